Background: an optimization exercise with open tools, aiming at small area, a short achievable clock period and few clock cycles. Do not read the settings as production practice. At most, simulation tests tie the RTL to the original design; equivalence was not proved. Runs are listed by start time; runs that overlapped did not see each other's results, and the first one shown may already differ from the original design. Not every run is shown, and edits may drop behaviour that the tests do not exercise. No functional check of the RTL was part of runs 1 and 2.

==> design.v <==
module thm_ff (
    input  wire        clk,
    input  wire        rst,
    input  wire        cmd_valid,
    output wire        cmd_ready,
    input  wire [1:0]  cmd_op,
    input  wire [4:0]  cmd_idx,
    input  wire [15:0] cmd_data,
    input  wire [11:0] cmd_half,
    input  wire [7:0]  cmd_w0,
    input  wire [7:0]  cmd_w1,
    input  wire [7:0]  cmd_w2,
    input  wire [7:0]  cmd_w3,
    input  wire [15:0] cmd_gain,
    input  wire [15:0] cmd_dclk,
    input  wire [15:0] cmd_heat,
    input  wire [15:0] cmd_stamp,
    input  wire [1:0]  cmd_dist,
    input  wire        cmd_last,
    output reg         res_valid,
    output reg  [15:0] res_q,
    output reg  [15:0] res_ff
);
    localparam OP_FTAB = 2'd0;
    localparam OP_CFG  = 2'd1;
    localparam OP_CELL = 2'd2;
    localparam S_IDLE   = 3'd0;
    localparam S_DIV    = 3'd1;
    localparam S_HEAT   = 3'd2;
    localparam S_ACC    = 3'd3;
    localparam S_QFIN   = 3'd4;
    localparam S_BASE   = 3'd5;
    localparam S_FF     = 3'd6;
    integer k;
    reg [2:0]  state;
    reg [15:0] ftab [0:31];
    reg [11:0] half;
    reg [7:0]  w [0:3];
    reg [15:0] gain;
    reg [15:0] c_heat;
    reg [1:0]  c_dist;
    reg        c_last;
    reg [15:0] c_age;
    reg [4:0]  div_cnt;
    reg [22:0] div_dvd;
    reg [11:0] div_rem;
    reg [22:0] div_q;
    wire [12:0] div_trial = {div_rem, div_dvd[22]};
    wire        div_ge    = div_trial >= {1'b0, half};
    wire [12:0] div_diff  = div_trial - {1'b0, half};
    reg  [16:0] t_val;
    wire [7:0]  t_idx = div_q[7:0];
    always @(*) begin
            case (t_idx)
            8'd0: t_val = 17'd65536;
            8'd1: t_val = 17'd65359;
            8'd2: t_val = 17'd65182;
            8'd3: t_val = 17'd65006;
            8'd4: t_val = 17'd64830;
            8'd5: t_val = 17'd64655;
            8'd6: t_val = 17'd64480;
            8'd7: t_val = 17'd64306;
            8'd8: t_val = 17'd64132;
            8'd9: t_val = 17'd63958;
            8'd10: t_val = 17'd63785;
            8'd11: t_val = 17'd63613;
            8'd12: t_val = 17'd63441;
            8'd13: t_val = 17'd63269;
            8'd14: t_val = 17'd63098;
            8'd15: t_val = 17'd62928;
            8'd16: t_val = 17'd62757;
            8'd17: t_val = 17'd62588;
            8'd18: t_val = 17'd62419;
            8'd19: t_val = 17'd62250;
            8'd20: t_val = 17'd62081;
            8'd21: t_val = 17'd61914;
            8'd22: t_val = 17'd61746;
            8'd23: t_val = 17'd61579;
            8'd24: t_val = 17'd61413;
            8'd25: t_val = 17'd61247;
            8'd26: t_val = 17'd61081;
            8'd27: t_val = 17'd60916;
            8'd28: t_val = 17'd60751;
            8'd29: t_val = 17'd60587;
            8'd30: t_val = 17'd60423;
            8'd31: t_val = 17'd60260;
            8'd32: t_val = 17'd60097;
            8'd33: t_val = 17'd59934;
            8'd34: t_val = 17'd59772;
            8'd35: t_val = 17'd59611;
            8'd36: t_val = 17'd59449;
            8'd37: t_val = 17'd59289;
            8'd38: t_val = 17'd59128;
            8'd39: t_val = 17'd58968;
            8'd40: t_val = 17'd58809;
            8'd41: t_val = 17'd58650;
            8'd42: t_val = 17'd58491;
            8'd43: t_val = 17'd58333;
            8'd44: t_val = 17'd58176;
            8'd45: t_val = 17'd58018;
            8'd46: t_val = 17'd57861;
            8'd47: t_val = 17'd57705;
            8'd48: t_val = 17'd57549;
            8'd49: t_val = 17'd57393;
            8'd50: t_val = 17'd57238;
            8'd51: t_val = 17'd57083;
            8'd52: t_val = 17'd56929;
            8'd53: t_val = 17'd56775;
            8'd54: t_val = 17'd56622;
            8'd55: t_val = 17'd56468;
            8'd56: t_val = 17'd56316;
            8'd57: t_val = 17'd56163;
            8'd58: t_val = 17'd56012;
            8'd59: t_val = 17'd55860;
            8'd60: t_val = 17'd55709;
            8'd61: t_val = 17'd55558;
            8'd62: t_val = 17'd55408;
            8'd63: t_val = 17'd55258;
            8'd64: t_val = 17'd55109;
            8'd65: t_val = 17'd54960;
            8'd66: t_val = 17'd54811;
            8'd67: t_val = 17'd54663;
            8'd68: t_val = 17'd54515;
            8'd69: t_val = 17'd54368;
            8'd70: t_val = 17'd54221;
            8'd71: t_val = 17'd54074;
            8'd72: t_val = 17'd53928;
            8'd73: t_val = 17'd53782;
            8'd74: t_val = 17'd53637;
            8'd75: t_val = 17'd53492;
            8'd76: t_val = 17'd53347;
            8'd77: t_val = 17'd53203;
            8'd78: t_val = 17'd53059;
            8'd79: t_val = 17'd52916;
            8'd80: t_val = 17'd52773;
            8'd81: t_val = 17'd52630;
            8'd82: t_val = 17'd52488;
            8'd83: t_val = 17'd52346;
            8'd84: t_val = 17'd52204;
            8'd85: t_val = 17'd52063;
            8'd86: t_val = 17'd51922;
            8'd87: t_val = 17'd51782;
            8'd88: t_val = 17'd51642;
            8'd89: t_val = 17'd51502;
            8'd90: t_val = 17'd51363;
            8'd91: t_val = 17'd51224;
            8'd92: t_val = 17'd51085;
            8'd93: t_val = 17'd50947;
            8'd94: t_val = 17'd50810;
            8'd95: t_val = 17'd50672;
            8'd96: t_val = 17'd50535;
            8'd97: t_val = 17'd50399;
            8'd98: t_val = 17'd50262;
            8'd99: t_val = 17'd50126;
            8'd100: t_val = 17'd49991;
            8'd101: t_val = 17'd49856;
            8'd102: t_val = 17'd49721;
            8'd103: t_val = 17'd49586;
            8'd104: t_val = 17'd49452;
            8'd105: t_val = 17'd49319;
            8'd106: t_val = 17'd49185;
            8'd107: t_val = 17'd49052;
            8'd108: t_val = 17'd48920;
            8'd109: t_val = 17'd48787;
            8'd110: t_val = 17'd48655;
            8'd111: t_val = 17'd48524;
            8'd112: t_val = 17'd48393;
            8'd113: t_val = 17'd48262;
            8'd114: t_val = 17'd48131;
            8'd115: t_val = 17'd48001;
            8'd116: t_val = 17'd47871;
            8'd117: t_val = 17'd47742;
            8'd118: t_val = 17'd47613;
            8'd119: t_val = 17'd47484;
            8'd120: t_val = 17'd47356;
            8'd121: t_val = 17'd47228;
            8'd122: t_val = 17'd47100;
            8'd123: t_val = 17'd46973;
            8'd124: t_val = 17'd46846;
            8'd125: t_val = 17'd46719;
            8'd126: t_val = 17'd46593;
            8'd127: t_val = 17'd46467;
            8'd128: t_val = 17'd46341;
            8'd129: t_val = 17'd46216;
            8'd130: t_val = 17'd46091;
            8'd131: t_val = 17'd45966;
            8'd132: t_val = 17'd45842;
            8'd133: t_val = 17'd45718;
            8'd134: t_val = 17'd45594;
            8'd135: t_val = 17'd45471;
            8'd136: t_val = 17'd45348;
            8'd137: t_val = 17'd45225;
            8'd138: t_val = 17'd45103;
            8'd139: t_val = 17'd44981;
            8'd140: t_val = 17'd44859;
            8'd141: t_val = 17'd44738;
            8'd142: t_val = 17'd44617;
            8'd143: t_val = 17'd44497;
            8'd144: t_val = 17'd44376;
            8'd145: t_val = 17'd44256;
            8'd146: t_val = 17'd44137;
            8'd147: t_val = 17'd44017;
            8'd148: t_val = 17'd43898;
            8'd149: t_val = 17'd43780;
            8'd150: t_val = 17'd43661;
            8'd151: t_val = 17'd43543;
            8'd152: t_val = 17'd43425;
            8'd153: t_val = 17'd43308;
            8'd154: t_val = 17'd43191;
            8'd155: t_val = 17'd43074;
            8'd156: t_val = 17'd42958;
            8'd157: t_val = 17'd42841;
            8'd158: t_val = 17'd42726;
            8'd159: t_val = 17'd42610;
            8'd160: t_val = 17'd42495;
            8'd161: t_val = 17'd42380;
            8'd162: t_val = 17'd42265;
            8'd163: t_val = 17'd42151;
            8'd164: t_val = 17'd42037;
            8'd165: t_val = 17'd41923;
            8'd166: t_val = 17'd41810;
            8'd167: t_val = 17'd41697;
            8'd168: t_val = 17'd41584;
            8'd169: t_val = 17'd41472;
            8'd170: t_val = 17'd41360;
            8'd171: t_val = 17'd41248;
            8'd172: t_val = 17'd41136;
            8'd173: t_val = 17'd41025;
            8'd174: t_val = 17'd40914;
            8'd175: t_val = 17'd40804;
            8'd176: t_val = 17'd40693;
            8'd177: t_val = 17'd40583;
            8'd178: t_val = 17'd40473;
            8'd179: t_val = 17'd40364;
            8'd180: t_val = 17'd40255;
            8'd181: t_val = 17'd40146;
            8'd182: t_val = 17'd40037;
            8'd183: t_val = 17'd39929;
            8'd184: t_val = 17'd39821;
            8'd185: t_val = 17'd39714;
            8'd186: t_val = 17'd39606;
            8'd187: t_val = 17'd39499;
            8'd188: t_val = 17'd39392;
            8'd189: t_val = 17'd39286;
            8'd190: t_val = 17'd39180;
            8'd191: t_val = 17'd39074;
            8'd192: t_val = 17'd38968;
            8'd193: t_val = 17'd38863;
            8'd194: t_val = 17'd38757;
            8'd195: t_val = 17'd38653;
            8'd196: t_val = 17'd38548;
            8'd197: t_val = 17'd38444;
            8'd198: t_val = 17'd38340;
            8'd199: t_val = 17'd38236;
            8'd200: t_val = 17'd38133;
            8'd201: t_val = 17'd38030;
            8'd202: t_val = 17'd37927;
            8'd203: t_val = 17'd37824;
            8'd204: t_val = 17'd37722;
            8'd205: t_val = 17'd37620;
            8'd206: t_val = 17'd37518;
            8'd207: t_val = 17'd37417;
            8'd208: t_val = 17'd37316;
            8'd209: t_val = 17'd37215;
            8'd210: t_val = 17'd37114;
            8'd211: t_val = 17'd37014;
            8'd212: t_val = 17'd36914;
            8'd213: t_val = 17'd36814;
            8'd214: t_val = 17'd36715;
            8'd215: t_val = 17'd36615;
            8'd216: t_val = 17'd36516;
            8'd217: t_val = 17'd36417;
            8'd218: t_val = 17'd36319;
            8'd219: t_val = 17'd36221;
            8'd220: t_val = 17'd36123;
            8'd221: t_val = 17'd36025;
            8'd222: t_val = 17'd35928;
            8'd223: t_val = 17'd35831;
            8'd224: t_val = 17'd35734;
            8'd225: t_val = 17'd35637;
            8'd226: t_val = 17'd35541;
            8'd227: t_val = 17'd35445;
            8'd228: t_val = 17'd35349;
            8'd229: t_val = 17'd35253;
            8'd230: t_val = 17'd35158;
            8'd231: t_val = 17'd35063;
            8'd232: t_val = 17'd34968;
            8'd233: t_val = 17'd34874;
            8'd234: t_val = 17'd34779;
            8'd235: t_val = 17'd34685;
            8'd236: t_val = 17'd34591;
            8'd237: t_val = 17'd34498;
            8'd238: t_val = 17'd34405;
            8'd239: t_val = 17'd34312;
            8'd240: t_val = 17'd34219;
            8'd241: t_val = 17'd34126;
            8'd242: t_val = 17'd34034;
            8'd243: t_val = 17'd33942;
            8'd244: t_val = 17'd33850;
            8'd245: t_val = 17'd33759;
            8'd246: t_val = 17'd33667;
            8'd247: t_val = 17'd33576;
            8'd248: t_val = 17'd33486;
            8'd249: t_val = 17'd33395;
            8'd250: t_val = 17'd33305;
            8'd251: t_val = 17'd33215;
            8'd252: t_val = 17'd33125;
            8'd253: t_val = 17'd33035;
            8'd254: t_val = 17'd32946;
            8'd255: t_val = 17'd32857;
            default: t_val = 17'd0;
            endcase
    end
    reg [15:0] h;
    wire [32:0] heat_p  = c_heat * t_val;
    wire [14:0] x_hi    = div_q[22:8];
    wire [32:0] heat_s  = heat_p >> (5'd16 + x_hi[3:0]);
    reg [29:0] q_acc;
    reg [15:0] q;
    wire [21:0] q_sh    = q_acc[29:8];
    wire [4:0]  fi      = q[15:11];
    wire [15:0] f_lo    = ftab[fi];
    wire [15:0] f_hi    = ftab[fi + 5'd1];
    wire signed [16:0] f_diff = $signed({1'b0, f_hi}) - $signed({1'b0, f_lo});
    wire signed [28:0] f_prod = f_diff * $signed({1'b0, q[10:0]});
    wire signed [28:0] base_i = $signed({13'd0, f_lo}) + (f_prod >>> 11);
    reg  signed [17:0] base;
    wire signed [17:0] dev    = base - 18'sd32768;
    wire signed [34:0] g_prod = $signed({1'b0, gain}) * dev;
    wire signed [34:0] ff_raw = 35'sd32768 + (g_prod >>> 12);
    wire [15:0] cell_age = cmd_dclk - cmd_stamp;            
    assign cmd_ready = (state == S_IDLE) && !rst;
    always @(posedge clk) begin
        if (rst) begin
            state     <= S_IDLE;
            for (k = 0; k < 32; k = k + 1) ftab[k] <= 16'd0;
            half      <= 12'd1;
            for (k = 0; k < 4; k = k + 1) w[k] <= 8'd0;
            gain      <= 16'd0;
            c_heat    <= 16'd0;
            c_dist    <= 2'd0;
            c_last    <= 1'b0;
            c_age     <= 16'd0;
            div_cnt   <= 5'd0;
            div_dvd   <= 23'd0;
            div_rem   <= 12'd0;
            div_q     <= 23'd0;
            h         <= 16'd0;
            q_acc     <= 30'd0;
            q         <= 16'd0;
            base      <= 18'sd0;
            res_valid <= 1'b0;
            res_q     <= 16'd0;
            res_ff    <= 16'd0;
        end else begin
            res_valid <= 1'b0;
            case (state)
            S_IDLE: begin
                if (cmd_valid) begin
                    case (cmd_op)
                    OP_FTAB: ftab[cmd_idx] <= cmd_data;
                    OP_CFG: begin
                        if (cmd_half != 12'd0 && cmd_half <= 12'd2048)
                            half <= cmd_half;
                        w[0] <= cmd_w0;
                        w[1] <= cmd_w1;
                        w[2] <= cmd_w2;
                        w[3] <= cmd_w3;
                        gain <= cmd_gain;
                    end
                    OP_CELL: begin
                        c_heat  <= cmd_heat;
                        c_dist  <= cmd_dist;
                        c_last  <= cmd_last;
                        c_age   <= cell_age;
                        div_cnt <= 5'd0;
                        div_dvd <= {cell_age[14:0], 8'd0};
                        div_rem <= 12'd0;
                        div_q   <= 23'd0;
                        state   <= S_DIV;
                    end
                    default: ;
                    endcase
                end
            end
            S_DIV: begin
                div_rem <= div_ge ? div_diff[11:0] : div_trial[11:0];
                div_q   <= {div_q[21:0], div_ge};
                div_dvd <= {div_dvd[21:0], 1'b0};
                div_cnt <= div_cnt + 5'd1;
                if (div_cnt == 5'd22)
                    state <= S_HEAT;
            end
            S_HEAT: begin
                if (c_age[15] || x_hi >= 15'd16)
                    h <= 16'd0;
                else
                    h <= heat_s[15:0];
                state <= S_ACC;
            end
            S_ACC: begin
                q_acc <= q_acc + w[c_dist] * h;
                state <= c_last ? S_QFIN : S_IDLE;
            end
            S_QFIN: begin
                q     <= (q_sh > 22'd65535) ? 16'hFFFF : q_sh[15:0];
                q_acc <= 30'd0;
                state <= S_BASE;
            end
            S_BASE: begin
                if (fi == 5'd31)
                    base <= $signed({2'b00, f_lo});
                else
                    base <= base_i[17:0];
                state <= S_FF;
            end
            S_FF: begin
                res_valid <= 1'b1;
                res_q     <= q;
                res_ff    <= (ff_raw < 0) ? 16'd0 :
                             (ff_raw > 35'sd65535) ? 16'hFFFF : ff_raw[15:0];
                state     <= S_IDLE;
            end
            default: state <= S_IDLE;
            endcase
        end
    end
endmodule
==> run.sh <==
#!/bin/bash
# synth_recipe.tcl (not shown) runs the flow's synth.tcl, then flattens the netlist and writes it again
# the make line also repeats each setting of config.mk as NAME=value (left out here)
make -C /OpenROAD-flow-scripts/flow DESIGN_CONFIG=/design/flow/config.mk WORK_HOME=/design/flow/orfs CLKGATE_MAP_FILE= SYNTH_SCRIPT=/design/flow/synth_recipe.tcl finish
==> config.mk <==
export PLATFORM = sky130hd
export DESIGN_NAME = thm_ff
export DESIGN_NICKNAME = thm_ff
export VERILOG_FILES = /design/flow/design.v
export SDC_FILE = /design/flow/constraint.sdc
export NUM_CORES = 4
export LEC_CHECK = 0
export CAP_MARGIN = 20
export CORE_MARGIN = 2
export CORE_UTILIZATION = 40
export PLACE_DENSITY = 0.6
export SLEW_MARGIN = 20
export SYNTH_MEMORY_MAX_BITS = 8192
==> constraint.sdc <==
create_clock -name core_clock -period 12.0 [get_ports {clk}]
set_input_delay 2.4000 -clock core_clock [delete_from_list [all_inputs] [get_ports {clk}]]
set_output_delay 2.4000 -clock core_clock [all_outputs]
set_load 0.01 [all_outputs]
==> reports/metrics.csv, run 1 <==
metric,value,unit
cts_tree,done,
min_path_type,reg2reg,
slew_viol_final,0,
yosys-top-cells-area,"fa_1 21%, edfxtp_1 20%, mux4_2 9.8%",
die-area,0.193,mm²
path_clk_slew,0.06,ns
drtAntennaViolNets,0,
drt-vias-per-instance,5.72,
io_buffers,170,
final-seq-area,0.0209,mm²
core,0.188,mm²
rows,159,
cp_slowest_stage_delay,0.56,ns
nNetsFinal,8865,
vias,58100,
yosysWarnings,2,
crit_slowest_cell,o211ai_1,
dieWidth,439,µm
synth_seq_cells,785,
cap_violations,0,
finalCoreUtilization,44.6,%
n_fill_cell,17700,
cts_root_buffer,clkbuf_16,
synth_seq_area_share,27.5,%
async_reset_ff_share,0,%
relSlewSlack,17.3,%
numCtsBuffers,93,
clock_latency,0.75,ns
synthMuxAreaShare,10.7,%
ys.flop_type,edfxtp_1,
track_usage,25.1,%
finalSetupViolCount,0,
dpl.hpwl,173000,µm
cts-htree-levels,3,
worst_pin_slew,1.24,ns
synth_compound_area_share,9.37,%
layout-drive-gt1-share,10.6,%
cp-end-kind,register,
tns,0,ns
rr_worst_depth,43,
worstSetupPathType,reg2reg,
drc,0,
cp_num_cells,43,
die_y,439,µm
synthCells,7641,
grt_pass1_wl,370000,µm
synthAdderAreaFrac,26.8,%
antenna_found_initial,5,
drtIter0Drc,6040,
cp_max_fo,34,
cts_buffer_depth,3,
routed_wirelength,244000,µm
grt_pass1_vias,59700,
hold_path_depth,2,
grt_remaining_overflow,0,
multiInputGateArea,0.0496,mm²
netlist.top_cell.by_area,fa_1,
outcome,"complete, no violations",
postCtsHoldBufs,0,
synth_top_cell_area_share,20.5,%
ios,171,
grt_max_degree,70,
finalWorstPathRequiredPeriod,11.30,ns
gp_congestion,0.975,
fin_skew,0.0470,ns
avgSynthCellArea,9.92,µm²
path_buf_inv,6,
rsz0062_at_grt,false,
cts.sinks,785,
syn-cell-area,0.0758,mm²
synthDistinctLibCells,87,
critPathLaunchType,register,
synthSimpleGateAreaFrac,16.7,%
synth_comb_area_leader,adder cells,
syn_to_final_growth,10.6,%
period_share,94.2,%
drtPass1Iterations,6,
final_cell_mix,"1006 x inv_1, 949 x nand2_1, 834 x and2_1",
initial_core_util,40.3,%
synth_edf_count,512,
syn-num-nets,8936,
hold_viol_final,0,
arrival,11.95,ns
fmax,0.0885,GHz
crit_family,compound AO/OA/AOI/OAI gates,
final_common_cell,inv_1,
routedWlPerCell,24.0,µm
cp.required,12.64,ns
synth-xor-area-share,1.35,%
-- state kept, by name, indices dropped and copies added (netlist names), 2 cells and up, named ones only --
| name | flops |
|---|---|
| base | 18 |
| h | 16 |
| ftab | 512 |
| res_ff | 16 |
| q_acc | 30 |
| c_dist | 2 |
| gain | 16 |
| w | 32 |
| res_q | 16 |
| q | 16 |
| state | 3 |
| div_cnt | 5 |
| half | 12 |
| div_rem | 12 |
| t_val | 17 |
| div_q | 23 |
| div_dvd | 15 |
| c_heat | 16 |
-- routing by layer --
layer | routed length (µm) | GRT usage (%)
met5 | 26 | 0
met4 | 10400 | 9.99
met3 | 20500 | 4.51
met2 | 114000 | 40.3
met1 | 99200 | 33.7
-- cells in the mapped netlist, types with 14 or more instances --
| library cell | n |
|---|---|
| o211ai_1 | 49 |
| o21bai_1 | 15 |
| nand2_1 | 950 |
| inv_1 | 1007 |
| a311oi_1 | 19 |
| or2_2 | 23 |
| edfxtp_1 | 512 |
| o21a_1 | 25 |
| xor2_1 | 43 |
| o31ai_1 | 14 |
| mux2_2 | 32 |
| nor2b_1 | 60 |
| o211a_1 | 15 |
| dfxtp_1 | 273 |
| a22oi_1 | 61 |
| and2_1 | 833 |
| o311ai_0 | 16 |
| a211o_1 | 15 |
| nor4_1 | 22 |
| mux4_2 | 328 |
| clkbuf_1 | 449 |
| nor2_1 | 333 |
| a31oi_1 | 51 |
| a21o_1 | 46 |
| nand3_1 | 99 |
| o22ai_1 | 18 |
| a211oi_1 | 61 |
| ha_1 | 381 |
| nand4_1 | 15 |
| a21oi_1 | 296 |
| o21ai_0 | 256 |
| mux2i_1 | 32 |
| and3_1 | 30 |
| nor3_1 | 119 |
| nand2b_1 | 36 |
| xnor2_1 | 74 |
| buf_1 | 64 |
| fa_1 | 777 |
| or3_1 | 17 |
-- metrics by stage --
step	hold slack [ns]	instances	setup WS, ns	area [µm²]
5_1_grt	0.470	10100	0.0298	83800
4_1_cts	0.455	10100	0.338	83500
2_1_floorplan	0.432	7641	0.787	75800
3_5_place_dp	0.447	9955	0.397	80300
3_3_place_gp	0.440	9953	0.651	80300
6_report	0.453	10100	0.697	83800
-- final timing paths --
| kind | startpoint | endpoint | slack, ns |
|---|---|---|---|
| max | register | base[16] | 0.70 |
| min | w[2][0] | w[2][0] | 0.45 |
| max reg2reg | register | base[16] | 0.70 |
| min reg2reg | w[2][0] | w[2][0] | 0.45 |
-- timing repair --
action                     4_1_cts  5_1_grt
setup buffers                    0       11
setup endpoints to repair        0        6
resized for setup                0       14
-- cell families after synthesis --
kind of cell             after synthesis
AND/OR/NAND/NOR                     2571
AO/OA/AOI/OAI                       1092
adder cells (fa/ha/maj)             1158
multiplexers                         393
XOR/XNOR                             117
flip-flops                           785
buffers and inverters               1525
-- cell type report --
cell class | count | share of cell area [%]
well taps | 2495 | 3.72
clock inverters | 55 | 0.819
clock buffers | 116 | 3.03
diodes | 5 | 0.0149
flip-flops and latches | 785 | 24.9
inverters | 1010 | 4.52
repair buffers | 349 | 3.89
multi-input cells | 5331 | 59.1
-- tightest hold or removal path: cells and delay by family, from the launching register on --
kind | cells | cell delay [ns]
simple gates | 1 | 0.05
flops | 1 | 0.31
compound gates | 1 | 0.05
Power of run 1 is not shown: the default activity estimate is doubtful for this run.
==> inputs of run 2 (changes only) <==
==> design.v (replaced) <==
module thm_ff (
    input  wire        clk,
    input  wire        rst,
    input  wire        cmd_valid,
    output wire        cmd_ready,
    input  wire [1:0]  cmd_op,
    input  wire [4:0]  cmd_idx,
    input  wire [15:0] cmd_data,
    input  wire [11:0] cmd_half,
    input  wire [7:0]  cmd_w0,
    input  wire [7:0]  cmd_w1,
    input  wire [7:0]  cmd_w2,
    input  wire [7:0]  cmd_w3,
    input  wire [15:0] cmd_gain,
    input  wire [15:0] cmd_dclk,
    input  wire [15:0] cmd_heat,
    input  wire [15:0] cmd_stamp,
    input  wire [1:0]  cmd_dist,
    input  wire        cmd_last,
    output reg         res_valid,
    output wire [15:0] res_q,
    output wire [15:0] res_ff
);
    localparam OP_FTAB = 2'd0;
    localparam OP_CFG  = 2'd1;
    localparam OP_CELL = 2'd2;
    localparam FQ = 3;                   
    reg rst_q;
    always @(posedge clk) rst_q <= rst;
    reg [11:0] half;
    reg [7:0]  w0, w1, w2, w3;
    reg [15:0] gain;
    reg        rdy;
    assign cmd_ready = rdy;
    wire take      = cmd_valid & rdy & ~rst;
    wire take_cell = take & (cmd_op == OP_CELL);
    wire take_last = take_cell & cmd_last;
    wire take_tc   = take & ~cmd_op[1];           
    reg        c_v;
    reg [15:0] c_dclk, c_stamp, c_heat;
    reg [1:0]  c_dist;
    reg        c_last;
    always @(posedge clk) begin
        c_v     <= take_cell & ~rst_q;
        c_dclk  <= cmd_dclk;
        c_stamp <= cmd_stamp;
        c_heat  <= cmd_heat;
        c_dist  <= cmd_dist;
        c_last  <= cmd_last;
    end
    reg        p_v;
    reg        p_cfg;
    reg [4:0]  p_idx;
    reg [15:0] p_data;
    reg [11:0] p_half;
    reg [31:0] p_w;
    reg [15:0] p_gain;
    always @(posedge clk) begin
        if (rdy) begin
            p_cfg  <= cmd_op[0];
            p_idx  <= cmd_idx;
            p_data <= cmd_data;
            p_half <= cmd_half;
            p_w    <= {cmd_w3, cmd_w2, cmd_w1, cmd_w0};
            p_gain <= cmd_gain;
        end
    end
    reg  [2:0]   ph;
    reg  [3:0]   clr_cnt;
    wire         clr = (clr_cnt != 4'd0);
    reg  [15:0]  rg [0:3][0:7];
    wire         ftab_go;
    integer s, k;
    always @(posedge clk) begin
        for (s = 0; s < 4; s = s + 1) begin
            for (k = 0; k < 7; k = k + 1) rg[s][k] <= rg[s][k+1];
            if (ftab_go && p_idx[4:3] == s)
                rg[s][7] <= p_data;
            else if (clr)
                rg[s][7] <= 16'd0;
            else
                rg[s][7] <= rg[s][0];
        end
    end
    always @(posedge clk) begin
        if (rst_q) begin
            ph      <= 3'd0;
            clr_cnt <= 4'd8;
        end else begin
            ph <= ph + 3'd1;
            if (clr) clr_cnt <= clr_cnt - 4'd1;
        end
    end
    wire [15:0] c_age = c_dclk - c_stamp;
    reg        pa_v;
    reg        pa_last;
    reg [1:0] pa_dist;
    reg        pa_ok;
    reg [15:0] pa_heat;
    reg [11:0] pa_r;
    reg [11:0] pa_dq;
    wire [11:0] ca_r = {1'b0, c_age[14:4]};
    wire [11:0] ca_dq = {c_age[3:0], 8'd0};
    always @(posedge clk) begin
        pa_v    <= c_v & ~rst_q;
        pa_last <= c_last;
        pa_dist <= c_dist;
        pa_heat <= c_heat;
        pa_ok   <= ~c_age[15] && ({1'b0, c_age[14:4]} < half);
        pa_r    <= ca_r;
        pa_dq   <= ca_dq;
    end
    reg        pd0_v;
    reg        pd0_last;
    reg [1:0] pd0_dist;
    reg        pd0_ok;
    reg [15:0] pd0_heat;
    reg [11:0] pd0_r;
    reg [11:0] pd0_dq;
    wire [12:0] pd0_r0_t = {pa_r, pa_dq[11]};
    wire [13:0] pd0_r0_u = {pd0_r0_t, 1'b1} + {({13{~pa_r[11]}} ^ {1'b0, half}), ~pa_r[11]};
    wire [12:0] pd0_r0_s = pd0_r0_u[13:1];
    wire [11:0] pd0_r0 = pd0_r0_s[11:0];
    wire [11:0] pd0_dq0 = {pa_dq[10:0], ~pd0_r0_s[12]};
    wire [12:0] pd0_r1_t = {pd0_r0, pd0_dq0[11]};
    wire [13:0] pd0_r1_u = {pd0_r1_t, 1'b1} + {({13{~pd0_r0[11]}} ^ {1'b0, half}), ~pd0_r0[11]};
    wire [12:0] pd0_r1_s = pd0_r1_u[13:1];
    wire [11:0] pd0_r1 = pd0_r1_s[11:0];
    wire [11:0] pd0_dq1 = {pd0_dq0[10:0], ~pd0_r1_s[12]};
    always @(posedge clk) begin
        pd0_v <= pa_v & ~rst_q;
        pd0_last <= pa_last;
        pd0_dist <= pa_dist;
        pd0_ok <= pa_ok;
        pd0_heat <= pa_heat;
        pd0_r  <= pd0_r1;
        pd0_dq <= pd0_dq1;
    end
    reg        pd1_v;
    reg        pd1_last;
    reg [1:0] pd1_dist;
    reg        pd1_ok;
    reg [15:0] pd1_heat;
    reg [11:0] pd1_r;
    reg [11:0] pd1_dq;
    wire [12:0] pd1_r0_t = {pd0_r, pd0_dq[11]};
    wire [13:0] pd1_r0_u = {pd1_r0_t, 1'b1} + {({13{~pd0_r[11]}} ^ {1'b0, half}), ~pd0_r[11]};
    wire [12:0] pd1_r0_s = pd1_r0_u[13:1];
    wire [11:0] pd1_r0 = pd1_r0_s[11:0];
    wire [11:0] pd1_dq0 = {pd0_dq[10:0], ~pd1_r0_s[12]};
    wire [12:0] pd1_r1_t = {pd1_r0, pd1_dq0[11]};
    wire [13:0] pd1_r1_u = {pd1_r1_t, 1'b1} + {({13{~pd1_r0[11]}} ^ {1'b0, half}), ~pd1_r0[11]};
    wire [12:0] pd1_r1_s = pd1_r1_u[13:1];
    wire [11:0] pd1_r1 = pd1_r1_s[11:0];
    wire [11:0] pd1_dq1 = {pd1_dq0[10:0], ~pd1_r1_s[12]};
    always @(posedge clk) begin
        pd1_v <= pd0_v & ~rst_q;
        pd1_last <= pd0_last;
        pd1_dist <= pd0_dist;
        pd1_ok <= pd0_ok;
        pd1_heat <= pd0_heat;
        pd1_r  <= pd1_r1;
        pd1_dq <= pd1_dq1;
    end
    reg        pd2_v;
    reg        pd2_last;
    reg [1:0] pd2_dist;
    reg        pd2_ok;
    reg [15:0] pd2_heat;
    reg [11:0] pd2_r;
    reg [11:0] pd2_dq;
    wire [12:0] pd2_r0_t = {pd1_r, pd1_dq[11]};
    wire [13:0] pd2_r0_u = {pd2_r0_t, 1'b1} + {({13{~pd1_r[11]}} ^ {1'b0, half}), ~pd1_r[11]};
    wire [12:0] pd2_r0_s = pd2_r0_u[13:1];
    wire [11:0] pd2_r0 = pd2_r0_s[11:0];
    wire [11:0] pd2_dq0 = {pd1_dq[10:0], ~pd2_r0_s[12]};
    wire [12:0] pd2_r1_t = {pd2_r0, pd2_dq0[11]};
    wire [13:0] pd2_r1_u = {pd2_r1_t, 1'b1} + {({13{~pd2_r0[11]}} ^ {1'b0, half}), ~pd2_r0[11]};
    wire [12:0] pd2_r1_s = pd2_r1_u[13:1];
    wire [11:0] pd2_r1 = pd2_r1_s[11:0];
    wire [11:0] pd2_dq1 = {pd2_dq0[10:0], ~pd2_r1_s[12]};
    always @(posedge clk) begin
        pd2_v <= pd1_v & ~rst_q;
        pd2_last <= pd1_last;
        pd2_dist <= pd1_dist;
        pd2_ok <= pd1_ok;
        pd2_heat <= pd1_heat;
        pd2_r  <= pd2_r1;
        pd2_dq <= pd2_dq1;
    end
    reg        pd3_v;
    reg        pd3_last;
    reg [1:0] pd3_dist;
    reg        pd3_ok;
    reg [15:0] pd3_heat;
    reg [11:0] pd3_r;
    reg [11:0] pd3_dq;
    wire [12:0] pd3_r0_t = {pd2_r, pd2_dq[11]};
    wire [13:0] pd3_r0_u = {pd3_r0_t, 1'b1} + {({13{~pd2_r[11]}} ^ {1'b0, half}), ~pd2_r[11]};
    wire [12:0] pd3_r0_s = pd3_r0_u[13:1];
    wire [11:0] pd3_r0 = pd3_r0_s[11:0];
    wire [11:0] pd3_dq0 = {pd2_dq[10:0], ~pd3_r0_s[12]};
    wire [12:0] pd3_r1_t = {pd3_r0, pd3_dq0[11]};
    wire [13:0] pd3_r1_u = {pd3_r1_t, 1'b1} + {({13{~pd3_r0[11]}} ^ {1'b0, half}), ~pd3_r0[11]};
    wire [12:0] pd3_r1_s = pd3_r1_u[13:1];
    wire [11:0] pd3_r1 = pd3_r1_s[11:0];
    wire [11:0] pd3_dq1 = {pd3_dq0[10:0], ~pd3_r1_s[12]};
    always @(posedge clk) begin
        pd3_v <= pd2_v & ~rst_q;
        pd3_last <= pd2_last;
        pd3_dist <= pd2_dist;
        pd3_ok <= pd2_ok;
        pd3_heat <= pd2_heat;
        pd3_r  <= pd3_r1;
        pd3_dq <= pd3_dq1;
    end
    reg        pd4_v;
    reg        pd4_last;
    reg [1:0] pd4_dist;
    reg        pd4_ok;
    reg [15:0] pd4_heat;
    reg [11:0] pd4_r;
    reg [11:0] pd4_dq;
    wire [12:0] pd4_r0_t = {pd3_r, pd3_dq[11]};
    wire [13:0] pd4_r0_u = {pd4_r0_t, 1'b1} + {({13{~pd3_r[11]}} ^ {1'b0, half}), ~pd3_r[11]};
    wire [12:0] pd4_r0_s = pd4_r0_u[13:1];
    wire [11:0] pd4_r0 = pd4_r0_s[11:0];
    wire [11:0] pd4_dq0 = {pd3_dq[10:0], ~pd4_r0_s[12]};
    wire [12:0] pd4_r1_t = {pd4_r0, pd4_dq0[11]};
    wire [13:0] pd4_r1_u = {pd4_r1_t, 1'b1} + {({13{~pd4_r0[11]}} ^ {1'b0, half}), ~pd4_r0[11]};
    wire [12:0] pd4_r1_s = pd4_r1_u[13:1];
    wire [11:0] pd4_r1 = pd4_r1_s[11:0];
    wire [11:0] pd4_dq1 = {pd4_dq0[10:0], ~pd4_r1_s[12]};
    always @(posedge clk) begin
        pd4_v <= pd3_v & ~rst_q;
        pd4_last <= pd3_last;
        pd4_dist <= pd3_dist;
        pd4_ok <= pd3_ok;
        pd4_heat <= pd3_heat;
        pd4_r  <= pd4_r1;
        pd4_dq <= pd4_dq1;
    end
    reg        pd5_v;
    reg        pd5_last;
    reg [1:0] pd5_dist;
    reg        pd5_ok;
    reg [15:0] pd5_heat;
    reg [11:0] pd5_r;
    reg [11:0] pd5_dq;
    wire [12:0] pd5_r0_t = {pd4_r, pd4_dq[11]};
    wire [13:0] pd5_r0_u = {pd5_r0_t, 1'b1} + {({13{~pd4_r[11]}} ^ {1'b0, half}), ~pd4_r[11]};
    wire [12:0] pd5_r0_s = pd5_r0_u[13:1];
    wire [11:0] pd5_r0 = pd5_r0_s[11:0];
    wire [11:0] pd5_dq0 = {pd4_dq[10:0], ~pd5_r0_s[12]};
    wire [12:0] pd5_r1_t = {pd5_r0, pd5_dq0[11]};
    wire [13:0] pd5_r1_u = {pd5_r1_t, 1'b1} + {({13{~pd5_r0[11]}} ^ {1'b0, half}), ~pd5_r0[11]};
    wire [12:0] pd5_r1_s = pd5_r1_u[13:1];
    wire [11:0] pd5_r1 = pd5_r1_s[11:0];
    wire [11:0] pd5_dq1 = {pd5_dq0[10:0], ~pd5_r1_s[12]};
    always @(posedge clk) begin
        pd5_v <= pd4_v & ~rst_q;
        pd5_last <= pd4_last;
        pd5_dist <= pd4_dist;
        pd5_ok <= pd4_ok;
        pd5_heat <= pd4_heat;
        pd5_r  <= pd5_r1;
        pd5_dq <= pd5_dq1;
    end
    reg [15:0] rom_t;
    always @(*) begin
        case (pd5_dq[7:0])
        8'd0: rom_t = 16'd0;
        8'd1: rom_t = 16'd65359;
        8'd2: rom_t = 16'd65182;
        8'd3: rom_t = 16'd65006;
        8'd4: rom_t = 16'd64830;
        8'd5: rom_t = 16'd64655;
        8'd6: rom_t = 16'd64480;
        8'd7: rom_t = 16'd64306;
        8'd8: rom_t = 16'd64132;
        8'd9: rom_t = 16'd63958;
        8'd10: rom_t = 16'd63785;
        8'd11: rom_t = 16'd63613;
        8'd12: rom_t = 16'd63441;
        8'd13: rom_t = 16'd63269;
        8'd14: rom_t = 16'd63098;
        8'd15: rom_t = 16'd62928;
        8'd16: rom_t = 16'd62757;
        8'd17: rom_t = 16'd62588;
        8'd18: rom_t = 16'd62419;
        8'd19: rom_t = 16'd62250;
        8'd20: rom_t = 16'd62081;
        8'd21: rom_t = 16'd61914;
        8'd22: rom_t = 16'd61746;
        8'd23: rom_t = 16'd61579;
        8'd24: rom_t = 16'd61413;
        8'd25: rom_t = 16'd61247;
        8'd26: rom_t = 16'd61081;
        8'd27: rom_t = 16'd60916;
        8'd28: rom_t = 16'd60751;
        8'd29: rom_t = 16'd60587;
        8'd30: rom_t = 16'd60423;
        8'd31: rom_t = 16'd60260;
        8'd32: rom_t = 16'd60097;
        8'd33: rom_t = 16'd59934;
        8'd34: rom_t = 16'd59772;
        8'd35: rom_t = 16'd59611;
        8'd36: rom_t = 16'd59449;
        8'd37: rom_t = 16'd59289;
        8'd38: rom_t = 16'd59128;
        8'd39: rom_t = 16'd58968;
        8'd40: rom_t = 16'd58809;
        8'd41: rom_t = 16'd58650;
        8'd42: rom_t = 16'd58491;
        8'd43: rom_t = 16'd58333;
        8'd44: rom_t = 16'd58176;
        8'd45: rom_t = 16'd58018;
        8'd46: rom_t = 16'd57861;
        8'd47: rom_t = 16'd57705;
        8'd48: rom_t = 16'd57549;
        8'd49: rom_t = 16'd57393;
        8'd50: rom_t = 16'd57238;
        8'd51: rom_t = 16'd57083;
        8'd52: rom_t = 16'd56929;
        8'd53: rom_t = 16'd56775;
        8'd54: rom_t = 16'd56622;
        8'd55: rom_t = 16'd56468;
        8'd56: rom_t = 16'd56316;
        8'd57: rom_t = 16'd56163;
        8'd58: rom_t = 16'd56012;
        8'd59: rom_t = 16'd55860;
        8'd60: rom_t = 16'd55709;
        8'd61: rom_t = 16'd55558;
        8'd62: rom_t = 16'd55408;
        8'd63: rom_t = 16'd55258;
        8'd64: rom_t = 16'd55109;
        8'd65: rom_t = 16'd54960;
        8'd66: rom_t = 16'd54811;
        8'd67: rom_t = 16'd54663;
        8'd68: rom_t = 16'd54515;
        8'd69: rom_t = 16'd54368;
        8'd70: rom_t = 16'd54221;
        8'd71: rom_t = 16'd54074;
        8'd72: rom_t = 16'd53928;
        8'd73: rom_t = 16'd53782;
        8'd74: rom_t = 16'd53637;
        8'd75: rom_t = 16'd53492;
        8'd76: rom_t = 16'd53347;
        8'd77: rom_t = 16'd53203;
        8'd78: rom_t = 16'd53059;
        8'd79: rom_t = 16'd52916;
        8'd80: rom_t = 16'd52773;
        8'd81: rom_t = 16'd52630;
        8'd82: rom_t = 16'd52488;
        8'd83: rom_t = 16'd52346;
        8'd84: rom_t = 16'd52204;
        8'd85: rom_t = 16'd52063;
        8'd86: rom_t = 16'd51922;
        8'd87: rom_t = 16'd51782;
        8'd88: rom_t = 16'd51642;
        8'd89: rom_t = 16'd51502;
        8'd90: rom_t = 16'd51363;
        8'd91: rom_t = 16'd51224;
        8'd92: rom_t = 16'd51085;
        8'd93: rom_t = 16'd50947;
        8'd94: rom_t = 16'd50810;
        8'd95: rom_t = 16'd50672;
        8'd96: rom_t = 16'd50535;
        8'd97: rom_t = 16'd50399;
        8'd98: rom_t = 16'd50262;
        8'd99: rom_t = 16'd50126;
        8'd100: rom_t = 16'd49991;
        8'd101: rom_t = 16'd49856;
        8'd102: rom_t = 16'd49721;
        8'd103: rom_t = 16'd49586;
        8'd104: rom_t = 16'd49452;
        8'd105: rom_t = 16'd49319;
        8'd106: rom_t = 16'd49185;
        8'd107: rom_t = 16'd49052;
        8'd108: rom_t = 16'd48920;
        8'd109: rom_t = 16'd48787;
        8'd110: rom_t = 16'd48655;
        8'd111: rom_t = 16'd48524;
        8'd112: rom_t = 16'd48393;
        8'd113: rom_t = 16'd48262;
        8'd114: rom_t = 16'd48131;
        8'd115: rom_t = 16'd48001;
        8'd116: rom_t = 16'd47871;
        8'd117: rom_t = 16'd47742;
        8'd118: rom_t = 16'd47613;
        8'd119: rom_t = 16'd47484;
        8'd120: rom_t = 16'd47356;
        8'd121: rom_t = 16'd47228;
        8'd122: rom_t = 16'd47100;
        8'd123: rom_t = 16'd46973;
        8'd124: rom_t = 16'd46846;
        8'd125: rom_t = 16'd46719;
        8'd126: rom_t = 16'd46593;
        8'd127: rom_t = 16'd46467;
        8'd128: rom_t = 16'd46341;
        8'd129: rom_t = 16'd46216;
        8'd130: rom_t = 16'd46091;
        8'd131: rom_t = 16'd45966;
        8'd132: rom_t = 16'd45842;
        8'd133: rom_t = 16'd45718;
        8'd134: rom_t = 16'd45594;
        8'd135: rom_t = 16'd45471;
        8'd136: rom_t = 16'd45348;
        8'd137: rom_t = 16'd45225;
        8'd138: rom_t = 16'd45103;
        8'd139: rom_t = 16'd44981;
        8'd140: rom_t = 16'd44859;
        8'd141: rom_t = 16'd44738;
        8'd142: rom_t = 16'd44617;
        8'd143: rom_t = 16'd44497;
        8'd144: rom_t = 16'd44376;
        8'd145: rom_t = 16'd44256;
        8'd146: rom_t = 16'd44137;
        8'd147: rom_t = 16'd44017;
        8'd148: rom_t = 16'd43898;
        8'd149: rom_t = 16'd43780;
        8'd150: rom_t = 16'd43661;
        8'd151: rom_t = 16'd43543;
        8'd152: rom_t = 16'd43425;
        8'd153: rom_t = 16'd43308;
        8'd154: rom_t = 16'd43191;
        8'd155: rom_t = 16'd43074;
        8'd156: rom_t = 16'd42958;
        8'd157: rom_t = 16'd42841;
        8'd158: rom_t = 16'd42726;
        8'd159: rom_t = 16'd42610;
        8'd160: rom_t = 16'd42495;
        8'd161: rom_t = 16'd42380;
        8'd162: rom_t = 16'd42265;
        8'd163: rom_t = 16'd42151;
        8'd164: rom_t = 16'd42037;
        8'd165: rom_t = 16'd41923;
        8'd166: rom_t = 16'd41810;
        8'd167: rom_t = 16'd41697;
        8'd168: rom_t = 16'd41584;
        8'd169: rom_t = 16'd41472;
        8'd170: rom_t = 16'd41360;
        8'd171: rom_t = 16'd41248;
        8'd172: rom_t = 16'd41136;
        8'd173: rom_t = 16'd41025;
        8'd174: rom_t = 16'd40914;
        8'd175: rom_t = 16'd40804;
        8'd176: rom_t = 16'd40693;
        8'd177: rom_t = 16'd40583;
        8'd178: rom_t = 16'd40473;
        8'd179: rom_t = 16'd40364;
        8'd180: rom_t = 16'd40255;
        8'd181: rom_t = 16'd40146;
        8'd182: rom_t = 16'd40037;
        8'd183: rom_t = 16'd39929;
        8'd184: rom_t = 16'd39821;
        8'd185: rom_t = 16'd39714;
        8'd186: rom_t = 16'd39606;
        8'd187: rom_t = 16'd39499;
        8'd188: rom_t = 16'd39392;
        8'd189: rom_t = 16'd39286;
        8'd190: rom_t = 16'd39180;
        8'd191: rom_t = 16'd39074;
        8'd192: rom_t = 16'd38968;
        8'd193: rom_t = 16'd38863;
        8'd194: rom_t = 16'd38757;
        8'd195: rom_t = 16'd38653;
        8'd196: rom_t = 16'd38548;
        8'd197: rom_t = 16'd38444;
        8'd198: rom_t = 16'd38340;
        8'd199: rom_t = 16'd38236;
        8'd200: rom_t = 16'd38133;
        8'd201: rom_t = 16'd38030;
        8'd202: rom_t = 16'd37927;
        8'd203: rom_t = 16'd37824;
        8'd204: rom_t = 16'd37722;
        8'd205: rom_t = 16'd37620;
        8'd206: rom_t = 16'd37518;
        8'd207: rom_t = 16'd37417;
        8'd208: rom_t = 16'd37316;
        8'd209: rom_t = 16'd37215;
        8'd210: rom_t = 16'd37114;
        8'd211: rom_t = 16'd37014;
        8'd212: rom_t = 16'd36914;
        8'd213: rom_t = 16'd36814;
        8'd214: rom_t = 16'd36715;
        8'd215: rom_t = 16'd36615;
        8'd216: rom_t = 16'd36516;
        8'd217: rom_t = 16'd36417;
        8'd218: rom_t = 16'd36319;
        8'd219: rom_t = 16'd36221;
        8'd220: rom_t = 16'd36123;
        8'd221: rom_t = 16'd36025;
        8'd222: rom_t = 16'd35928;
        8'd223: rom_t = 16'd35831;
        8'd224: rom_t = 16'd35734;
        8'd225: rom_t = 16'd35637;
        8'd226: rom_t = 16'd35541;
        8'd227: rom_t = 16'd35445;
        8'd228: rom_t = 16'd35349;
        8'd229: rom_t = 16'd35253;
        8'd230: rom_t = 16'd35158;
        8'd231: rom_t = 16'd35063;
        8'd232: rom_t = 16'd34968;
        8'd233: rom_t = 16'd34874;
        8'd234: rom_t = 16'd34779;
        8'd235: rom_t = 16'd34685;
        8'd236: rom_t = 16'd34591;
        8'd237: rom_t = 16'd34498;
        8'd238: rom_t = 16'd34405;
        8'd239: rom_t = 16'd34312;
        8'd240: rom_t = 16'd34219;
        8'd241: rom_t = 16'd34126;
        8'd242: rom_t = 16'd34034;
        8'd243: rom_t = 16'd33942;
        8'd244: rom_t = 16'd33850;
        8'd245: rom_t = 16'd33759;
        8'd246: rom_t = 16'd33667;
        8'd247: rom_t = 16'd33576;
        8'd248: rom_t = 16'd33486;
        8'd249: rom_t = 16'd33395;
        8'd250: rom_t = 16'd33305;
        8'd251: rom_t = 16'd33215;
        8'd252: rom_t = 16'd33125;
        8'd253: rom_t = 16'd33035;
        8'd254: rom_t = 16'd32946;
        8'd255: rom_t = 16'd32857;
        default: rom_t = 16'd0;
        endcase
    end
    reg        pt_v;
    reg        pt_last;
    reg [1:0] pt_dist;
    reg        pt_ok;
    reg [15:0] pt_heat;
    reg        pt_f0;
    reg [15:0] pt_t;
    reg [3:0] pt_e;
    always @(posedge clk) begin
        pt_v <= pd5_v & ~rst_q;
        pt_last <= pd5_last;
        pt_dist <= pd5_dist;
        pt_ok <= pd5_ok;
        pt_heat <= pd5_heat;
        pt_f0 <= (pd5_dq[7:0] == 8'd0);
        pt_t  <= rom_t;
        pt_e  <= pd5_dq[11:8];
    end
    wire [23:0] pt_pl = pt_heat * pt_t[7:0];
    reg        pm_v;
    reg        pm_last;
    reg [1:0] pm_dist;
    reg        pm_ok;
    reg [15:0] pm_heat;
    reg        pm_f0;
    reg [7:0] pm_th;
    reg [15:0] pm_pl;
    reg [3:0] pm_e;
    always @(posedge clk) begin
        pm_v <= pt_v & ~rst_q;
        pm_last <= pt_last;
        pm_dist <= pt_dist;
        pm_ok <= pt_ok;
        pm_heat <= pt_heat;
        pm_f0 <= pt_f0;
        pm_e <= pt_e;
        pm_th <= pt_t[15:8];
        pm_pl <= pt_pl[23:8];
    end
    wire [23:0] pm_ph = pm_heat * pm_th + {8'd0, pm_pl};
    reg        ph2_v;
    reg        ph2_last;
    reg [1:0] ph2_dist;
    reg        ph2_ok;
    reg [15:0] ph2_hm;
    reg [3:0] ph2_e;
    always @(posedge clk) begin
        ph2_v <= pm_v & ~rst_q;
        ph2_last <= pm_last;
        ph2_dist <= pm_dist;
        ph2_ok <= pm_ok;
        ph2_e <= pm_e;
        ph2_hm <= pm_f0 ? pm_heat : pm_ph[23:8];
    end
    reg  [7:0]  ph2_w;
    always @(*) begin
        case (ph2_dist)
        2'd0: ph2_w = w0;
        2'd1: ph2_w = w1;
        2'd2: ph2_w = w2;
        default: ph2_w = w3;
        endcase
        if (!ph2_ok) ph2_w = 8'd0;
    end
    reg        ps_v, ps_last;
    reg [15:0] ps_h;
    reg [7:0]  ps_w;
    always @(posedge clk) begin
        ps_v    <= ph2_v & ~rst_q;
        ps_last <= ph2_last;
        ps_h    <= ph2_hm >> ph2_e;
        ps_w    <= ph2_w;
    end
    reg  [29:0] acc;
    wire [29:0] acc_n  = acc + ps_w * ps_h;
    reg         fin_v;
    reg  [21:0] fin_q;
    always @(posedge clk) begin
        if (rst_q) begin
            acc   <= 30'd0;
            fin_v <= 1'b0;
        end else begin
            if (ps_v) acc <= ps_last ? 30'd0 : acc_n;
            fin_v <= ps_v & ps_last;
        end
        fin_q <= acc_n[29:8];
    end
    reg [15:0] fq [0:FQ-1];
    reg [1:0]  fcnt;
    wire [15:0] fin_qc = (fin_q[21:16] != 6'd0) ? 16'hFFFF : fin_q[15:0];
    wire        f_pop;
    integer j;
    always @(posedge clk) begin
        for (j = 0; j < FQ; j = j + 1) begin
            if (f_pop) begin
                if (fin_v && fcnt == j + 1) fq[j] <= fin_qc;
                else if (j < FQ - 1)        fq[j] <= fq[j+1];
            end else begin
                if (fin_v && fcnt == j)     fq[j] <= fin_qc;
            end
        end
        if (rst_q) fcnt <= 2'd0;
        else       fcnt <= fcnt + {1'd0, fin_v} - {1'd0, f_pop};
    end
    localparam F_IDLE = 3'd0, F_SUB = 3'd1, F_MUL1 = 3'd2, F_DEV = 3'd3, F_MUL2 = 3'd4, F_OUT = 3'd5;
    reg  [2:0]  fst;
    reg  [2:0]  fcn;
    reg  [15:0] u_q;                     
    reg  [15:0] u_lo;                    
    reg  signed [16:0] u_mc;             
    reg  signed [17:0] u_acc;
    reg  [15:0] u_m;                     
    wire [15:0] hq   = fq[0];
    wire [4:0]  hi_i = hq[15:11];
    wire [4:0]  hi_n = hi_i + 5'd1;
    assign f_pop = (fst == F_IDLE) && (fcnt != 2'd0) && !clr && (ph == hi_i[2:0]);
    wire [15:0] rd_lo = rg[hi_i[4:3]][0];
    wire [15:0] rd_hi = (hi_i == 5'd31) ? rd_lo : rg[hi_n[4:3]][1];
    wire signed [17:0] st1 = u_acc + (u_m[0] ? {u_mc[16], u_mc} : 18'sd0);
    wire signed [17:0] sa1 = st1 >>> 1;
    wire signed [17:0] st2 = sa1 + (u_m[1] ? {u_mc[16], u_mc} : 18'sd0);
    wire signed [17:0] sa2 = st2 >>> 1;
    wire [15:0]        m2  = {st2[0], st1[0], u_m[15:2]};
    wire [16:0] base  = {1'b0, u_lo} + u_acc[16:0];           
    wire signed [21:0] ffv = {u_acc, u_m[15:12]};             
    wire signed [22:0] ffr = 23'sd32768 + ffv;
    always @(posedge clk) begin
        res_valid <= 1'b0;
        if (rst_q) begin
            fst <= F_IDLE;
        end else begin
            case (fst)
            F_IDLE: if (f_pop) begin
                u_q   <= hq;
                u_lo  <= rd_lo;
                u_mc  <= {1'b0, rd_hi};
                u_m   <= {4'd0, hq[10:0], 1'b0};
                fst   <= F_SUB;
            end
            F_SUB: begin
                u_mc  <= u_mc - {1'b0, u_lo};
                u_acc <= 18'sd0;
                fcn   <= 3'd5;
                fst   <= F_MUL1;
            end
            F_MUL1: begin
                u_acc <= sa2;
                u_m   <= m2;
                fcn   <= fcn - 3'd1;
                if (fcn == 3'd0) fst <= F_DEV;
            end
            F_DEV: begin
                u_mc  <= {~base[15], ~base[15], base[14:0]};        
                u_acc <= 18'sd0;
                u_m   <= gain;
                fcn   <= 3'd7;
                fst   <= F_MUL2;
            end
            F_MUL2: begin
                u_acc <= sa2;
                u_m   <= m2;
                fcn   <= fcn - 3'd1;
                if (fcn == 3'd0) fst <= F_OUT;
            end
            F_OUT: begin
                u_mc      <= ffr[22] ? 17'd0 : (ffr[21:16] != 6'd0) ? 17'hFFFF : {1'b0, ffr[15:0]};
                res_valid <= ~rst;
                fst       <= F_IDLE;
            end
            default: fst <= F_IDLE;
            endcase
        end
    end
    assign res_q  = u_q;
    assign res_ff = u_mc[15:0];
    reg  [2:0] nseg;
    wire [2:0] nseg_n = nseg + {2'd0, take_last} - {2'd0, f_pop};
    wire pipe_busy = c_v | pa_v | pd0_v | pd1_v | pd2_v | pd3_v | pd4_v | pd5_v | pt_v | pm_v | ph2_v | ps_v | fin_v;
    wire f_rd      = !pipe_busy && fcnt == 2'd0;
    wire f_gn      = f_rd && fst != F_SUB && fst != F_MUL1;
    assign ftab_go = p_v && !p_cfg && f_rd && ph == p_idx[2:0];
    wire   cfg_go  = p_v &&  p_cfg && f_gn;
    wire   p_v_n   = take_tc | (p_v & ~ftab_go & ~cfg_go);
    wire pipe_busy_n = c_v | pa_v | pd0_v | pd1_v | pd2_v | pd3_v | pd4_v | pd5_v | pt_v | pm_v | ph2_v | (ps_v & ps_last);
    wire [1:0] fcnt_n = fcnt + {1'd0, fin_v} - {1'd0, f_pop};
    wire f_rd_n    = !pipe_busy_n && fcnt_n == 2'd0;
    wire f_gn_n    = f_rd_n && !f_pop && fst != F_SUB && !(fst == F_MUL1 && fcn != 3'd0);
    wire [2:0] ph_n  = ph + 3'd1;
    wire go_tc     = cmd_op[0] ? f_gn_n : (f_rd_n && ph_n == cmd_idx[2:0]);
    wire go_p      = p_cfg     ? f_gn_n : (f_rd_n && ph_n == p_idx[2:0]);
    wire rdy_p     = ~p_v | ftab_go | cfg_go | go_p;      
    wire rdy_c     = ~take_cell & (~p_v | ftab_go | cfg_go | go_p);
    always @(posedge clk) begin
        if (rst_q) begin
            nseg <= 3'd0;
            p_v  <= 1'b0;
            rdy  <= ~rst;
            half <= 12'd1;
            w0 <= 8'd0; w1 <= 8'd0; w2 <= 8'd0; w3 <= 8'd0;
            gain <= 16'd0;
        end else begin
            nseg <= nseg_n;
            p_v  <= p_v_n;
            rdy  <= ~rst & (take_tc ? go_tc : (~p_v_n | go_p)) & (nseg_n < FQ);
            if (cfg_go) begin
                if (p_half != 12'd0 && p_half <= 12'd2048) half <= p_half;
                w0 <= p_w[7:0]; w1 <= p_w[15:8]; w2 <= p_w[23:16]; w3 <= p_w[31:24];
                gain <= p_gain;
            end
        end
    end
endmodule
--- a/config.mk
+++ b/config.mk
@@ -5,6 +5,7 @@
 export SDC_FILE = /design/flow/constraint.sdc
 export NUM_CORES = 4
 export LEC_CHECK = 0
+export ABC_CLOCK_PERIOD_IN_PS = 4000
 export CAP_MARGIN = 20
 export CORE_MARGIN = 2
 export CORE_UTILIZATION = 40
==> run 2 against run 1 <==
  * Cell count is 16% lower
  * Still clean
  * Clock skew is 0.0019 ns lower
  * Core utilization is 1.1 points higher
  * Setup slack better by 5.5 ns
  * Global-route usage shrank 6.5 points
  * Sequential cell count grew 535
  * First-iteration DRC count down 43%
  * Synthesized cell count shrank 18%
  * Sequential share of layout area is 15 points higher
  * Non-clock buffer count is 132 lower
  * Fmax up 96%
  * Critical path type unchanged
  * Design area fell by 15%
==> reports/metrics.csv, run 2 <==
metric,value,unit,change
drtAntennaViolNets,0,,unchanged
grt_pass1_wl,240000,µm,-35%
cp-end-kind,register,,
drt-vias-per-instance,5.12,,-11%
cp_slowest_stage_delay,0.79,ns,+0.23 ns
avgSynthCellArea,10.1,µm²,+2.1%
rsz0062_at_grt,false,,
path_cells,nand2_1 -> fa_1 -> inv_1 -> ha_1 -> ha_1 -> inv_1 -> fa_1 -> inv_1 -> ha_1 -> fa_1 -> a21o_1 -> a21oi_1 -> o21bai_1 -> a2111o_1 -> a31oi_1 -> o21ai_1 -> o41ai_1 -> nand4b_1 -> nand3_1 -> a31o_2,,
reg_top3,"rg: 512 flops, fq: 48 flops, p_w: 32 flops",,
worstSetupPathType,reg2reg,,
crit_slowest_cell,dfxtp_1,,
cp.required,12.65,ns,about the same
hold_viol_final,0,,unchanged
routedWlPerCell,17.7,µm,-26%
largest_reg_flops,512,,unchanged
routed_wirelength,150000,µm,-38%
period_share,48.2,%,-46 points
syn-num-nets,7062,,-21%
synthDistinctLibCells,91,,+4.6%
rows,145,,-8.8%
nNetsFinal,7131,,-20%
critPathLaunch,ps_w[1],,
ios,171,,unchanged
async_reset_ff_share,0,%,unchanged
synth_seq_cells,1320,,+68%
critical_path.endpoint,acc[23],,
worst_pin_slew,1.06,ns,-0.178 ns
rrSetupSlack,6.22,ns,+5.52 ns
n_fill_cell,14600,,-18%
synth_seq_area_share,45.0,%,+17 points
layout-drive-gt1-share,6.21,%,-4.4 points
ys.flop_type,dfxtp_1,,
netlist.top_cell.by_area,dfxtp_1,,
initial_core_util,40.4,%,+0.066 points
cp_num_cells,20,,-53%
drtPass1Iterations,6,,unchanged
cts_tree,done,,
r2r-end,acc[23],,
tns,0,ns,unchanged
yosysWarnings,3,,+1
track_usage,18.6,%,-6.5 points
synthCells,6241,,-18%
drtIter0Drc,3418,,-43%
grt_remaining_overflow,0,,unchanged
path_buf_inv,3,,-3
post_dp_cell_area,0.0668,mm²,-17%
largest-register,rg,,
arrival,6.43,ns,-5.52 ns
die_y,401,µm,-8.6%
cap_violations,0,,unchanged
slew_viol_final,0,,unchanged
synth_most_common_cell,dfxtp_1,,
stdcell_area,0.0716,mm²,-15%
drc,0,,unchanged
min_path_type,reg2reg,,
critPathLaunchType,register,,
syn-cell-area,0.0632,mm²,-17%
cts_buffer_depth,3,,unchanged
dpl.hpwl,108000,µm,-38%
final_cell_mix,"1115 x dfxtp_1, 618 x nand2_1, 540 x inv_1",,
postCtsSetupRepairBufs,0,,unchanged
cp_max_fo,16,,-53%
postCtsHoldBufs,0,,unchanged
final_common_cell,dfxtp_1,,
cts_root_buffer,clkbuf_16,,
relSlewSlack,29.0,%,+12 points
io_buffers,170,,unchanged
fmax,0.173,GHz,+96%
yosys-top-cells-area,"dfxtp_1 36%, edfxtp_1 9.5%, fa_1 9.3%",,
clock_latency,0.77,ns,+0.02 ns
dieWidth,401,µm,-8.6%
outcome,"complete, no violations",,
fin_skew,0.0451,ns,-0.00190 ns
syn_to_final_growth,13.3,%,
die-area,0.161,mm²,-16%
cts.sinks,1320,,+68%
grt_pass1_vias,43700,,-27%
ctsResizeCount,0,,unchanged
synth_edf_count,199,,-61%
path_clk_slew,0.06,ns,about the same
synthTopCellsByCount,"1121 x dfxtp_1, 618 x nand2_1, 542 x inv_1, 405 x nor2_1, 389 x ha_1",,
rr_worst_depth,20,,-53%
r2r_start,ps_w[1],,
crit_family,adder cells,,
grt_max_degree,95,,+36%
antenna_found_initial,8,,+3
cts-htree-levels,4,,+1
vias,43400,,-25%
numCtsBuffers,136,,+46%
gp_congestion,0.909,,-6.7%
finalSetupViolCount,0,,unchanged
synth_top_cell_area_share,35.5,%,+15 points
core,0.157,mm²,-17%
finalWorstPathRequiredPeriod,5.78,ns,-5.52 ns
## run 2: changes by cell type after synthesis, sizes merged, moves of 36 or more
cell    previous run  this run
edfxtp           512       199
dfxtp            273      1121
nand2            950       618
clkbuf           450       215
inv             1009       542
fa               777       295
and2             834       290
mux4             328        52
a21oi            297       362
nor2             333       405
xor2              43        88
a22oi             61        25
xnor2             74       281
## run 2: final cells by class
| class | instances | area [µm²] | share of cell area [%] |
|---|---|---|---|
| multi-input cells | 4091 | 31700 | 44.2 |
| repair buffers | 217 | 2050 | 2.87 |
| flip-flops and latches | 1320 | 28400 | 39.7 |
| clock inverters | 58 | 781 | 1.09 |
| diodes | 4 | 10.0 | 0.0140 |
| well taps | 2058 | 2570 | 3.60 |
| clock buffers | 194 | 4020 | 5.62 |
| inverters | 544 | 2040 | 2.85 |
## run 2: worst min path at each step
| stage | start | slack, ns | end | cells after the start |
|---|---|---|---|---|
| 2_1_floorplan | c_dist[0] | 0.31 | pa_dist[0] | 0 |
| 3_3_place_gp | rg[21][0] | 0.31 | rg[20][0] | 0 |
| 3_5_place_dp | pm_dist[1] | 0.31 | ph2_dist[1] | 0 |
| 4_1_cts | rg[6][14] | 0.31 | rg[5][14] | 0 |
| 5_1_grt | rg[6][14] | 0.32 | rg[5][14] | 0 |
| 6_report | rg[6][14] | 0.31 | rg[5][14] | 0 |
## run 2: logic make-up (layout without fill, tap and decap cells)
group,after synthesis,in the layout,share of synthesized area (%)
and+or+nand+nor,1760,1760,13.2
DFF,1320,1320,45.0
AOI/OAI and AO/OA,1171,1171,11.9
buffers and inverters,830,1013,5.04
adders and majority gates,684,684,17.0
xor gates and xnor gates,369,369,5.13
muxes,107,107,2.74
other,0,4,0
## run 2: per-layer routing
layer  GRT usage, %  vias to the layer above  share of wire, %
met3           3.45                      250               5.5
li1               -                    21200                 -
met2           30.0                     1037                46
met4           6.28                        0               2.8
met5              0                        -                 0
met1           25.1                    21000                46
## run 2: worst reg2reg max path: stages, from the launching register on
cell	delay, ns
dfxtp_1	0.79
nand2_1	0.15
fa_1	0.51
inv_1	0.04
ha_1	0.26
ha_1	0.27
inv_1	0.04
fa_1	0.47
inv_1	0.04
ha_1	0.21
fa_1	0.46
a21o_1	0.20
a21oi_1	0.22
o21bai_1	0.13
a2111o_1	0.47
a31oi_1	0.27
o21ai_1	0.16
o41ai_1	0.40
nand4b_1	0.17
nand3_1	0.13
a31o_2	0.26
## run 2: metrics by stage
step / std cells / util, % / hold slack (ns) / worst slack [ns]
final: 8486 / 45.7 / 0.309 / 6.22
after global routing: 8485 / 45.7 / 0.315 / 5.86
after CTS: 8482 / 45.7 / 0.313 / 6.15
after detailed placement: 8230 / 42.6 / 0.312 / 6.18
after global placement: 8230 / 42.6 / 0.310 / 6.34
after floorplan: 6241 / - / 0.310 / 6.77
Power of run 2 is not shown: the default activity estimate is doubtful for this run.
## Run 3: large edit since run 2, in outline
design.v: 742 -> 1322 lines; modules unchanged: 0
  thm_ff: edited, 742 -> 1322 lines, shown in part
==> module thm_ff, changes in run 3, first 53 of 1786 lines <==
@@ -28,6 +28,7 @@
     reg rst_q;
     always @(posedge clk) rst_q <= rst;
     reg [11:0] half;
+    reg [13:0] half3;                    
     reg [7:0]  w0, w1, w2, w3;
     reg [15:0] gain;
     reg        rdy;
@@ -91,542 +92,1097 @@
             if (clr) clr_cnt <= clr_cnt - 4'd1;
         end
     end
-    wire [15:0] c_age = c_dclk - c_stamp;
-    reg        pa_v;
-    reg        pa_last;
-    reg [1:0] pa_dist;
-    reg        pa_ok;
+    reg        pa_v, pa_last;
+    reg [1:0]  pa_dist;
     reg [15:0] pa_heat;
-    reg [11:0] pa_r;
-    reg [11:0] pa_dq;
-    wire [11:0] ca_r = {1'b0, c_age[14:4]};
-    wire [11:0] ca_dq = {c_age[3:0], 8'd0};
+    reg [15:0] pa_a;
     always @(posedge clk) begin
         pa_v    <= c_v & ~rst_q;
         pa_last <= c_last;
         pa_dist <= c_dist;
         pa_heat <= c_heat;
-        pa_ok   <= ~c_age[15] && ({1'b0, c_age[14:4]} < half);
-        pa_r    <= ca_r;
-        pa_dq   <= ca_dq;
-    end
-    reg        pd0_v;
-    reg        pd0_last;
-    reg [1:0] pd0_dist;
-    reg        pd0_ok;
-    reg [15:0] pd0_heat;
-    reg [11:0] pd0_r;
-    reg [11:0] pd0_dq;
-    wire [12:0] pd0_r0_t = {pa_r, pa_dq[11]};
-    wire [13:0] pd0_r0_u = {pd0_r0_t, 1'b1} + {({13{~pa_r[11]}} ^ {1'b0, half}), ~pa_r[11]};
-    wire [12:0] pd0_r0_s = pd0_r0_u[13:1];
-    wire [11:0] pd0_r0 = pd0_r0_s[11:0];
-    wire [11:0] pd0_dq0 = {pa_dq[10:0], ~pd0_r0_s[12]};
-    wire [12:0] pd0_r1_t = {pd0_r0, pd0_dq0[11]};
-    wire [13:0] pd0_r1_u = {pd0_r1_t, 1'b1} + {({13{~pd0_r0[11]}} ^ {1'b0, half}), ~pd0_r0[11]};
-    wire [12:0] pd0_r1_s = pd0_r1_u[13:1];
-    wire [11:0] pd0_r1 = pd0_r1_s[11:0];
-    wire [11:0] pd0_dq1 = {pd0_dq0[10:0], ~pd0_r1_s[12]};
-    always @(posedge clk) begin
-        pd0_v <= pa_v & ~rst_q;
--- a/config.mk
+++ b/config.mk
@@ -5,7 +5,6 @@
 export SDC_FILE = /design/flow/constraint.sdc
 export NUM_CORES = 4
 export LEC_CHECK = 0
-export ABC_CLOCK_PERIOD_IN_PS = 4000
 export CAP_MARGIN = 20
 export CORE_MARGIN = 2
 export CORE_UTILIZATION = 40
==> run 3 against run 2 <==
  * Critical endpoint is now u_acc[17]
  * Sequential share of layout area grew 0.29 points
  * Count of clock-buffer cells in the layout grew 16
  * Setup slack gained 0.93 ns
==> reports/metrics.csv, run 3 <==
metric,value,unit,change
async_reset_ff_share,0,%,unchanged
dpl.hpwl,130000,µm,+21%
drt-vias-per-instance,5.28,,+3.3%
drtIter0Drc,3766,,+10%
synth_compound_area_share,12.5,%,+0.59 points
cp-end-kind,register,,
top_layer_used,met5,,
yosysWarnings,5,,+2
synth_most_common_cell,dfxtp_1,,
cp.required,12.53,ns,-0.12 ns
core,0.169,mm²,+8.0%
rsz0062_at_grt,false,,
fmax,0.206,GHz,+19%
cts_buffer_depth,3,,unchanged
layout-drive-gt1-share,6.35,%,+0.14 points
synth_seq_area_share,45.4,%,+0.47 points
reg_top3,"rg: 512 flops, fq: 42 flops, p_w: 32 flops",,
critPathLaunchType,register,,
crit_family,compound AO/OA/AOI/OAI gates,,
grt_remaining_overflow,0,,unchanged
met2_length,80400,µm,+17%
routed_wirelength,179000,µm,+19%
final-seq-area,0.0309,mm²,+8.7%
syn-num-nets,7510,,+6.3%
ios,171,,unchanged
routedWlPerCell,19.7,µm,+11%
synth_seq_cells,1430,,+8.3%
initial_core_util,40.2,%,-0.16 points
synthDistinctLibCells,92,,+1.1%
tns,0,ns,unchanged
synth_comb_area_leader,adder cells,,
rows,151,,+4.1%
vias,48100,,+11%
postCtsSetupRepairBufs,0,,unchanged
wl_met1,82400,µm,+19%
synthSimpleGateAreaFrac,13.7,%,+0.51 points
avgSynthCellArea,10.3,µm²,+1.6%
wl_met3,10100,µm,+21%
track_usage,20.6,%,+2.0 points
crit_slowest_cell,a2111oi_0,,
finalSetupViolCount,0,,unchanged
numCtsBuffers,153,,+13%
post_dp_cell_area,0.0721,mm²,+8.0%
outcome,"complete, no violations",,
grt_pass1_vias,48500,,+11%
postCtsHoldBufs,0,,unchanged
synthTopCellsByCount,"1204 x dfxtp_1, 601 x nand2_1, 557 x inv_1, 424 x ha_1, 374 x a21oi_1",,
largest-register,rg,,
gp_congestion,0.967,,+6.4%
grt_max_degree,76,,-20%
ctsResizeCount,0,,unchanged
cp_max_fo,20,,+4
place_inst,8815,,+7.1%
period_share,40.4,%,-7.7 points
clock_latency,0.80,ns,+0.03 ns
stdcell_area,0.0772,mm²,+7.9%
r2r_start,b_neg,,
cts_root_buffer,clkbuf_16,,
path_buf_inv,1,,-2
cp_slowest_stage_delay,0.92,ns,+0.13 ns
synthCells,6609,,+5.9%
hold_viol_final,0,,unchanged
die-area,0.173,mm²,+7.5%
final_common_cell,dfxtp_1,,
slew_viol_final,0,,unchanged
synth_top_cell_area_share,35.5,%,-0.058 points
nNetsFinal,7653,,+7.3%
path_clk_slew,0.07,ns,about the same
syn_to_final_growth,13.6,%,
relSlewSlack,26.1,%,-2.9 points
worst_pin_slew,1.11,ns,+0.0466 ns
drtAntennaViolNets,0,,unchanged
final_cell_mix,"1197 x dfxtp_1, 601 x nand2_1, 557 x inv_1",,
drtPass1Iterations,6,,unchanged
largest_reg_flops,512,,unchanged
hold_start,rg[26][14],,
path_cells,or3_1 -> a21boi_0 -> fa_1 -> inv_1 -> fa_1 -> nor2b_1 -> o21a_1 -> o21ai_0 -> a2111oi_0 -> o31ai_1 -> o21ai_0 -> o21a_1 -> nor2_1 -> o211ai_1 -> a21oi_1,,
synth_edf_count,226,,+14%
netlist.top_cell.by_area,dfxtp_1,,
worstSetupPathType,reg2reg,,
n_fill_cell,15800,,+8.6%
stdcell_count,9097,,+7.2%
cts.sinks,1430,,+8.3%
critPathLaunch,b_neg,,
antenna_found_initial,2,,-6
die_y,416,µm,+3.7%
synth-xor-area-share,2.67,%,-2.5 points
io_buffers,170,,unchanged
grt_pass1_wl,279000,µm,+16%
yosys-top-cells-area,"dfxtp_1 35%, fa_1 10%, edfxtp_1 10%",,
ys.flop_type,dfxtp_1,,
synthAdderAreaFrac,17.8,%,+0.77 points
cap_violations,0,,unchanged
synthMuxAreaShare,3.38,%,+0.65 points
cts-htree-levels,4,,unchanged
min_path_type,reg2reg,,
cts_tree,done,,
finalWorstPathRequiredPeriod,4.85,ns,-0.928 ns
worst_hold_slack,0.301,ns,-0.00821 ns
fin_skew,0.0522,ns,+0.00716 ns
drc,0,,unchanged
syn-cell-area,0.0680,mm²,+7.6%
arrival,5.38,ns,-1.05 ns
dieWidth,416,µm,+3.7%
multiInputGateArea,0.0341,mm²,+7.7%
run 3: cell families after synthesis:
kind of cell / Yosys count
and+or+nand+nor: 1896
AOI/OAI and AO/OA: 1337
xor gates and xnor gates: 207
muxes: 164
adders and majority gates: 764
DFF: 1430
buffers and inverters: 811
run 3: layer usage:
| metal | vias up | global-route usage, % |
|---|---|---|
| met5 | - | 0 |
| met4 | 2 | 7.24 |
| met3 | 312 | 3.28 |
| met2 | 1360 | 32.6 |
| met1 | 23500 | 28.5 |
| li1 | 22900 | - |
run 3: area by class of cell:
| class | count | area share [%] |
|---|---|---|
| multi-input cells | 4368 | 44.1 |
| diodes | 1 | 0.00324 |
| well taps | 2218 | 3.59 |
| inverters | 561 | 2.73 |
| clock inverters | 71 | 1.00 |
| flip-flops and latches | 1430 | 40.0 |
| repair buffers | 238 | 2.86 |
| clock buffers | 210 | 5.65 |
run 3: metrics by stage:
stage	utilization [%]	worst slack, ns
global route	45.7	6.83
detailed placement	42.6	7.24
CTS	45.7	7.20
floorplan	-	6.56
global placement	42.6	7.16
finish	45.7	7.15
run 3: path summary, 6_finish.rpt:
check	endpoint	slack [ns]	depth (start not counted)
worst max-delay path	u_acc[17]	7.15	15
worst min-delay path	rg[25][14]	0.30	0
worst max register to register	u_acc[17]	7.15	15
worst min register to register	rg[25][14]	0.30	0
run 3: worst register-to-register path: stages, from the launching register on:
cell and delay [ns]:
edfxtp_1 0.75, or3_1 0.49, a21boi_0 0.23, fa_1 0.23
inv_1 0.06, fa_1 0.40, nor2b_1 0.16, o21a_1 0.15
o21ai_0 0.16, a2111oi_0 0.92, o31ai_1 0.29, o21ai_0 0.28
o21a_1 0.14, nor2_1 0.05, o211ai_1 0.17, a21oi_1 0.09
Testbench counts for the RTL of run 3, summed over its fixed seeds: cycles 57,353.
Power of run 3 is not shown: the default activity estimate is doubtful for this run.
==> inputs of run 4 (changes only) <==
--- a/design.v
+++ b/design.v
@@ -1196,24 +1196,29 @@
     reg  signed [16:0] u_mc;             
     reg  signed [18:0] u_acc;
     reg  [17:0] u_m;                     
-    reg         u_mb;                    
+    reg  [18:0] u_ppx;                   
+    reg         u_ppc;                   
     wire [15:0] hq   = fq[0];
     assign f_pop = (fst == F_IDLE) && (fcnt != 2'd0) && !clr && (ph == hq[13:11]);
     wire [15:0] rd_lo = rg[fsl[0]][0];
     wire [15:0] rd_hi = (hq[15:11] == 5'd31) ? rg[3][0] : rg[fsh[0]][1];
-    reg         b_neg, b_two, b_nz;
-    function [2:0] bdec;                  
+    function [19:0] bpp;
         input m1, m0, mb;
+        input [16:0] mc;
+        reg neg, two, nz;
+        reg [18:0] mag;
         begin
-            bdec[2] = m1 & ~(m0 & mb);
-            bdec[1] = (m1 & ~m0 & ~mb) | (~m1 & m0 & mb);
-            bdec[0] = ~((m1 & m0 & mb) | (~m1 & ~m0 & ~mb));
+            neg = m1 & ~(m0 & mb);
+            two = (m1 & ~m0 & ~mb) | (~m1 & m0 & mb);
+            nz  = ~((m1 & m0 & mb) | (~m1 & ~m0 & ~mb));
+            mag = two ? {mc[16], mc, 1'b0} : {mc[16], mc[16], mc};
+            bpp = nz ? {mag ^ {19{neg}}, neg} : 20'd0;
         end
     endfunction
-    wire [18:0] b_mag = b_two ? {u_mc[16], u_mc, 1'b0} : {u_mc[16], u_mc[16], u_mc};
-    wire [18:0] b_pp  = b_nz ? (b_mag ^ {19{b_neg}}) : 19'd0;
-    wire signed [18:0] b_sum = u_acc + b_pp + {18'd0, b_nz & b_neg};
+    wire signed [18:0] b_sum = u_acc + u_ppx + {18'd0, u_ppc};
+    wire [16:0] sub_d = u_mc - {1'b0, u_lo};
     wire [17:0] base  = {2'b0, u_lo} + {u_acc[16:0], u_m[17]};    
+    wire [16:0] dev   = {~base[15], ~base[15], base[14:0]};    
     wire signed [24:0] ffv = {u_acc, u_m[17:12]};                 
     wire signed [25:0] ffr = 26'sd32768 + ffv;
     always @(posedge clk) begin
@@ -1227,38 +1232,34 @@
                 u_lo  <= rd_lo;
                 u_mc  <= {1'b0, rd_hi};
                 u_m   <= {7'd0, hq[10:0]};
-                {b_neg, b_two, b_nz} <= bdec(hq[1], hq[0], 1'b0);
                 fst   <= F_SUB;
             end
             F_SUB: begin
-                u_mc  <= u_mc - {1'b0, u_lo};
+                u_mc  <= sub_d;
+                {u_ppx, u_ppc} <= bpp(u_m[1], u_m[0], 1'b0, sub_d);
                 u_acc <= 19'sd0;
-                u_mb  <= 1'b0;
                 fcn   <= 4'd5;
                 fst   <= F_MUL1;
             end
             F_MUL1: begin
                 u_acc <= b_sum >>> 2;
                 u_m   <= {b_sum[1:0], u_m[17:2]};
-                u_mb  <= u_m[1];
-                {b_neg, b_two, b_nz} <= bdec(u_m[3], u_m[2], u_m[1]);
+                {u_ppx, u_ppc} <= bpp(u_m[3], u_m[2], u_m[1], u_mc);
                 fcn   <= fcn - 4'd1;
                 if (fcn == 4'd0) fst <= F_DEV;
             end
             F_DEV: begin
-                u_mc  <= {~base[15], ~base[15], base[14:0]};        
+                u_mc  <= dev;
+                {u_ppx, u_ppc} <= bpp(gain[1], gain[0], 1'b0, dev);
                 u_acc <= 19'sd0;
                 u_m   <= {2'd0, gain};
-                u_mb  <= 1'b0;
-                {b_neg, b_two, b_nz} <= bdec(gain[1], gain[0], 1'b0);
                 fcn   <= 4'd8;
                 fst   <= F_MUL2;
             end
             F_MUL2: begin
                 u_acc <= b_sum >>> 2;
                 u_m   <= {b_sum[1:0], u_m[17:2]};
-                u_mb  <= u_m[1];
-                {b_neg, b_two, b_nz} <= bdec(u_m[3], u_m[2], u_m[1]);
+                {u_ppx, u_ppc} <= bpp(u_m[3], u_m[2], u_m[1], u_mc);
                 fcn   <= fcn - 4'd1;
                 if (fcn == 4'd0) fst <= F_OUT;
             end
@@ -1276,29 +1277,40 @@
     reg  [2:0] nseg;
     wire [2:0] nseg_p = nseg - {2'd0, f_pop};
     wire [2:0] nseg_n = nseg_p + {2'd0, take_last};
+    wire dev_ev    = (fst == F_DEV);
+    reg  [2:0] n_dev;
+    reg        g_pend;
+    reg  [2:0] g_cnt;
+    reg  [15:0] gain_nx;
+    wire [2:0] n_dev_o = n_dev - {2'd0, dev_ev};               
+    wire [2:0] n_dev_n = n_dev_o + {2'd0, take_last};
     wire pipe_busy = c_v | pa_v | d1_v | d2_v | d3_v | d4_v | d5_v | d6_v | m1_v | m2_v | m3_v | sh_v | fin_v;
+    wire w_busy    = c_v | pa_v | d1_v | d2_v | d3_v | d4_v | d5_v | d6_v | m1_v | m2_v;
     wire f_rd      = !pipe_busy && fcnt == 2'd0;
-    wire f_gn      = f_rd && fst != F_SUB && fst != F_MUL1;
     assign ftab_go = p_v && !p_cfg && f_rd && ph == p_idx[2:0];
-    wire   cfg_go  = p_v &&  p_cfg && f_gn;
+    wire   cfg_go  = p_v &&  p_cfg && !w_busy && !g_pend;
     wire   p_go    = ftab_go | cfg_go;
     wire   p_v_n   = take_tc | (p_v & ~p_go);
+    wire   g_done  = g_pend && dev_ev && g_cnt == 3'd1;
     wire pipe_busy_n = c_v | pa_v | d1_v | d2_v | d3_v | d4_v | d5_v | d6_v | m1_v | m2_v | m3_v | (sh_v & sh_last);
+    wire w_busy_n    = c_v | pa_v | d1_v | d2_v | d3_v | d4_v | d5_v | d6_v | m1_v;
     wire [1:0] fcnt_n = fcnt + {1'd0, fin_v} - {1'd0, f_pop};
-    wire f_rd_n    = !pipe_busy_n && fcnt_n == 2'd0;
-    wire f_gn_n    = f_rd_n && !f_pop && fst != F_SUB && !(fst == F_MUL1 && fcn != 4'd0);
+    wire f_rd_n    = !pipe_busy_n && fcnt == 2'd0 && !fin_v;
+    wire f_gn_n    = !w_busy_n && !(g_pend && !g_done);
     wire [2:0] ph_n  = ph + 3'd1;
     wire go_p      = p_cfg ? f_gn_n : (f_rd_n && ph_n == p_idx[2:0]);
-    wire rn_keep   = (~p_v | p_go | go_p) & (nseg_p < FQ);        
-    wire rn_last   = (~p_v | p_go | go_p) & (nseg_p < FQ - 1);    
-    wire rn_cfg    = f_gn_n & (nseg_p < FQ);                      
-    wire rn_ftab   = f_rd_n & (nseg_p < FQ);                      
+    wire rn_keep   = (~p_v | p_go | go_p) & (nseg < FQ);          
+    wire rn_last   = (~p_v | p_go | go_p) & (nseg < FQ - 1);      
+    wire rn_cfg    = f_gn_n & (nseg < FQ);                        
+    wire rn_ftab   = f_rd_n & (nseg < FQ);                        
     wire rdy_n     = ~rst & (!take ? rn_keep :
                              cmd_op[1] ? (cmd_last ? rn_last : rn_keep) :
                              cmd_op[0] ? rn_cfg : (rn_ftab & (ph_n == cmd_idx[2:0])));
     always @(posedge clk) begin
         if (rst_q) begin
             nseg  <= 3'd0;
+            n_dev <= 3'd0;
+            g_pend <= 1'b0;
             p_v   <= 1'b0;
             rdy   <= ~rst;
             half  <= 12'd1;
@@ -1309,13 +1321,26 @@
             nseg <= nseg_n;
             p_v  <= p_v_n;
             rdy  <= rdy_n;
+            n_dev <= n_dev_n;
             if (cfg_go) begin
                 if (p_half != 12'd0 && p_half <= 12'd2048) begin
                     half  <= p_half;
                     half3 <= {2'd0, p_half} + {1'b0, p_half, 1'b0};
                 end
                 w0 <= p_w[7:0]; w1 <= p_w[15:8]; w2 <= p_w[23:16]; w3 <= p_w[31:24];
-                gain <= p_gain;
+                if (n_dev_o == 3'd0) begin
+                    gain <= p_gain;
+                end else begin
+                    gain_nx <= p_gain;
+                    g_pend  <= 1'b1;
+                    g_cnt   <= n_dev_o;
+                end
+            end else if (g_pend && dev_ev) begin
+                g_cnt <= g_cnt - 3'd1;
+                if (g_cnt == 3'd1) begin
+                    gain   <= gain_nx;
+                    g_pend <= 1'b0;
+                end
             end
         end
     end
==> flow/run.sh (new file) <==
#!/bin/bash
# The standard layout (standard.sh: standard synthesis, floorplan,
# placement, CTS, routing) with a larger setup slack margin for ORFS's timing
# repair, so that repair_timing sizes and buffers the design towards a
# shorter period than the 12 ns clock asks for. The SDC is not changed.
set -euo pipefail
MARGIN=$(cat flow/margin.txt)
bash standard.sh SETUP_SLACK_MARGIN=$MARGIN finish > standard.log 2>&1
==> flow/margin.txt (new file) <==
8.0
==> standard.sh (new file) <==
#!/bin/bash
# synth_recipe.tcl (not shown) runs the flow's synth.tcl, then flattens the netlist and writes it again
# the make line also repeats each setting of config.mk as NAME=value (left out here)
make -C /OpenROAD-flow-scripts/flow DESIGN_CONFIG=/design/flow/config.mk WORK_HOME=/design/flow/orfs CLKGATE_MAP_FILE= SYNTH_SCRIPT=/design/flow/synth_recipe.tcl "${@:-finish}"
removed: run.sh
==> run 4 against run 3 <==
  * Sequential cell count grew 40
  * First-iteration DRC count up 13%
  * Hold slack improved by 0.0024 ns
  * Via count rose by 5.2%
  * Critical path type unchanged
  * Highest routed layer unchanged
==> reports/metrics.csv, run 4 <==
metric,value,unit,change
outcome,"complete, no violations",,
yosys-top-cells-area,"dfxtp_1 34%, edfxtp_1 11%, fa_1 9.7%",,
hold_viol_final,0,,unchanged
use_met1,29.3,%,+0.73 points
stdcell_area,0.0805,mm²,+4.2%
dieWidth,424,µm,+2.0%
drt-vias-per-instance,5.30,,+0.37%
grtUsageMet2,33.7,%,+1.1 points
whs_endpoint,d5_x[9],,
track_usage,21.3,%,+0.73 points
cp.required,12.62,ns,+0.09 ns
async_reset_ff_share,0,%,unchanged
critPathLaunchType,register,,
grt_pass1_wl,300000,µm,+7.4%
die_y,424,µm,+2.0%
synth_most_common_cell,dfxtp_1,,
syn_to_final_growth,13.8,%,
arrival,4.58,ns,-0.80 ns
reg_top3,"rg: 512 flops, fq: 42 flops, p_w: 32 flops",,
syn-cell-area,0.0707,mm²,+4.0%
path_clk_slew,0.06,ns,about the same
cts-htree-levels,4,,unchanged
relSlewSlack,23.7,%,-2.4 points
n_fill_cell,16300,,+2.9%
gp_congestion,1.01,,+4.1%
dpl.hpwl,139000,µm,+6.8%
fmax,0.252,GHz,+23%
drc,0,,unchanged
period_share,33.0,%,-7.4 points
worst_pin_slew,1.14,ns,+0.0361 ns
drtAntennaViolNets,0,,unchanged
core,0.176,mm²,+4.0%
cp-end-kind,register,,
finalSetupViolCount,0,,unchanged
drtIter0Drc,4249,,+13%
largest-register,rg,,
cts_root_buffer,clkbuf_16,,
fin_skew,0.0398,ns,-0.0124 ns
numCtsBuffers,157,,+2.6%
routedWlPerCell,20.2,µm,+2.8%
syn-num-nets,7824,,+4.2%
nNetsFinal,7974,,+4.2%
rrSetupSlack,8.04,ns,+0.89 ns
die-area,0.180,mm²,+3.9%
routed_wirelength,193000,µm,+7.7%
cts_tree,done,,
hold_start,d4_x[7],,
avgSynthCellArea,10.2,µm²,-0.63%
r2r-end,d6_t[6],,
final_common_cell,dfxtp_1,,
tns,0,ns,unchanged
vias,50600,,+5.2%
cap_violations,0,,unchanged
grt-busiest-layer,met2,,
hold_path_depth,0,,unchanged
grt_max_degree,76,,unchanged
rows,154,,+2.0%
final-seq-area,0.0321,mm²,+3.8%
yosysWarnings,5,,unchanged
final_cell_mix,"1201 x dfxtp_1, 591 x inv_1, 579 x nand2_1",,
io_buffers,170,,unchanged
synthTopCellsByCount,"1208 x dfxtp_1, 594 x inv_1, 582 x nand2_1, 430 x ha_1, 430 x nor2_1",,
finalWorstPathRequiredPeriod,3.96,ns,-0.892 ns
ios,171,,unchanged
slew_viol_final,0,,unchanged
r2r_start,d5_x[1],,
multiInputGateArea,0.0354,mm²,+3.8%
synth_top_cell_area_share,34.2,%,-1.2 points
netlist.top_cell.by_area,dfxtp_1,,
antenna_found_initial,6,,+4
rsz0062_at_grt,false,,
ys.flop_type,dfxtp_1,,
grt_remaining_overflow,0,,unchanged
min_path_type,reg2reg,,
grt_util_met3,3.31,%,+0.029 points
cp_max_fo,21,,+5.0%
synth_seq_cells,1470,,+2.8%
cts.sinks,1470,,+2.8%
grt_pass1_vias,51200,,+5.5%
synthDistinctLibCells,103,,+12%
drtPass1Iterations,7,,+1
cts_buffer_depth,3,,unchanged
synthCells,6916,,+4.6%
rr_worst_depth,11,,-4
layout-drive-gt1-share,7.46,%,+1.1 points
worstSetupPathType,reg2reg,,
post_dp_cell_area,0.0749,mm²,+3.8%
largest_reg_flops,512,,unchanged
synth_seq_area_share,45.3,%,-0.099 points
synth_edf_count,262,,+16%
initial_core_util,40.2,%,about the same
clock_latency,0.80,ns,about the same
[run 4: changes by cell type after synthesis, moves of 23 or more]
cell,before,now
nor2_1,340,430
o21ai_1,2,55
inv_1,557,594
edfxtp_1,226,262
a22oi_1,8,40
nor3_1,99,127
nand3_1,134,108
o21ai_0,325,300
a211oi_1,44,67
[run 4: through the flow]
stage / worst slack (ns) / std cells / hold WS (ns) / util (%)
6_report: 8.04 / 9538 / 0.303 / 45.8
5_1_grt: 8.01 / 9538 / 0.304 / 45.8
4_1_cts: 7.88 / 9526 / 0.290 / 45.7
3_5_place_dp: 7.44 / 9216 / 0.312 / 42.6
3_3_place_gp: 7.46 / 9215 / 0.310 / 42.5
2_1_floorplan: 8.13 / 6916 / 0.310 / -
[run 4: critical path: stages (launching register included)]
cell and delay [ns]:
dfxtp_1 0.30, buf_4 0.30, inv_1 0.44, ha_1 0.66
or2_2 0.39, o21ai_0 0.40, a221oi_1 0.42, a211oi_1 0.11
a21oi_1 0.18, mux2i_1 0.09, o211ai_1 0.34, o21ai_0 0.16
[run 4: worst max-delay path by stage]
| stage | to | slack, ns | cells past startpoint | startpoint |
|---|---|---|---|---|
| finish | d6_t[6] | 8.04 | 11 | d5_x[1] |
| global route | gain[11] | 8.01 | 11 | fst[1] |
| CTS | cmd_ready | 7.88 | 1 | rdy |
| detailed placement | nseg[2] | 7.44 | 9 | rst |
| global placement | nseg[2] | 7.46 | 9 | rst |
| floorplan | nseg[2] | 8.13 | 8 | rst |
[run 4: layout make-up]
class | count | share of cell area (%)
clock buffers | 209 | 5.54
well taps | 2340 | 3.64
flip-flops and latches | 1470 | 39.8
inverters | 608 | 2.84
multi-input cells | 4549 | 44.0
clock inverters | 80 | 1.03
repair buffers | 280 | 3.15
diodes | 2 | 0.00622
[run 4: cells by family after synthesis]
kind of cell / after synthesis / share of synthesized area, %
compound gates: 1461 / 13.3
mux: 143 / 2.93
simple gates: 1941 / 13.4
flops: 1470 / 45.3
fa+ha+maj: 771 / 17.3
buf+inv: 899 / 4.91
xor+xnor: 231 / 2.86
[run 4: per-layer routing]
| layer | routed length (µm) | part of all wire, % |
|---|---|---|
| met1 | 87500 | 45 |
| met4 | 7600 | 3.9 |
| met3 | 10800 | 5.6 |
| met5 | 11 | 0.0057 |
| met2 | 86900 | 45 |
[run 4: what timing repair did]
item | in CTS | in global routing
gates cloned | 0 | 2
setup buffers | 21 | 7
hold buffers | 0 | 0
hold endpoints to repair | 0 | 0
pin swaps | 1 | 7
endpoints found under the setup margin | 70 | 49
gates resized for setup | 56 | 16
Testbench counts for the RTL of run 4, summed over its fixed seeds: cycles 56,265.
Power of run 4 is not shown: the default activity estimate is doubtful for this run.
==> inputs of run 5 (changes only) <==
==> run.sh (new file) <==
#!/bin/bash
# synth_recipe.tcl (not shown) runs the flow's synth.tcl, then flattens the netlist and writes it again
# the make line also repeats each setting of config.mk as NAME=value (left out here)
make -C /OpenROAD-flow-scripts/flow DESIGN_CONFIG=/design/flow/config.mk WORK_HOME=/design/flow/orfs CLKGATE_MAP_FILE= SYNTH_SCRIPT=/design/flow/synth_recipe.tcl finish
removed: flow/run.sh
removed: flow/margin.txt
removed: standard.sh
==> run 5 against run 4 <==
  * Cell count decreased by 0.28%
  * Via count decreased by 0.18%
  * Sequential cell count did not move
  * Die area did not move
  * Synthesized area is the same
  * First-iteration DRC count down 2.8%
  * Global-route usage grew 0.11 points
  * Register-to-register slack got worse by 0.45 ns
  * Routed wire length increased by 0.83%
==> reports/metrics.csv, run 5 <==
metric,value,unit,change
synthDistinctLibCells,103,,unchanged
finalWorstPathRequiredPeriod,4.41,ns,+0.454 ns
finalSetupViolCount,0,,unchanged
routedWlPerCell,20.4,µm,+1.1%
synth-xor-area-share,2.86,%,unchanged
largest_reg_flops,512,,unchanged
crit_family,buffers and inverters,,
cap_violations,0,,unchanged
drtIter0Drc,4132,,-2.8%
drtPass1Iterations,5,,-2
synth_comb_area_leader,adder cells,,
io_buffers,170,,unchanged
critPathLaunchType,register,,
synthAdderAreaFrac,17.3,%,unchanged
path_buf_inv,1,,-1
drtAntennaViolNets,0,,unchanged
antenna_found_initial,5,,-1
tns,0,ns,unchanged
layout-drive-gt1-share,6.74,%,-0.72 points
arrival,2.01,ns,-2.57 ns
slew_viol_final,0,,unchanged
cts_root_buffer,clkbuf_16,,
worstSetupPathType,reg2out,,
synth_seq_cells,1470,,unchanged
final_common_cell,dfxtp_1,,
grt_max_degree,70,,-7.9%
vias,50500,,-0.18%
synth_edf_count,262,,unchanged
synth_most_common_cell,dfxtp_1,,
ctsResizeCount,0,,-100%
ys.flop_type,dfxtp_1,,
grt_pass1_vias,50500,,-1.3%
cp.required,9.60,ns,-3.02 ns
postCtsHoldBufs,0,,unchanged
hold_path_depth,0,,unchanged
dieWidth,424,µm,unchanged
routed_wirelength,194000,µm,+0.83%
numCtsBuffers,157,,unchanged
synth_seq_area_share,45.3,%,unchanged
rows,154,,unchanged
final_cell_mix,"1201 x dfxtp_1, 593 x inv_1, 581 x nand2_1",,
worst_pin_slew,1.21,ns,+0.0612 ns
rsz0062_at_grt,false,,
outcome,"complete, no violations",,
largest-register,rg,,
synthCells,6916,,unchanged
cp_slowest_stage_delay,0.67,ns,about the same
fin_skew,0.0412,ns,+0.00140 ns
nNetsFinal,7944,,-0.38%
synthTopCellsByCount,"1208 x dfxtp_1, 594 x inv_1, 582 x nand2_1, 430 x ha_1, 430 x nor2_1",,
drc,0,,unchanged
postCtsSetupRepairBufs,0,,-100%
cp_max_fo,6,,-71%
cts.sinks,1470,,unchanged
avgSynthCellArea,10.2,µm²,unchanged
gp_congestion,0.993,,-1.3%
core,0.176,mm²,unchanged
die_y,424,µm,unchanged
syn_to_final_growth,13.8,%,about the same
grt_pass1_wl,300000,µm,+0.29%
syn-cell-area,0.0707,mm²,unchanged
hold_viol_final,0,,unchanged
synth_top_cell_area_share,34.2,%,unchanged
syn-num-nets,7824,,unchanged
ios,171,,unchanged
reg_top3,"rg: 512 flops, fq: 42 flops, p_w: 32 flops",,
crit_slowest_cell,clkdlybuf4s50_1,,
cp-end-kind,primary output,,
rr_worst_depth,12,,+1
synth_compound_area_share,13.3,%,unchanged
track_usage,21.5,%,+0.11 points
period_share,36.8,%,+3.8 points
yosysWarnings,5,,unchanged
die-area,0.180,mm²,unchanged
netlist.top_cell.by_area,dfxtp_1,,
grt_remaining_overflow,0,,unchanged
cts_tree,done,,
path_clk_slew,0.07,ns,about the same
fmax,0.227,GHz,-10%
yosys-top-cells-area,"dfxtp_1 34%, edfxtp_1 11%, fa_1 9.7%",,
cp_num_cells,1,,-10
initial_core_util,40.2,%,unchanged
drt-vias-per-instance,5.31,,+0.11%
dpl.hpwl,141000,µm,+1.7%
synthMuxAreaShare,2.93,%,unchanged
async_reset_ff_share,0,%,unchanged
path_cells,clkdlybuf4s50_1,,
cts_buffer_depth,3,,unchanged
synthSimpleGateAreaFrac,13.4,%,unchanged
clock_latency,0.80,ns,about the same
cts-htree-levels,4,,unchanged
min_path_type,reg2reg,,
relSlewSlack,19.6,%,-4.1 points
run 5: cell counts after synthesis:
Identical to the previous run, type by type.
run 5: cells by family after synthesis:
family	Yosys count
multiplexers	143
flip-flops	1470
AND/OR/NAND/NOR	1941
AO/OA/AOI/OAI	1461
XOR/XNOR	231
buffers and inverters	899
adder cells (fa/ha/maj)	771
run 5: per-stage QoR:
stage	std cells	instance area, µm²	utilization, %	hold slack [ns]	worst slack, ns
after floorplan	6916	70700	-	0.310	7.45
after global placement	9214	74800	42.5	0.310	7.49
after detailed placement	9214	74800	42.5	0.312	7.41
after CTS	9504	80400	45.7	0.289	7.39
after global routing	9509	80400	45.7	0.296	7.25
final	9511	80400	45.7	0.292	7.59
run 5: layout make-up:
type	instances	area [µm²]
Antenna cell	4	10.0
Clock buffer	218	4580
Clock inverter	72	951
Fill cell	16300	95500
Inverter	608	2280
Multi-Input combinational cell	4547	35300
Sequential cell	1470	32100
Tap cell	2340	2930
Timing Repair Buffer	252	2330
run 5: metal layers:
layer / global-route usage (%) / wire [µm] / share of wire, %
met3: 3.26 / 10500 / 5.4
met5: 0 / 0 / 0
met4: 8.54 / 7630 / 3.9
met1: 29.4 / 88600 / 46
met2: 34.0 / 87700 / 45
run 5: worst paths after layout:
check	start	end	slack [ns]
worst max-delay path	u_mc[1]	res_ff[1]	7.59
worst min-delay path	rg[21][1]	rg[20][1]	0.29
worst max register to register	d5_x[0]	d6_t[4]	7.59
worst min register to register	rg[21][1]	rg[20][1]	0.29
Power of run 5 is not shown: the default activity estimate is doubtful for this run.
==> inputs of run 6 (changes only) <==
==> flow/run.sh (new file) <==
#!/bin/bash
# The standard layout (standard.sh: standard synthesis, floorplan,
# placement, CTS, routing) with a larger setup slack margin for ORFS's timing
# repair, so that repair_timing sizes and buffers the design towards a
# shorter period than the 12 ns clock asks for. The SDC is not changed.
set -euo pipefail
MARGIN=$(cat flow/margin.txt)
bash standard.sh SETUP_SLACK_MARGIN=$MARGIN finish > standard.log 2>&1
==> flow/margin.txt (new file) <==
8.0
==> standard.sh (new file) <==
#!/bin/bash
# synth_recipe.tcl (not shown) runs the flow's synth.tcl, then flattens the netlist and writes it again
# the make line also repeats each setting of config.mk as NAME=value (left out here)
make -C /OpenROAD-flow-scripts/flow DESIGN_CONFIG=/design/flow/config.mk WORK_HOME=/design/flow/orfs CLKGATE_MAP_FILE= SYNTH_SCRIPT=/design/flow/synth_recipe.tcl "${@:-finish}"
--- a/config.mk
+++ b/config.mk
@@ -7,7 +7,7 @@
 export LEC_CHECK = 0
 export CAP_MARGIN = 20
 export CORE_MARGIN = 2
-export CORE_UTILIZATION = 40
-export PLACE_DENSITY = 0.6
+export CORE_UTILIZATION = 60
+export PLACE_DENSITY = 0.75
 export SLEW_MARGIN = 20
 export SYNTH_MEMORY_MAX_BITS = 8192
removed: run.sh
==> run 6 against run 5 <==
  * Still clean
  * Global-route usage is 10 points higher
  * Sequential cell count stayed put
  * Fmax is 11% higher
  * Count of clock-buffer cells in the layout is 14 lower
  * Critical path depth stayed put
  * First-iteration DRC count is 27% higher
  * Design area is 1.5% lower
  * Clock skew is 0.027 ns higher
  * Synthesized area stayed put
  * Cell count is 8.6% lower
  * Via count is 1.9% higher
==> reports/metrics.csv, run 6 <==
metric,value,unit,change
crit_family,flip-flops,,
cp-end-kind,primary output,,
vias,51500,,+1.9%
drtIter0Drc,5233,,+27%
largest-register,rg,,
worstSetupPathType,reg2out,,
die-area,0.121,mm²,-33%
gp_congestion,1.01,,+1.4%
synth_edf_count,262,,unchanged
reg_top3,"rg: 512 flops, fq: 42 flops, p_w: 32 flops",,
ys.flop_type,dfxtp_1,,
finalWorstPathRequiredPeriod,3.96,ns,-0.454 ns
cp_slowest_stage_delay,0.43,ns,-0.24 ns
cts-htree-levels,4,,unchanged
avgSynthCellArea,10.2,µm²,unchanged
track_usage,31.5,%,+10 points
finalSetupViolCount,0,,unchanged
largest_reg_flops,512,,unchanged
synth_seq_cells,1470,,unchanged
synth_top_cell_area_share,34.2,%,unchanged
yosys-top-cells-area,"dfxtp_1 34%, edfxtp_1 11%, fa_1 9.7%",,
numCtsBuffers,148,,-5.7%
syn-cell-area,0.0707,mm²,unchanged
rsz0062_at_grt,false,,
async_reset_ff_share,0,%,unchanged
initial_core_util,60.7,%,+20 points
synth_seq_area_share,45.3,%,unchanged
arrival,1.56,ns,-0.45 ns
yosysWarnings,5,,unchanged
dpl.hpwl,134000,µm,-5.3%
rr_worst_depth,10,,-2
synthCells,6916,,unchanged
min_path_type,reg2reg,,
antenna_found_initial,10,,+5
fmax,0.252,GHz,+11%
path_buf_inv,1,,unchanged
fin_skew,0.0680,ns,+0.0268 ns
cp_max_fo,2,,-4
routedWlPerCell,21.7,µm,+6.4%
drt-vias-per-instance,5.92,,+11%
final_common_cell,dfxtp_1,,
cp.required,9.60,ns,about the same
grt_pass1_wl,295000,µm,-1.7%
worst_pin_slew,1.16,ns,-0.0488 ns
core,0.117,mm²,-34%
drc,0,,unchanged
die_y,347,µm,-18%
critPathLaunchType,register,,
synthTopCellsByCount,"1208 x dfxtp_1, 594 x inv_1, 582 x nand2_1, 430 x ha_1, 430 x nor2_1",,
routed_wirelength,189000,µm,-2.7%
drtAntennaViolNets,0,,unchanged
syn-num-nets,7824,,unchanged
period_share,33.0,%,-3.8 points
grt_remaining_overflow,0,,unchanged
ios,171,,unchanged
relSlewSlack,22.6,%,+3.0 points
synthDistinctLibCells,103,,unchanged
layout-drive-gt1-share,7.05,%,+0.31 points
grt_pass1_vias,51900,,+2.9%
slew_viol_final,0,,unchanged
cts.sinks,1470,,unchanged
cts_root_buffer,clkbuf_16,,
path_clk_slew,0.07,ns,about the same
io_buffers,170,,unchanged
dieWidth,347,µm,-18%
cp_num_cells,1,,unchanged
outcome,"complete, no violations",,
grt_max_degree,71,,+1.4%
hold_path_depth,0,,unchanged
postCtsHoldBufs,0,,unchanged
synth_most_common_cell,dfxtp_1,,
final_cell_mix,"1201 x dfxtp_1, 593 x inv_1, 580 x nand2_1",,
path_cells,dlygate4sd2_1,,
netlist.top_cell.by_area,dfxtp_1,,
nNetsFinal,7950,,+0.076%
syn_to_final_growth,12.1,%,
cap_violations,0,,unchanged
crit_slowest_cell,edfxtp_1,,
drtPass1Iterations,6,,+1
cts_buffer_depth,3,,unchanged
tns,0,ns,unchanged
cts_tree,done,,
rows,125,,-19%
hold_viol_final,0,,unchanged
clock_latency,0.82,ns,+0.02 ns
==> run 6: layout make-up <==
| cell class | instances | area, µm² |
|---|---|---|
| timing repair buffer | 265 | 2430 |
| clock inverter | 71 | 905 |
| antenna | 6 | 15.0 |
| fill | 8857 | 37300 |
| inverter | 608 | 2290 |
| multi-input combinational | 4549 | 35400 |
| tap | 1524 | 1910 |
| clock buffer | 204 | 4250 |
| sequential | 1470 | 32100 |
==> run 6: metal layers <==
layer / vias to the layer above / share of wire, % / global-route usage, % / routed length [µm]
met2: 2110 / 45 / 50.1 / 85900
li1: 24000 / - / - / -
met5: - / 0.025 / 0 / 48
met4: 8 / 4.6 / 14.4 / 8740
met1: 24900 / 42 / 41.5 / 78600
met3: 514 / 8.4 / 6.41 / 15800
==> run 6: kinds of logic (layout without fill, tap and decap cells) <==
group | after synthesis | after routing | share of synthesized area (%)
DFF | 1470 | 1470 | 45.3
and+or+nand+nor | 1941 | 1941 | 13.4
AOI/OAI and AO/OA | 1461 | 1463 | 13.3
xor gates and xnor gates | 231 | 231 | 2.86
muxes | 143 | 143 | 2.93
buffers and inverters | 899 | 1148 | 4.91
adders and majority gates | 771 | 771 | 17.3
other | 0 | 6 | 0
==> run 6: final timing paths <==
path / start / to / slack [ns]
setup reg to reg: d5_x[0] / d6_t[6] / 8.11
hold reg to reg: d5_x[9] / d6_e[3] / 0.29
setup / recovery: u_mc[14] / res_ff[14] / 8.04
hold / removal: d5_x[9] / d6_e[3] / 0.29
==> run 6: stage by stage <==
| stage | worst slack (ns) | cells | cell area, µm² | utilization (%) | hold WS [ns] |
|---|---|---|---|---|---|
| 2_1_floorplan | 8.13 | 6916 | 70700 | - | 0.310 |
| 3_3_place_gp | 7.36 | 8392 | 73800 | 63.3 | 0.310 |
| 3_5_place_dp | 7.34 | 8392 | 73800 | 63.3 | 0.312 |
| 4_1_cts | 8.00 | 8684 | 79000 | 67.8 | 0.288 |
| 5_1_grt | 7.99 | 8691 | 79200 | 68.0 | 0.293 |
| 6_report | 8.04 | 8697 | 79200 | 68.0 | 0.292 |
==> run 6: timing repair <==
item,4_1_cts,5_1_grt
pin swaps,1,11
cloned,1,1
gates resized for setup,52,18
setup buffers,16,5
setup endpoints to repair,44,65
Power of run 6 is not shown: the default activity estimate is doubtful for this run.
==> inputs of run 7 (changes only) <==
--- a/design.v
+++ b/design.v
@@ -51,19 +51,15 @@
     end
     reg        p_v;
     reg        p_cfg;
-    reg [4:0]  p_idx;
-    reg [15:0] p_data;
-    reg [11:0] p_half;
+    reg [11:0] p_half;                   
     reg [31:0] p_w;
-    reg [15:0] p_gain;
+    reg [15:0] p_gain;                   
     always @(posedge clk) begin
         if (rdy) begin
             p_cfg  <= cmd_op[0];
-            p_idx  <= cmd_idx;
-            p_data <= cmd_data;
-            p_half <= cmd_half;
+            p_half <= cmd_op[0] ? cmd_half : {7'd0, cmd_idx};
             p_w    <= {cmd_w3, cmd_w2, cmd_w1, cmd_w0};
-            p_gain <= cmd_gain;
+            p_gain <= cmd_op[0] ? cmd_gain : cmd_data;
         end
     end
     reg  [2:0]   ph;
@@ -75,8 +71,8 @@
     always @(posedge clk) begin
         for (s = 0; s < 4; s = s + 1) begin
             for (k = 0; k < 7; k = k + 1) rg[s][k] <= rg[s][k+1];
-            if (ftab_go && p_idx[4:3] == s)
-                rg[s][7] <= p_data;
+            if (ftab_go && p_half[4:3] == s)
+                rg[s][7] <= p_gain;
             else if (clr)
                 rg[s][7] <= 16'd0;
             else
@@ -107,24 +103,22 @@
     reg        d1_last;
     reg [1:0]  d1_dist;
     reg [15:0] d1_heat;
-    reg        d1_ok;
-    reg [11:0] d1_r;
+    reg [10:0] d1_r;
     reg [1:0]  d1_x;
     reg [1:0]  d1_lb;
-    wire [11:0] pa_r0 = {1'b0, pa_a[14:4]};
-    wire [13:0] g1_t  = {pa_r0[11:0], pa_a[3:2]};
-    wire [14:0] g1_d1 = {1'b0, g1_t} - {3'b0, half};
-    wire [14:0] g1_d2 = {1'b0, g1_t} - {2'b0, half, 1'b0};
-    wire [14:0] g1_d3 = {1'b0, g1_t} - {1'b0, half3};
-    wire [1:0]  g1_q  = !g1_d3[14] ? 2'd3 : !g1_d2[14] ? 2'd2 : !g1_d1[14] ? 2'd1 : 2'd0;
-    wire [11:0] g1_r  = !g1_d3[14] ? g1_d3[11:0] : !g1_d2[14] ? g1_d2[11:0] :
-                         !g1_d1[14] ? g1_d1[11:0] : g1_t[11:0];
+    wire [10:0] pa_r0 = pa_a[14:4];
+    wire [12:0] g1_t  = {pa_r0[10:0], pa_a[3:2]};
+    wire [13:0] g1_d1 = {1'b0, g1_t} - {2'b0, half};
+    wire [13:0] g1_d2 = {1'b0, g1_t} - {1'b0, half, 1'b0};
+    wire [13:0] g1_d3 = {1'b0, g1_t} - {1'b0, half3[12:0]};
+    wire [1:0]  g1_q  = !g1_d3[13] ? 2'd3 : !g1_d2[13] ? 2'd2 : !g1_d1[13] ? 2'd1 : 2'd0;
+    wire [10:0] g1_r  = !g1_d3[13] ? g1_d3[10:0] : !g1_d2[13] ? g1_d2[10:0] :
+                         !g1_d1[13] ? g1_d1[10:0] : g1_t[10:0];
     always @(posedge clk) begin
         d1_v <= pa_v & ~rst_q;
         d1_last <= pa_last;
         d1_dist <= pa_dist;
-        d1_heat <= pa_heat;
-        d1_ok <= ~pa_a[15] && (pa_r0 < half);
+        d1_heat <= (~pa_a[15] && ({1'b0, pa_r0} < half)) ? pa_heat : 16'd0;    
         d1_r  <= g1_r;
         d1_x  <= g1_q;
         d1_lb <= pa_a[1:0];
@@ -132,22 +126,20 @@
     reg        d2_v;
     reg        d2_last;
     reg [1:0]  d2_dist;
-    reg        d2_ok;
     reg [15:0] d2_heat;
-    reg [11:0] d2_r;
+    reg [10:0] d2_r;
     reg [3:0]  d2_x;
-    wire [13:0] g2_t  = {d1_r[11:0], d1_lb};
-    wire [14:0] g2_d1 = {1'b0, g2_t} - {3'b0, half};
-    wire [14:0] g2_d2 = {1'b0, g2_t} - {2'b0, half, 1'b0};
-    wire [14:0] g2_d3 = {1'b0, g2_t} - {1'b0, half3};
-    wire [1:0]  g2_q  = !g2_d3[14] ? 2'd3 : !g2_d2[14] ? 2'd2 : !g2_d1[14] ? 2'd1 : 2'd0;
-    wire [11:0] g2_r  = !g2_d3[14] ? g2_d3[11:0] : !g2_d2[14] ? g2_d2[11:0] :
-                         !g2_d1[14] ? g2_d1[11:0] : g2_t[11:0];
+    wire [12:0] g2_t  = {d1_r[10:0], d1_lb};
+    wire [13:0] g2_d1 = {1'b0, g2_t} - {2'b0, half};
+    wire [13:0] g2_d2 = {1'b0, g2_t} - {1'b0, half, 1'b0};
+    wire [13:0] g2_d3 = {1'b0, g2_t} - {1'b0, half3[12:0]};
+    wire [1:0]  g2_q  = !g2_d3[13] ? 2'd3 : !g2_d2[13] ? 2'd2 : !g2_d1[13] ? 2'd1 : 2'd0;
+    wire [10:0] g2_r  = !g2_d3[13] ? g2_d3[10:0] : !g2_d2[13] ? g2_d2[10:0] :
+                         !g2_d1[13] ? g2_d1[10:0] : g2_t[10:0];
     always @(posedge clk) begin
         d2_v <= d1_v & ~rst_q;
         d2_last <= d1_last;
         d2_dist <= d1_dist;
-        d2_ok <= d1_ok;
         d2_heat <= d1_heat;
         d2_r <= g2_r;
         d2_x <= {d1_x, g2_q};
@@ -155,22 +147,20 @@
     reg        d3_v;
     reg        d3_last;
     reg [1:0]  d3_dist;
-    reg        d3_ok;
     reg [15:0] d3_heat;
-    reg [11:0] d3_r;
+    reg [10:0] d3_r;
     reg [5:0]  d3_x;
-    wire [13:0] g3_t  = {d2_r[11:0], 2'b00};
-    wire [14:0] g3_d1 = {1'b0, g3_t} - {3'b0, half};
-    wire [14:0] g3_d2 = {1'b0, g3_t} - {2'b0, half, 1'b0};
-    wire [14:0] g3_d3 = {1'b0, g3_t} - {1'b0, half3};
-    wire [1:0]  g3_q  = !g3_d3[14] ? 2'd3 : !g3_d2[14] ? 2'd2 : !g3_d1[14] ? 2'd1 : 2'd0;
-    wire [11:0] g3_r  = !g3_d3[14] ? g3_d3[11:0] : !g3_d2[14] ? g3_d2[11:0] :
-                         !g3_d1[14] ? g3_d1[11:0] : g3_t[11:0];
+    wire [12:0] g3_t  = {d2_r[10:0], 2'b00};
+    wire [13:0] g3_d1 = {1'b0, g3_t} - {2'b0, half};
+    wire [13:0] g3_d2 = {1'b0, g3_t} - {1'b0, half, 1'b0};
+    wire [13:0] g3_d3 = {1'b0, g3_t} - {1'b0, half3[12:0]};
+    wire [1:0]  g3_q  = !g3_d3[13] ? 2'd3 : !g3_d2[13] ? 2'd2 : !g3_d1[13] ? 2'd1 : 2'd0;
+    wire [10:0] g3_r  = !g3_d3[13] ? g3_d3[10:0] : !g3_d2[13] ? g3_d2[10:0] :
+                         !g3_d1[13] ? g3_d1[10:0] : g3_t[10:0];
     always @(posedge clk) begin
         d3_v <= d2_v & ~rst_q;
         d3_last <= d2_last;
         d3_dist <= d2_dist;
-        d3_ok <= d2_ok;
         d3_heat <= d2_heat;
         d3_r <= g3_r;
         d3_x <= {d2_x, g3_q};
@@ -178,22 +168,20 @@
     reg        d4_v;
     reg        d4_last;
     reg [1:0]  d4_dist;
-    reg        d4_ok;
     reg [15:0] d4_heat;
-    reg [11:0] d4_r;
+    reg [10:0] d4_r;
     reg [7:0]  d4_x;
-    wire [13:0] g4_t  = {d3_r[11:0], 2'b00};
-    wire [14:0] g4_d1 = {1'b0, g4_t} - {3'b0, half};
-    wire [14:0] g4_d2 = {1'b0, g4_t} - {2'b0, half, 1'b0};
-    wire [14:0] g4_d3 = {1'b0, g4_t} - {1'b0, half3};
-    wire [1:0]  g4_q  = !g4_d3[14] ? 2'd3 : !g4_d2[14] ? 2'd2 : !g4_d1[14] ? 2'd1 : 2'd0;
-    wire [11:0] g4_r  = !g4_d3[14] ? g4_d3[11:0] : !g4_d2[14] ? g4_d2[11:0] :
-                         !g4_d1[14] ? g4_d1[11:0] : g4_t[11:0];
+    wire [12:0] g4_t  = {d3_r[10:0], 2'b00};
+    wire [13:0] g4_d1 = {1'b0, g4_t} - {2'b0, half};
+    wire [13:0] g4_d2 = {1'b0, g4_t} - {1'b0, half, 1'b0};
+    wire [13:0] g4_d3 = {1'b0, g4_t} - {1'b0, half3[12:0]};
+    wire [1:0]  g4_q  = !g4_d3[13] ? 2'd3 : !g4_d2[13] ? 2'd2 : !g4_d1[13] ? 2'd1 : 2'd0;
+    wire [10:0] g4_r  = !g4_d3[13] ? g4_d3[10:0] : !g4_d2[13] ? g4_d2[10:0] :
+                         !g4_d1[13] ? g4_d1[10:0] : g4_t[10:0];
     always @(posedge clk) begin
         d4_v <= d3_v & ~rst_q;
         d4_last <= d3_last;
         d4_dist <= d3_dist;
-        d4_ok <= d3_ok;
         d4_heat <= d3_heat;
         d4_r <= g4_r;
         d4_x <= {d3_x, g4_q};
@@ -201,33 +189,31 @@
     reg        d5_v;
     reg        d5_last;
     reg [1:0]  d5_dist;
-    reg        d5_ok;
     reg [15:0] d5_heat;
-    reg [11:0] d5_r;
+    reg [10:0] d5_r;
     reg [9:0]  d5_x;
-    wire [13:0] g5_t  = {d4_r[11:0], 2'b00};
-    wire [14:0] g5_d1 = {1'b0, g5_t} - {3'b0, half};
-    wire [14:0] g5_d2 = {1'b0, g5_t} - {2'b0, half, 1'b0};
-    wire [14:0] g5_d3 = {1'b0, g5_t} - {1'b0, half3};
-    wire [1:0]  g5_q  = !g5_d3[14] ? 2'd3 : !g5_d2[14] ? 2'd2 : !g5_d1[14] ? 2'd1 : 2'd0;
-    wire [11:0] g5_r  = !g5_d3[14] ? g5_d3[11:0] : !g5_d2[14] ? g5_d2[11:0] :
-                         !g5_d1[14] ? g5_d1[11:0] : g5_t[11:0];
+    wire [12:0] g5_t  = {d4_r[10:0], 2'b00};
+    wire [13:0] g5_d1 = {1'b0, g5_t} - {2'b0, half};
+    wire [13:0] g5_d2 = {1'b0, g5_t} - {1'b0, half, 1'b0};
+    wire [13:0] g5_d3 = {1'b0, g5_t} - {1'b0, half3[12:0]};
+    wire [1:0]  g5_q  = !g5_d3[13] ? 2'd3 : !g5_d2[13] ? 2'd2 : !g5_d1[13] ? 2'd1 : 2'd0;
+    wire [10:0] g5_r  = !g5_d3[13] ? g5_d3[10:0] : !g5_d2[13] ? g5_d2[10:0] :
+                         !g5_d1[13] ? g5_d1[10:0] : g5_t[10:0];
     always @(posedge clk) begin
         d5_v <= d4_v & ~rst_q;
         d5_last <= d4_last;
         d5_dist <= d4_dist;
-        d5_ok <= d4_ok;
         d5_heat <= d4_heat;
         d5_r <= g5_r;
         d5_x <= {d4_x, g5_q};
     end
-    wire [13:0] g6_t  = {d5_r[11:0], 2'b00};
-    wire [14:0] g6_d1 = {1'b0, g6_t} - {3'b0, half};
-    wire [14:0] g6_d2 = {1'b0, g6_t} - {2'b0, half, 1'b0};
-    wire [14:0] g6_d3 = {1'b0, g6_t} - {1'b0, half3};
-    wire [1:0]  g6_q  = !g6_d3[14] ? 2'd3 : !g6_d2[14] ? 2'd2 : !g6_d1[14] ? 2'd1 : 2'd0;
-    wire [11:0] g6_r  = !g6_d3[14] ? g6_d3[11:0] : !g6_d2[14] ? g6_d2[11:0] :
-                         !g6_d1[14] ? g6_d1[11:0] : g6_t[11:0];
+    wire [12:0] g6_t  = {d5_r[10:0], 2'b00};
+    wire [13:0] g6_d1 = {1'b0, g6_t} - {2'b0, half};
+    wire [13:0] g6_d2 = {1'b0, g6_t} - {1'b0, half, 1'b0};
+    wire [13:0] g6_d3 = {1'b0, g6_t} - {1'b0, half3[12:0]};
+    wire [1:0]  g6_q  = !g6_d3[13] ? 2'd3 : !g6_d2[13] ? 2'd2 : !g6_d1[13] ? 2'd1 : 2'd0;
+    wire [10:0] g6_r  = !g6_d3[13] ? g6_d3[10:0] : !g6_d2[13] ? g6_d2[10:0] :
+                         !g6_d1[13] ? g6_d1[10:0] : g6_t[10:0];
     reg [14:0] tc0;
     reg [14:0] tc1;
     reg [14:0] tc2;
@@ -305,7 +291,6 @@
     reg        d6_v;
     reg        d6_last;
     reg [1:0]  d6_dist;
-    reg        d6_ok;
     reg [15:0] d6_heat;
     reg [3:0]  d6_e;
     reg        d6_f0;
@@ -314,7 +299,6 @@
         d6_v <= d5_v & ~rst_q;
         d6_last <= d5_last;
         d6_dist <= d5_dist;
-        d6_ok <= d5_ok;
         d6_heat <= d5_heat;
         d6_e  <= d5_x[9:6];
         d6_f0 <= (d5_x[5:0] == 6'd0) && (g6_q == 2'd0);
@@ -446,7 +430,6 @@
     reg        m1_v;
     reg        m1_last;
     reg [1:0]  m1_dist;
-    reg        m1_ok;
     reg [15:0] m1_heat;
     reg [3:0]  m1_e;
     reg        m1_f0;
@@ -458,7 +441,6 @@
         m1_v <= d6_v & ~rst_q;
         m1_last <= d6_last;
         m1_dist <= d6_dist;
-        m1_ok <= d6_ok;
         m1_heat <= d6_heat;
         m1_e <= d6_e;
         m1_f0 <= d6_f0;
@@ -635,7 +617,6 @@
     reg        m2_v;
     reg        m2_last;
     reg [1:0]  m2_dist;
-    reg        m2_ok;
     reg [15:0] m2_heat;
     reg [3:0]  m2_e;
     reg        m2_f0;
@@ -647,7 +628,6 @@
         m2_v <= m1_v & ~rst_q;
         m2_last <= m1_last;
         m2_dist <= m1_dist;
-        m2_ok <= m1_ok;
         m2_heat <= m1_heat;
         m2_e <= m1_e;
         m2_f0 <= m1_f0;
@@ -824,7 +804,6 @@
     reg        m3_v;
     reg        m3_last;
     reg [1:0]  m3_dist;
-    reg        m3_ok;
     reg [3:0]  m3_e;
     reg        m3_f0;
     reg [15:0] m3_heat;
@@ -835,7 +814,6 @@
         m3_v <= m2_v & ~rst_q;
         m3_last <= m2_last;
         m3_dist <= m2_dist;
-        m3_ok <= m2_ok;
         m3_e <= m2_e;
         m3_f0 <= m2_f0;
         m3_heat <= m2_heat;
@@ -852,7 +830,7 @@
         2'd2: m3_w = w2;
         default: m3_w = w3;
         endcase
-        if (!m3_ok || !m3_v) m3_w = 8'd0;
+        if (!m3_v) m3_w = 8'd0;
     end
     reg        sh_v, sh_last;
     reg [15:0] sh_h;
@@ -1218,7 +1196,12 @@
     wire signed [18:0] b_sum = u_acc + u_ppx + {18'd0, u_ppc};
     wire [16:0] sub_d = u_mc - {1'b0, u_lo};
     wire [17:0] base  = {2'b0, u_lo} + {u_acc[16:0], u_m[17]};    
-    wire [16:0] dev   = {~base[15], ~base[15], base[14:0]};    
+    wire [16:0] dev   = {~base[15], ~base[15], base[14:0]};         
+    wire        bp_st  = (fst == F_SUB);
+    wire        bp_dv  = (fst == F_DEV);
+    wire [16:0] bp_mc  = bp_st ? sub_d : bp_dv ? dev : u_mc;
+    wire [2:0]  bp_m   = bp_st ? {u_m[1:0], 1'b0} : bp_dv ? {gain[1:0], 1'b0} : u_m[3:1];
+    wire [19:0] bp_v   = bpp(bp_m[2], bp_m[1], bp_m[0], bp_mc);
     wire signed [24:0] ffv = {u_acc, u_m[17:12]};                 
     wire signed [25:0] ffr = 26'sd32768 + ffv;
     always @(posedge clk) begin
@@ -1236,7 +1219,7 @@
             end
             F_SUB: begin
                 u_mc  <= sub_d;
-                {u_ppx, u_ppc} <= bpp(u_m[1], u_m[0], 1'b0, sub_d);
+                {u_ppx, u_ppc} <= bp_v;
                 u_acc <= 19'sd0;
                 fcn   <= 4'd5;
                 fst   <= F_MUL1;
@@ -1244,13 +1227,13 @@
             F_MUL1: begin
                 u_acc <= b_sum >>> 2;
                 u_m   <= {b_sum[1:0], u_m[17:2]};
-                {u_ppx, u_ppc} <= bpp(u_m[3], u_m[2], u_m[1], u_mc);
+                {u_ppx, u_ppc} <= bp_v;
                 fcn   <= fcn - 4'd1;
                 if (fcn == 4'd0) fst <= F_DEV;
             end
             F_DEV: begin
                 u_mc  <= dev;
-                {u_ppx, u_ppc} <= bpp(gain[1], gain[0], 1'b0, dev);
+                {u_ppx, u_ppc} <= bp_v;
                 u_acc <= 19'sd0;
                 u_m   <= {2'd0, gain};
                 fcn   <= 4'd8;
@@ -1259,7 +1242,7 @@
             F_MUL2: begin
                 u_acc <= b_sum >>> 2;
                 u_m   <= {b_sum[1:0], u_m[17:2]};
-                {u_ppx, u_ppc} <= bpp(u_m[3], u_m[2], u_m[1], u_mc);
+                {u_ppx, u_ppc} <= bp_v;
                 fcn   <= fcn - 4'd1;
                 if (fcn == 4'd0) fst <= F_OUT;
             end
@@ -1287,7 +1270,7 @@
     wire pipe_busy = c_v | pa_v | d1_v | d2_v | d3_v | d4_v | d5_v | d6_v | m1_v | m2_v | m3_v | sh_v | fin_v;
     wire w_busy    = c_v | pa_v | d1_v | d2_v | d3_v | d4_v | d5_v | d6_v | m1_v | m2_v;
     wire f_rd      = !pipe_busy && fcnt == 2'd0;
-    assign ftab_go = p_v && !p_cfg && f_rd && ph == p_idx[2:0];
+    assign ftab_go = p_v && !p_cfg && f_rd && ph == p_half[2:0];
     wire   cfg_go  = p_v &&  p_cfg && !w_busy && !g_pend;
     wire   p_go    = ftab_go | cfg_go;
     wire   p_v_n   = take_tc | (p_v & ~p_go);
@@ -1298,7 +1281,7 @@
     wire f_rd_n    = !pipe_busy_n && fcnt == 2'd0 && !fin_v;
     wire f_gn_n    = !w_busy_n && !(g_pend && !g_done);
     wire [2:0] ph_n  = ph + 3'd1;
-    wire go_p      = p_cfg ? f_gn_n : (f_rd_n && ph_n == p_idx[2:0]);
+    wire go_p      = p_cfg ? f_gn_n : (f_rd_n && ph_n == p_half[2:0]);
     wire rn_keep   = (~p_v | p_go | go_p) & (nseg < FQ);          
     wire rn_last   = (~p_v | p_go | go_p) & (nseg < FQ - 1);      
     wire rn_cfg    = f_gn_n & (nseg < FQ);                        
==> flow/margin.txt (replaced) <==
8.5
--- a/config.mk
+++ b/config.mk
@@ -7,7 +7,7 @@
 export LEC_CHECK = 0
 export CAP_MARGIN = 20
 export CORE_MARGIN = 2
-export CORE_UTILIZATION = 60
-export PLACE_DENSITY = 0.75
+export CORE_UTILIZATION = 40
+export PLACE_DENSITY = 0.6
 export SLEW_MARGIN = 20
 export SYNTH_MEMORY_MAX_BITS = 8192
==> run 7 against run 6 <==
  * Die area rose by 45%
  * Non-clock buffer count rose by 64
  * Critical path depth did not move
  * Cell count up 7.2%
  * First-iteration DRC count fell by 35%
  * Hold slack lost 0.043 ns
  * Fmax is 1.1% higher
  * Setup slack better by 0.043 ns
  * Via count fell by 6.1%
  * Clock skew increased by 0.0084 ns
  * Design area rose by 0.50%
==> reports/metrics.csv, run 7 <==
metric,value,unit,change
crit_family,flip-flops,,
synthDistinctLibCells,100,,-2.9%
yosys-top-cells-area,"dfxtp_1 35%, edfxtp_1 11%, fa_1 9.9%",,
cp_max_fo,1,,-1
netlist.top_cell.by_area,dfxtp_1,,
syn-num-nets,7579,,-3.1%
cp.required,9.60,ns,about the same
synth_seq_area_share,45.2,%,-0.11 points
path_buf_inv,1,,unchanged
synth_seq_cells,1434,,-2.4%
drc,0,,unchanged
critPathLaunch,u_q[13],,
cts_root_buffer,clkbuf_16,,
cts.sinks,1434,,-2.4%
dieWidth,419,µm,+21%
largest_reg_flops,512,,unchanged
outcome,"complete, no violations",,
worst_pin_slew,1.12,ns,-0.0397 ns
fin_skew,0.0764,ns,+0.00840 ns
r2r_start,u_mc[0],,
layout-drive-gt1-share,10.2,%,+3.1 points
routedWlPerCell,19.6,µm,-9.7%
post_dp_cell_area,0.0728,mm²,-1.2%
vias,48300,,-6.1%
cts_buffer_depth,3,,unchanged
critical_path.endpoint,res_q[13],,
period_share,32.7,%,-0.36 points
syn_to_final_growth,15.7,%,
worstSetupPathType,reg2out,,
largest-register,rg,,
yosysWarnings,5,,unchanged
critPathLaunchType,register,,
io_buffers,170,,unchanged
die_y,419,µm,+21%
rrSetupSlack,8.30,ns,+0.19 ns
numCtsBuffers,152,,+2.7%
nNetsFinal,7785,,-2.1%
n_fill_cell,15900,,+79%
path_clk_slew,0.07,ns,about the same
ys.flop_type,dfxtp_1,,
antenna_found_initial,2,,-8
dpl.hpwl,129000,µm,-3.4%
cp_num_cells,1,,unchanged
path_cells,buf_2,,
drtAntennaViolNets,0,,unchanged
grt_max_degree,86,,+21%
cp-end-kind,primary output,,
grt_remaining_overflow,0,,unchanged
arrival,1.52,ns,-0.04 ns
synth_most_common_cell,dfxtp_1,,
syn-cell-area,0.0688,mm²,-2.7%
rsz0062_at_grt,true,,
final_cell_mix,"1179 x dfxtp_1, 572 x inv_1, 571 x nand2_1",,
synth_top_cell_area_share,34.7,%,+0.50 points
relSlewSlack,25.2,%,+2.7 points
crit_slowest_cell,edfxtp_1,,
avgSynthCellArea,10.3,µm²,+0.85%
place_inst,8937,,+6.5%
ios,171,,unchanged
rows,152,,+22%
clock_latency,0.83,ns,about the same
hold_viol_final,0,,unchanged
track_usage,20.7,%,-11 points
async_reset_ff_share,0,%,unchanged
drt-vias-per-instance,5.18,,-12%
grt_pass1_vias,48600,,-6.3%
slew_viol_final,0,,unchanged
hold_path_depth,0,,unchanged
reg_top3,"rg: 512 flops, fq: 48 flops, p_w: 32 flops",,
tns,0,ns,unchanged
final_common_cell,dfxtp_1,,
cts-htree-levels,4,,unchanged
drtIter0Drc,3424,,-35%
synthTopCellsByCount,"1193 x dfxtp_1, 582 x inv_1, 574 x nand2_1, 427 x ha_1, 379 x and2_1",,
fmax,0.255,GHz,+1.1%
rr_worst_depth,15,,+5
r2r-end,u_ppx[16],,
min_path_type,reg2reg,,
synth_edf_count,241,,-8.0%
finalSetupViolCount,0,,unchanged
cap_violations,0,,unchanged
die-area,0.175,mm²,+45%
stdcell_area,0.0796,mm²,+0.50%
worst_hold_slack,0.249,ns,-0.0426 ns
postCtsHoldBufs,0,,unchanged
core,0.171,mm²,+47%
initial_core_util,40.2,%,-21 points
stdcell_count,9322,,+7.2%
gp_congestion,0.966,,-4.1%
routed_wirelength,183000,µm,-3.2%
cts_tree,done,,
drtPass1Iterations,5,,-1
synthCells,6674,,-3.5%
grt_pass1_wl,282000,µm,-4.4%
cp_slowest_stage_delay,0.49,ns,+0.06 ns
finalWorstPathRequiredPeriod,3.92,ns,-0.0431 ns
==> run 7: per-layer routing <==
metal  GRT usage (%)  up-vias  wire length, µm
li1                -    23100                -
met1            27.4    23600            82500
met2            34.4     1198            85500
met3            3.11      346             9030
met4            7.26        0             6040
met5               0        -                0
==> run 7: cells by family after synthesis <==
logic type / share of synthesized area, %
AND/OR/NAND/NOR: 13.2
multiplexers: 3.53
adder cells (fa/ha/maj): 17.7
XOR/XNOR: 2.30
flip-flops: 45.2
AO/OA/AOI/OAI: 13.1
buffers and inverters: 4.94
==> run 7: worst min-delay path by stage <==
stage,from,endpoint
6_report,c_heat[13],pa_heat[13]
5_1_grt,c_heat[13],pa_heat[13]
4_1_cts,c_heat[13],pa_heat[13]
3_5_place_dp,d3_heat[2],d4_heat[2]
3_3_place_gp,rg[6][3],rg[5][3]
2_1_floorplan,pa_dist[0],d1_dist[0]
==> run 7: final cells by class <==
type	count	area, µm²	area share, %
well taps	2310	2890	3.63
clock buffers	218	4440	5.57
flip-flops and latches	1434	31100	39.1
repair buffers	329	2950	3.71
diodes	2	5.00	0.00628
inverters	598	2280	2.86
multi-input cells	4365	34900	43.8
clock inverters	66	1070	1.34
==> run 7: worst register-to-register path, cell delays in order, from the launching register on <==
cell and delay (ns):
edfxtp_1 0.43, buf_6 0.15, inv_4 0.05, ha_4 0.13, inv_2 0.04, fa_2 0.38
a211o_1 0.36, a2111oi_4 0.42, nor4_2 0.11, o21ai_2 0.23, a21oi_2 0.09, a21oi_2 0.18
mux2_4 0.33, a211oi_4 0.23, o22ai_1 0.13, mux2i_1 0.14
==> run 7: repair_timing <==
action	4_1_cts	5_1_grt
cloned	3	3
pin swaps	11	28
setup buffers	48	43
resized for setup	192	95
endpoints found under the setup margin	237	201
==> run 7: through the flow <==
| step | utilization [%] | setup WS, ns |
|---|---|---|
| after CTS | 46.0 | 8.00 |
| after detailed placement | 42.5 | 7.42 |
| after global routing | 46.5 | 8.02 |
| after floorplan | - | 8.17 |
| final | 46.5 | 8.08 |
| after global placement | 42.5 | 7.36 |
Testbench counts for the RTL of run 7, summed over its fixed seeds: cycles 56,265.
Power of run 7 is not shown: the default activity estimate is doubtful for this run.
==> inputs of run 8 (changes only) <==
--- a/config.mk
+++ b/config.mk
@@ -7,7 +7,7 @@
 export LEC_CHECK = 0
 export CAP_MARGIN = 20
 export CORE_MARGIN = 2
-export CORE_UTILIZATION = 40
-export PLACE_DENSITY = 0.6
+export CORE_UTILIZATION = 60
+export PLACE_DENSITY = 0.75
 export SLEW_MARGIN = 20
 export SYNTH_MEMORY_MAX_BITS = 8192
==> run 8 against run 7 <==
  * Still clean on timing, DRC and antenna
  * Routed wire length is 3.6% lower
  * Synthesized cell count unchanged
  * Sequential share of layout area rose by 0.76 points
  * Critical path depth stayed put
  * Design area decreased by 1.9%
  * Die area decreased by 33%
  * Setup slack better by 0.095 ns
  * Global-route usage increased by 9.2 points
==> reports/metrics.csv, run 8 <==
metric,value,unit,change
cp_max_fo,2,,+1
grt_remaining_overflow,0,,unchanged
grt_max_degree,96,,+12%
synth_top_cell_area_share,34.7,%,unchanged
place_inst,8136,,-9.0%
finalSetupViolCount,0,,unchanged
hold_viol_final,0,,unchanged
track_usage,29.9,%,+9.2 points
path_clk_slew,0.06,ns,about the same
synthDistinctLibCells,100,,unchanged
drc,0,,unchanged
fmax,0.262,GHz,+2.5%
ios,171,,unchanged
min_path_type,reg2reg,,
antenna_found_initial,7,,+5
path_buf_inv,1,,unchanged
die-area,0.117,mm²,-33%
critical_path.endpoint,res_ff[12],,
synthTopCellsByCount,"1193 x dfxtp_1, 582 x inv_1, 574 x nand2_1, 427 x ha_1, 379 x and2_1",,
numCtsBuffers,142,,-6.6%
outcome,"complete, no violations",,
yosysWarnings,5,,unchanged
syn_to_final_growth,13.5,%,
cp_num_cells,1,,unchanged
rsz0062_at_grt,true,,
rows,124,,-18%
cts_buffer_depth,3,,unchanged
synth_most_common_cell,dfxtp_1,,
rr_worst_depth,19,,+4
cp.required,9.60,ns,about the same
final_common_cell,dfxtp_1,,
critPathLaunch,u_mc[12],,
yosys-top-cells-area,"dfxtp_1 35%, edfxtp_1 11%, fa_1 9.9%",,
finalWorstPathRequiredPeriod,3.82,ns,-0.0946 ns
critPathLaunchType,register,,
rrSetupSlack,8.50,ns,+0.20 ns
stdcell_area,0.0781,mm²,-1.9%
cp-end-kind,primary output,,
worst_pin_slew,1.10,ns,-0.0123 ns
grt_pass1_wl,275000,µm,-2.5%
crit_family,flip-flops,,
routedWlPerCell,20.7,µm,+5.6%
nNetsFinal,7786,,+0.013%
dieWidth,343,µm,-18%
netlist.top_cell.by_area,dfxtp_1,,
path_cells,buf_6,,
drtPass1Iterations,7,,+2
postCtsHoldBufs,0,,unchanged
layout-drive-gt1-share,10.1,%,-0.055 points
n_fill_cell,8403,,-47%
io_buffers,170,,unchanged
final_cell_mix,"1183 x dfxtp_1, 574 x inv_1, 568 x nand2_1",,
die_y,343,µm,-18%
synth_edf_count,241,,unchanged
cts-htree-levels,4,,unchanged
relSlewSlack,26.1,%,+0.82 points
syn-num-nets,7579,,unchanged
syn-cell-area,0.0688,mm²,unchanged
slew_viol_final,0,,unchanged
cp_slowest_stage_delay,0.48,ns,about the same
arrival,1.42,ns,-0.10 ns
cap_violations,0,,unchanged
fin_skew,0.0472,ns,-0.0293 ns
grt_pass1_vias,49600,,+1.9%
r2r_start,u_mc[0],,
drtIter0Drc,4293,,+25%
largest-register,rg,,
drtAntennaViolNets,0,,unchanged
reg_top3,"rg: 512 flops, fq: 48 flops, p_w: 32 flops",,
async_reset_ff_share,0,%,unchanged
tns,0,ns,unchanged
initial_core_util,60.3,%,+20 points
gp_congestion,0.961,,-0.57%
cts.sinks,1434,,unchanged
synthCells,6674,,unchanged
multiInputGateArea,0.0349,mm²,about the same
avgSynthCellArea,10.3,µm²,unchanged
ys.flop_type,dfxtp_1,,
drt-vias-per-instance,5.82,,+12%
largest_reg_flops,512,,unchanged
dpl.hpwl,122000,µm,-5.6%
vias,49500,,+2.5%
post_dp_cell_area,0.0718,mm²,-1.4%
routed_wirelength,176000,µm,-3.6%
synth_seq_cells,1434,,unchanged
synth_seq_area_share,45.2,%,unchanged
stdcell_count,8512,,-8.7%
core,0.114,mm²,-33%
r2r-end,u_mc[16],,
cts_root_buffer,clkbuf_16,,
worstSetupPathType,reg2out,,
clock_latency,0.77,ns,-0.06 ns
cts_tree,done,,
crit_slowest_cell,edfxtp_1,,
final-seq-area,0.0311,mm²,about the same
period_share,31.9,%,-0.79 points
## run 8: cell type report
cell class              instances  share of cell area, %
well taps                    1512                   2.42
multi-input cells            4366                   44.6
inverters                     598                   2.91
repair buffers                339                   3.84
clock inverters                74                   1.22
clock buffers                 188                   5.10
flip-flops and latches       1434                   39.9
diodes                          1                0.00320
## run 8: layer usage
layer,share of wire (%),global-route usage (%),vias up
li1,-,-,23200
met1,42,40.2,23900
met2,45,47.6,1996
met3,8.2,5.77,443
met4,4.2,12.2,2
met5,0.011,0,-
## run 8: what timing repair did
item,CTS,global route
pin swaps,34,37
gates resized for setup,198,94
endpoints found under the setup margin,304,248
gates cloned,4,1
setup buffers,57,51
## run 8: worst min-delay path by stage
stage                       endpoint  cells after the start       start
final                        d4_x[6]                      0     d3_x[4]
after global routing         d3_x[3]                      0     d2_x[1]
after CTS                  rg[14][8]                      0   rg[15][8]
after detailed placement   rg[22][5]                      0   rg[23][5]
after global placement      rg[9][1]                      0   rg[10][1]
after floorplan           d1_dist[0]                      0  pa_dist[0]
## run 8: per-stage QoR
stage                     hold slack, ns  utilization, %  worst slack (ns)
final                              0.293            68.5              8.18
after CTS                          0.289            67.8              8.17
after detailed placement           0.312            63.0              7.45
after global placement             0.310            63.0              7.52
after floorplan                    0.310               -              8.17
after global routing               0.292            68.5              8.16
## run 8: cells by family (layout without fill, tap and decap cells)
logic type                 count (synthesis)  after routing  share of synthesized area [%]
and+or+nand+nor                         1846           1848                           13.2
DFF                                     1434           1434                           45.2
AOI/OAI and AO/OA                       1389           1391                           13.1
buffers and inverters                    878           1199                           4.94
adders and majority gates                768            768                           17.7
xor gates and xnor gates                 181            181                           2.30
muxes                                    178            178                           3.53
other                                      0              1                              0
Power of run 8 is not shown: the default activity estimate is doubtful for this run.
==> inputs of run 9 (changes only) <==
==> flow/margin.txt (replaced) <==
9.0
==> run 9 against run 8 <==
  * Still clean on timing, DRC and antenna
  * Design area up 6.6%
  * Synthesized cell count unchanged
  * Die area unchanged
  * Count of clock-buffer cells in the layout shrank 2
  * Register-to-register slack got worse by 0.11 ns
  * Hold slack is essentially flat
  * Critical path type unchanged
  * Largest cell class unchanged
==> reports/metrics.csv, run 9 <==
metric,value,unit,change
outcome,"complete, no violations",,
ios,171,,unchanged
stdcell_count,8721,,+2.5%
dieWidth,343,µm,unchanged
path_cells,buf_2,,
layout-drive-gt1-share,19.3,%,+9.1 points
syn-cell-area,0.0688,mm²,unchanged
async_reset_ff_share,0,%,unchanged
yosys-top-cells-area,"dfxtp_1 35%, edfxtp_1 11%, fa_1 9.9%",,
grt_max_degree,105,,+9.4%
rows,124,,unchanged
min_path_type,reg2reg,,
dpl.hpwl,121000,µm,-0.75%
die-area,0.117,mm²,unchanged
cp_max_fo,2,,unchanged
cts_buffer_depth,3,,unchanged
crit_family,flip-flops,,
n_fill_cell,7606,,-9.5%
synth_seq_area_share,45.2,%,unchanged
rsz0062_at_grt,true,,
synth_seq_cells,1434,,unchanged
path_clk_slew,0.07,ns,about the same
final_common_cell,dfxtp_1,,
core,0.114,mm²,unchanged
initial_core_util,60.3,%,unchanged
finalSetupViolCount,0,,unchanged
cts_root_buffer,clkbuf_16,,
largest-register,rg,,
reg_top3,"rg: 512 flops, fq: 48 flops, p_w: 32 flops",,
postCtsHoldBufs,0,,unchanged
ys.flop_type,dfxtp_1,,
netlist.top_cell.by_area,dfxtp_1,,
place_inst,8134,,-0.025%
finalWorstPathRequiredPeriod,3.84,ns,+0.0176 ns
cts.sinks,1434,,unchanged
grt_pass1_wl,289000,µm,+4.9%
synthDistinctLibCells,100,,unchanged
arrival,1.44,ns,+0.02 ns
synth_most_common_cell,dfxtp_1,,
numCtsBuffers,143,,+0.70%
path_buf_inv,1,,unchanged
syn-num-nets,7579,,unchanged
synthTopCellsByCount,"1193 x dfxtp_1, 582 x inv_1, 574 x nand2_1, 427 x ha_1, 379 x and2_1",,
cap_violations,0,,unchanged
io_buffers,170,,unchanged
synthCells,6674,,unchanged
worstSetupPathType,reg2out,,
grt_pass1_vias,51500,,+3.9%
grt_remaining_overflow,0,,unchanged
gp_congestion,0.979,,+2.0%
routedWlPerCell,22.1,µm,+6.4%
rrSetupSlack,8.39,ns,-0.11 ns
cp_slowest_stage_delay,0.47,ns,about the same
final_cell_mix,"1139 x dfxtp_1, 555 x nand2_1, 532 x inv_1",,
fin_skew,0.0625,ns,+0.0153 ns
drtIter0Drc,4633,,+7.9%
cp-end-kind,primary output,,
avgSynthCellArea,10.3,µm²,unchanged
worst_pin_slew,1.25,ns,+0.148 ns
drtPass1Iterations,7,,unchanged
critPathLaunchType,register,,
drtAntennaViolNets,0,,unchanged
post_dp_cell_area,0.0720,mm²,+0.23%
die_y,343,µm,unchanged
cts-htree-levels,4,,unchanged
hold_viol_final,0,,unchanged
antenna_found_initial,9,,+2
routed_wirelength,192000,µm,+9.0%
pre_cts_ws,7.44,ns,-0.0132 ns
track_usage,31.5,%,+1.6 points
fmax,0.260,GHz,-0.46%
synth_top_cell_area_share,34.7,%,unchanged
cts_tree,done,,
cp.required,9.60,ns,about the same
crit_slowest_cell,edfxtp_1,,
clock_latency,0.80,ns,+0.03 ns
largest_reg_flops,512,,unchanged
tns,0,ns,unchanged
drt-vias-per-instance,5.93,,+2.0%
yosysWarnings,5,,unchanged
relSlewSlack,16.4,%,-9.7 points
fin_ws,8.16,ns,-0.0176 ns
synth_edf_count,241,,unchanged
multiInputGateArea,0.0376,mm²,+7.6%
nNetsFinal,7992,,+2.6%
period_share,32.0,%,+0.15 points
drc,0,,unchanged
slew_viol_final,0,,unchanged
stdcell_area,0.0833,mm²,+6.6%
syn_to_final_growth,21.0,%,
vias,51800,,+4.5%
final-seq-area,0.0312,mm²,+0.30%
-- run 9: changes by cell type in the layout (fill, tap and decap cells not counted), sizes merged, moves of 2 or more --
cell / change
clkinvlp: +14
clkdlybuf4s50: -4
inv: -13
bufbuf: +2
bufinv: +4
and2: +4
dlygate4sd2: -2
buf: +200
-- run 9: worst paths after layout --
kind,start,end,depth (start not counted)
setup / recovery,u_mc[3],res_ff[3],1
hold / removal,d4_dist[0],d5_dist[0],0
setup reg to reg,u_mc[5],u_ppx[16],12
hold reg to reg,d4_dist[0],d5_dist[0],0
-- run 9: area by class of cell --
type,count,area share [%]
multi-input combinational,4373,45.1
clock inverter,80,1.23
tap,1512,2.27
sequential,1434,37.5
clock buffer,186,4.86
timing repair buffer,537,6.26
antenna,1,0.00301
inverter,598,2.77
-- run 9: what timing repair did --
action,in CTS,in global routing
setup buffers,188,108
resized for setup,605,441
setup endpoints to repair,422,408
pin swaps,152,238
gates cloned,16,7
-- run 9: per-layer routing --
metal / share of wire (%) / wire length (µm) / vias up / GRT usage, %
met5: 0.027 / 51 / - / 0
met4: 5.2 / 9930 / 8 / 14.4
met3: 8.4 / 16100 / 624 / 6.32
met2: 46 / 88400 / 2216 / 50.6
met1: 41 / 78000 / 25300 / 41.3
li1: - / - / 23600 / -
-- run 9: through the flow --
step | util, % | hold slack, ns
6_report | 73.0 | 0.293
5_1_grt | 73.0 | 0.319
4_1_cts | 70.6 | 0.300
2_1_floorplan | - | 0.310
3_5_place_dp | 63.1 | 0.312
3_3_place_gp | 63.1 | 0.310
-- run 9: logic make-up after synthesis --
group / Yosys count / synth area share, %
muxes: 178 / 3.53
AOI/OAI and AO/OA: 1389 / 13.1
xor gates and xnor gates: 181 / 2.30
DFF: 1434 / 45.2
adders and majority gates: 768 / 17.7
and+or+nand+nor: 1846 / 13.2
buffers and inverters: 878 / 4.94
Power of run 9 is not shown: the default activity estimate is doubtful for this run.
--- run 10: outline of the changes from run 9 ---
design.v: 1330 -> 1299 lines; modules unchanged: 0
  thm_ff: edited, 1330 -> 1299 lines, shown in part
==> module thm_ff as of run 10, first 59 of 1299 lines <==
module thm_ff (
    input  wire        clk,
    input  wire        rst,
    input  wire        cmd_valid,
    output wire        cmd_ready,
    input  wire [1:0]  cmd_op,
    input  wire [4:0]  cmd_idx,
    input  wire [15:0] cmd_data,
    input  wire [11:0] cmd_half,
    input  wire [7:0]  cmd_w0,
    input  wire [7:0]  cmd_w1,
    input  wire [7:0]  cmd_w2,
    input  wire [7:0]  cmd_w3,
    input  wire [15:0] cmd_gain,
    input  wire [15:0] cmd_dclk,
    input  wire [15:0] cmd_heat,
    input  wire [15:0] cmd_stamp,
    input  wire [1:0]  cmd_dist,
    input  wire        cmd_last,
    output reg         res_valid,
    output wire [15:0] res_q,
    output wire [15:0] res_ff
);
    localparam OP_FTAB = 2'd0;
    localparam OP_CFG  = 2'd1;
    localparam OP_CELL = 2'd2;
    localparam FQ = 3;                   
    reg rst_q;
    always @(posedge clk) rst_q <= rst;
    reg [11:0] half;
    reg [13:0] half3;                    
    reg [7:0]  w0, w1, w2, w3;
    reg [15:0] gain;
    reg        rdy;
    assign cmd_ready = rdy;
    wire take      = cmd_valid & rdy & ~rst;
    wire take_cell = take & (cmd_op == OP_CELL);
    wire take_last = take_cell & cmd_last;
    wire take_tc   = take & ~cmd_op[1];           
    reg        c_v;
    reg [15:0] c_dclk, c_stamp, c_heat;
    reg [1:0]  c_dist;
    reg        c_last;
    always @(posedge clk) begin
        c_v     <= take_cell & ~rst_q;
        c_dclk  <= cmd_dclk;
        c_stamp <= cmd_stamp;
        c_heat  <= cmd_heat;
        c_dist  <= cmd_dist;
        c_last  <= cmd_last;
    end
    reg        p_v;
    reg        p_cfg;
    reg [11:0] p_half;                   
    reg [31:0] p_w;
    reg [15:0] p_gain;                   
    always @(posedge clk) begin
        if (rdy) begin
            p_cfg  <= cmd_op[0];
==> flow/margin.txt (replaced) <==
8.5
==> run 10 against run 9 <==
  * Still clean on timing, DRC and antenna
  * Routed wire length decreased by 6.1%
  * Non-clock buffer count is 243 lower
  * Clock skew decreased by 0.0062 ns
  * Synthesized cell count down 2.4%
  * Setup slack gained 0.046 ns
  * Register-to-register slack worse by 0.11 ns
  * Global-route usage fell by 0.48 points
  * Via count decreased by 5.2%
  * Hold slack gained 0.016 ns
  * Highest routed layer unchanged
==> reports/metrics.csv, run 10 <==
metric,value,unit,change
synthTopCellsByCount,"1130 x dfxtp_1, 595 x nand2_1, 487 x inv_1, 426 x ha_1, 378 x and2_1",,
crit_family,flip-flops,,
grt_max_degree,73,,-30%
stdcell_count,8272,,-5.1%
synth_seq_cells,1371,,-4.4%
syn-cell-area,0.0671,mm²,-2.5%
whs_endpoint,d2_dist[1],,
slew_viol_final,0,,unchanged
postCtsHoldBufs,0,,unchanged
finalSetupViolCount,0,,unchanged
finalCoreUtilization,68.6,%,-4.5 points
worstSetupPathType,reg2out,,
initial_core_util,60.6,%,+0.22 points
worst_pin_slew,1.11,ns,-0.147 ns
cts.sinks,1371,,-4.4%
reg_top3,"rg: 512 flops, fq: 48 flops, p_w: 32 flops",,
gp_congestion,1.00,,+2.5%
rr_worst_depth,8,,-4
cp.required,9.60,ns,about the same
rrSetupSlack,8.28,ns,-0.11 ns
numCtsBuffers,141,,-1.4%
synth_seq_area_share,44.5,%,-0.73 points
critPathLaunchType,register,,
final_cell_mix,"1103 x dfxtp_1, 592 x nand2_1, 480 x inv_1",,
largest-register,rg,,
cts_tree,done,,
dpl.hpwl,125000,µm,+3.7%
crit_slowest_cell,edfxtp_1,,
vias,49100,,-5.2%
drtAntennaViolNets,0,,unchanged
die_y,338,µm,-1.2%
synthCells,6514,,-2.4%
rows,122,,-1.6%
use_met1,41.8,%,+0.53 points
yosysWarnings,5,,unchanged
hold_viol_final,0,,unchanged
outcome,"complete, no violations",,
cts-htree-levels,4,,unchanged
fin_ws,8.21,ns,+0.0460 ns
routed_wirelength,181000,µm,-6.1%
synth_top_cell_area_share,33.7,%,-1.0 points
fin_skew,0.0563,ns,-0.00621 ns
path_buf_inv,1,,unchanged
grt_util_met3,5.67,%,-0.65 points
die-area,0.115,mm²,-2.4%
ios,171,,unchanged
drt-vias-per-instance,5.93,,about the same
period_share,31.6,%,-0.38 points
io_buffers,170,,unchanged
grt_pass1_vias,48800,,-5.1%
layout-drive-gt1-share,9.18,%,-10 points
tns,0,ns,unchanged
fmax,0.264,GHz,+1.2%
r2r_start,c_v,,
arrival,1.39,ns,-0.05 ns
finalWorstPathRequiredPeriod,3.79,ns,-0.0460 ns
path_clk_slew,0.06,ns,about the same
cap_violations,0,,unchanged
cts_root_buffer,clkbuf_16,,
largest_reg_flops,512,,unchanged
yosys-top-cells-area,"dfxtp_1 34%, edfxtp_1 11%, fa_1 10%",,
synth_edf_count,241,,unchanged
hold_start,d1_dist[1],,
antenna_found_initial,8,,-1
rsz0062_at_grt,true,,
r2r-end,rg[31][2],,
hold_path_depth,0,,unchanged
min_path_type,reg2reg,,
place_inst,7952,,-2.2%
dieWidth,338,µm,-1.2%
async_reset_ff_share,0,%,unchanged
drtPass1Iterations,6,,-1
cp_max_fo,2,,unchanged
track_usage,31.0,%,-0.48 points
nNetsFinal,7573,,-5.2%
syn_to_final_growth,13.2,%,
relSlewSlack,26.1,%,+9.8 points
cp-end-kind,primary output,,
drtIter0Drc,4363,,-5.8%
grtUsageMet2,49.0,%,-1.6 points
core,0.111,mm²,-2.8%
netlist.top_cell.by_area,dfxtp_1,,
grt_remaining_overflow,0,,unchanged
syn-num-nets,7417,,-2.1%
pre_cts_ws,7.50,ns,+0.0675 ns
synthDistinctLibCells,103,,+3.0%
grt_pass1_wl,277000,µm,-4.0%
avgSynthCellArea,10.3,µm²,about the same
cts_buffer_depth,3,,unchanged
grt-busiest-layer,met2,,
ys.flop_type,dfxtp_1,,
path_cells,buf_2,,
cp_slowest_stage_delay,0.45,ns,-0.02 ns
clock_latency,0.79,ns,about the same
routedWlPerCell,21.8,µm,-1.0%
final_common_cell,dfxtp_1,,
synth_most_common_cell,dfxtp_1,,
drc,0,,unchanged
-- run 10: changes by cell type after synthesis, sizes merged, moves of 17 or more --
cell    previous run  this run
o21a              64        47
nand2            574       595
dfxtp           1193      1130
buf               68        97
o21ai            372       294
a22oi              5        34
inv              594       489
nand3             63       143
o221ai            31        11
o22ai             47        23
a21o              82       110
clkbuf           212       185
a31oi             60        90
-- run 10: metal layers --
metal,share of wire [%],vias up
met5,0.013,-
met4,4.4,4
met3,8.1,467
met2,46,1936
met1,41,24000
li1,-,22700
-- run 10: logic make-up after synthesis --
logic type	Yosys count	share of synthesized area, %
flops	1371	44.5
compound gates	1315	12.7
fa+ha+maj	766	18.1
mux	173	3.56
xor+xnor	195	2.54
buf+inv	774	4.51
simple gates	1920	14.1
-- run 10: worst max path at each step --
stage,cells after the start,end,from
6_report,1,res_ff[1],u_mc[1]
3_5_place_dp,12,gain[9],fst[0]
4_1_cts,1,res_ff[1],u_mc[1]
2_1_floorplan,7,nseg[1],rst
5_1_grt,8,rg[31][11],c_v
3_3_place_gp,8,nseg[1],cmd_valid
-- run 10: final cells by class --
cell class / count / area (µm²)
repair buffers: 294 / 2780
well taps: 1488 / 1860
diodes: 1 / 2.50
clock buffers: 181 / 3860
flip-flops and latches: 1371 / 29900
clock inverters: 75 / 1070
inverters: 492 / 1870
fillers: 8311 / 34900
multi-input cells: 4370 / 34600
-- run 10: through the flow --
step / cell area, µm² / hold slack [ns]
floorplan: 67100 / 0.310
finish: 76000 / 0.309
global route: 76000 / 0.307
CTS: 75300 / 0.306
detailed placement: 70000 / 0.312
global placement: 70000 / 0.310
-- run 10: repair_timing --
action / in CTS / in global routing
resized for setup: 185 / 99
endpoints found under the setup margin: 191 / 282
setup buffers: 29 / 29
cloned: 1 / 2
pin swaps: 7 / 19
Testbench counts for the RTL of run 10, summed over its fixed seeds: cycles 56,137.
Power of run 10 is not shown: the default activity estimate is doubtful for this run.
==> inputs of run 11 (changes only) <==
--- a/config.mk
+++ b/config.mk
@@ -8,6 +8,8 @@
 export CAP_MARGIN = 20
 export CORE_MARGIN = 2
 export CORE_UTILIZATION = 60
+export CTS_CLUSTER_DIAMETER = 100
+export CTS_CLUSTER_SIZE = 22
 export PLACE_DENSITY = 0.75
 export SLEW_MARGIN = 20
 export SYNTH_MEMORY_MAX_BITS = 8192
==> run 11 against run 10 <==
  * Still clean on timing, DRC and antenna
  * Count of clock-buffer cells in the layout is 78 lower
  * Via count is 1.9% lower
  * Synthesized area stayed put
  * Clock skew is 0.022 ns higher
  * Hold slack worse by 0.018 ns
  * Sequential share of layout area is 1.4 points higher
  * Cell count is 1.7% lower
  * Routed wire length is 2.6% lower
  * Fmax is 1.2% higher
  * Design area is 3.4% lower
==> reports/metrics.csv, run 11 <==
metric,value,unit,change
fmax,0.267,GHz,+1.2%
rsz0062_at_grt,true,,
drtPass1Iterations,8,,+2
worstSetupPathType,reg2out,,
initial_core_util,60.6,%,unchanged
synthCells,6514,,unchanged
drc,0,,unchanged
routed_wirelength,176000,µm,-2.6%
vias,48100,,-1.9%
cts_root_buffer,clkbuf_16,,
critPathLaunchType,register,,
cp_slowest_stage_delay,0.46,ns,about the same
period_share,31.3,%,-0.37 points
ys.flop_type,dfxtp_1,,
finalWorstPathRequiredPeriod,3.75,ns,-0.0443 ns
arrival,1.35,ns,-0.04 ns
core,0.111,mm²,unchanged
outcome,"complete, no violations",,
dieWidth,338,µm,unchanged
grt_pass1_vias,47700,,-2.3%
synthDistinctLibCells,103,,unchanged
netlist.top_cell.by_area,dfxtp_1,,
yosys-top-cells-area,"dfxtp_1 34%, edfxtp_1 11%, fa_1 10%",,
nNetsFinal,7505,,-0.90%
cp.required,9.60,ns,about the same
syn_to_final_growth,9.31,%,
syn-num-nets,7417,,unchanged
path_buf_inv,1,,unchanged
crit_slowest_cell,edfxtp_1,,
cts_tree,done,,
min_path_type,reg2reg,,
postCtsHoldBufs,0,,unchanged
relSlewSlack,26.5,%,+0.42 points
drtAntennaViolNets,0,,unchanged
wl_met3,14000,µm,-4.6%
avgSynthCellArea,10.3,µm²,unchanged
gp_congestion,1.00,,unchanged
cts.sinks,1371,,unchanged
crit_family,flip-flops,,
finalSetupViolCount,0,,unchanged
layout-drive-gt1-share,7.22,%,-2.0 points
cts-htree-levels,3,,-1
drt-vias-per-instance,5.92,,-0.24%
track_usage,30.2,%,-0.81 points
cts_buffer_depth,3,,unchanged
worst_pin_slew,1.10,ns,-0.00365 ns
grt_remaining_overflow,0,,unchanged
clock_latency,0.74,ns,-0.05 ns
die-area,0.115,mm²,unchanged
hold_viol_final,0,,unchanged
n_fill_cell,8694,,+4.6%
largest_reg_flops,512,,unchanged
die_y,338,µm,unchanged
io_buffers,170,,unchanged
synthTopCellsByCount,"1130 x dfxtp_1, 595 x nand2_1, 487 x inv_1, 426 x ha_1, 378 x and2_1",,
async_reset_ff_share,0,%,unchanged
drtIter0Drc,4230,,-3.0%
rows,122,,unchanged
fin_skew,0.0781,ns,+0.0218 ns
tns,0,ns,unchanged
reg_top3,"rg: 512 flops, fq: 48 flops, p_w: 32 flops",,
numCtsBuffers,76,,-46%
cp_max_fo,2,,unchanged
cap_violations,0,,unchanged
synth_seq_area_share,44.5,%,unchanged
synth_seq_cells,1371,,unchanged
path_clk_slew,0.10,ns,+0.04 ns
top_layer_used,met5,,
largest-register,rg,,
synth_most_common_cell,dfxtp_1,,
dpl.hpwl,125000,µm,unchanged
synth_top_cell_area_share,33.7,%,unchanged
yosysWarnings,5,,unchanged
path_cells,buf_2,,
cp-end-kind,primary output,,
met2_length,80600,µm,-3.1%
antenna_found_initial,11,,+3
final_cell_mix,"1102 x dfxtp_1, 594 x nand2_1, 482 x inv_1",,
routedWlPerCell,21.6,µm,-0.98%
slew_viol_final,0,,unchanged
ios,171,,unchanged
grt_max_degree,73,,unchanged
final_common_cell,dfxtp_1,,
wl_met1,74300,µm,-0.67%
synth_edf_count,241,,unchanged
syn-cell-area,0.0671,mm²,unchanged
grt_pass1_wl,271000,µm,-2.3%
run 11: cell types whose count changed in the layout (fill, tap and decap cells not counted), sizes merged:
| cell | delta |
|---|---|
| clkbuf | -80 |
| clkinv | -26 |
| clkinvlp | -14 |
| inv | -9 |
| bufinv | -8 |
| buf | -2 |
| bufbuf | +1 |
| clkdlybuf4s15 | +1 |
| dlymetal6s2s | -1 |
run 11: final cells by class:
class                   instances  area [µm²]  share of cell area, %
flip-flops and latches       1371       29900                   40.8
well taps                    1488        1860                   2.54
clock buffers                 103        2050                   2.79
inverters                     492        1870                   2.55
diodes                          1        2.50                0.00341
clock inverters                18         382                  0.520
repair buffers                291        2710                   3.69
multi-input cells            4370       34600                   47.1
run 11: worst reg2reg max path, stage by stage (launching register included):
cell     delay [ns]
dfxtp_1        0.39
nor4_1         0.30
nand2_1        0.24
nor2_1         0.15
nand3_1        0.21
nor4_2         0.86
nand2_1        0.89
nand3_1        0.33
nand2_1        0.12
run 11: layer usage:
layer | vias up | global-route usage, %
met5 | - | 0
met4 | 6 | 12.2
met3 | 393 | 5.32
met2 | 1795 | 47.8
met1 | 23500 | 41.3
li1 | 22500 | -
run 11: path summary, 6_finish.rpt:
path                            slack, ns  startpoint          to  cells after the start
worst min-delay path                 0.29     d6_e[3]     m1_e[3]                      0
worst max-delay path                 8.25    u_mc[15]  res_ff[15]                      1
worst max register to register       8.38         c_v   rg[31][0]                      8
worst min register to register       0.29     d6_e[3]     m1_e[3]                      0
run 11: repair_timing:
item | in CTS | in global routing
gates cloned | 2 | 1
gates resized for setup | 188 | 85
endpoints found under the setup margin | 192 | 254
setup buffers | 29 | 27
pin swaps | 5 | 15
run 11: stage by stage:
step	utilization, %	hold WS, ns	area [µm²]	setup slack [ns]	instances
3_3_place_gp	63.2	0.310	70000	7.51	7952
4_1_cts	65.7	0.288	72800	8.21	8104
3_5_place_dp	63.2	0.312	70000	7.50	7952
2_1_floorplan	-	0.310	67100	8.19	6514
6_report	66.2	0.291	73400	8.25	8134
5_1_grt	66.2	0.294	73400	8.23	8133
run 11: logic make-up after synthesis:
kind of cell | Yosys count | share of synthesized area, %
muxes | 173 | 3.56
adders and majority gates | 766 | 18.1
AOI/OAI and AO/OA | 1315 | 12.7
buffers and inverters | 774 | 4.51
xor gates and xnor gates | 195 | 2.54
DFF | 1371 | 44.5
and+or+nand+nor | 1920 | 14.1
Power of run 11 is not shown: the default activity estimate is doubtful for this run.
==> inputs of run 12 (changes only) <==
--- a/config.mk
+++ b/config.mk
@@ -7,9 +7,7 @@
 export LEC_CHECK = 0
 export CAP_MARGIN = 20
 export CORE_MARGIN = 2
-export CORE_UTILIZATION = 60
-export CTS_CLUSTER_DIAMETER = 100
-export CTS_CLUSTER_SIZE = 22
-export PLACE_DENSITY = 0.75
+export CORE_UTILIZATION = 70
+export PLACE_DENSITY = 0.85
 export SLEW_MARGIN = 20
 export SYNTH_MEMORY_MAX_BITS = 8192
==> run 12 against run 11 <==
  * Largest cell class unchanged
  * Via count up 7.6%
  * Core utilization up 13 points
  * Count of clock-buffer cells in the layout up 84
  * Die area down 14%
  * Register-to-register slack better by 0.11 ns
  * Critical path type unchanged
  * Hold slack better by 0.021 ns
==> reports/metrics.csv, run 12 <==
metric,value,unit,change
gp_congestion,0.993,,-1.1%
grt-busiest-layer,met2,,
critPathLaunch,u_mc[1],,
grt_pass1_vias,52100,,+9.2%
cp_max_fo,2,,unchanged
cp_slowest_stage_delay,0.46,ns,about the same
path_cells,buf_2,,
track_usage,39.5,%,+9.3 points
r2r_start,half[2],,
place_inst,7734,,-2.7%
initial_core_util,70.6,%,+10 points
cts_tree,done,,
ys.flop_type,dfxtp_1,,
syn_to_final_growth,12.8,%,
grt_remaining_overflow,0,,unchanged
die_y,314,µm,-7.3%
synth_most_common_cell,dfxtp_1,,
largest-register,rg,,
synthCells,6514,,unchanged
cap_violations,0,,unchanged
synth_seq_area_share,44.5,%,unchanged
hold_viol_final,0,,unchanged
nNetsFinal,7594,,+1.2%
critical_path.endpoint,res_ff[1],,
dpl.hpwl,128000,µm,+2.1%
fin_skew,0.0593,ns,-0.0188 ns
final_common_cell,dfxtp_1,,
cts.sinks,1371,,unchanged
fmax,0.263,GHz,-1.5%
syn-cell-area,0.0671,mm²,unchanged
relSlewSlack,26.8,%,+0.25 points
grt_util_met3,8.24,%,+2.9 points
dieWidth,314,µm,-7.3%
cp_num_cells,1,,unchanged
slew_viol_final,0,,unchanged
synthTopCellsByCount,"1130 x dfxtp_1, 595 x nand2_1, 487 x inv_1, 426 x ha_1, 378 x and2_1",,
cts_root_buffer,clkbuf_16,,
routedWlPerCell,24.5,µm,+13%
layout-drive-gt1-share,9.38,%,+2.2 points
largest_reg_flops,512,,unchanged
grtUsageMet2,63.6,%,+16 points
drc,0,,unchanged
synth_top_cell_area_share,33.7,%,unchanged
hold_path_depth,0,,unchanged
worstSetupPathType,reg2out,,
worst_pin_slew,1.10,ns,-0.00633 ns
min_path_type,reg2reg,,
finalSetupViolCount,0,,unchanged
drtIter0Drc,6299,,+49%
cp-end-kind,primary output,,
rrSetupSlack,8.49,ns,+0.11 ns
use_met1,51.0,%,+9.7 points
finalWorstPathRequiredPeriod,3.81,ns,+0.0579 ns
synth_seq_cells,1371,,unchanged
critPathLaunchType,register,,
netlist.top_cell.by_area,dfxtp_1,,
vias,51800,,+7.6%
cts-htree-levels,4,,+1
final_cell_mix,"1106 x dfxtp_1, 590 x nand2_1, 482 x inv_1",,
tns,0,ns,unchanged
arrival,1.41,ns,+0.06 ns
period_share,31.7,%,+0.48 points
rsz0062_at_grt,true,,
yosysWarnings,5,,unchanged
routed_wirelength,198000,µm,+12%
crit_slowest_cell,edfxtp_1,,
synthDistinctLibCells,103,,unchanged
path_buf_inv,1,,unchanged
clock_latency,0.80,ns,+0.06 ns
synth_edf_count,241,,unchanged
postCtsHoldBufs,0,,unchanged
stdcell_count,8075,,-0.73%
avgSynthCellArea,10.3,µm²,unchanged
antenna_found_initial,19,,+8
grt_max_degree,85,,+16%
reg_top3,"rg: 512 flops, fq: 48 flops, p_w: 32 flops",,
cp.required,9.60,ns,about the same
grt_pass1_wl,298000,µm,+10%
core,0.0950,mm²,-14%
rr_worst_depth,14,,+6
drtPass1Iterations,9,,+1
outcome,"complete, no violations",,
async_reset_ff_share,0,%,unchanged
ios,171,,unchanged
cts_buffer_depth,3,,unchanged
numCtsBuffers,136,,+79%
rows,113,,-7.4%
crit_family,flip-flops,,
path_clk_slew,0.06,ns,-0.04 ns
syn-num-nets,7417,,unchanged
yosys-top-cells-area,"dfxtp_1 34%, edfxtp_1 11%, fa_1 10%",,
io_buffers,170,,unchanged
r2r-end,d1_r[10],,
die-area,0.0984,mm²,-14%
drtAntennaViolNets,0,,unchanged
drt-vias-per-instance,6.41,,+8.4%
## run 12: cell counts after synthesis
Identical to the previous run, type by type.
## run 12: worst min-delay path by stage
stage                           from         end  slack [ns]
final                      rg[19][7]   rg[18][7]        0.31
after global routing         d4_x[0]     d5_x[2]        0.32
after CTS                 rg[19][10]  rg[18][10]        0.31
after detailed placement     d4_x[1]     d5_x[3]        0.31
after global placement       d3_x[3]     d4_x[5]        0.31
after floorplan           pa_dist[0]  d1_dist[0]        0.31
## run 12: cell type report
class / count / area [µm²]
Antenna cell: 6 / 15.0
Clock inverter: 64 / 888
Inverter: 492 / 1870
Clock buffer: 187 / 3930
Multi-Input combinational cell: 4371 / 34600
Sequential cell: 1371 / 29900
Timing Repair inverter: 1 / 5.00
Fill cell: 5431 / 19300
Timing Repair Buffer: 318 / 2900
Tap cell: 1265 / 1580
## run 12: layer usage
layer | routed length, µm | vias to the layer above
met5 | 72 | -
li1 | - | 22700
met1 | 74200 | 25200
met3 | 20600 | 738
met4 | 10300 | 8
met2 | 92800 | 3125
## run 12: repair_timing
item                       4_1_cts  5_1_grt
pin swaps                        6       20
gates resized for setup        189       93
setup buffers                   34       44
gates cloned                     3        3
setup endpoints to repair      200      212
## run 12: cells by family after synthesis
| group | synth area share [%] |
|---|---|
| xor+xnor | 2.54 |
| compound gates | 12.7 |
| flops | 44.5 |
| fa+ha+maj | 18.1 |
| buf+inv | 4.51 |
| mux | 3.56 |
| simple gates | 14.1 |
## run 12: stage by stage
step	hold WS (ns)	utilization, %	instance area, µm²	setup slack (ns)
after floorplan	0.310	-	67100	8.19
after global placement	0.309	73.5	69800	7.41
after detailed placement	0.312	73.5	69800	7.38
after CTS	0.315	78.9	75000	8.16
after global routing	0.324	79.7	75700	8.17
final	0.312	79.7	75700	8.19
Power of run 12 is not shown: the default activity estimate is doubtful for this run.
==> inputs of run 13 (changes only) <==
--- a/config.mk
+++ b/config.mk
@@ -7,7 +7,9 @@
 export LEC_CHECK = 0
 export CAP_MARGIN = 20
 export CORE_MARGIN = 2
-export CORE_UTILIZATION = 70
-export PLACE_DENSITY = 0.85
+export CORE_UTILIZATION = 60
+export CTS_CLUSTER_DIAMETER = 100
+export CTS_CLUSTER_SIZE = 25
+export PLACE_DENSITY = 0.75
 export SLEW_MARGIN = 20
 export SYNTH_MEMORY_MAX_BITS = 8192
==> run 13 against run 12 <==
  * Critical path depth did not move
  * Via count fell by 7.3%
  * Design area fell by 3.3%
  * First-iteration DRC count fell by 28%
  * Count of clock-buffer cells in the layout fell by 96
  * Synthesized cell count did not move
  * Sequential cell count did not move
  * Cell count rose by 0.57%
  * Routed wire length fell by 11%
  * Non-clock buffer count fell by 31
  * Setup slack improved by 0.042 ns
==> reports/metrics.csv, run 13 <==
metric,value,unit,change
final_cell_mix,"1104 x dfxtp_1, 593 x nand2_1, 481 x inv_1",,
antenna_found_initial,9,,-10
core,0.111,mm²,+17%
io_buffers,170,,unchanged
rsz0062_at_grt,true,,
worst_pin_slew,1.06,ns,-0.0341 ns
cap_violations,0,,unchanged
outcome,"complete, no violations",,
grt_max_degree,73,,-14%
slew_viol_final,0,,unchanged
path_buf_inv,1,,unchanged
cts_buffer_depth,3,,unchanged
rr_worst_depth,8,,-6
grt_pass1_vias,47600,,-8.7%
cts-htree-levels,3,,-1
syn-num-nets,7417,,unchanged
syn-cell-area,0.0671,mm²,unchanged
gp_congestion,1.00,,+1.1%
finalSetupViolCount,0,,unchanged
largest_reg_flops,512,,unchanged
insertedDiodeCount,0,,-6
finalWorstPathRequiredPeriod,3.77,ns,-0.0416 ns
worst_hold_slack,0.314,ns,+0.00185 ns
numCtsBuffers,69,,-49%
initial_core_util,60.6,%,-10 points
path_cells,buf_6,,
final_common_cell,dfxtp_1,,
hold_path_depth,0,,unchanged
min_path_type,reg2reg,,
async_reset_ff_share,0,%,unchanged
layout-drive-gt1-share,7.21,%,-2.2 points
crit_slowest_cell,edfxtp_1,,
period_share,31.4,%,-0.35 points
routed_wirelength,176000,µm,-11%
path_clk_slew,0.11,ns,+0.05 ns
grt_remaining_overflow,0,,unchanged
die_y,338,µm,+7.9%
synth_seq_area_share,44.5,%,unchanged
vias,48000,,-7.3%
clock_latency,0.72,ns,-0.08 ns
routedWlPerCell,21.7,µm,-11%
dieWidth,338,µm,+7.9%
synth_edf_count,241,,unchanged
avgSynthCellArea,10.3,µm²,unchanged
cp_slowest_stage_delay,0.48,ns,+0.02 ns
critPathLaunchType,register,,
netlist.top_cell.by_area,dfxtp_1,,
die-area,0.115,mm²,+16%
ys.flop_type,dfxtp_1,,
hold_viol_final,0,,unchanged
nNetsFinal,7494,,-1.3%
synthDistinctLibCells,103,,unchanged
synth_most_common_cell,dfxtp_1,,
largest-register,rg,,
syn_to_final_growth,9.06,%,
drtAntennaViolNets,0,,unchanged
cts.sinks,1371,,unchanged
fin_skew,0.0588,ns,-0.000446 ns
cp-end-kind,primary output,,
cp_num_cells,1,,unchanged
relSlewSlack,29.1,%,+2.3 points
drt-vias-per-instance,5.91,,-7.8%
arrival,1.37,ns,-0.04 ns
tns,0,ns,unchanged
cp_max_fo,2,,unchanged
track_usage,30.2,%,-9.3 points
grt_pass1_wl,270000,µm,-9.5%
cts_tree,done,,
fmax,0.265,GHz,+1.1%
worstSetupPathType,reg2out,,
drtPass1Iterations,6,,-3
ios,171,,unchanged
synthTopCellsByCount,"1130 x dfxtp_1, 595 x nand2_1, 487 x inv_1, 426 x ha_1, 378 x and2_1",,
cts_root_buffer,clkbuf_16,,
yosys-top-cells-area,"dfxtp_1 34%, edfxtp_1 11%, fa_1 10%",,
reg_top3,"rg: 512 flops, fq: 48 flops, p_w: 32 flops",,
cp.required,9.60,ns,about the same
rows,122,,+8.0%
synth_top_cell_area_share,33.7,%,unchanged
yosysWarnings,5,,unchanged
crit_family,flip-flops,,
dpl.hpwl,125000,µm,-2.0%
synthCells,6514,,unchanged
synth_seq_cells,1371,,unchanged
drc,0,,unchanged
drtIter0Drc,4557,,-28%
run 13: what timing repair did:
item	4_1_cts	5_1_grt
setup endpoints to repair	191	303
pin swaps	4	22
setup buffers	28	24
cloned	2	1
resized for setup	195	90
hold buffers	0	0
run 13: routing by layer:
| layer | share of wire (%) | vias up | wire, µm | global-route usage, % |
|---|---|---|---|---|
| met4 | 3.8 | 2 | 6770 | 11.8 |
| met3 | 7.6 | 387 | 13400 | 5.27 |
| met2 | 46 | 1684 | 80800 | 47.7 |
| li1 | - | 22400 | - | - |
| met5 | 0.0097 | - | 17 | 0 |
| met1 | 43 | 23500 | 75200 | 41.4 |
run 13: stage by stage:
stage                     setup WS (ns)  std cells  area (µm²)  utilization (%)
after floorplan                    8.19       6514       67100                -
after global placement             7.51       7952       70000             63.2
after detailed placement           7.50       7952       70000             63.2
after CTS                          8.20       8095       72600             65.5
after global routing               8.21       8121       73200             66.0
final                              8.23       8121       73200             66.0
run 13: kinds of logic (layout without fill, tap and decap cells):
group | after synthesis | count (layout) | synth area share, %
AND/OR/NAND/NOR | 1920 | 1920 | 14.1
flip-flops | 1371 | 1371 | 44.5
AO/OA/AOI/OAI | 1315 | 1316 | 12.7
buffers and inverters | 774 | 892 | 4.51
adder cells (fa/ha/maj) | 766 | 766 | 18.1
XOR/XNOR | 195 | 195 | 2.54
multiplexers | 173 | 173 | 3.56
run 13: area by class of cell:
| type | count | area, µm² |
|---|---|---|
| clock inverter | 22 | 392 |
| multi-input combinational | 4370 | 34600 |
| inverter | 492 | 1870 |
| fill | 8719 | 37600 |
| timing repair buffer | 287 | 2710 |
| sequential | 1371 | 29900 |
| tap | 1488 | 1860 |
| clock buffer | 91 | 1810 |
run 13: worst register-to-register path: stages, from the launching register on:
cell and delay (ns):
dfxtp_1 0.39, nor4_1 0.29, nand2_1 0.22, nor2_1 0.14, nand3_1 0.20, nor4_2 0.90, nand2_1 0.90, nand3_1 0.31
nand2_1 0.14
run 13: final timing paths:
| kind | from | endpoint | slack [ns] |
|---|---|---|---|
| worst max-delay path | u_mc[2] | res_ff[2] | 8.23 |
| worst min-delay path | rg[18][15] | rg[17][15] | 0.31 |
| worst max register to register | c_v | rg[7][2] | 8.38 |
| worst min register to register | rg[18][15] | rg[17][15] | 0.31 |
Power of run 13 is not shown: the default activity estimate is doubtful for this run.
==> inputs of run 14 (changes only) <==
--- a/config.mk
+++ b/config.mk
@@ -7,9 +7,9 @@
 export LEC_CHECK = 0
 export CAP_MARGIN = 20
 export CORE_MARGIN = 2
-export CORE_UTILIZATION = 60
+export CORE_UTILIZATION = 70
 export CTS_CLUSTER_DIAMETER = 100
-export CTS_CLUSTER_SIZE = 25
-export PLACE_DENSITY = 0.75
+export CTS_CLUSTER_SIZE = 22
+export PLACE_DENSITY = 0.85
 export SLEW_MARGIN = 20
 export SYNTH_MEMORY_MAX_BITS = 8192
==> run 14 against run 13 <==
  * Core utilization is 11 points higher
  * Highest routed layer unchanged
  * Global-route usage is 6.7 points higher
  * Critical path type unchanged
  * Routed wire length grew 4.7%
  * Still clean
  * Fmax grew 0.70%
  * Synthesized area unchanged
  * Register-to-register slack improved by 0.06 ns
  * First-iteration DRC count rose by 24%
  * Design area shrank 0.28%
==> reports/metrics.csv, run 14 <==
metric,value,unit,change
drc,0,,unchanged
die-area,0.0984,mm²,-14%
largest-register,rg,,
grt_pass1_vias,49900,,+4.8%
largest_reg_flops,512,,unchanged
multiInputGateArea,0.0346,mm²,-0.12%
path_cells,buf_2,,
outcome,"complete, no violations",,
fin_skew,0.0484,ns,-0.0104 ns
relSlewSlack,26.3,%,-2.8 points
reg_top3,"rg: 512 flops, fq: 48 flops, p_w: 32 flops",,
clock_latency,0.72,ns,about the same
arrival,1.34,ns,-0.03 ns
min_path_type,reg2reg,,
fmax,0.267,GHz,+0.70%
synth_edf_count,241,,unchanged
period_share,31.2,%,-0.22 points
grt_pass1_wl,281000,µm,+3.9%
final_common_cell,dfxtp_1,,
critPathLaunchType,register,,
dieWidth,314,µm,-7.3%
synthTopCellsByCount,"1130 x dfxtp_1, 595 x nand2_1, 487 x inv_1, 426 x ha_1, 378 x and2_1",,
worstSetupPathType,reg2out,,
die_y,314,µm,-7.3%
path_clk_slew,0.09,ns,-0.02 ns
io_buffers,170,,unchanged
avgSynthCellArea,10.3,µm²,unchanged
syn-cell-area,0.0671,mm²,unchanged
final-seq-area,0.0299,mm²,about the same
final_cell_mix,"1104 x dfxtp_1, 591 x nand2_1, 479 x inv_1",,
cts_tree,done,,
drt-vias-per-instance,6.31,,+6.7%
cp_max_fo,2,,unchanged
routed_wirelength,184000,µm,+4.7%
grt_remaining_overflow,0,,unchanged
core,0.0950,mm²,-14%
drtAntennaViolNets,0,,unchanged
path_buf_inv,1,,unchanged
syn_to_final_growth,8.75,%,
crit_family,flip-flops,,
drtPass1Iterations,8,,+2
finalSetupViolCount,0,,unchanged
cp.required,9.60,ns,about the same
antenna_found_initial,16,,+7
slew_viol_final,0,,unchanged
initial_core_util,70.6,%,+10 points
cap_violations,0,,unchanged
n_fill_cell,6012,,-31%
gp_congestion,0.993,,-1.1%
drtIter0Drc,5673,,+24%
rows,113,,-7.4%
netlist.top_cell.by_area,dfxtp_1,,
cp-end-kind,primary output,,
synth_seq_cells,1371,,unchanged
grt_max_degree,85,,+16%
rsz0062_at_grt,true,,
ys.flop_type,dfxtp_1,,
ios,171,,unchanged
routedWlPerCell,23.3,µm,+7.3%
worst_pin_slew,1.10,ns,+0.0394 ns
dpl.hpwl,128000,µm,+2.1%
cp_slowest_stage_delay,0.47,ns,about the same
crit_slowest_cell,edfxtp_1,,
synth_most_common_cell,dfxtp_1,,
syn-num-nets,7417,,unchanged
hold_viol_final,0,,unchanged
yosysWarnings,5,,unchanged
nNetsFinal,7515,,+0.28%
synthCells,6514,,unchanged
synthDistinctLibCells,103,,unchanged
postCtsHoldBufs,0,,unchanged
async_reset_ff_share,0,%,unchanged
layout-drive-gt1-share,7.35,%,+0.14 points
cts-htree-levels,3,,unchanged
cts.sinks,1371,,unchanged
synth_top_cell_area_share,33.7,%,unchanged
numCtsBuffers,75,,+8.7%
cts_root_buffer,clkbuf_16,,
tns,0,ns,unchanged
finalWorstPathRequiredPeriod,3.74,ns,-0.0260 ns
track_usage,36.9,%,+6.7 points
cts_buffer_depth,3,,unchanged
vias,50000,,+4.1%
yosys-top-cells-area,"dfxtp_1 34%, edfxtp_1 11%, fa_1 10%",,
synth_seq_area_share,44.5,%,unchanged
==> run 14: layer usage <==
layer	share of wire (%)	track usage, %
met1	39	48.7
met2	47	60.5
met3	9.4	6.71
met4	4.3	15.2
met5	0.017	0
==> run 14: stage by stage <==
step / std cells / hold WS (ns) / cell area [µm²] / utilization [%] / worst slack [ns]
3_5_place_dp: 7734 / 0.312 / 69800 / 73.5 / 7.38
4_1_cts: 7881 / 0.319 / 72300 / 76.1 / 8.23
2_1_floorplan: 6514 / 0.310 / 67100 / - / 8.19
3_3_place_gp: 7733 / 0.309 / 69800 / 73.5 / 7.41
6_report: 7922 / 0.314 / 73000 / 76.8 / 8.26
5_1_grt: 7920 / 0.326 / 73000 / 76.8 / 8.23
==> run 14: timing repair <==
item	CTS	global route
setup buffers	25	37
endpoints found under the setup margin	174	283
pin swaps	3	30
cloned	2	2
resized for setup	180	104
==> run 14: kinds of logic after synthesis <==
| logic type | synth area share, % |
|---|---|
| AOI/OAI and AO/OA | 12.7 |
| and+or+nand+nor | 14.1 |
| DFF | 44.5 |
| muxes | 3.56 |
| buffers and inverters | 4.51 |
| adders and majority gates | 18.1 |
| xor gates and xnor gates | 2.54 |
==> run 14: cell type report <==
cell class                      count  share of cell area, %
Antenna cell                        2                0.00686
Inverter                          492                   2.57
Tap cell                         1265                   2.17
Timing Repair inverter              1                0.00686
Timing Repair Buffer              301                   3.74
Clock inverter                     13                  0.334
Clock buffer                      107                   2.79
Sequential cell                  1371                   41.0
Multi-Input combinational cell   4370                   47.4
==> run 14: final timing paths <==
kind,startpoint,endpoint,slack [ns],cells past startpoint
setup / recovery,u_mc[1],res_ff[1],8.26,1
hold reg to reg,rg[22][15],rg[21][15],0.31,0
hold / removal,rg[22][15],rg[21][15],0.31,0
setup reg to reg,u_mc[0],u_ppx[17],8.44,16
Power of run 14 is not shown: the default activity estimate is doubtful for this run.
==> inputs of run 15 (changes only) <==
==> flow/margin.txt (replaced) <==
8.25
--- a/config.mk
+++ b/config.mk
@@ -7,9 +7,9 @@
 export LEC_CHECK = 0
 export CAP_MARGIN = 20
 export CORE_MARGIN = 2
-export CORE_UTILIZATION = 70
+export CORE_UTILIZATION = 60
 export CTS_CLUSTER_DIAMETER = 100
 export CTS_CLUSTER_SIZE = 22
-export PLACE_DENSITY = 0.85
+export PLACE_DENSITY = 0.75
 export SLEW_MARGIN = 20
 export SYNTH_MEMORY_MAX_BITS = 8192
==> run 15 against run 14 <==
  * Still clean on timing, DRC and antenna
  * Routed wire length is 3.8% lower
  * Via count decreased by 3.9%
  * Die area rose by 16%
  * Sequential cell count unchanged
  * Synthesized area is the same
  * Global-route usage shrank 6.3 points
  * Critical endpoint is now res_ff[7]
  * Largest cell class unchanged
==> reports/metrics.csv, run 15 <==
metric,value,unit,change
pre_cts_ws,7.31,ns,-0.0759 ns
fin_skew,0.0712,ns,+0.0228 ns
core,0.111,mm²,+17%
cp.required,9.60,ns,about the same
drtAntennaViolNets,0,,unchanged
syn-num-nets,7417,,unchanged
period_share,31.8,%,+0.63 points
grt_pass1_vias,47600,,-4.6%
dieWidth,338,µm,+7.9%
rsz0062_at_grt,true,,
worst_pin_slew,1.14,ns,+0.0354 ns
synth_edf_count,241,,unchanged
avgSynthCellArea,10.3,µm²,unchanged
cts_tree,done,,
fmax,0.262,GHz,-2.0%
antenna_found_initial,6,,-10
yosysWarnings,5,,unchanged
crit_slowest_cell,edfxtp_1,,
path_clk_slew,0.10,ns,about the same
cp_slowest_stage_delay,0.51,ns,+0.04 ns
cts.sinks,1371,,unchanged
critPathLaunch,u_mc[7],,
routed_wirelength,177000,µm,-3.8%
synthTopCellsByCount,"1130 x dfxtp_1, 595 x nand2_1, 487 x inv_1, 426 x ha_1, 378 x and2_1",,
vias,48000,,-3.9%
hold_start,d6_t[14],,
die-area,0.115,mm²,+16%
critPathLaunchType,register,,
synth_most_common_cell,dfxtp_1,,
finalWorstPathRequiredPeriod,3.82,ns,+0.0750 ns
cp_max_fo,3,,+1
r2r_start,u_mc[0],,
crit_family,flip-flops,,
cts_buffer_depth,3,,unchanged
syn-cell-area,0.0671,mm²,unchanged
largest_reg_flops,512,,unchanged
outcome,"complete, no violations",,
drtPass1Iterations,6,,-2
finalSetupViolCount,0,,unchanged
ios,171,,unchanged
clock_latency,0.72,ns,about the same
cap_violations,0,,unchanged
synth_seq_cells,1371,,unchanged
drc,0,,unchanged
reg_top3,"rg: 512 flops, fq: 48 flops, p_w: 32 flops",,
die_y,338,µm,+7.9%
fin_ws,8.18,ns,-0.0750 ns
hold_viol_final,0,,unchanged
grt_max_degree,84,,-1.2%
cts-htree-levels,3,,unchanged
path_buf_inv,1,,unchanged
track_usage,30.6,%,-6.3 points
final_cell_mix,"1116 x dfxtp_1, 594 x nand2_1, 486 x inv_1",,
path_cells,buf_2,,
routedWlPerCell,21.9,µm,-6.1%
final_common_cell,dfxtp_1,,
slew_viol_final,0,,unchanged
async_reset_ff_share,0,%,unchanged
ys.flop_type,dfxtp_1,,
dpl.hpwl,129000,µm,+0.39%
grt_remaining_overflow,0,,unchanged
io_buffers,170,,unchanged
nNetsFinal,7487,,-0.37%
arrival,1.42,ns,+0.08 ns
drtIter0Drc,4308,,-24%
layout-drive-gt1-share,6.40,%,-0.95 points
yosys-top-cells-area,"dfxtp_1 34%, edfxtp_1 11%, fa_1 10%",,
synth_top_cell_area_share,33.7,%,unchanged
gp_congestion,1.03,,+3.9%
relSlewSlack,24.1,%,-2.2 points
cts_root_buffer,clkbuf_16,,
netlist.top_cell.by_area,dfxtp_1,,
worstSetupPathType,reg2out,,
insertedDiodeCount,0,,-2
numCtsBuffers,75,,unchanged
rows,122,,+8.0%
min_path_type,reg2reg,,
syn_to_final_growth,8.31,%,
largest-register,rg,,
cp-end-kind,primary output,,
synthCells,6514,,unchanged
synth_seq_area_share,44.5,%,unchanged
drt-vias-per-instance,5.92,,-6.2%
synthDistinctLibCells,103,,unchanged
initial_core_util,60.6,%,-10 points
grt_pass1_wl,274000,µm,-2.3%
tns,0,ns,unchanged
run 15: cell counts after synthesis:
Identical to the previous run, type by type.
run 15: final timing paths:
kind,end,slack [ns],cells after the start
worst max register to register,u_ppx[16],8.33,15
worst min register to register,m1_t[6],0.31,0
worst max-delay path,res_ff[7],8.18,1
worst min-delay path,m1_t[6],0.31,0
run 15: layout make-up:
type,count,area [µm²]
Fill cell,8785,38100
Clock inverter,18,278
Clock buffer,104,2010
Inverter,492,1850
Sequential cell,1371,29900
Timing Repair Buffer,274,2390
Tap cell,1488,1860
Multi-Input combinational cell,4370,34400
run 15: what timing repair did:
item	CTS	global route
hold endpoints to repair	0	0
gates cloned	0	1
pin swaps	1	4
resized for setup	161	31
hold buffers	0	0
setup buffers	17	13
setup endpoints to repair	136	156
run 15: layer usage:
metal	routed length [µm]	vias up	part of all wire (%)	global-route usage, %
li1	-	22400	-	-
met1	77700	23500	44	43.7
met2	79000	1796	45	47.4
met3	14200	361	8.0	4.89
met4	6420	0	3.6	10.7
met5	0	-	0	0
run 15: stage by stage:
stage / std cells / util (%) / hold WS [ns] / cell area [µm²]
final: 8117 / 65.6 / 0.308 / 72700
after global routing: 8117 / 65.6 / 0.309 / 72700
after CTS: 8103 / 65.4 / 0.314 / 72400
after detailed placement: 7964 / 63.3 / 0.312 / 70100
after global placement: 7964 / 63.3 / 0.310 / 70100
after floorplan: 6514 / - / 0.310 / 67100
run 15: logic make-up after synthesis:
kind of cell / Yosys count / synth area share [%]
AND/OR/NAND/NOR: 1920 / 14.1
flip-flops: 1371 / 44.5
AO/OA/AOI/OAI: 1315 / 12.7
buffers and inverters: 774 / 4.51
adder cells (fa/ha/maj): 766 / 18.1
XOR/XNOR: 195 / 2.54
multiplexers: 173 / 3.56
Power of run 15 is not shown: the default activity estimate is doubtful for this run.
==> inputs of run 16 (changes only) <==
==> flow/margin.txt (replaced) <==
8.7
--- a/config.mk
+++ b/config.mk
@@ -7,9 +7,9 @@
 export LEC_CHECK = 0
 export CAP_MARGIN = 20
 export CORE_MARGIN = 2
-export CORE_UTILIZATION = 60
+export CORE_UTILIZATION = 70
 export CTS_CLUSTER_DIAMETER = 100
 export CTS_CLUSTER_SIZE = 22
-export PLACE_DENSITY = 0.75
+export PLACE_DENSITY = 0.85
 export SLEW_MARGIN = 20
 export SYNTH_MEMORY_MAX_BITS = 8192
==> run 16 against run 15 <==
  * Still clean on timing, DRC and antenna
  * Critical path depth stayed put
  * Core utilization is 13 points higher
  * Sequential share of layout area is 0.78 points lower
  * Clock skew is 0.0079 ns lower
  * Synthesized cell count stayed put
  * Design area is 2.2% higher
  * Hold slack better by 0.0034 ns
  * First-iteration DRC count is 46% higher
  * Setup slack better by 0.048 ns
  * Global-route usage is 7.9 points higher
  * Non-clock buffer count is 94 higher
  * Critical path type unchanged
==> reports/metrics.csv, run 16 <==
metric,value,unit,change
stdcell_area,0.0743,mm²,+2.2%
grt_remaining_overflow,0,,unchanged
synthDistinctLibCells,103,,unchanged
critPathLaunchType,register,,
gp_congestion,0.987,,-4.4%
synth_seq_cells,1371,,unchanged
layout-drive-gt1-share,10.2,%,+3.8 points
syn-cell-area,0.0671,mm²,unchanged
cp.required,9.60,ns,about the same
clock_latency,0.73,ns,about the same
tns,0,ns,unchanged
hold_viol_final,0,,unchanged
ios,171,,unchanged
antenna_found_initial,10,,+4
vias,51200,,+6.5%
grt_max_degree,158,,+88%
path_buf_inv,1,,unchanged
worstSetupPathType,reg2out,,
hold_start,d6_t[11],,
synthTopCellsByCount,"1130 x dfxtp_1, 595 x nand2_1, 487 x inv_1, 426 x ha_1, 378 x and2_1",,
synthCells,6514,,unchanged
largest-register,rg,,
synth_seq_area_share,44.5,%,unchanged
rows,113,,-7.4%
routedWlPerCell,24.6,µm,+13%
worst_hold_slack,0.312,ns,+0.00343 ns
synth_most_common_cell,dfxtp_1,,
outcome,"complete, no violations",,
nNetsFinal,7583,,+1.3%
critPathLaunch,u_mc[10],,
min_path_type,reg2reg,,
netlist.top_cell.by_area,dfxtp_1,,
yosys-top-cells-area,"dfxtp_1 34%, edfxtp_1 11%, fa_1 10%",,
post_dp_cell_area,0.0699,mm²,-0.38%
synth_top_cell_area_share,33.7,%,unchanged
rsz0062_at_grt,true,,
worst_pin_slew,1.12,ns,-0.0191 ns
path_cells,buf_6,,
synth_edf_count,241,,unchanged
hold_path_depth,0,,unchanged
grt_pass1_vias,50900,,+7.0%
crit_slowest_cell,edfxtp_1,,
grt_pass1_wl,291000,µm,+6.1%
cts.sinks,1371,,unchanged
dpl.hpwl,131000,µm,+1.5%
cts_tree,done,,
final_common_cell,dfxtp_1,,
track_usage,38.4,%,+7.9 points
r2r_start,u_mc[0],,
cp_max_fo,2,,-1
finalSetupViolCount,0,,unchanged
ys.flop_type,dfxtp_1,,
finalWorstPathRequiredPeriod,3.77,ns,-0.0475 ns
async_reset_ff_share,0,%,unchanged
cts_root_buffer,clkbuf_16,,
die-area,0.0984,mm²,-14%
drtIter0Drc,6298,,+46%
drc,0,,unchanged
cp_slowest_stage_delay,0.48,ns,-0.03 ns
largest_reg_flops,512,,unchanged
period_share,31.4,%,-0.40 points
cts_buffer_depth,3,,unchanged
cts-htree-levels,3,,unchanged
fmax,0.265,GHz,+1.3%
initial_core_util,70.6,%,+10 points
cp-end-kind,primary output,,
die_y,314,µm,-7.3%
numCtsBuffers,74,,-1.3%
rrSetupSlack,8.64,ns,+0.31 ns
arrival,1.37,ns,-0.05 ns
fin_skew,0.0633,ns,-0.00792 ns
avgSynthCellArea,10.3,µm²,unchanged
whs_endpoint,m1_t[3],,
crit_family,flip-flops,,
path_clk_slew,0.11,ns,about the same
core,0.0950,mm²,-14%
reg_top3,"rg: 512 flops, fq: 48 flops, p_w: 32 flops",,
drtPass1Iterations,8,,+2
dieWidth,314,µm,-7.3%
yosysWarnings,5,,unchanged
r2r-end,u_ppx[16],,
routed_wirelength,197000,µm,+11%
syn-num-nets,7417,,unchanged
postCtsHoldBufs,0,,unchanged
drt-vias-per-instance,6.40,,+8.2%
final_cell_mix,"1080 x dfxtp_1, 589 x nand2_1, 466 x inv_1",,
syn_to_final_growth,10.7,%,
io_buffers,170,,unchanged
relSlewSlack,25.3,%,+1.3 points
rr_worst_depth,14,,-1
slew_viol_final,0,,unchanged
drtAntennaViolNets,0,,unchanged
cap_violations,0,,unchanged
run 16: worst max path at each step:
stage / end / slack (ns) / depth (start not counted)
after floorplan: nseg[1] / 8.21 / 7
after global placement: nseg[1] / 7.48 / 8
after detailed placement: nseg[1] / 7.44 / 8
after CTS: res_ff[10] / 8.22 / 1
after global routing: res_ff[10] / 8.21 / 1
final: res_ff[10] / 8.23 / 1
run 16: routing by layer:
metal,vias to the layer above,GRT usage [%],wire length [µm]
met4,10,17.6,10400
li1,22600,-,-
met3,705,8.25,20800
met2,2860,61.4,90800
met1,25000,50.5,74400
met5,-,0,73
run 16: cell type report:
| type | count | area [µm²] |
|---|---|---|
| fillers | 5690 | 20700 |
| repair buffers | 368 | 3480 |
| well taps | 1265 | 1580 |
| clock inverters | 12 | 294 |
| flip-flops and latches | 1371 | 30000 |
| diodes | 4 | 10.0 |
| inverters | 492 | 1890 |
| clock buffers | 106 | 1980 |
| repair inverters | 1 | 5.00 |
| multi-input cells | 4372 | 35100 |
run 16: kinds of logic after synthesis:
kind of cell / Yosys count / synth area share (%)
simple gates: 1920 / 14.1
flops: 1371 / 44.5
compound gates: 1315 / 12.7
buf+inv: 774 / 4.51
fa+ha+maj: 766 / 18.1
xor+xnor: 195 / 2.54
mux: 173 / 3.56
run 16: timing repair:
action,CTS,global route
resized for setup,274,227
setup endpoints to repair,364,263
cloned,6,8
setup buffers,52,65
pin swaps,25,84
run 16: metrics by stage:
stage | setup WS (ns) | instances | utilization [%]
2_1_floorplan | 8.21 | 6514 | -
3_3_place_gp | 7.48 | 7738 | 73.5
3_5_place_dp | 7.44 | 7738 | 73.5
4_1_cts | 8.22 | 7914 | 76.7
5_1_grt | 8.21 | 7990 | 78.2
6_report | 8.23 | 7991 | 78.2
Power of run 16 is not shown: the default activity estimate is doubtful for this run.

-- separate check: timing with driven ports --
No port has a modelled driver above. Below, the same layouts with a new extraction and two added sets of constraints. Step 1 assumes that a clkbuf_16 drives the clock port and a buf_2 every other input. Step 2 times the ports against the registers' clock, not the clock port: input delays grow and output delays shrink by t, the midpoint of the rising clock arrivals with the driver on. Slacks: ideal / step 1 / step 2; pairs: ideal / step 1.
run	t (ns)	slack for setup (ns)	worst setup path at the end	worst data-port slew with drivers (ns)
run 1	0.817	0.697 / 0.697 / 0.697	register to register	0.24
run 2	0.832	6.219 / 6.219 / 6.219	register to register	0.09
run 3	0.851	7.147 / 7.147 / 7.147	register to register	0.07
run 4	0.863	8.039 / 7.976 / 7.452	input to register	0.08
run 5	0.861	7.585 / 7.503 / 7.453	input to register	0.07
run 6	0.863	8.039 / 7.962 / 7.315	input to register	0.16
run 7	0.877	8.082 / 7.997 / 7.733	input to register	0.10
run 8	0.822	8.177 / 8.101 / 7.792	input to register	0.05
run 9	0.842	8.159 / 8.083 / 7.984	input to register	0.19
run 10	0.834	8.205 / 8.130 / 7.722	input to register	0.14
run 11	0.770	8.249 / 8.176 / 7.704	input to register	0.15
run 12	0.849	8.191 / 8.113 / 7.586	input to register	0.15
run 13	0.770	8.233 / 8.158 / 7.736	input to register	0.14
run 14	0.770	8.259 / 8.184 / 7.707	input to register	0.15
run 15	0.751	8.184 / 8.114 / 7.642	input to register	0.13
run 16	0.774	8.232 / 8.157 / 7.928	input to register	0.16
After both steps every run listed still meets setup and hold. The setup slack of run 6, which loses most, moves by -0.077 ns with the drivers and by -0.724 ns with both steps.
